Source: an optimization exercise on an open RTL-to-GDS flow (aim: small area, a short achievable clock period and few clock cycles per item). Production flows keep margins and buffers that such runs may drop.
RTL that was checked went through simulation tests only; none was proved equivalent to the original.
Runs are listed by start time; runs that overlapped did not see each other's results, and the first one shown may already differ from the original design.
Some runs may be left out. An edit can pass the tests and still lose a function that they never use.
For runs 3 to 6 and 14 to 17, only the layout was checked, not whether the RTL still works.
Power is estimated from default activity; no workload was simulated.

[flow/design.v]
module skive_enc (
    input  wire        clk,
    input  wire        rst,           
    input  wire        in_valid,
    output wire        in_ready,
    input  wire [31:0] in_data,       
    input  wire [1:0]  in_fmt,        
    input  wire        in_last,       
    output wire        out_valid,
    input  wire        out_ready,
    output wire [7:0]  out_mant,      
    output wire [15:0] out_hdr,       
    output wire        out_last,      
    output wire        out_err        
);
    localparam [1:0] FMT_B8 = 2'd0, FMT_B6 = 2'd1;
    localparam [1:0] S_LOAD = 2'd0, S_SCALE = 2'd1, S_EMIT = 2'd2;
    reg  [1:0]  state;
    reg  [31:0] elem [0:63];
    reg  [6:0]  count;         
    reg  [1:0]  fmt;
    reg  [30:0] amax;          
    reg         nan_seen;
    reg  [15:0] hdr;
    reg  [5:0]  idx;           
    wire        in_fire   = in_valid && in_ready;
    wire [1:0]  blk_fmt   = (count == 7'd0) ? in_fmt : fmt;
    wire [6:0]  blk_size  = (blk_fmt == FMT_B8) ? 7'd32 : 7'd64;
    wire        in_is_nan = (in_data[30:23] == 8'hFF) && (in_data[22:0] != 23'd0);
    wire [30:0] in_mag    = in_data[30:0];
    assign in_ready = (state == S_LOAD);
    wire [7:0]  a_exp = amax[30:23];
    wire [22:0] a_frac = amax[22:0];
    wire signed [10:0] s_need = $signed({3'b000, a_exp}) - 11'sd127
                              + ((a_frac >= 23'h7F0000) ? 11'sd1 : 11'sd0);
    wire signed [10:0] s_b8   = (s_need < -11'sd16) ? -11'sd16 :
                                (s_need >  11'sd15) ?  11'sd15 : s_need;
    wire [23:0] a_sig  = (a_exp == 8'd0) ? {1'b0, a_frac} : {1'b1, a_frac};
    wire [7:0]  a_eeff = (a_exp == 8'd0) ? 8'd1 : a_exp;
    wire [4:0]  q_lim  = (fmt == FMT_B6) ? 5'd31 : 5'd7;
    wire [23:0] a_quo  = a_sig / q_lim;
    wire [23:0] a_rem  = a_sig % q_lim;
    reg  [4:0]  a_lead;        
    integer li;
    always @* begin
        a_lead = 5'd0;
        for (li = 0; li < 24; li = li + 1)
            if (a_quo[li]) a_lead = li[4:0];
    end
    wire signed [10:0] d_exp   = $signed({6'b0, a_lead}) + $signed({3'b0, a_eeff}) - 11'sd135;
    wire signed [10:0] d_shift = (d_exp >= 11'sd1) ? ($signed({6'b0, a_lead}) - 11'sd10)
                                                   : (11'sd126 - $signed({3'b0, a_eeff}));
    wire [4:0]  d_sh5   = (d_shift > 11'sd24) ? 5'd24 : d_shift[4:0];
    wire [23:0] d_kept  = a_quo >> d_sh5;
    wire [23:0] d_lost  = a_quo & ~({24{1'b1}} << d_sh5);
    wire        d_up    = (d_lost != 24'd0) || (a_rem != 24'd0);
    wire [15:0] d_base  = (d_exp >= 11'sd1) ? {d_exp[5:0] - 6'd1, 10'd0} : 16'd0;
    wire [16:0] d_sum   = {1'b0, d_base} + {1'b0, d_kept[15:0]} + {16'd0, d_up};
    reg  [15:0] d_val;
    always @* begin
        if (amax == 31'd0)
            d_val = 16'h0000;
        else if (a_exp == 8'hFF || d_exp > 11'sd30 || d_sum >= 17'h7C00)
            d_val = 16'h7BFF;
        else
            d_val = d_sum[15:0];
    end
    wire [15:0] hdr_next = (fmt == FMT_B8) ? {8'h00, s_b8[7:0]} : d_val;
    wire [31:0] x      = (idx < count[5:0] || count == 7'd64) ? elem[idx] : 32'd0;
    wire        x_sign = x[31];
    wire [7:0]  x_exp  = x[30:23];
    wire [23:0] x_sig  = (x_exp == 8'd0) ? {1'b0, x[22:0]} : {1'b1, x[22:0]};
    wire [7:0]  x_eeff = (x_exp == 8'd0) ? 8'd1 : x_exp;
    wire signed [10:0] b8_s  = $signed({{3{hdr[7]}}, hdr[7:0]});
    wire signed [10:0] b8_sh = 11'sd144 + b8_s - $signed({3'b0, x_eeff});
    wire [4:0]  b8_sh5 = (b8_sh > 11'sd26) ? 5'd26 : b8_sh[4:0];
    wire [49:0] b8_ext = {x_sig, 26'd0} >> b8_sh5;
    wire [23:0] b8_int = b8_ext[49:26];
    wire        b8_rb  = b8_ext[25];
    wire        b8_st  = (b8_ext[24:0] != 25'd0);
    wire [24:0] b8_rnd = {1'b0, b8_int} + {24'd0, b8_rb & (b8_st | b8_int[0])};
    reg  [6:0]  b8_mag;
    always @* begin
        if (x_exp == 8'hFF || b8_sh < 11'sd17 || b8_rnd > 25'd127)
            b8_mag = 7'd127;
        else
            b8_mag = b8_rnd[6:0];
    end
    wire [4:0]  d_efld = hdr[14:10];
    wire [9:0]  d_frac = hdr[9:0];
    reg  [3:0]  d_lead;        
    integer di;
    always @* begin
        d_lead = 4'd0;
        for (di = 0; di < 10; di = di + 1)
            if (d_frac[di]) d_lead = di[3:0];
    end
    wire [10:0] d_sig = (d_efld == 5'd0) ? ({1'b0, d_frac} << (4'd10 - d_lead))
                                         : {1'b1, d_frac};
    wire signed [10:0] d_e = (d_efld == 5'd0) ? ($signed({7'b0, d_lead}) - 11'sd24)
                                              : ($signed({6'b0, d_efld}) - 11'sd15);
    wire signed [10:0] sc_t  = $signed({3'b0, x_exp}) - 11'sd127 - d_e;
    wire [13:0] sc_quo = x_sig / d_sig;
    wire [10:0] sc_rem = x_sig % d_sig;
    wire [3:0]  sc_sh  = 4'd12 - sc_t[3:0];
    wire [13:0] sc_y   = sc_quo >> sc_sh;
    wire        sc_st  = (sc_rem != 11'd0) || ((sc_quo & ~({14{1'b1}} << sc_sh)) != 14'd0);
    wire [13:0] sc_rnd = {1'b0, sc_y[13:1]} + {13'd0, sc_y[0] & (sc_st | sc_y[1])};
    wire [13:0] sc_q   = {9'd0, q_lim};
    reg  [6:0]  sc_mag;
    always @* begin
        if (hdr == 16'h0000 || x_exp == 8'd0)
            sc_mag = 7'd0;
        else if (x_exp == 8'hFF || sc_t >= 11'sd6)
            sc_mag = {2'b0, q_lim};
        else if (sc_t <= -11'sd2)
            sc_mag = 7'd0;
        else if (sc_rnd > sc_q)
            sc_mag = {2'b0, q_lim};
        else
            sc_mag = sc_rnd[6:0];
    end
    wire [6:0] mag  = (fmt == FMT_B8) ? b8_mag : sc_mag;
    wire [7:0] mant = x_sign ? (8'd0 - {1'b0, mag}) : {1'b0, mag};
    wire [5:0] last_idx = (fmt == FMT_B8) ? 6'd31 : 6'd63;
    assign out_valid = (state == S_EMIT);
    assign out_err   = nan_seen;
    assign out_last  = nan_seen || (idx == last_idx);
    assign out_hdr   = nan_seen ? 16'h0000 : hdr;
    assign out_mant  = nan_seen ? 8'h00 : mant;
    wire out_fire = out_valid && out_ready;
    always @(posedge clk) begin
        if (in_fire)
            elem[count[5:0]] <= in_data;
    end
    always @(posedge clk) begin
        if (rst) begin
            state    <= S_LOAD;
            count    <= 7'd0;
            fmt      <= FMT_B8;
            amax     <= 31'd0;
            nan_seen <= 1'b0;
            hdr      <= 16'd0;
            idx      <= 6'd0;
        end else begin
            case (state)
                S_LOAD: begin
                    if (in_fire) begin
                        fmt   <= blk_fmt;
                        count <= count + 7'd1;
                        if (in_is_nan)
                            nan_seen <= 1'b1;
                        else if (in_mag > amax)
                            amax <= in_mag;
                        if (in_last || (count + 7'd1 == blk_size))
                            state <= S_SCALE;
                    end
                end
                S_SCALE: begin
                    hdr   <= hdr_next;
                    idx   <= 6'd0;
                    state <= S_EMIT;
                end
                S_EMIT: begin
                    if (out_fire) begin
                        if (out_last) begin
                            state    <= S_LOAD;
                            count    <= 7'd0;
                            amax     <= 31'd0;
                            nan_seen <= 1'b0;
                        end else begin
                            idx <= idx + 6'd1;
                        end
                    end
                end
                default: state <= S_LOAD;
            endcase
        end
    end
endmodule
[flow/run.sh]
#!/bin/bash
# synth_recipe.tcl (not shown) runs the flow's synth.tcl, then flattens the netlist and writes it again
# the make line also repeats each setting of config.mk as NAME=value (left out here)
make -C /OpenROAD-flow-scripts/flow DESIGN_CONFIG=/design/flow/config.mk WORK_HOME=/design/flow/orfs CLKGATE_MAP_FILE= SYNTH_SCRIPT=/design/flow/synth_recipe.tcl finish
[flow/config.mk]
export PLATFORM = sky130hd
export DESIGN_NAME = skive_enc
export DESIGN_NICKNAME = skive_enc
export VERILOG_FILES = /design/flow/design.v
export SDC_FILE = /design/flow/constraint.sdc
export NUM_CORES = 4
export LEC_CHECK = 0
export CAP_MARGIN = 20
export CORE_MARGIN = 2
export CORE_UTILIZATION = 40
export SLEW_MARGIN = 20
[flow/constraint.sdc]
create_clock -name core_clock -period 110.0 [get_ports {clk}]
set_input_delay 22.0000 -clock core_clock [delete_from_list [all_inputs] [get_ports {clk}]]
set_output_delay 22.0000 -clock core_clock [all_outputs]
set_load 0.01 [all_outputs]
==> run notes, run 1 <==
Critical path
The largest individual stage delay along the critical path comes from the cell sky130_fd_sc_hd__o21ai_1. The worst reg-to-reg path cell count is 192. The critical path endpoint is out_mant[4]. In this run the critical register-to-register path is captured at hdr[7]. The class of the most critical setup path is flip-flop to primary output. The number of cells on the critical path is 351. The largest stage delay on the critical path is 0.79 ns. The source of the worst register-to-register timing path is fmt[0].

The kind of start point of the critical path is a flip-flop. The critical path contains buffers and inverters numbering 26 combined. Setup slack on the worst reg-to-reg path comes out at 54.00 ns. The cell that appears most often on the critical path is sky130_fd_sc_hd__o21a_1. The worst setup path is captured at a primary output.

The data required time of the critical path is 88.00 ns. The signal arrival time at the worst endpoint is 79.40 ns. The cell family contributing the most delay on the critical path is compound AO/OA/AOI/OAI gates.

The maximum net fanout on the critical path is 36.

Synthesis
The share of the synthesized area in the top cell type is 55.7%. The number of warnings reported in the yosys synthesis log is 1. Counting every instance in the synthesized netlist gives 7827.

The number of flops mapped to enable cells by yosys is 2048. The count of state elements after synthesis is 2119. The cell type with the highest aggregate area in the netlist is sky130_fd_sc_hd__edfxtp_1. The sequential area share after synthesis is 57.0%. The cell area after technology mapping is 110000 sq um. The number of library cell types mapped by synthesis is 146.

After synthesis, the cell types taking the most area are sky130_fd_sc_hd__edfxtp_1 56%, sky130_fd_sc_hd__mux4_2 14%, sky130_fd_sc_hd__ha_1 4.1%. After synthesis, the mean cell area works out to 14.1 sq um. The most used flip-flop cell after synthesis is sky130_fd_sc_hd__edfxtp_1.

In the synthesized netlist the async set-or-reset flop fraction comes to 0%.

STA
The normalized max-slew margin is 26.5%. The post-route clock skew is 0.105 ns. The post-route minimum period is 101.40 ns. The measured slew at the worst slew-check pin is 1.10 ns. The count of endpoints failing hold in the final timing report is 0.

The post-layout worst setup margin is 8.60 ns. Setup violations remaining at the end of the flow were counted as 0. Of the available clock period, the critical path in the final layout requires 92.2%. Setup repair after global routing left no endpoint under its margin. Adding up every negative setup slack in the final design gives 0 ns.

The achievable clock frequency is 0.00986 GHz. The max-slew violation total from the final report is 0.

Placement
Buffers placed on the I/O ports in this run total 66. The setup slack after placement is 10.26 ns. At the end of routability-driven placement, the weighted congestion stood at 0.913. The half-perimeter wire length of the detailed placement result is 213000 um. Summing all placed instances gives a cell area of 117000 sq um.

CTS
The clock net in this run drives a total of 2119 sinks. The deepest level of the CTS H-tree is 4. Clock tree synthesis selected as its root buffer the cell sky130_fd_sc_hd__clkbuf_16.

The post-CTS resize count is 0. The clock passes through at most 3 buffers. Post-CTS timing repair inserted 0 buffers for setup. For this design, the CTS-stage hold fixing added 0 buffers. The number of buffers created by CTS is 207.

TritonCTS built the clock tree. The clock-pin slew of the registers on the worst-case setup and hold paths is 0.06 ns. At the later pin of the worst-skew pair, clock insertion delay measures 0.88 ns.

Global routing
The via count of the first global-routing pass is 71100. The first-pass GRT wire length is 477000 um. The initial antenna violation count is 18. For this run, the total global-route usage over all layers was measured as 22.9%. Entering global routing, the biggest net connects 72 pins. Summed over all layers, the global routing overflow is 0.

Route
Once detail routing completed, the nets flagged for antenna violations numbered 0. The total detailed-routing wirelength is 324000 um. The first detailed-routing pass ran for 10 iterations. After detailed routing, the number of remaining DRC violations is 0. The routed layout has 72300 vias. In the routed layout, each cell is associated on average with a via count of 6.10.

The number of DRC markers in iteration 0 is 7527. Dividing the detail-routed wire length by the instance count gives 27.3 um.

Die
In this run the count of I/O pins placed on the die edge is 67. The number of core rows is 192. The floorplan step defined a core boundary enclosing 274000 sq um. The die boundary width is 530 um. The die covers 280000 sq um. In this run the vertical extent of the chip is 530 um. The starting utilization of the core area is 40.3%.

Layout
The final non-filler cell area is 123000 sq um. Leaving out fill and tap cells, the most frequent cell in the layout is sky130_fd_sc_hd__edfxtp_1. From synthesis to final layout, the design area changed by 11.7%. In the final layout, the share of cells above drive strength 1 is 19.0%. In the layout the commonest cells are 2048 x sky130_fd_sc_hd__edfxtp_1, 670 x sky130_fd_sc_hd__mux4_2, 501 x sky130_fd_sc_hd__nor2_1, 470 x sky130_fd_sc_hd__nand2_1, 363 x sky130_fd_sc_hd__ha_1. For this run, the post-layout net count is 8392.

Run status
The flow ran to the end and the layout has no timing, DRC or antenna violations.

Min path
The cell count of the worst hold path is 2. The min-delay analysis places its worst path in the category flip-flop to flip-flop.

Job
The max-capacitance violation count is 0.
## synthesized netlist by cell type (22+ instances only)
cell	n
sky130_fd_sc_hd__mux4_2	670
sky130_fd_sc_hd__o21ai_1	28
sky130_fd_sc_hd__or3_1	63
sky130_fd_sc_hd__nor3b_1	26
sky130_fd_sc_hd__a31oi_1	53
sky130_fd_sc_hd__clkbuf_1	250
sky130_fd_sc_hd__a21boi_0	29
sky130_fd_sc_hd__ha_1	363
sky130_fd_sc_hd__o211ai_1	46
sky130_fd_sc_hd__nor2b_1	101
sky130_fd_sc_hd__a21oi_1	337
sky130_fd_sc_hd__nand2b_1	69
sky130_fd_sc_hd__o21bai_1	25
sky130_fd_sc_hd__o31a_1	22
sky130_fd_sc_hd__nor4_1	65
sky130_fd_sc_hd__a211oi_1	56
sky130_fd_sc_hd__inv_1	185
sky130_fd_sc_hd__o22ai_1	34
sky130_fd_sc_hd__a21o_1	69
sky130_fd_sc_hd__or4_1	26
sky130_fd_sc_hd__xor2_1	86
sky130_fd_sc_hd__mux2i_1	102
sky130_fd_sc_hd__mux2_2	73
sky130_fd_sc_hd__buf_1	58
sky130_fd_sc_hd__dfxtp_1	71
sky130_fd_sc_hd__o31ai_1	86
sky130_fd_sc_hd__nand2_1	470
sky130_fd_sc_hd__o21ai_0	275
sky130_fd_sc_hd__o21a_1	166
sky130_fd_sc_hd__nor2_1	567
sky130_fd_sc_hd__nor3_1	283
sky130_fd_sc_hd__edfxtp_1	2048
sky130_fd_sc_hd__nand4_1	69
sky130_fd_sc_hd__xnor2_1	156
sky130_fd_sc_hd__and3_1	50
sky130_fd_sc_hd__and2_1	52
sky130_fd_sc_hd__nand3_1	150
sky130_fd_sc_hd__or2_2	53
## routing by layer
layer,up-vias,wire length [um],global-route usage [%]
met2,2807,157000,38.1
li1,31800,-,-
met5,-,23,0
met4,6,7110,5.17
met1,37200,136000,31.6
met3,436,24100,3.44
## cell families after synthesis
family          synth area share [%]
flops                           57.0
fa+ha+maj                       4.26
compound gates                  9.65
buf+inv                         1.84
mux                             15.4
xor+xnor                        1.96
simple gates                    9.96
## worst min-delay path: cells and delay by family, from the launching register on
family,cells,cell delay (ns)
AND/OR/NAND/NOR,1,0.07
flip-flops,1,0.34
AO/OA/AOI/OAI,1,0.04
## through the flow
step	utilization, %	hold slack (ns)	std cells
final	45.0	0.492	11900
after global placement	42.5	0.480	11500
after global routing	45.0	0.538	11800
after detailed placement	42.5	0.484	11500
after floorplan	-	0.445	7827
after CTS	45.0	0.493	11800
## sequential cells by signal (all words and copies together), names as in the netlist, named ones only
signal	count
elem	2048
amax	31
hdr	16
count	7
idx	6
fmt	2
state	2
nan_seen	1
## area by class of cell
class,count,area (sq um)
Inverter,189,709
Timing Repair Buffer,285,2160
Multi-Input combinational cell,5183,46100
Clock buffer,260,5400
Fill cell,24000,151000
Antenna cell,7,17.5
Sequential cell,2119,62900
Clock inverter,124,1520
Tap cell,3686,4610
## worst min-delay path by stage
stage / from / to / slack (ns)
finish: hdr[8] / hdr[8] / 0.49
global route: hdr[8] / hdr[8] / 0.54
CTS: hdr[8] / hdr[8] / 0.49
detailed placement: hdr[8] / hdr[8] / 0.48
global placement: hdr[8] / hdr[8] / 0.48
floorplan: hdr[15] / hdr[15] / 0.45
Testbench counts, summed over its fixed seeds: cycles 327,419, items 3,200.
Power of run 1 is not shown: default switching activity piles up to over one toggle a cycle in this logic, so the estimate is an artifact.
==> run 2, diff against run 1 <==
==> flow/design.v (replaced) <==
module skive_enc (
    input  wire        clk,
    input  wire        rst,           
    input  wire        in_valid,
    output reg         in_ready,
    input  wire [31:0] in_data,       
    input  wire [1:0]  in_fmt,        
    input  wire        in_last,       
    output reg         out_valid,
    input  wire        out_ready,
    output reg  [7:0]  out_mant,      
    output reg  [15:0] out_hdr,       
    output reg         out_last,      
    output reg         out_err        
);
    localparam [1:0] FMT_B8 = 2'd0, FMT_B6 = 2'd1;
    localparam integer EW = 26;       
    localparam integer RD = 65;       
    localparam integer RW = RD - 1;   
    localparam integer RL = RD + 1;   
    reg  [EW*RL-1:0] ring;
    wire [EW-1:0]    head = ring[EW-1:0];           
    wire [EW-1:0]    wpos = ring[EW*RW +: EW];      
    reg  [6:0]  wdel;         
    reg  [6:0]  rdel;         
    reg  [6:0]  cnt;          
    reg  [5:0]  wcnt;         
    reg  [1:0]  wfmt;
    reg         wpad;         
    wire        wr_pad  = wpad && (wdel == 7'd0) && (cnt != RL[6:0]);
    wire        wr_el   = in_valid && in_ready;
    wire        wr      = wr_pad || wr_el;
    wire [1:0]  wfmt_n  = (wcnt == 6'd0) ? in_fmt : wfmt;
    wire        wend    = (wcnt == ((wfmt_n == FMT_B8) ? 6'd31 : 6'd63));    
    wire [EW-1:0] in_ent = {in_data[31:7], |in_data[6:0]};
    wire [EW-1:0] wdata  = wpad ? {EW{1'b0}} : in_ent;
    reg         nw, nfirst, nlast;
    reg  [1:0]  nfmt;
    reg  [24:0] amax;         
    reg         anan;
    wire [24:0] w_mag   = wpos[24:0];
    wire        w_nan   = (wpos[24:17] == 8'hFF) && (wpos[16:0] != 17'd0);
    wire [24:0] max_b   = nfirst ? 25'd0 : amax;
    wire        nan_b   = nfirst ? 1'b0 : anan;
    wire [24:0] max_n   = (!w_nan && (w_mag > max_b)) ? w_mag : max_b;
    wire        nan_n   = nan_b || w_nan;
    wire [7:0]  a_e = max_n[24:17];
    wire signed [9:0] s_need = $signed({2'b00, a_e}) - 10'sd127
                             + ((max_n[16:10] == 7'h7F) ? 10'sd1 : 10'sd0);
    wire signed [9:0] s_b8   = (a_e == 8'd0)       ? -10'sd16 :
                               (s_need < -10'sd16) ? -10'sd16 :
                               (s_need >  10'sd15) ?  10'sd15 : s_need;
    wire [4:0]  a_q   = (nfmt == FMT_B6) ? 5'd31 : 5'd7;
    wire [17:0] a_sig = {1'b1, max_n[16:0]};    
    reg  [17:0] a_quo;
    reg  [5:0]  a_r;
    integer ai;
    always @* begin
        a_r = 6'd0;
        for (ai = 17; ai >= 0; ai = ai - 1) begin
            a_r = {a_r[4:0], a_sig[ai]};
            if (a_r >= {1'b0, a_q}) begin
                a_r = a_r - {1'b0, a_q};
                a_quo[ai] = 1'b1;
            end else
                a_quo[ai] = 1'b0;
        end
    end
    reg [3:0] a_lead;
    always @* begin
        if (nfmt == FMT_B6) a_lead = a_quo[13] ? 4'd13 : 4'd12;
        else                a_lead = a_quo[15] ? 4'd15 : 4'd14;
    end
    wire signed [9:0] d_exp   = $signed({6'd0, a_lead}) + $signed({2'd0, a_e}) - 10'sd129;
    wire [6:0]  d_shr   = (d_exp >= 10'sd1) ? {3'd0, a_lead} - 7'd10 : 7'd120 - {1'b0, a_e[6:0]};
    wire [4:0]  d_sh5   = (d_shr > 7'd17) ? 5'd17 : d_shr[4:0];
    wire [17:0] d_kept  = a_quo >> d_sh5;
    wire        d_lost  = (a_quo & ~({18{1'b1}} << d_sh5)) != 18'd0;
    wire        d_up    = d_lost || (a_r != 6'd0);
    wire [15:0] d_base  = (d_exp >= 10'sd1) ? {1'b0, d_exp[4:0] - 5'd1, 10'd0} : 16'd0;
    wire [15:0] d_sum   = d_base + d_kept[15:0] + {15'd0, d_up};
    reg  [15:0] d_val;
    always @* begin
        if (max_n == 25'd0)
            d_val = 16'h0000;
        else if (a_e == 8'd0)
            d_val = 16'h0001;
        else if (a_e == 8'hFF || d_exp > 10'sd30 || d_sum >= 16'h7C00)
            d_val = 16'h7BFF;
        else
            d_val = d_sum;
    end
    wire [15:0] hdr_n = (nfmt == FMT_B8) ? {8'h00, s_b8[7:0]} : d_val;
    reg  [18:0] q0, q1;       
    reg  [1:0]  qn;
    wire        hpush = nw && nlast;
    wire [18:0] hq    = {hdr_n, nfmt, nan_n};
    reg  [5:0]  rj;           
    reg  [1:0]  cfmt;
    reg         cnan;
    wire        bfirst = (rj == 6'd0);
    wire [15:0] b_hdr  = bfirst ? q0[18:3] : out_hdr;
    wire [1:0]  b_fmt  = bfirst ? q0[2:1]  : cfmt;
    wire        b_nan  = bfirst ? q0[0]    : cnan;
    wire        b_end  = (rj == ((b_fmt == FMT_B8) ? 6'd31 : 6'd63));
    wire        rd_ok  = (rdel == 7'd0) && (cnt != 7'd0) && (!bfirst || qn != 2'd0);
    wire        silent = !bfirst && cnan;
    wire        rd     = rd_ok && (silent || !out_valid || out_ready);
    wire        x_s = head[25];
    wire [7:0]  x_e = head[24:17];
    wire [15:0] x_f = head[16:1];
    wire        x_t = head[0];
    reg  [3:0]  dl;           
    integer di;
    always @* begin
        dl = 4'd0;
        for (di = 0; di < 10; di = di + 1)
            if (b_hdr[di]) dl = di[3:0];
    end
    wire        is_b8  = (b_fmt == FMT_B8);
    wire [10:0] dsig   = is_b8 ? 11'h400 :
                         (b_hdr[14:10] != 5'd0) ? {1'b1, b_hdr[9:0]} :
                         ({1'b0, b_hdr[9:0]} << (4'd10 - dl));
    wire signed [9:0] dexp = is_b8 ? $signed({{2{b_hdr[7]}}, b_hdr[7:0]}) - 10'sd6 :
                             (b_hdr[14:10] != 5'd0) ? $signed({5'd0, b_hdr[14:10]}) - 10'sd15 :
                             $signed({6'd0, dl}) - 10'sd24;
    wire [6:0]  qlim   = is_b8 ? 7'd127 : (b_fmt == FMT_B6) ? 7'd31 : 7'd7;
    wire signed [9:0] tt = $signed({2'b00, x_e}) - 10'sd127 - dexp;
    wire [17:0] nn = {1'b1, x_f[15:0], 1'b0};
    reg  [7:0]  yq;
    reg  [11:0] yr;
    integer yi;
    always @* begin
        yr = {2'b00, nn[17:8]};
        for (yi = 7; yi >= 0; yi = yi - 1) begin
            yr = {yr[10:0], nn[yi]};
            if (yr >= {1'b0, dsig}) begin
                yr = yr - {1'b0, dsig};
                yq[yi] = 1'b1;
            end else
                yq[yi] = 1'b0;
        end
    end
    wire [2:0]  zsh  = 3'd6 - tt[2:0];            
    wire [7:0]  zf   = yq >> zsh;
    wire        zlost = (yq & ~(8'hFF << zsh)) != 8'd0;
    wire        zst  = zlost || (yr != 12'd0) || x_t;
    wire [6:0]  m0   = zf[7:1];
    wire [7:0]  mr   = {1'b0, m0} + {7'd0, zf[0] & (zst | m0[0])};
    reg  [6:0]  mag;
    always @* begin
        if (x_e == 8'd0)
            mag = 7'd0;
        else if (x_e == 8'hFF || tt >= 10'sd7)
            mag = qlim;
        else if (tt <= -10'sd2)
            mag = 7'd0;
        else if (mr > {1'b0, qlim})
            mag = qlim;
        else
            mag = mr[6:0];
    end
    wire [7:0]  mant = x_s ? (8'd0 - {1'b0, mag}) : {1'b0, mag};
    wire [6:0]  cnt_n  = cnt + {6'd0, wr} - {6'd0, rd};
    wire        empty_n = (cnt_n == 7'd0);
    wire [6:0]  wdel_d = (wdel == 7'd0) ? (RL[6:0] - 7'd1) : (wdel - 7'd1);
    wire [6:0]  rdel_d = (rdel == 7'd0) ? (RL[6:0] - 7'd1) : (rdel - 7'd1);
    wire [6:0]  wdel_n = empty_n ? 7'd0 : (wr ? wdel : wdel_d);
    wire [6:0]  rdel_n = empty_n ? RD[6:0] : (rd ? rdel : rdel_d);
    wire        wpad_n = wr ? (!wend && (wpad || (wr_el && in_last))) : wpad;
    always @(posedge clk) begin
        ring <= {head, ring[EW*RL-1:EW]};
        if (wr)
            ring[EW*RW +: EW] <= wdata;
    end
    always @(posedge clk) begin
        if (nw) begin
            amax <= max_n;
            anan <= nan_n;
        end
    end
    always @(posedge clk) begin
        if (rst) begin
            wdel      <= 7'd0;
            rdel      <= RD[6:0];
            cnt       <= 7'd0;
            wcnt      <= 6'd0;
            wfmt      <= FMT_B8;
            wpad      <= 1'b0;
            in_ready  <= 1'b1;
            nw        <= 1'b0;
            nfirst    <= 1'b0;
            nlast     <= 1'b0;
            nfmt      <= FMT_B8;
            qn        <= 2'd0;
            rj        <= 6'd0;
            cfmt      <= FMT_B8;
            cnan      <= 1'b0;
            out_valid <= 1'b0;
            out_mant  <= 8'd0;
            out_hdr   <= 16'd0;
            out_last  <= 1'b0;
            out_err   <= 1'b0;
        end else begin
            cnt  <= cnt_n;
            wdel <= wdel_n;
            rdel <= rdel_n;
            wpad <= wpad_n;
            in_ready <= (wdel_n == 7'd0) && (cnt_n != RL[6:0]) && !wpad_n;
            nw <= wr;
            if (wr) begin
                wcnt   <= wend ? 6'd0 : wcnt + 6'd1;
                wfmt   <= wfmt_n;
                nfirst <= (wcnt == 6'd0);
                nlast  <= wend;
                nfmt   <= wfmt_n;
            end
            if (rd && bfirst) begin
                if (hpush) begin
                    if (qn == 2'd2) begin q0 <= q1; q1 <= hq; end
                    else q0 <= hq;
                end else begin
                    q0 <= q1;
                    qn <= qn - 2'd1;
                end
            end else if (hpush) begin
                if (qn == 2'd0) q0 <= hq;
                else q1 <= hq;
                qn <= qn + 2'd1;
            end
            if (rd) begin
                rj <= b_end ? 6'd0 : rj + 6'd1;
                if (bfirst) begin
                    cfmt <= q0[2:1];
                    cnan <= q0[0];
                end
            end
            if (rd && !silent) begin
                out_valid <= 1'b1;
                out_mant  <= b_nan ? 8'd0 : mant;
                out_hdr   <= b_nan ? 16'd0 : b_hdr;
                out_last  <= b_nan || b_end;
                out_err   <= b_nan;
            end else if (out_ready)
                out_valid <= 1'b0;
        end
    end
endmodule
==> run 2 against run 1 <==
  * Routed wire length down 69%
  * Maximum frequency rose to 3.2 times the previous value
  * Clock skew down 0.045 ns
  * Final cell count down 46%
  * Worst setup slack better by 70 ns
  * Hold slack worse by 0.20 ns
  * Sequential share of layout area up 9.3 points
  * Global-route usage down 8.3 points
  * Critical path type is now flip-flop to flip-flop
  * Largest cell class unchanged
==> run notes, run 2 <==
Critical path
The critical path is of the flip-flop to flip-flop type. The number of buffers and inverters on the critical path is 8. In this run the worst path has a maximum fanout of 24. The endpoint identified for the worst register-to-register timing path is out_mant[7]. The critical path endpoint is out_mant[7].

STA classifies the critical path endpoint as a flip-flop. In this run the critical register-to-register path is launched from rj[0]. The number of cells on the critical path is 144. The cell with the largest stage delay on the worst path is sky130_fd_sc_hd__xor2_1. The worst reg-to-reg path cell count is 144. In this design, the largest share of critical-path delay is due to compound AO/OA/AOI/OAI gates. The worst setup path is launched from a flip-flop. Setup slack on the worst reg-to-reg path comes out at 78.59 ns. For the worst setup path, the data required time is 110.60 ns.

The largest stage delay on the critical path is 0.71 ns. The startpoint of the worst setup timing path is rj[0]. The dominant cell type by count on the critical path is sky130_fd_sc_hd__o21ai_0. At the worst endpoint, the arrival time is 32.01 ns.

STA
The setup TNS is 0 ns. The normalized max-slew margin is 12.3%. Setup repair after global routing left no endpoint under its margin.

The post-route minimum period is 31.41 ns. The max-slew violation total from the final report is 0. The worst hold-check slack is 0.290 ns. The achievable clock frequency is 0.0318 GHz. The count of endpoints failing hold in the final timing report was 0. The post-route clock skew is 0.0597 ns.

The post-route fraction of the period consumed by the critical path is 28.6%. At the pin with the least slew margin, the transition time is 1.30 ns. The number of setup violations in the final report is 0.

Layout
At the end of the flow, the number of nets in the layout was 4726. The top cell types in the final layout, fill and taps aside, are 1787 x sky130_fd_sc_hd__dfxtp_1, 265 x sky130_fd_sc_hd__nand2_1, 262 x sky130_fd_sc_hd__nor2_1, 222 x sky130_fd_sc_hd__ha_1, 184 x sky130_fd_sc_hd__a21oi_1. The count of filler cells inserted in the layout is 11800. Cells with a size suffix above 1 make up 9.68% of the layout. The area growth from synthesis to layout is 16.2%. In the final layout, the multi-input gates occupy 15300 sq um. The library cell used most frequently in the layout, excluding fill and tap cells, is sky130_fd_sc_hd__dfxtp_1.

The register with the most flip-flops in the layout has 1716 of them. The sequential cell area is 37700 sq um.

Global routing
The first-pass GRT wire length is 159000 um. Entering global routing, the biggest net connects 57 pins. The via count of the first global-routing pass is 29300. The total global routing track utilization is 14.6%. After global routing the overflow that remains totals 0. The initial antenna violation count is 5.

Synthesis
Counting flops with a built-in enable in the synthesized netlist gives 64. After synthesis, flip-flops and latches occupy 70.0% of the total area. The number of library cell types mapped by synthesis is 110. By instance count, the leading cell after synthesis is sky130_fd_sc_hd__dfxtp_1.

The average size of a mapped cell is 12.6 sq um. The cell type with the highest aggregate area in the netlist is sky130_fd_sc_hd__dfxtp_1. The cell area after technology mapping is 53900 sq um. For this run, the leading register cell type out of synthesis is sky130_fd_sc_hd__dfxtp_1. The cell count after synthesis is 4265. The synthesized design contains 1852 register bits. The share of synthesized flip-flops with an asynchronous set or reset is 0%.

By count the netlist is led by 1788 x sky130_fd_sc_hd__dfxtp_1, 265 x sky130_fd_sc_hd__nand2_1, 263 x sky130_fd_sc_hd__nor2_1. The synthesized design devotes to its leading area cell type 66.4% of total area. By area the synthesized netlist is led by sky130_fd_sc_hd__dfxtp_1 66%, sky130_fd_sc_hd__ha_1 5.2%, sky130_fd_sc_hd__edfxtp_1 3.6%.

The number of warnings reported in the yosys synthesis log is 1.

Route
The count of nets left with antenna violations once routing finished came out at 0. After detailed routing, the average wire length per cell comes to 15.7 um. The total detailed-routing wirelength is 99800 um. The first detailed-routing pass took 5 iterations. The post-route DRC violation count is 0.

Using the TritonRoute via totals, the vias-per-cell ratio works out to 4.72. The total via count after detailed routing is 30000. The number of DRC markers in iteration 0 is 1830.

Die
The die boundary width is 371 um. In this run the vertical extent of the chip is 371 um. The die area is 138000 sq um. The core region is 134000 sq um. The number of placed I/O pins is 67. The initial utilization of the core area, before any placement, comes to 40.3%. The initialized floorplan defines 134 standard-cell rows.

CTS
The number of buffers created by CTS is 164. The buffer levels on the longest clock path is 3. The clock-pin slew of the registers on the worst-case setup and hold paths is 0.06 ns.

In this run the post-CTS setup repair buffer count came out at 0. CTS placed an instance of sky130_fd_sc_hd__clkbuf_16 at the clock tree root. The clock drives 1852 sinks. In this run, post-CTS hold repair placed 0 buffers. The clock tree from TritonCTS is done. The deepest level of the CTS H-tree is 4. For the worst-skew pair, the clock arrives at the later sink with an insertion delay of 0.81 ns.

Post-CTS repair changed the size of 0 cells.

Placement
The routability congestion estimate from global placement is 0.865. The half-perimeter wire length of the detailed placement result is 67800 um. The port buffer count is 66.

Run status
The flow ran to the end and the layout has no timing, DRC or antenna violations.

Job
Max-cap violations in this run came to 0.

Min path
The worst min-delay path startpoint is ring[1230]. The worst min-delay path class is flip-flop to flip-flop.
## run 2: cell count changes in the layout (fill, tap and decap cells not counted), moves of 151 or more
cell and change:
sky130_fd_sc_hd__o21a_1 -151, sky130_fd_sc_hd__nor2_1 -239, sky130_fd_sc_hd__nand2_1 -205, sky130_fd_sc_hd__nor3_1 -221, sky130_fd_sc_hd__dfxtp_1 +1722, sky130_fd_sc_hd__mux4_2 -668, sky130_fd_sc_hd__buf_4 -183, sky130_fd_sc_hd__edfxtp_1 -1984
## run 2: cell type report
class,count,area share [%]
Clock inverter,70,1.69
Sequential cell,1852,60.2
Inverter,147,0.881
Antenna cell,1,0.00400
Tap cell,1768,3.53
Clock buffer,231,7.72
Multi-Input combinational cell,2189,24.5
Timing Repair Buffer,100,1.45
## run 2: worst min path at each step
| stage | to | slack [ns] | depth (start not counted) |
|---|---|---|---|
| after floorplan | ring[0] | 0.31 | 0 |
| after global placement | ring[759] | 0.31 | 0 |
| after detailed placement | ring[1351] | 0.31 | 0 |
| after CTS | ring[1204] | 0.29 | 0 |
| after global routing | ring[1577] | 0.29 | 0 |
| final | ring[1204] | 0.29 | 0 |
## run 2: through the flow
step,instances,util [%],setup slack (ns),area (sq um)
global route,6357,46.9,75.37,62600
finish,6358,46.9,78.59,62600
detailed placement,6056,42.4,78.86,56700
global placement,6056,42.4,79.47,56700
floorplan,4265,-,80.04,53900
CTS,6357,46.9,78.67,62600
## run 2: logic make-up (layout without fill, tap and decap cells)
family / count (synthesis) / after routing / share of synthesized area [%]
flops: 1852 / 1852 / 70.0
mux: 136 / 136 / 2.72
simple gates: 983 / 983 / 9.00
xor+xnor: 166 / 166 / 2.71
buf+inv: 224 / 548 / 1.60
other cells: 1 / 2 / 0.00696
fa+ha+maj: 233 / 233 / 5.57
compound gates: 670 / 670 / 8.38
## run 2: metal layers
metal / vias up / wire [um] / global-route usage, %
met1: 14200 / 50500 / 21.0
met2: 614 / 41500 / 21.5
met5: - / 0 / 0
met3: 199 / 4940 / 2.94
met4: 0 / 2800 / 5.68
li1: 15000 / - / -
Testbench counts for the RTL of run 2, summed over its fixed seeds: cycles 170,928, items 3,200.
Power of run 2 is left out for the same reason.
==> run 3, diff against run 2 <==
==> flow/design.v (replaced) <==
module skive_enc (
    input  wire        clk,
    input  wire        rst,           
    input  wire        in_valid,
    output reg         in_ready,
    input  wire [31:0] in_data,       
    input  wire [1:0]  in_fmt,        
    input  wire        in_last,       
    output reg         out_valid,
    input  wire        out_ready,
    output reg  [7:0]  out_mant,      
    output reg  [15:0] out_hdr,       
    output reg         out_last,      
    output reg         out_err        
);
    localparam [1:0] FMT_B8 = 2'd0, FMT_B6 = 2'd1;
    localparam integer EW = 26;       
    localparam integer RD = 65;       
    localparam integer RW = RD - 1;   
    localparam integer RL = RD + 1;   
    reg  [EW*RL-1:0] ring;
    wire [EW-1:0]    head = ring[EW-1:0];           
    wire [EW-1:0]    wpos = ring[EW*RW +: EW];      
    reg  [6:0]  wdel;         
    reg  [6:0]  rdel;         
    reg  [6:0]  cnt;          
    reg  [5:0]  wcnt;         
    reg  [1:0]  wfmt;
    reg         wpad;         
    wire        wr_pad  = wpad && (wdel == 7'd0) && (cnt != RL[6:0]);
    wire        wr_el   = in_valid && in_ready;
    wire        wr      = wr_pad || wr_el;
    wire [1:0]  wfmt_n  = (wcnt == 6'd0) ? in_fmt : wfmt;
    wire        wend    = (wcnt == ((wfmt_n == FMT_B8) ? 6'd31 : 6'd63));    
    wire [EW-1:0] in_ent = {in_data[31:7], |in_data[6:0]};
    wire [EW-1:0] wdata  = wpad ? {EW{1'b0}} : in_ent;
    reg         nw, nfirst, nlast;
    reg  [1:0]  nfmt;
    reg  [24:0] amax;         
    reg         anan;
    wire [24:0] w_mag   = wpos[24:0];
    wire        w_nan   = (wpos[24:17] == 8'hFF) && (wpos[16:0] != 17'd0);
    wire [24:0] max_b   = nfirst ? 25'd0 : amax;
    wire        nan_b   = nfirst ? 1'b0 : anan;
    wire [24:0] max_n   = (!w_nan && (w_mag > max_b)) ? w_mag : max_b;
    wire        nan_n   = nan_b || w_nan;
    wire [7:0]  a_e = max_n[24:17];
    wire signed [9:0] s_need = $signed({2'b00, a_e}) - 10'sd127
                             + ((max_n[16:10] == 7'h7F) ? 10'sd1 : 10'sd0);
    wire signed [9:0] s_b8   = (a_e == 8'd0)       ? -10'sd16 :
                               (s_need < -10'sd16) ? -10'sd16 :
                               (s_need >  10'sd15) ?  10'sd15 : s_need;
    wire        a_b6  = (nfmt == FMT_B6);
    wire [4:0]  a_q   = a_b6 ? 5'd31 : 5'd7;
    wire [17:0] a_sig = {1'b1, max_n[16:0]};
    wire        a_big = a_b6 ? (a_sig[17:13] == 5'b11111) : (a_sig[17:15] == 3'b111);
    wire [1:0]  a_j   = {~a_b6, a_big};                    
    reg  [4:0]  a_r0;
    reg  [10:0] a_x;
    reg         a_lx;
    always @* begin
        case (a_j)
            2'd0: begin a_r0 = a_sig[17:13];         a_x = a_sig[12:2]; a_lx = |a_sig[1:0]; end
            2'd1: begin a_r0 = {1'b0, a_sig[17:14]}; a_x = a_sig[13:3]; a_lx = |a_sig[2:0]; end
            2'd2: begin a_r0 = {2'b0, a_sig[17:15]}; a_x = a_sig[14:4]; a_lx = |a_sig[3:0]; end
            default: begin a_r0 = {3'b0, a_sig[17:16]}; a_x = a_sig[15:5]; a_lx = |a_sig[4:0]; end
        endcase
    end
    reg  [10:0] a_m;
    reg  [5:0]  a_r;
    reg  [6:0]  a_df;
    integer ai;
    always @* begin
        a_r = {1'b0, a_r0};
        for (ai = 10; ai >= 0; ai = ai - 1) begin
            a_r  = {a_r[4:0], a_x[ai]};
            a_df = {1'b0, a_r} - {2'b0, a_q};
            a_m[ai] = !a_df[6];
            if (!a_df[6]) a_r = a_df[5:0];
        end
    end
    wire        a_st   = a_lx || (a_r != 6'd0);
    wire signed [9:0] d_exp = $signed({2'd0, a_e}) - 10'sd117 + (a_b6 ? 10'sd0 : 10'sd2) + (a_big ? 10'sd1 : 10'sd0);
    wire [9:0]  d_sr    = 10'd1 - d_exp;                   
    wire [3:0]  d_sh    = (d_sr > 10'd11) ? 4'd11 : d_sr[3:0];
    wire [10:0] d_subk  = a_m >> d_sh;
    wire        d_subl  = (a_m & ~(11'h7FF << d_sh)) != 11'd0;
    wire [15:0] d_nrm   = {1'b0, d_exp[4:0], a_m[9:0]} + {15'd0, a_st};
    wire [10:0] d_sub   = d_subk + {10'd0, a_st || d_subl};
    reg  [15:0] d_val;
    always @* begin
        if (max_n == 25'd0)
            d_val = 16'h0000;
        else if (a_e == 8'd0)
            d_val = 16'h0001;
        else if (a_e == 8'hFF || d_exp > 10'sd30)
            d_val = 16'h7BFF;
        else if (d_exp < 10'sd1)
            d_val = {5'd0, d_sub};
        else if (d_nrm[14:10] == 5'b11111)
            d_val = 16'h7BFF;
        else
            d_val = d_nrm;
    end
    wire [15:0] hdr_n = (nfmt == FMT_B8) ? {8'h00, s_b8[7:0]} : d_val;
    reg  [18:0] q0, q1;       
    reg  [1:0]  qn;
    wire        hpush = nw && nlast;
    wire [18:0] hq    = {hdr_n, nfmt, nan_n};
    function [18:0] blk_terms;    
        input [15:0] h;
        input [1:0]  f;
        reg   [3:0]  l;
        integer k;
        begin
            l = 4'd0;
            for (k = 0; k < 10; k = k + 1)
                if (h[k]) l = k[3:0];
            if (f == FMT_B8)
                blk_terms = {8'd121 + h[7:0], 11'h400};
            else if (h[14:10] != 5'd0)
                blk_terms = {8'd112 + {3'd0, h[14:10]}, 1'b1, h[9:0]};
            else
                blk_terms = {8'd103 + {4'd0, l}, {1'b0, h[9:0]} << (4'd10 - l)};
        end
    endfunction
    reg  [5:0]  rj;           
    reg  [1:0]  cfmt;
    reg         cnan;
    reg  [7:0]  ctb;
    reg  [9:0]  cdsig;
    reg         rdok;         
    wire        bfirst = (rj == 6'd0);
    wire [18:0] q0_terms = blk_terms(q0[18:3], q0[2:1]);
    wire [1:0]  b_fmt  = bfirst ? q0[2:1]  : cfmt;
    wire        b_nan  = bfirst ? q0[0]    : cnan;
    wire [7:0]  b_tb   = bfirst ? q0_terms[18:11] : ctb;
    wire [10:0] dsig   = {1'b1, bfirst ? q0_terms[9:0] : cdsig};
    wire [15:0] b_hdr  = bfirst ? q0[18:3] : out_hdr;
    wire        b_end  = (rj == ((b_fmt == FMT_B8) ? 6'd31 : 6'd63));
    wire        silent = !bfirst && cnan;
    wire        rd     = rdok && (silent || !out_valid || out_ready);
    wire        x_s = head[25];
    wire [7:0]  x_e = head[24:17];
    wire [16:0] x_v = {1'b1, head[16:1]};
    wire        x_t = head[0];
    wire        is_b8 = (b_fmt == FMT_B8);
    wire [6:0]  qlim  = is_b8 ? 7'd127 : (b_fmt == FMT_B6) ? 7'd31 : 7'd7;
    wire signed [9:0] tt = $signed({2'b00, x_e}) - $signed({2'b00, b_tb});
    reg  [6:0]  dq;
    reg  [11:0] dr;
    reg  [12:0] dd;
    integer yi;
    always @* begin
        dr = {2'b00, x_v[16:7]};
        for (yi = 6; yi >= 0; yi = yi - 1) begin
            dr = {dr[10:0], x_v[yi]};
            dd = {1'b0, dr} - {2'b00, dsig};
            dq[yi] = !dd[12];
            if (!dd[12]) dr = dd[11:0];
        end
    end
    wire [7:0]  y8   = is_b8 ? x_v[16:9] : {dq, 1'b0};
    wire        yrz  = is_b8 ? (x_v[8:0] != 9'd0) : (dr != 12'd0);
    wire [2:0]  zsh  = 3'd6 - tt[2:0];            
    wire [7:0]  zf   = y8 >> zsh;
    wire        zlost = (y8 & ~(8'hFF << zsh)) != 8'd0;
    wire        zst  = zlost || yrz || x_t;
    wire [6:0]  m0   = zf[7:1];
    wire [7:0]  mr   = {1'b0, m0} + {7'd0, zf[0] & (zst | m0[0])};
    reg  [6:0]  mag;
    always @* begin
        if (x_e == 8'd0 || tt <= -10'sd2)
            mag = 7'd0;
        else if (x_e == 8'hFF || tt >= 10'sd7 || mr > {1'b0, qlim})
            mag = qlim;
        else
            mag = mr[6:0];
    end
    wire [7:0]  mant = x_s ? (8'd0 - {1'b0, mag}) : {1'b0, mag};
    wire        pop    = rd && bfirst;
    wire [1:0]  qn_n   = qn + {1'b0, hpush} - {1'b0, pop};
    wire [5:0]  rj_n   = rd ? (b_end ? 6'd0 : rj + 6'd1) : rj;
    wire [6:0]  cnt_n  = cnt + {6'd0, wr} - {6'd0, rd};
    wire        idle   = (cnt == 7'd0) && !wr;        
    wire [6:0]  wdel_d = (wdel == 7'd0) ? (RL[6:0] - 7'd1) : (wdel - 7'd1);
    wire [6:0]  rdel_d = (rdel == 7'd0) ? (RL[6:0] - 7'd1) : (rdel - 7'd1);
    wire [6:0]  wdel_n = idle ? 7'd0 : (wr ? wdel : wdel_d);
    wire [6:0]  rdel_n = idle ? RD[6:0] : (rd ? rdel : rdel_d);
    wire        wpad_n = wr ? (!wend && (wpad || (wr_el && in_last))) : wpad;
    always @(posedge clk) begin
        ring <= {head, ring[EW*RL-1:EW]};
        if (wr)
            ring[EW*RW +: EW] <= wdata;
    end
    always @(posedge clk) begin
        if (nw) begin
            amax <= max_n;
            anan <= nan_n;
        end
        if (wr) begin
            wfmt   <= wfmt_n;
            nfirst <= (wcnt == 6'd0);
            nlast  <= wend;
            nfmt   <= wfmt_n;
        end
        if (pop) begin
            cfmt  <= q0[2:1];
            cnan  <= q0[0];
            ctb   <= q0_terms[18:11];
            cdsig <= q0_terms[9:0];
        end
        if (pop ? (qn == 2'd2) : (hpush && qn != 2'd0))
            q1 <= hq;
        if (pop ? (qn == 2'd2 || hpush) : (hpush && qn == 2'd0))
            q0 <= (pop && qn == 2'd2) ? q1 : hq;
        if (rd && !silent) begin
            out_mant <= b_nan ? 8'd0 : mant;
            out_hdr  <= b_nan ? 16'd0 : b_hdr;
            out_last <= b_nan || b_end;
            out_err  <= b_nan;
        end
    end
    always @(posedge clk) begin
        if (rst) begin
            wdel      <= 7'd0;
            rdel      <= RD[6:0];
            cnt       <= 7'd0;
            wcnt      <= 6'd0;
            wpad      <= 1'b0;
            in_ready  <= 1'b1;
            nw        <= 1'b0;
            qn        <= 2'd0;
            rj        <= 6'd0;
            rdok      <= 1'b0;
            out_valid <= 1'b0;
        end else begin
            cnt  <= cnt_n;
            wdel <= wdel_n;
            rdel <= rdel_n;
            wpad <= wpad_n;
            in_ready <= (wdel_n == 7'd0) && (cnt_n != RL[6:0]) && !wpad_n;
            nw <= wr;
            if (wr)
                wcnt <= wend ? 6'd0 : wcnt + 6'd1;
            qn <= qn_n;
            rj <= rj_n;
            rdok <= (rdel_n == 7'd0) && (cnt_n != 7'd0) && (rj_n != 6'd0 || qn_n != 2'd0);
            if (rd && !silent)
                out_valid <= 1'b1;
            else if (out_ready)
                out_valid <= 1'b0;
        end
    end
endmodule
==> run 3 against run 2 <==
  * Still clean
  * Sequential share of layout area up 1.9 points
  * Final cell count down 1.7%
  * Worst setup slack better by 4.7 ns
  * Core utilization down 0.24 points
  * Non-clock buffer count unchanged
  * Hold slack better by 0.0030 ns
  * Clock-buffer cell count up 6
  * Sequential cell count up 19
  * Cell area down 0.76%
  * Clock skew down 0.017 ns
  * Global-route usage down 0.23 points
==> run notes, run 3 <==
STA
The post-route clock skew is 0.0426 ns. In the finished design, the share of the clock period the worst path needs comes to 24.2%. Static timing analysis puts the maximum clock frequency at 0.0375 GHz. The number of setup violations in the final report is 0. The count of endpoints failing hold in the final timing report is 0. The post-layout worst setup margin is 83.33 ns. The setup TNS is 0 ns. Setup repair after global routing left no endpoint under its margin.

The max-slew violation total from the final report is 0. The measured slew at the worst slew-check pin is 1.05 ns. The worst pin sits at a relative slew slack of 29.8%. The post-route minimum period is 26.67 ns.

Route
For this run, the detailed router's first-pass iteration total came to 7. The total via count after detailed routing is 29000. After detailed routing, the average wire length per cell comes to 15.6 um. For this run, design rule violations remaining after detail routing come to 0. The count of nets left with antenna violations after detail routing is 0. Summed over all layers, the routed wires come to 97500 um. The number of DRC markers in iteration 0 is 1940.

In the routed layout, each cell is associated on average with a via count of 4.64.

Global routing
Global routing consumed, over all layers together, 14.4% of the routing resources. The first global-routing pass estimated 156000 um of wire. Entering global routing, the biggest net connects 50 pins.

The via count of the first global-routing pass is 28700. For this run the aggregate overflow at the end of global routing stands at 0. The initial antenna violation count is 5.

Layout
The fraction of layout cells with a size suffix above 1 is 9.42%. The most common cell after layout, fill and taps aside is sky130_fd_sc_hd__dfxtp_1. The area of combinational cells with multiple inputs is 14000 sq um.

In the final layout, flip-flops and latches occupy 38600 sq um. The net count reported at finish is 4565. In the layout the commonest cells are 1756 x sky130_fd_sc_hd__dfxtp_1, 263 x sky130_fd_sc_hd__nand2_1, 243 x sky130_fd_sc_hd__nor2_1, 178 x sky130_fd_sc_hd__a21oi_1, 178 x sky130_fd_sc_hd__ha_1. The register with the most flip-flops in the layout has 1716 of them. The filler cells instantiated in the layout total 11800. The area growth from synthesis to layout is 15.9%.

Synthesis
The most frequent cell after synthesis is sky130_fd_sc_hd__dfxtp_1. Of all flip-flops after synthesis, the portion carrying an async set or reset was 0%. Ranked by instance count, the synthesized netlist is headed by 1756 x sky130_fd_sc_hd__dfxtp_1, 263 x sky130_fd_sc_hd__nand2_1, 244 x sky130_fd_sc_hd__nor2_1.

The count of state elements after synthesis is 1871. The average size of a mapped cell is 12.9 sq um. Of the synthesized area, sequential elements account for 72.0%. The netlist uses 117 different library cells. Counting flops with a built-in enable in the synthesized netlist gives 115.

Ranked by total cell area, the synthesized netlist is headed by sky130_fd_sc_hd__dfxtp_1 66%, sky130_fd_sc_hd__edfxtp_1 6.4%, sky130_fd_sc_hd__ha_1 4.2%. The mapped netlist covers 53600 sq um. The number of warnings reported in the yosys synthesis log is 1. Of the post-synthesis cell area, the dominant cell type holds 65.6%. The commonest register cell after synthesis is sky130_fd_sc_hd__dfxtp_1.

The cell type with the highest aggregate area in the netlist is sky130_fd_sc_hd__dfxtp_1. Synthesis produced 4164 cells.

CTS
In this run the clock root is driven by a sky130_fd_sc_hd__clkbuf_16. The clock passes through at most 3 buffers. The post-CTS resize count is 0.

The clock-pin slew of the registers on the worst-case setup and hold paths is 0.06 ns. The deepest level of the CTS H-tree is 4. The number of setup buffers added after CTS is 0. The number of hold buffers added after CTS was 0. At the later pin of the worst-skew pair, clock insertion delay measures 0.78 ns. The clock net in this run drives a total of 1871 sinks. TritonCTS built the clock tree. Clock tree synthesis inserted a total of 167 buffers.

Die
In this run the horizontal extent of the chip is 370 um. The die area is 137000 sq um. Once the floorplan was initialized, standard cells occupied 40.2% of the core. The floorplan has 134 rows. The total area inside the core boundary comes to 133000 sq um.

The number of placed I/O pins is 67. The height of the chip is 370 um.

Critical path
The largest individual stage delay along the critical path comes from the cell sky130_fd_sc_hd__xor2_1. The endpoint type of the worst setup path is a flip-flop. In this design, the critical path's most frequently occurring cell is sky130_fd_sc_hd__o21ai_0. The critical path is of the flip-flop to flip-flop type. The worst setup path is launched from a flip-flop. Data arrives at the worst endpoint at 27.16 ns. The startpoint of the worst setup timing path is q0[5].

The maximum net fanout on the critical path is 16. The source of the worst register-to-register timing path is q0[5]. The data required time of the critical path is 110.49 ns. In this design, the stage delay of the slowest critical-path cell is 0.67 ns.

Min path
The worst min-delay path startpoint is ring[614]. The worst min-delay path class is flip-flop to flip-flop.

Placement
The port buffer count is 66. Timing analysis after detailed placement gives a worst setup slack of 83.56 ns. The routability congestion estimate from global placement is 0.900. The half-perimeter wire length of the detailed placement result is 65200 um.

Job
The max-capacitance violation count is 0.

Run status
The flow ran to the end and the layout has no timing, DRC or antenna violations.
[run 3: cell types whose count changed after synthesis, sizes merged, moves of 11 or more]
cell | previous run | this run
o21ai | 148 | 137
edfxtp | 64 | 115
nand2b | 67 | 53
ha | 222 | 178
and2 | 24 | 52
xor2 | 69 | 57
inv | 144 | 159
dfxtp | 1788 | 1756
nor2 | 265 | 246
mux2 | 60 | 42
[run 3: cell type report]
class                           count  area share, %
Inverter                          162          0.979
Timing Repair Buffer              100           1.47
Antenna cell                        1        0.00403
Tap cell                         1768           3.56
Multi-Input combinational cell   2036           22.5
Clock buffer                      237           7.70
Sequential cell                  1871           62.1
Clock inverter                     72           1.61
[run 3: routing by layer]
layer / global-route usage, % / share of wire, %
met5: 0 / 0.035
met4: 5.79 / 3.2
met3: 3.90 / 6.0
met2: 21.3 / 42
met1: 19.8 / 49
[run 3: critical path: cells and delay by family (launching register included)]
family / cells / cell delay (ns)
compound gates: 70 / 14.41
xor+xnor: 2 / 0.82
fa+ha+maj: 11 / 3.16
buf+inv: 4 / 0.68
flops: 1 / 0.51
mux: 3 / 0.61
simple gates: 34 / 6.18
[run 3: final timing paths]
check        slack [ns]           to  depth (start not counted)
min                0.29    ring[588]                          0
min reg2reg        0.29    ring[588]                          0
max reg2reg       83.33  out_mant[6]                        124
max               83.33  out_mant[6]                        124
[run 3: cells by family (layout without fill, tap and decap cells)]
group                      Yosys count  count (layout)  share of synthesized area, %
and+or+nand+nor                    953             953                          8.83
DFF                               1871            1871                          72.0
muxes                              113             113                          2.28
adders and majority gates          188             188                          4.53
other                                0               1                             0
buffers and inverters              257             571                          1.90
AOI/OAI and AO/OA                  635             635                          7.97
xor gates and xnor gates           147             147                          2.44
[run 3: through the flow]
| step | util (%) | std cells | instance area, sq um | hold slack [ns] |
|---|---|---|---|---|
| 6_report | 46.6 | 6247 | 62100 | 0.293 |
| 5_1_grt | 46.6 | 6247 | 62100 | 0.310 |
| 4_1_cts | 46.6 | 6246 | 62100 | 0.297 |
| 3_5_place_dp | 42.3 | 5937 | 56300 | 0.312 |
| 3_3_place_gp | 42.3 | 5937 | 56300 | 0.309 |
| 2_1_floorplan | - | 4164 | 53600 | 0.310 |
Power of run 3 is left out for the same reason.
==> run 4, diff against run 3 <==
--- a/flow/design.v
+++ b/flow/design.v
@@ -29,5 +29,5 @@
     reg         wpad;         
-    wire        wr_pad  = wpad && (wdel == 7'd0) && (cnt != RL[6:0]);
+    reg         wpok;         
     wire        wr_el   = in_valid && in_ready;
-    wire        wr      = wr_pad || wr_el;
+    wire        wr      = wpok || wr_el;
     wire [1:0]  wfmt_n  = (wcnt == 6'd0) ? in_fmt : wfmt;
@@ -38,21 +38,13 @@
     reg  [1:0]  nfmt;
-    reg  [24:0] amax;         
-    reg         anan;
-    wire [24:0] w_mag   = wpos[24:0];
-    wire        w_nan   = (wpos[24:17] == 8'hFF) && (wpos[16:0] != 17'd0);
-    wire [24:0] max_b   = nfirst ? 25'd0 : amax;
-    wire        nan_b   = nfirst ? 1'b0 : anan;
-    wire [24:0] max_n   = (!w_nan && (w_mag > max_b)) ? w_mag : max_b;
-    wire        nan_n   = nan_b || w_nan;
-    wire [7:0]  a_e = max_n[24:17];
-    wire signed [9:0] s_need = $signed({2'b00, a_e}) - 10'sd127
-                             + ((max_n[16:10] == 7'h7F) ? 10'sd1 : 10'sd0);
-    wire signed [9:0] s_b8   = (a_e == 8'd0)       ? -10'sd16 :
-                               (s_need < -10'sd16) ? -10'sd16 :
-                               (s_need >  10'sd15) ?  10'sd15 : s_need;
+    reg  [17:0] hkey;         
+    reg         hnan;
+    wire [7:0]  a_e  = wpos[24:17];
+    wire [15:0] a_f  = wpos[16:1];
+    wire        a_nan = (a_e == 8'hFF) && (wpos[16:0] != 17'd0);
+    wire [7:0]  s_tb = a_e - 8'd6 + ((a_f[15:9] == 7'h7F) ? 8'd1 : 8'd0);
+    wire [7:0]  b8_tb = (a_e < 8'd111) ? 8'd105 : (a_e > 8'd141) ? 8'd136 :
+                        (s_tb > 8'd136) ? 8'd136 : s_tb;
     wire        a_b6  = (nfmt == FMT_B6);
-    wire [4:0]  a_q   = a_b6 ? 5'd31 : 5'd7;
-    wire [17:0] a_sig = {1'b1, max_n[16:0]};
+    wire [17:0] a_sig = {1'b1, wpos[16:0]};
     wire        a_big = a_b6 ? (a_sig[17:13] == 5'b11111) : (a_sig[17:15] == 3'b111);
-    wire [1:0]  a_j   = {~a_b6, a_big};                    
     reg  [4:0]  a_r0;
@@ -61,3 +53,3 @@
     always @* begin
-        case (a_j)
+        case ({~a_b6, a_big})
             2'd0: begin a_r0 = a_sig[17:13];         a_x = a_sig[12:2]; a_lx = |a_sig[1:0]; end
@@ -68,60 +60,52 @@
     end
-    reg  [10:0] a_m;
-    reg  [5:0]  a_r;
-    reg  [6:0]  a_df;
+    reg  [10:0] m31, m7;
+    reg  [4:0]  r31;
+    reg  [2:0]  r7;
+    reg  [5:0]  v31;
+    reg  [3:0]  v7;
     integer ai;
     always @* begin
-        a_r = {1'b0, a_r0};
+        r31 = a_r0;
+        r7  = a_r0[2:0];
         for (ai = 10; ai >= 0; ai = ai - 1) begin
-            a_r  = {a_r[4:0], a_x[ai]};
-            a_df = {1'b0, a_r} - {2'b0, a_q};
-            a_m[ai] = !a_df[6];
-            if (!a_df[6]) a_r = a_df[5:0];
-        end
-    end
-    wire        a_st   = a_lx || (a_r != 6'd0);
-    wire signed [9:0] d_exp = $signed({2'd0, a_e}) - 10'sd117 + (a_b6 ? 10'sd0 : 10'sd2) + (a_big ? 10'sd1 : 10'sd0);
-    wire [9:0]  d_sr    = 10'd1 - d_exp;                   
-    wire [3:0]  d_sh    = (d_sr > 10'd11) ? 4'd11 : d_sr[3:0];
-    wire [10:0] d_subk  = a_m >> d_sh;
-    wire        d_subl  = (a_m & ~(11'h7FF << d_sh)) != 11'd0;
-    wire [15:0] d_nrm   = {1'b0, d_exp[4:0], a_m[9:0]} + {15'd0, a_st};
-    wire [10:0] d_sub   = d_subk + {10'd0, a_st || d_subl};
-    reg  [15:0] d_val;
-    always @* begin
-        if (max_n == 25'd0)
-            d_val = 16'h0000;
-        else if (a_e == 8'd0)
-            d_val = 16'h0001;
-        else if (a_e == 8'hFF || d_exp > 10'sd30)
-            d_val = 16'h7BFF;
-        else if (d_exp < 10'sd1)
-            d_val = {5'd0, d_sub};
-        else if (d_nrm[14:10] == 5'b11111)
-            d_val = 16'h7BFF;
+            v31 = {r31, a_x[ai]};
+            m31[ai] = v31[5] || (v31[4:0] == 5'b11111);
+            r31 = m31[ai] ? (v31[4:0] + 5'd1) : v31[4:0];
+            v7 = {r7, a_x[ai]};
+            m7[ai] = v7[3] || (v7[2:0] == 3'b111);
+            r7 = m7[ai] ? (v7[2:0] + 3'd1) : v7[2:0];
+        end
+    end
+    wire [10:0] a_m  = a_b6 ? m31 : m7;
+    wire        a_st = a_lx || (a_b6 ? (r31 != 5'd0) : (r7 != 3'd0));
+    wire signed [9:0] d_exp = $signed({2'd0, a_e}) - 10'sd117 + (a_b6 ? 10'sd0 : 10'sd2)
+                            + (a_big ? 10'sd1 : 10'sd0);
+    wire [9:0]  d_sr  = 10'd1 - d_exp;
+    wire [3:0]  d_sh  = d_exp[9] ? ((d_sr > 10'd11) ? 4'd11 : d_sr[3:0]) :
+                        (d_exp == 10'sd0) ? 4'd1 : 4'd0;    
+    wire [11:0] d_one = 12'd1 << d_sh;
+    wire [11:0] d_mt  = {1'b0, a_m} & ~(d_one - 12'd1);      
+    wire        d_inc = a_st || ({1'b0, a_m} != d_mt);
+    wire [11:0] d_mi  = d_mt + (d_inc ? d_one : 12'd0);      
+    wire        d_cy  = d_mi[11];
+    wire [7:0]  d_tb  = d_exp[7:0] + 8'd112 + {7'd0, d_cy};
+    reg  [17:0] sc_key;
+    always @* begin
+        if (a_e == 8'd0)
+            sc_key = (wpos[16:0] == 17'd0) ? 18'd0 : {8'd103, 10'd0};    
+        else if (a_e == 8'hFF || d_exp > 10'sd30 || (d_exp == 10'sd30 && d_cy))
+            sc_key = {8'd142, 10'h3FF};                                  
+        else if (d_sh == 4'd11)
+            sc_key = {8'd103, 10'd0};
         else
-            d_val = d_nrm;
-    end
-    wire [15:0] hdr_n = (nfmt == FMT_B8) ? {8'h00, s_b8[7:0]} : d_val;
-    reg  [18:0] q0, q1;       
+            sc_key = {d_tb, d_cy ? 10'd0 : d_mi[9:0]};
+    end
+    wire [17:0] e_key  = a_nan ? 18'd0 : (nfmt == FMT_B8) ? {b8_tb, 10'd0} : sc_key;
+    wire [17:0] hbase  = nfirst ? 18'd0 : hkey;
+    wire [17:0] hkey_n = (e_key > hbase) ? e_key : hbase;
+    wire        hnan_n = (!nfirst && hnan) || a_nan;
+    reg  [20:0] q0, q1;       
     reg  [1:0]  qn;
     wire        hpush = nw && nlast;
-    wire [18:0] hq    = {hdr_n, nfmt, nan_n};
-    function [18:0] blk_terms;    
-        input [15:0] h;
-        input [1:0]  f;
-        reg   [3:0]  l;
-        integer k;
-        begin
-            l = 4'd0;
-            for (k = 0; k < 10; k = k + 1)
-                if (h[k]) l = k[3:0];
-            if (f == FMT_B8)
-                blk_terms = {8'd121 + h[7:0], 11'h400};
-            else if (h[14:10] != 5'd0)
-                blk_terms = {8'd112 + {3'd0, h[14:10]}, 1'b1, h[9:0]};
-            else
-                blk_terms = {8'd103 + {4'd0, l}, {1'b0, h[9:0]} << (4'd10 - l)};
-        end
-    endfunction
+    wire [20:0] hq    = {hkey_n, nfmt, hnan_n};
     reg  [5:0]  rj;           
@@ -133,9 +117,17 @@
     wire        bfirst = (rj == 6'd0);
-    wire [18:0] q0_terms = blk_terms(q0[18:3], q0[2:1]);
-    wire [1:0]  b_fmt  = bfirst ? q0[2:1]  : cfmt;
-    wire        b_nan  = bfirst ? q0[0]    : cnan;
-    wire [7:0]  b_tb   = bfirst ? q0_terms[18:11] : ctb;
-    wire [10:0] dsig   = {1'b1, bfirst ? q0_terms[9:0] : cdsig};
-    wire [15:0] b_hdr  = bfirst ? q0[18:3] : out_hdr;
+    wire [1:0]  b_fmt  = bfirst ? q0[2:1]   : cfmt;
+    wire        b_nan  = bfirst ? q0[0]     : cnan;
+    wire [7:0]  b_tb   = bfirst ? q0[20:13] : ctb;
+    wire [10:0] dsig   = {1'b1, bfirst ? q0[12:3] : cdsig};
     wire        b_end  = (rj == ((b_fmt == FMT_B8) ? 6'd31 : 6'd63));
+    wire [7:0]  q_tb   = q0[20:13];
+    wire [7:0]  q_s    = q_tb - 8'd121;
+    wire [7:0]  q_dsh  = 8'd113 - q_tb;                      
+    wire [10:0] q_sub  = {1'b1, q0[12:3]} >> q_dsh[3:0];
+    wire [7:0]  q_ef   = q_tb - 8'd112;
+    wire [15:0] q_hdr  = (q0[2:1] == FMT_B8) ? {8'h00, q_s} :
+                         (q_tb == 8'd0)      ? 16'h0000 :
+                         (q_tb > 8'd112)     ? {1'b0, q_ef[4:0], q0[12:3]} :
+                                               {6'd0, q_sub[9:0]};
+    wire [15:0] b_hdr  = bfirst ? q_hdr : out_hdr;
     wire        silent = !bfirst && cnan;
@@ -181,6 +173,4 @@
     wire        pop    = rd && bfirst;
-    wire [1:0]  qn_n   = qn + {1'b0, hpush} - {1'b0, pop};
-    wire [5:0]  rj_n   = rd ? (b_end ? 6'd0 : rj + 6'd1) : rj;
+    wire        idle   = (cnt == 7'd0) && !wr;        
     wire [6:0]  cnt_n  = cnt + {6'd0, wr} - {6'd0, rd};
-    wire        idle   = (cnt == 7'd0) && !wr;        
     wire [6:0]  wdel_d = (wdel == 7'd0) ? (RL[6:0] - 7'd1) : (wdel - 7'd1);
@@ -190,2 +180,8 @@
     wire        wpad_n = wr ? (!wend && (wpad || (wr_el && in_last))) : wpad;
+    wire        waln_n = (wr || cnt == 7'd0 || wdel == 7'd1) &&
+                         !(!rd && (cnt == RL[6:0] || (wr && cnt == RL[6:0] - 7'd1)));
+    wire        cnz_n  = wr ? 1'b1 : (cnt > 7'd1 || (cnt == 7'd1 && !rd));
+    wire        raln_n = !idle && (rd || rdel == 7'd1);
+    wire        rjz_n  = rd ? b_end : bfirst;
+    wire        qnz_n  = hpush || qn == 2'd2 || (qn == 2'd1 && !pop);
     always @(posedge clk) begin
@@ -197,4 +193,4 @@
         if (nw) begin
-            amax <= max_n;
-            anan <= nan_n;
+            hkey <= hkey_n;
+            hnan <= hnan_n;
         end
@@ -209,4 +205,4 @@
             cnan  <= q0[0];
-            ctb   <= q0_terms[18:11];
-            cdsig <= q0_terms[9:0];
+            ctb   <= q0[20:13];
+            cdsig <= q0[12:3];
         end
@@ -230,2 +226,3 @@
             wpad      <= 1'b0;
+            wpok      <= 1'b0;
             in_ready  <= 1'b1;
@@ -241,3 +238,4 @@
             wpad <= wpad_n;
-            in_ready <= (wdel_n == 7'd0) && (cnt_n != RL[6:0]) && !wpad_n;
+            in_ready <= waln_n && !wpad_n;
+            wpok     <= waln_n && wpad_n;
             nw <= wr;
@@ -245,5 +243,6 @@
                 wcnt <= wend ? 6'd0 : wcnt + 6'd1;
-            qn <= qn_n;
-            rj <= rj_n;
-            rdok <= (rdel_n == 7'd0) && (cnt_n != 7'd0) && (rj_n != 6'd0 || qn_n != 2'd0);
+            qn <= qn + {1'b0, hpush} - {1'b0, pop};
+            if (rd)
+                rj <= b_end ? 6'd0 : rj + 6'd1;
+            rdok <= raln_n && cnz_n && (!rjz_n || qnz_n);
             if (rd && !silent)
==> run 4 against run 3 <==
  * Register-to-register slack better by 1.4 ns
  * Non-clock buffer count shrank 12
  * First-iteration DRC count fell by 21%
  * Sequential share of layout area is essentially flat
  * Maximum frequency rose by 5.4%
  * Critical path type unchanged
  * Critical endpoint is now q0[14]
==> run notes, run 4 <==
Global routing
The pin count of the biggest net entering global routing is 45. The first global-routing pass estimated 145000 um of wire. The overflow left after global routing is 0. The initial antenna violation count is 5. The via count of the first global-routing pass is 27800. For this run, the total global-route usage over all layers was measured as 13.1%.

Critical path
The largest stage delay on the critical path is 0.78 ns. Following the worst setup path forward leads to its endpoint at q0[14]. The number of cells on the critical path is 109.

The startpoint of the worst setup timing path is wfmt[0]. The source of the worst register-to-register timing path is wfmt[0]. The signal arrival time at the worst endpoint is 25.81 ns. The worst setup path is captured at a flip-flop. Across all register-to-register paths, the minimum setup slack is 84.69 ns.

The cell with the largest stage delay on the worst path is sky130_fd_sc_hd__nor3_1. Data on the critical path is required at its endpoint by 110.50 ns. The endpoint of the worst register-to-register path is q0[14]. The cell that appears most often on the critical path is sky130_fd_sc_hd__ha_1. The cell family with the largest share of critical-path delay is compound AO/OA/AOI/OAI gates. The worst setup path is launched from a flip-flop. The maximum net fanout on the critical path is 44. The worst setup path is of the flip-flop to flip-flop kind.

Together, buffers and inverters on the worst path number 4. The worst reg-to-reg path cell count is 109.

CTS
Buffers inserted to repair hold after CTS numbered 0. The total number of clock tree sinks is 1868. Clock tree synthesis inserted a total of 163 buffers. The clock tree from TritonCTS is done. The number of buffers inserted to repair setup after CTS is 0. The clock-pin slew of the registers on the worst-case setup and hold paths is 0.07 ns. The clock reaches the later pin of the worst-skew pair after 0.77 ns. The post-CTS resize count is 0. In this run the deepest clock path goes through 3 buffers. The deepest level of the CTS H-tree is 4. CTS placed an instance of sky130_fd_sc_hd__clkbuf_16 at the clock tree root.

Die
The area of the core region is 133000 sq um. The height of the chip is 370 um. The die boundary width is 370 um. The die area is 137000 sq um. After floorplanning, the core was divided into 134 placement rows. The starting utilization of the core area is 40.3%. For this design the top-level I/O count stands at 67.

Synthesis
By count the netlist is led by 1757 x sky130_fd_sc_hd__dfxtp_1, 242 x sky130_fd_sc_hd__nand2_1, 212 x sky130_fd_sc_hd__nor2_1. In the synthesized netlist the async set-or-reset flop fraction comes to 0%. The commonest register cell after synthesis is sky130_fd_sc_hd__dfxtp_1.

Yosys attributes the largest share of cell area to sky130_fd_sc_hd__dfxtp_1 65%, sky130_fd_sc_hd__edfxtp_1 6.2%, sky130_fd_sc_hd__ha_1 4.7%. After synthesis the netlist holds a flip-flop and latch count of 1868. The share of the synthesized area in the top cell type is 65.5%. The cell count after synthesis came out at 4129.

Counting flops with a built-in enable in the synthesized netlist gives 111. The most frequent cell after synthesis is sky130_fd_sc_hd__dfxtp_1. Sequential elements use 71.7% of the synthesized area.

The average size of a mapped cell is 13.0 sq um. The cell type with the highest aggregate area in the netlist is sky130_fd_sc_hd__dfxtp_1. The number of library cell types mapped by synthesis is 99. The cell area that synthesis handed to floorplanning was 53700 sq um. For this run, the number of Yosys warnings is 1.

Route
The total detailed-routing wirelength is 90200 um. The total via count after detailed routing is 28800. Dividing the detail-routed wire length by the instance count gives 14.6 um.

The post-route DRC violation count is 0. The number of detailed-routing iterations run before antenna repair is 6. The number of DRC markers in iteration 0 is 1536.

In this run the remaining antenna-violating nets after routing total 0. The average vias per placed instance is 4.65.

Layout
The register with the most flip-flops in the layout has 1716 of them. The library cell used most frequently in the layout, excluding fill and tap cells, is sky130_fd_sc_hd__dfxtp_1. Compared with the post-synthesis result, the final layout area differs by 15.4%. The number of antenna repair diodes is 0. In the layout the commonest cells are 1757 x sky130_fd_sc_hd__dfxtp_1, 242 x sky130_fd_sc_hd__nand2_1, 212 x sky130_fd_sc_hd__nor2_1, 201 x sky130_fd_sc_hd__ha_1, 164 x sky130_fd_sc_hd__clkbuf_16. In the final layout, the share of cells above drive strength 1 is 8.83%.

The net count reported at finish is 4544.

STA
The post-route clock skew is 0.0593 ns. The measured slew at the worst slew-check pin is 1.16 ns. The number of setup violations in the final report is 0.

For this run, the top clock speed supported by timing is 0.0395 GHz. The max-slew violation total from the final report is 0. Setup repair after global routing left no endpoint under its margin. The worst path needs 25.31 ns of the cycle, external delays included. The normalized max-slew margin is 22.1%. The post-route fraction of the period consumed by the critical path is 23.0%. Summed over all failing endpoints, the final setup total negative slack is 0 ns. The count of endpoints failing hold in the final timing report is 0.

Run status
The run finished with no timing, DRC or antenna violations.

Placement
The port buffer count is 65. The half-perimeter wire length of the detailed placement result is 61500 um. Routability-driven placement finished with a final weighted congestion of 0.839.

Min path
The worst min-delay path class is flip-flop to flip-flop. The worst hold path begins at ring[1548].

Job
The max-capacitance violation count is 0.
==> run 4: worst min path at each step <==
stage | end | slack [ns] | depth (start not counted)
2_1_floorplan | ring[0] | 0.31 | 0
3_3_place_gp | ring[931] | 0.31 | 0
3_5_place_dp | ring[127] | 0.31 | 0
4_1_cts | ring[1522] | 0.27 | 0
5_1_grt | ring[1275] | 0.27 | 0
6_report | ring[1522] | 0.27 | 0
==> run 4: cell families (layout without fill, tap and decap cells) <==
kind of cell	count (synthesis)	after routing	share of synthesized area, %
flops	1868	1868	71.7
simple gates	885	885	8.19
compound gates	621	621	7.88
buf+inv	245	535	1.75
fa+ha+maj	213	213	5.11
xor+xnor	162	162	2.66
mux	134	134	2.70
other cells	1	1	0.00698
==> run 4: layer usage <==
layer,wire length [um],share of wire (%),track usage [%],up-vias
li1,-,-,-,14500
met1,45500,50,18.7,13600
met2,38400,43,19.8,520
met3,4010,4.4,2.75,169
met4,2240,2.5,4.21,0
met5,0,0,0,-
==> run 4: cell type report <==
type / instances / area [sq um]
fillers: 11800 / 71300
flip-flops and latches: 1868 / 38500
multi-input cells: 2016 / 14300
clock buffers: 222 / 4600
well taps: 1768 / 2210
clock inverters: 69 / 961
repair buffers: 88 / 823
inverters: 156 / 587
==> run 4: per-stage QoR <==
stage	std cells	area, sq um	hold WS (ns)	setup slack [ns]	util, %
2_1_floorplan	4129	53700	0.310	85.41	-
3_3_place_gp	5895	56400	0.310	84.43	42.3
3_5_place_dp	5895	56400	0.312	84.36	42.3
4_1_cts	6186	62000	0.267	84.69	46.5
5_1_grt	6187	62000	0.269	82.37	46.5
6_report	6187	62000	0.271	84.69	46.5
Power of run 4 is left out for the same reason.
==> run 5, diff against run 4 <==
--- a/flow/design.v
+++ b/flow/design.v
@@ -48,14 +48,11 @@
     wire [17:0] a_sig = {1'b1, wpos[16:0]};
-    wire        a_big = a_b6 ? (a_sig[17:13] == 5'b11111) : (a_sig[17:15] == 3'b111);
-    reg  [4:0]  a_r0;
-    reg  [10:0] a_x;
-    reg         a_lx;
-    always @* begin
-        case ({~a_b6, a_big})
-            2'd0: begin a_r0 = a_sig[17:13];         a_x = a_sig[12:2]; a_lx = |a_sig[1:0]; end
-            2'd1: begin a_r0 = {1'b0, a_sig[17:14]}; a_x = a_sig[13:3]; a_lx = |a_sig[2:0]; end
-            2'd2: begin a_r0 = {2'b0, a_sig[17:15]}; a_x = a_sig[14:4]; a_lx = |a_sig[3:0]; end
-            default: begin a_r0 = {3'b0, a_sig[17:16]}; a_x = a_sig[15:5]; a_lx = |a_sig[4:0]; end
-        endcase
-    end
+    wire        big31 = (a_sig[17:13] == 5'b11111);
+    wire        big7  = (a_sig[17:15] == 3'b111);
+    wire        a_big = a_b6 ? big31 : big7;
+    wire [4:0]  r31_0 = big31 ? {1'b0, a_sig[17:14]} : a_sig[17:13];
+    wire [10:0] x31   = big31 ? a_sig[13:3] : a_sig[12:2];
+    wire        l31   = big31 ? |a_sig[2:0] : |a_sig[1:0];
+    wire [2:0]  r7_0  = big7 ? {1'b0, a_sig[17:16]} : a_sig[17:15];
+    wire [10:0] x7    = big7 ? a_sig[15:5] : a_sig[14:4];
+    wire        l7    = big7 ? |a_sig[4:0] : |a_sig[3:0];
     reg  [10:0] m31, m7;
@@ -67,11 +64,11 @@
     always @* begin
-        r31 = a_r0;
-        r7  = a_r0[2:0];
+        r31 = r31_0;
+        r7  = r7_0;
         for (ai = 10; ai >= 0; ai = ai - 1) begin
-            v31 = {r31, a_x[ai]};
-            m31[ai] = v31[5] || (v31[4:0] == 5'b11111);
-            r31 = m31[ai] ? (v31[4:0] + 5'd1) : v31[4:0];
-            v7 = {r7, a_x[ai]};
-            m7[ai] = v7[3] || (v7[2:0] == 3'b111);
-            r7 = m7[ai] ? (v7[2:0] + 3'd1) : v7[2:0];
+            v31 = {r31, x31[ai]};
+            m31[ai] = v31[5] || (&v31[4:0]);
+            r31 = v31[4:0] ^ ({&v31[3:0], &v31[2:0], &v31[1:0], v31[0], 1'b1} & {5{m31[ai]}});
+            v7 = {r7, x7[ai]};
+            m7[ai] = v7[3] || (&v7[2:0]);
+            r7 = v7[2:0] ^ ({&v7[1:0], v7[0], 1'b1} & {3{m7[ai]}});
         end
@@ -79,3 +76,3 @@
     wire [10:0] a_m  = a_b6 ? m31 : m7;
-    wire        a_st = a_lx || (a_b6 ? (r31 != 5'd0) : (r7 != 3'd0));
+    wire        a_st = a_b6 ? (l31 || r31 != 5'd0) : (l7 || r7 != 3'd0);
     wire signed [9:0] d_exp = $signed({2'd0, a_e}) - 10'sd117 + (a_b6 ? 10'sd0 : 10'sd2)
@@ -172,5 +169,7 @@
     wire [7:0]  mant = x_s ? (8'd0 - {1'b0, mag}) : {1'b0, mag};
-    wire        pop    = rd && bfirst;
+    reg         pop;          
     wire        idle   = (cnt == 7'd0) && !wr;        
-    wire [6:0]  cnt_n  = cnt + {6'd0, wr} - {6'd0, rd};
+    wire [6:0]  cnt_up = cnt + 7'd1;
+    wire [6:0]  cnt_dn = cnt - 7'd1;
+    wire [6:0]  cnt_n  = (wr == rd) ? cnt : wr ? cnt_up : cnt_dn;
     wire [6:0]  wdel_d = (wdel == 7'd0) ? (RL[6:0] - 7'd1) : (wdel - 7'd1);
@@ -202,3 +201,3 @@
         end
-        if (pop) begin
+        if (bfirst) begin
             cfmt  <= q0[2:1];
@@ -230,2 +229,3 @@
             qn        <= 2'd0;
+            pop       <= 1'b0;
             rj        <= 6'd0;
@@ -244,2 +244,3 @@
             qn <= qn + {1'b0, hpush} - {1'b0, pop};
+            pop <= rd && bfirst;
             if (rd)
--- a/flow/config.mk
+++ b/flow/config.mk
@@ -7,2 +7,3 @@
 export LEC_CHECK = 0
+export ABC_AREA = 1
 export CAP_MARGIN = 20
@@ -10,2 +11,5 @@
 export CORE_UTILIZATION = 40
+export CTS_BUF_LIST = sky130_fd_sc_hd__clkbuf_8
+export CTS_CLUSTER_DIAMETER = 50
+export CTS_CLUSTER_SIZE = 16
 export SLEW_MARGIN = 20
==> run 5 against run 4 <==
  * Still clean
  * Register-to-register slack gained 4.5 ns
  * Synthesized cell count grew 0.85%
  * Clock skew shrank 0.012 ns
  * Routed wire length shrank 12%
  * Cell area shrank 9.4%
  * Sequential share of layout area grew 6.1 points
  * Global-route usage shrank 0.79 points
  * First-iteration DRC count shrank 5.4%
  * Clock-buffer cell count shrank 72
  * Critical endpoint is now rdel[0]
==> run notes, run 5 <==
Placement
The half-perimeter wire length of the detailed placement result is 54000 um. The cell count after placement is 5845. The routability congestion estimate from global placement is 0.847. The setup slack after placement is 84.63 ns. Port buffering added 65 buffers.

Route
The number of detailed-routing iterations run before antenna repair is 5. The total detailed-routing wirelength is 79300 um. Across all layers, the routed design uses 26400 vias. After detailed routing, the number of vias per cell comes to 4.37. The count of nets left with antenna violations once routing finished came out at 0. After detailed routing, the average wire length per cell comes to 13.1 um.

The detailed router finished its first iteration with 1453 violations. After detailed routing, the number of remaining DRC violations is 0.

Die
The die covers 130000 sq um. The core region is 126000 sq um. In this run the core area contains 130 standard-cell rows.

The number of placed I/O pins is 67. The starting utilization of the core area is 40.4%. The die boundary width is 361 um. The die is 361 um tall.

Power
The fraction of power spent switching nets is 33.6%. Dividing total power by cell area gives a power density of 29.8 nW/um^2. The worst-case IR drop observed on VDD is 0.0256 mV. The net switching power is 562 uW. Sequential cells account for 48.4% of the total power.

The combinational share of power is 30.8%. Internal power comes to 1110 uW. The analysis attributes to cell leakage a power of 0.0240 uW. The clock share of power is 20.7%.

STA
Summed over all failing endpoints, the final setup total negative slack is 0 ns. The worst pin sits at a relative slew slack of 30.3%. Setup repair after global routing left no endpoint under its margin. The post-route clock skew is 0.0474 ns.

The clock period could shrink to 24.45 ns. In the post-route analysis, the smallest setup slack over all paths is 85.55 ns. Setup violations remaining at the end of the flow were counted as 0. The post-route fraction of the period consumed by the critical path is 22.2%. The achievable clock frequency is 0.0409 GHz. The count of endpoints failing hold in the final timing report is 0.

The max-slew violation total from the final report is 0. The measured slew at the worst slew-check pin is 1.04 ns.

Global routing
The via count of the first global-routing pass came to 25200. Global routing consumed, on the met1 layer, 17.8% of the routing resources. The pin count of the biggest net entering global routing is 63. For met3 alone, demand over resource in global routing was 2.84%. For this run, global-route usage on met2 was measured as 17.8%.

The first global-routing pass estimated 129000 um of wire. The initial antenna violation count is 11. In the global route stage, overall resource usage came out at 12.3%. The overflow left after global routing is 0. The layer flagged by global routing as most heavily used is met1.

Layout
The net count reported at finish is 4563. Leaving out fill and tap cells, the most frequent cell in the layout is sky130_fd_sc_hd__dfxtp_1. The register with the most flip-flops in the layout has 1716 of them.

In the layout the commonest cells are 1779 x sky130_fd_sc_hd__dfxtp_1, 597 x sky130_fd_sc_hd__nand2_1, 341 x sky130_fd_sc_hd__inv_1, 232 x sky130_fd_sc_hd__o21ai_0, 184 x sky130_fd_sc_hd__nor2_1. Cells with a size suffix above 1 make up 7.81% of the layout. From synthesis to final layout, the design area changed by 10.3%.

Excluding fillers, the count of instances in the completed layout stands at 6046.

Synthesis
The largest family of logic cells by synthesized area is simple AND/OR/NAND/NOR gates. Of all flip-flops after synthesis, the portion carrying an async set or reset was 0%. After technology mapping, the gate count stands at 4164. The number of warnings reported in the yosys synthesis log is 1. After Yosys synthesis, and, or, nand and nor cells account for 9.18% of the synthesized area. In the post-synthesis netlist, the biggest area contributors are sky130_fd_sc_hd__dfxtp_1 70%, sky130_fd_sc_hd__edfxtp_1 5.3%, sky130_fd_sc_hd__nand2_1 4.4%. The cell area after technology mapping is 50900 sq um. Among all flip-flop cells after synthesis, the most frequent one is sky130_fd_sc_hd__dfxtp_1. The count of state elements after synthesis is 1869. The cell type with the highest aggregate area in the netlist is sky130_fd_sc_hd__dfxtp_1. After synthesis, the largest area contributor takes up 69.9% of total cell area.

The most frequent cell after synthesis is sky130_fd_sc_hd__dfxtp_1. After Yosys synthesis, XOR and XNOR cells account for 2.06% of the synthesized area. Summing the areas of all compound-gate instances in the mapped netlist gives 5.66% of the synthesized area. The mux cell area share after synthesis is 0.143%. The number of flops mapped to enable cells by yosys is 90. The post-synthesis adder-cell area fraction is 4.57%. The average size of a mapped cell is 12.2 sq um. Sorting the synthesized cells by how often they occur yields 1779 x sky130_fd_sc_hd__dfxtp_1, 597 x sky130_fd_sc_hd__nand2_1, 333 x sky130_fd_sc_hd__inv_1. The synthesized netlist contains 69 unique library cells. After synthesis, flip-flops and latches occupy 75.2% of the total area.

CTS
The clock latency on the worst-skew pair is 0.88 ns. No sink is reached through more buffers than the 3 on the longest clock path. Once the clock tree was built, the resizer swapped 0 gates to a different size. The deepest level of the CTS H-tree is 4. The root buffer cell chosen for the clock tree is sky130_fd_sc_hd__clkbuf_8. CTS saw 1869 sinks. Clock tree synthesis inserted a total of 147 buffers. After clock tree synthesis, the flow added hold-fix buffers numbering 0.

Post-CTS timing repair inserted 0 buffers for setup. Clock-pin slew was measured on the worst setup and hold paths at 0.09 ns. The clock tree from TritonCTS is done.

Critical path
The worst setup path is launched from a primary input. The endpoint type of the worst setup path is a flip-flop. For the worst setup path, the data arrival time is 25.25 ns. The data required time of the critical path is 110.81 ns. Of all nets on the critical path, the largest fanout is 62. The critical path in this run is classified as primary input to flip-flop. The source of the worst register-to-register timing path is rj[0]. The startpoint of the worst setup timing path is in_valid.

Min path
The startpoint identified for the worst hold timing path is ring[693]. In this run the worst hold path is classified as flip-flop to flip-flop.

Run status
The flow ran to the end and the layout has no timing, DRC or antenna violations.

Job
Across the run, the number of max-cap violations was 0.
run 5: cells by family after synthesis:
group,after synthesis
buffers and inverters,410
flip-flops,1869
AND/OR/NAND/NOR,1073
multiplexers,7
XOR/XNOR,120
AO/OA/AOI/OAI,503
adder cells (fa/ha/maj),180
other,2
run 5: layout make-up:
cell class | instances | area [sq um]
antenna | 3 | 7.51
clock buffer | 150 | 2060
clock inverter | 48 | 546
fill | 11500 | 69900
inverter | 356 | 1340
multi-input combinational | 1886 | 11000
sequential | 1869 | 38300
tap | 1650 | 2060
timing repair buffer | 84 | 793
run 5: power groups by stage:
stage / sequential [uW] / combinational [uW] / clock, uW
2_1_floorplan: 811 / 415 / 0
3_3_place_gp: 826 / 503 / 0
3_5_place_dp: 826 / 513 / 0
4_1_cts: 812 / 517 / 364
5_1_grt: 820 / 594 / 389
6_report: 810 / 516 / 347
run 5: layer usage:
metal	up-vias	routed length, um
met3	148	3730
li1	13700	-
met4	0	2050
met2	466	31900
met5	-	0
met1	12100	41600
run 5: through the flow:
step	hold WS, ns	total power [uW]	instance area [sq um]	utilization [%]
2_1_floorplan	0.310	1230	50900	-
3_3_place_gp	0.310	1330	53500	42.5
3_5_place_dp	0.312	1340	53500	42.5
4_1_cts	0.309	1690	56200	44.5
5_1_grt	0.317	1800	56200	44.6
6_report	0.307	1670	56200	44.6
run 5: worst max-delay path: stages:
cell and delay, ns:
sky130_fd_sc_hd__clkdlybuf4s50_1 0.40, sky130_fd_sc_hd__nand2_1 0.06, sky130_fd_sc_hd__inv_1 0.06, sky130_fd_sc_hd__nor2_4 0.07
sky130_fd_sc_hd__buf_4 0.60, sky130_fd_sc_hd__clkinv_1 0.77, sky130_fd_sc_hd__o21ai_0 0.62, sky130_fd_sc_hd__inv_1 0.16
sky130_fd_sc_hd__o21ai_0 0.30, sky130_fd_sc_hd__inv_1 0.11, sky130_fd_sc_hd__o21ai_0 0.09
run 5: final timing paths:
kind / endpoint / slack (ns) / depth (start not counted)
worst max-delay path: rdel[0] / 85.55 / 11
worst min-delay path: ring[667] / 0.31 / 0
worst max register to register: out_mant[6] / 89.19 / 131
worst min register to register: ring[667] / 0.31 / 0
==> run 6, diff against run 5 <==
--- a/flow/config.mk
+++ b/flow/config.mk
@@ -10,3 +10,3 @@
 export CORE_MARGIN = 2
-export CORE_UTILIZATION = 40
+export CORE_UTILIZATION = 65
 export CTS_BUF_LIST = sky130_fd_sc_hd__clkbuf_8
@@ -14,2 +14,3 @@
 export CTS_CLUSTER_SIZE = 16
+export PLACE_DENSITY = 0.75
 export SLEW_MARGIN = 20
==> run 6 against run 5 <==
  * Still clean on timing, DRC and antenna
  * Area after synthesis unchanged
  * Register-to-register slack got worse by 0.15 ns
  * Worst setup slack hardly changed
  * Critical path type unchanged
  * Highest routed layer unchanged
==> run notes, run 6 <==
Critical path
The worst setup path is captured at a flip-flop. The signal arrival time at the worst endpoint is 25.17 ns. The source of the worst register-to-register timing path is rj[0].

The worst setup path is launched from a primary input. For the worst setup path, the data required time is 110.72 ns. In this run the register-to-register setup slack is 89.04 ns. The endpoint of the worst register-to-register path is out_mant[4]. The class of the most critical setup path is primary input to flip-flop.

Measured in cells, the most critical reg-to-reg path has a length of 124. The maximum net fanout on the critical path is 62.

STA
The post-route clock skew is 0.0489 ns. The measured slew at the worst slew-check pin is 1.07 ns. The clock period could shrink to 24.45 ns. The count of endpoints failing hold in the final timing report came to 0. The setup TNS is 0 ns. Setup violations remaining at the end of the flow were counted as 0. Setup repair after global routing left no endpoint under its margin. The post-route fraction of the period consumed by the critical path is 22.2%.

Derived from the worst setup path, the maximum achievable clock frequency is 0.0409 GHz. Measured against its own limit, the worst slew margin works out to 28.8%. The max-slew violation total from the final report came to 0.

Placement
Detailed placement finished with a half-perimeter wire length of 54400 um. The routability congestion estimate from global placement is 0.887. The port buffer count is 65.

Layout
In the final layout, the share of cells above drive strength 1 is 7.54%. The net count of the finished layout is 4557. The most common cell after layout, fill and taps aside is sky130_fd_sc_hd__dfxtp_1.

Compared with the post-synthesis result, the final layout area differs by 8.55%. The flip-flop count of the largest register after layout is 1716. The library cells used most frequently in the layout, excluding fill and tap cells, are 1779 x sky130_fd_sc_hd__dfxtp_1, 597 x sky130_fd_sc_hd__nand2_1, 338 x sky130_fd_sc_hd__inv_1, 225 x sky130_fd_sc_hd__o21ai_0, 184 x sky130_fd_sc_hd__nor2_1.

Synthesis
Synthesis inferred 1869 register bits. The cell area after technology mapping is 50900 sq um. The most used flip-flop cell after synthesis is sky130_fd_sc_hd__dfxtp_1. The most frequent cell after synthesis is sky130_fd_sc_hd__dfxtp_1. The average size of a mapped cell is 12.2 sq um. By area the synthesized netlist is led by sky130_fd_sc_hd__dfxtp_1 70%, sky130_fd_sc_hd__edfxtp_1 5.3%, sky130_fd_sc_hd__nand2_1 4.4%. Summed over all instances, the cell type with the most area after synthesis is sky130_fd_sc_hd__dfxtp_1.

Synthesis produced 4164 cells. Ranked by instance count, the synthesized netlist is headed by 1779 x sky130_fd_sc_hd__dfxtp_1, 597 x sky130_fd_sc_hd__nand2_1, 333 x sky130_fd_sc_hd__inv_1. The synthesized design devotes to its leading area cell type 69.9% of total area. The share of synthesized flip-flops with an asynchronous set or reset is 0%.

The number of flops mapped to enable cells by yosys is 90. After synthesis, flip-flops and latches occupy 75.2% of the total area. For this run, the number of Yosys warnings is 1. The number of different library cells used by synthesis comes to 69.

Die
The area of the core region is 77500 sq um. The die boundary width is 284 um. Row generation in the floorplan step produced 102 rows. The number of placed I/O pins is 67.

The height of the chip is 284 um. The starting utilization of the core area is 65.7%. The die covers 80600 sq um.

Global routing
The initial antenna violation count is 9. In the global route stage, overall resource usage came out at 20.5%. The first-pass GRT wire length is 133000 um.

Summed over all layers, the global routing overflow is 0. The via count of the first global-routing pass is 26000. Entering global routing, the biggest net connects 63 pins.

CTS
The tree is rooted in a sky130_fd_sc_hd__clkbuf_8. The total number of clock tree sinks is 1869. The clock tree from TritonCTS is done. The hold-fix buffer count after cts is 0.

The post-CTS resize count is 0. The clock latency on the worst-skew pair is 0.80 ns. The deepest level of the CTS H-tree is 4. The longest clock path from root to sink contains 3 buffers.

The number of setup buffers added after CTS is 0. The number of buffers created by CTS is 143. The clock-pin slew of the registers on the worst-case setup and hold paths is 0.10 ns.

Min path
The worst min-delay path startpoint is ring[27]. The worst hold path was traced through 0 stages. The worst min-delay path class is flip-flop to flip-flop. For hold timing, the worst endpoint is ring[1].

Route
Detailed routing inserted a total of 26700 vias. Dividing the detail-routed wire length by the instance count gives 14.9 um. Dividing the detail-routed via count by the number of cells gives 4.94. The count of nets left with antenna violations after detail routing is 0. The pre-antenna-repair detailed-routing pass consisted of 7 iterations. The number of DRC markers in iteration 0 is 1633. For this run, design rule violations remaining after detail routing come to 0. Summed over all layers, the routed wires come to 80500 um.

Job
The tool flagged a number of max-cap violations equal to 0.

Run status
The run finished with no timing, DRC or antenna violations.
==> run 6: kinds of logic after synthesis <==
| group | count (synthesis) | synth area share, % |
|---|---|---|
| AND/OR/NAND/NOR | 1073 | 9.18 |
| flip-flops | 1869 | 75.2 |
| AO/OA/AOI/OAI | 503 | 5.66 |
| adder cells (fa/ha/maj) | 180 | 4.57 |
| multiplexers | 7 | 0.143 |
| buffers and inverters | 410 | 3.14 |
| XOR/XNOR | 120 | 2.06 |
| other | 2 | 0.0147 |
==> run 6: layer usage <==
metal / wire (um) / vias to the layer above / GRT usage (%)
met5: 0 / - / 0
met4: 1710 / 0 / 6.23
met3: 3910 / 130 / 3.49
met2: 34700 / 565 / 31.3
met1: 40200 / 12400 / 30.1
li1: - / 13700 / -
==> run 6: through the flow <==
stage / instances / instance area [sq um] / worst slack, ns / hold WS, ns / util (%)
after floorplan: 4165 / 50900 / 86.02 / 0.310 / -
after global placement: 5233 / 52800 / 84.82 / 0.310 / 68.1
after detailed placement: 5233 / 52800 / 84.78 / 0.312 / 68.1
after CTS: 5416 / 55300 / 85.63 / 0.303 / 71.4
after global routing: 5417 / 55300 / 85.26 / 0.308 / 71.4
final: 5417 / 55300 / 85.55 / 0.301 / 71.4
==> run 6: layout make-up <==
type	instances	area, sq um
inverters	356	1340
flip-flops and latches	1869	38300
clock buffers	143	1970
multi-input cells	1886	11000
well taps	1040	1300
repair buffers	82	778
fillers	5201	22200
clock inverters	40	542
diodes	1	2.50
==> run 6: worst max path at each step <==
stage / from / to / slack, ns
after floorplan: out_ready / out_hdr[0] / 86.02
after global placement: in_valid / rdel[0] / 84.82
after detailed placement: in_valid / rdel[0] / 84.78
after CTS: in_valid / rdel[0] / 85.63
after global routing: in_valid / rdel[0] / 85.26
final: in_valid / rdel[0] / 85.55
==> run 6: critical path, stage by stage <==
cell and delay (ns):
sky130_fd_sc_hd__clkdlybuf4s50_1 0.39, sky130_fd_sc_hd__nand2_1 0.06, sky130_fd_sc_hd__inv_1 0.06, sky130_fd_sc_hd__nor2_4 0.07
sky130_fd_sc_hd__buf_4 0.56, sky130_fd_sc_hd__clkinv_1 0.74, sky130_fd_sc_hd__o21ai_0 0.58, sky130_fd_sc_hd__inv_1 0.17
sky130_fd_sc_hd__o21ai_0 0.29, sky130_fd_sc_hd__inv_1 0.12, sky130_fd_sc_hd__o21ai_0 0.10
Power of run 6 is not shown: the default activity estimate is doubtful for this run.
==> run 7, diff against run 6 <==
--- a/flow/design.v
+++ b/flow/design.v
@@ -170,3 +170,2 @@
     reg         pop;          
-    wire        idle   = (cnt == 7'd0) && !wr;        
     wire [6:0]  cnt_up = cnt + 7'd1;
@@ -176,4 +175,4 @@
     wire [6:0]  rdel_d = (rdel == 7'd0) ? (RL[6:0] - 7'd1) : (rdel - 7'd1);
-    wire [6:0]  wdel_n = idle ? 7'd0 : (wr ? wdel : wdel_d);
-    wire [6:0]  rdel_n = idle ? RD[6:0] : (rd ? rdel : rdel_d);
+    wire [6:0]  wdel_n = (cnt == 7'd0) ? 7'd0 : (wr ? wdel : wdel_d);
+    wire [6:0]  rdel_n = (cnt == 7'd0) ? (wr ? RD[6:0] - 7'd1 : RD[6:0]) : (rd ? rdel : rdel_d);
     wire        wpad_n = wr ? (!wend && (wpad || (wr_el && in_last))) : wpad;
@@ -182,3 +181,3 @@
     wire        cnz_n  = wr ? 1'b1 : (cnt > 7'd1 || (cnt == 7'd1 && !rd));
-    wire        raln_n = !idle && (rd || rdel == 7'd1);
+    wire        raln_n = (cnt != 7'd0) && (rd || rdel == 7'd1);
     wire        rjz_n  = rd ? b_end : bfirst;
@@ -187,3 +186,3 @@
         ring <= {head, ring[EW*RL-1:EW]};
-        if (wr)
+        if (in_ready || wpok)
             ring[EW*RW +: EW] <= wdata;
--- a/flow/config.mk
+++ b/flow/config.mk
@@ -10,7 +10,6 @@
 export CORE_MARGIN = 2
-export CORE_UTILIZATION = 65
-export CTS_BUF_LIST = sky130_fd_sc_hd__clkbuf_8
-export CTS_CLUSTER_DIAMETER = 50
-export CTS_CLUSTER_SIZE = 16
-export PLACE_DENSITY = 0.75
+export CORE_UTILIZATION = 40
+export CTS_BUF_LIST = sky130_fd_sc_hd__clkbuf_16
+export CTS_CLUSTER_DIAMETER = 60
+export CTS_CLUSTER_SIZE = 30
 export SLEW_MARGIN = 20
==> run 7 against run 6 <==
  * Still clean on timing, DRC and antenna
  * Via count decreased by 1.9%
  * Final cell count increased by 10%
  * Global-route usage decreased by 8.5 points
  * Clock skew decreased by 0.0065 ns
  * Area after synthesis about the same
  * Critical path type unchanged
==> run notes, run 7 <==
Placement
The setup slack after placement is 85.35 ns. The half-perimeter wire length of the detailed placement result is 54300 um. The port buffer count is 65. The routability congestion estimate from global placement is 0.827.

Die
In this run the core area contains 130 standard-cell rows. In this run the horizontal extent of the chip is 361 um. The area of the core region is 126000 sq um. The floorplan step defined a die boundary enclosing 130000 sq um. The floorplan step set the die height to 361 um. The number of placed I/O pins is 67.

The starting utilization of the core area is 40.4%.

Synthesis
The share of the synthesized area in the top cell type is 69.9%. After synthesis, the most frequently instantiated cells are 1779 x sky130_fd_sc_hd__dfxtp_1, 533 x sky130_fd_sc_hd__nand2_1, 350 x sky130_fd_sc_hd__inv_1. In the post-synthesis netlist, the biggest area contributors are sky130_fd_sc_hd__dfxtp_1 70%, sky130_fd_sc_hd__edfxtp_1 5.3%, sky130_fd_sc_hd__ha_1 4.2%. The commonest register cell after synthesis is sky130_fd_sc_hd__dfxtp_1.

sky130_fd_sc_hd__dfxtp_1 is the most common cell in the netlist. The number of warnings reported in the yosys synthesis log is 1. The cell count after synthesis is 4146. For this run, asynchronously set or reset flops after synthesis account for 0%. The sequential area share after synthesis is 75.2%.

Summed over all instances, the cell type with the most area after synthesis is sky130_fd_sc_hd__dfxtp_1. The cell area after technology mapping is 51000 sq um. The average size of a mapped cell is 12.3 sq um. Yosys mapped a number of flops with a built-in enable equal to 90. The number of library cell types mapped by synthesis is 72.

The count of state elements after synthesis is 1869.

STA
In the finished design, the share of the clock period the worst path needs comes to 21.6%. In this run the tightest slew margin relative to its limit is 31.2%. The max-slew violation total from the final report is 0.

Across all setup checks in the final design, the least slack found is 86.20 ns. The setup TNS is 0 ns. Setup violations remaining at the end of the flow were counted as 0.

The clock arrives with 0.0424 ns of skew. The count of endpoints failing hold in the final timing report is 0. Setup repair after global routing left no endpoint under its margin. Based on the critical path, the design can be clocked at up to 0.0420 GHz. The measured slew at the worst slew-check pin is 1.03 ns. The worst path needs 23.80 ns of the cycle, external delays included.

Global routing
After global routing the overflow that remains totals 0. The most used routing layer in global routing is met1. The initial antenna violation count is 8.

The pin count of the biggest net entering global routing is 35. The global-route met2 utilization is 17.3%. The via count of the first global-routing pass was 24700. The first-pass GRT wire length is 127000 um. The met3 track utilization from global routing is 2.42%. Global routing consumed, over all layers together, 12.0% of the routing resources. The met1 routing resource usage after global routing is 17.7%.

Layout
The register with the most flip-flops in the layout has 1716 of them. The net count reported at finish is 4485. Of the cells placed in the final design, the portion with a size suffix greater than 1 is 6.86%. The most common cell after layout, fill and taps aside is sky130_fd_sc_hd__dfxtp_1. The number of antenna repair diodes is 0. The area growth from synthesis to layout is 11.4%. In the layout the commonest cells are 1779 x sky130_fd_sc_hd__dfxtp_1, 532 x sky130_fd_sc_hd__nand2_1, 354 x sky130_fd_sc_hd__inv_1, 199 x sky130_fd_sc_hd__o21ai_0, 172 x sky130_fd_sc_hd__nor2_1.

Run status
The run finished with no timing, DRC or antenna violations.

Route
After detailed routing, the total wire length is 78200 um. In the routed design, unresolved DRC markers number 0. The first detailed-routing pass took 5 iterations. The count of nets left with antenna violations once routing finished came out at 0. The average vias per placed instance is 4.39. The final route contains 26200 vias. The number of DRC markers in iteration 0 is 1798.

The routed length per placed instance is 13.1 um.

CTS
The buffer levels on the longest clock path is 3. The cell at the root of the clock tree is sky130_fd_sc_hd__clkbuf_16. After clock tree synthesis, the flow added hold-fix buffers numbering 0.

The post-CTS resize count is 0. CTS saw 1869 sinks. TritonCTS built the clock tree. After clock tree synthesis, the clock-pin slew on the worst setup and hold paths is 0.10 ns. The number of buffers inserted to repair setup after CTS is 0. The number of buffers created by CTS is 92. At the later pin of the worst-skew pair, clock insertion delay measures 0.69 ns. The deepest level of the CTS H-tree is 3.

Critical path
The worst setup path is of the primary input to flip-flop kind. The worst setup path is launched from a primary input. STA classifies the critical path endpoint as a flip-flop. The maximum net fanout on the critical path is 13. Data on the critical path is required at its endpoint by 110.56 ns.

The signal arrival time at the worst endpoint is 24.36 ns.

Min path
The path class of the tightest hold or removal check is flip-flop to flip-flop.

Job
The tool flagged a number of max-cap violations equal to 0.
## run 7: cell type report
type	instances	area, sq um
Fill cell	11500	69300
Sequential cell	1869	38300
Multi-Input combinational cell	1846	11000
Clock buffer	94	2350
Tap cell	1650	2060
Inverter	373	1400
Clock inverter	61	845
Timing Repair Buffer	85	801
## run 7: critical path, stage by stage
cell and delay (ns):
sky130_fd_sc_hd__clkdlybuf4s50_1 0.39, sky130_fd_sc_hd__inv_1 0.07, sky130_fd_sc_hd__nand3_1 0.07, sky130_fd_sc_hd__and2_1 0.28, sky130_fd_sc_hd__inv_1 0.39, sky130_fd_sc_hd__nor2_1 0.12
sky130_fd_sc_hd__inv_1 0.15, sky130_fd_sc_hd__nand3_1 0.10, sky130_fd_sc_hd__or2_2 0.29, sky130_fd_sc_hd__or2_2 0.29, sky130_fd_sc_hd__xor2_1 0.15, sky130_fd_sc_hd__nor2_1 0.05
## run 7: cells by family (layout without fill, tap and decap cells)
group | Yosys count | count (layout) | share of synthesized area [%]
AOI/OAI and AO/OA | 518 | 518 | 5.92
xor gates and xnor gates | 118 | 118 | 2.03
adders and majority gates | 179 | 179 | 4.54
buffers and inverters | 432 | 613 | 3.30
DFF | 1869 | 1869 | 75.2
muxes | 9 | 9 | 0.182
other | 2 | 3 | 0.0147
and+or+nand+nor | 1019 | 1019 | 8.82
## run 7: worst paths after layout
| path | from | end | slack (ns) | depth (start not counted) |
|---|---|---|---|---|
| max | out_ready | rdel[5] | 86.20 | 12 |
| min | ring[948] | ring[922] | 0.29 | 0 |
| max reg2reg | rj[0] | out_mant[6] | 89.16 | 123 |
| min reg2reg | ring[948] | ring[922] | 0.29 | 0 |
## run 7: routing by layer
layer,up-vias,share of wire (%)
met5,-,0
met4,0,2.9
met3,142,5.1
met2,387,40
met1,12100,52
li1,13600,-
## run 7: stage by stage
stage | cell area (sq um) | instances | hold slack, ns | util (%)
final | 56700 | 5978 | 0.286 | 45.0
after global routing | 56700 | 5978 | 0.291 | 45.0
after CTS | 56700 | 5978 | 0.287 | 45.0
after detailed placement | 53500 | 5823 | 0.312 | 42.5
after global placement | 53500 | 5823 | 0.310 | 42.5
after floorplan | 51000 | 4147 | 0.310 | -
Testbench counts for the RTL of run 7, summed over its fixed seeds: cycles 170,928, items 3,200.
Power of run 7 is left out: the tool's default activity adds up to more than one toggle a clock period on the data nets, which glitch-free logic cannot reach.
==> run 8, diff against run 7 <==
--- a/flow/config.mk
+++ b/flow/config.mk
@@ -11,5 +11,5 @@
 export CORE_UTILIZATION = 40
-export CTS_BUF_LIST = sky130_fd_sc_hd__clkbuf_16
-export CTS_CLUSTER_DIAMETER = 60
-export CTS_CLUSTER_SIZE = 30
+export CTS_BUF_LIST = sky130_fd_sc_hd__clkbuf_8
+export CTS_CLUSTER_DIAMETER = 50
+export CTS_CLUSTER_SIZE = 16
 export SLEW_MARGIN = 20
==> run 8 against run 7 <==
  * Non-clock buffer count stayed put
  * Critical endpoint is now out_valid
  * Core utilization is 0.45 points lower
  * Synthesized cell count did not move
  * Area after synthesis is the same
  * Sequential cell count stayed put
  * Hold slack improved by 0.024 ns
==> run notes, run 8 <==
STA
Setup violations remaining at the end of the flow were counted as 0. The count of endpoints failing hold in the final timing report is 0. The final critical path takes up 21.6% of the cycle.

The post-layout worst setup margin is 86.25 ns. On the final layout, the worst clock skew is 0.0366 ns. The post-route minimum period is 23.75 ns. For the pin with the worst max-slew slack, the measured transition is 1.03 ns. The normalized max-slew margin is 31.0%. The max-slew violation total from the final report is 0.

Setup total negative slack on the finished layout was measured at 0 ns. Setup repair after global routing left no endpoint under its margin. The achievable clock frequency is 0.0421 GHz.

Synthesis
The share of synthesized flip-flops with an asynchronous set or reset is 0%. The biggest area contributor in the post-synthesis netlist is sky130_fd_sc_hd__dfxtp_1. The commonest cells after synthesis are 1779 x sky130_fd_sc_hd__dfxtp_1, 533 x sky130_fd_sc_hd__nand2_1, 350 x sky130_fd_sc_hd__inv_1. The commonest register cell after synthesis is sky130_fd_sc_hd__dfxtp_1. For this run, the number of Yosys warnings is 1. Synthesis handed over a netlist of 4146 instances. The cell area that synthesis handed to floorplanning was 51000 sq um. The number of library cell types mapped by synthesis is 72. Yosys mapped a number of flops with a built-in enable equal to 90. The top cell type by area accounts for 69.9% of the synthesized area. By area the synthesized netlist is led by sky130_fd_sc_hd__dfxtp_1 70%, sky130_fd_sc_hd__edfxtp_1 5.3%, sky130_fd_sc_hd__ha_1 4.2%. Summing the sequential cell areas from Yosys gives 75.2% of the chip area. A synthesized cell averages 12.3 sq um.

The count of state elements after synthesis is 1869. In the post-synthesis netlist, the cell with the most instances is sky130_fd_sc_hd__dfxtp_1.

CTS
CTS saw 1869 sinks. For this design, the CTS-stage hold fixing added 0 buffers. After clock tree synthesis, the setup repair step added 0 buffers. The buffer levels on the longest clock path is 3. CTS built an H-tree with a depth of 4.

The clock tree from TritonCTS is done. The clock latency on the worst-skew pair is 0.84 ns. After clock tree synthesis, the clock-pin slew on the worst setup and hold paths is 0.10 ns. Once the clock tree was built, the resizer swapped 0 gates to a different size. The cell at the root of the clock tree is sky130_fd_sc_hd__clkbuf_8. The number of buffers created by CTS is 147.

Layout
The area growth from synthesis to layout is 10.3%. The count of filler cells inserted in the layout is 11600. The area of combinational cells with multiple inputs is 11000 sq um. At the end of the flow, the number of nets in the layout was 4540. Leaving out fill and tap cells, the most frequent cells in the layout are 1779 x sky130_fd_sc_hd__dfxtp_1, 532 x sky130_fd_sc_hd__nand2_1, 355 x sky130_fd_sc_hd__inv_1, 199 x sky130_fd_sc_hd__o21ai_0, 172 x sky130_fd_sc_hd__nor2_1. The most common cell after layout, fill and taps aside is sky130_fd_sc_hd__dfxtp_1.

The flip-flop count of the largest register after layout is 1716. The fraction of layout cells with a size suffix above 1 is 7.83%. The sequential cells in the finished layout cover a total of 38300 sq um.

Job
Across the run, the number of max-cap violations was 0.

Global routing
The total overflow left after global routing is 0. The total global routing track utilization is 12.2%. The global-route met2 utilization is 17.3%. In the global route stage, met3 resource usage came out at 3.07%. The pin count of the biggest net entering global routing is 35. The first global-routing pass estimated 128000 um of wire. The global routing stage identified its most utilized layer as met1. Global routing used 17.7% of the available met1 tracks. The via count of the first global-routing pass is 25200. The initial antenna violation count is 10.

Min path
The min-delay analysis places its worst path in the category flip-flop to flip-flop.

Critical path
On the critical path, the stage with the largest delay is an instance of sky130_fd_sc_hd__clkdlybuf4s50_1. The number of buffers and inverters on the critical path is 1. The critical path goes through clkdlybuf4s50_1. The largest stage delay on the critical path is 0.54 ns. The data required time of the critical path is 88.00 ns.

The signal arrival time at the worst endpoint is 1.75 ns. Broken down by cell family, the worst path's largest delay share belongs to buffers and inverters. The worst setup path is launched from a flip-flop. The critical path is of the flip-flop to primary output type.

The maximum net fanout on the critical path is 3. The endpoint type of the worst setup path is a primary output.

Die
The die boundary width is 361 um. The height of the chip is 361 um. After floorplanning, the core was sized to cover 126000 sq um. The number of core rows is 130.

The initial utilization of the core area, before any placement, comes to 40.4%. The die covers 130000 sq um. 67 I/O pins were placed.

Run status
The run finished with no timing, DRC or antenna violations.

Placement
The half-perimeter wire length of the detailed placement result is 54300 um. The port buffer count is 65. The setup slack after placement is 85.35 ns.

The congestion estimate from routability-driven global placement came to 0.827.

Route
Wires add up to 78500 um. The post-route DRC violation count is 0. After the first detailed-routing iteration, the DRC count stood at 1666. The number of detailed-routing iterations run before antenna repair is 5. After detailed routing, the number of vias per cell comes to 4.40. The routed layout has 26500 vias. The count of nets left with antenna violations after detail routing is 0. After detailed routing, the average wire length per cell comes to 13.0 um.
[run 8: logic make-up after synthesis]
logic type | after synthesis | synth area share, %
and+or+nand+nor | 1019 | 8.82
other | 2 | 0.0147
AOI/OAI and AO/OA | 518 | 5.92
buffers and inverters | 432 | 3.30
xor gates and xnor gates | 118 | 2.03
muxes | 9 | 0.182
DFF | 1869 | 75.2
adders and majority gates | 179 | 4.54
[run 8: final cells by class]
class	instances	share of cell area (%)
sequential	1869	68.2
antenna	3	0.0134
inverter	373	2.49
timing repair buffer	85	1.43
clock buffer	154	3.77
tap	1650	3.67
multi-input combinational	1846	19.5
clock inverter	41	0.893
[run 8: stage by stage]
| stage | cells | cell area, sq um | utilization (%) | hold WS (ns) |
|---|---|---|---|---|
| after floorplan | 4147 | 51000 | - | 0.310 |
| after global placement | 5823 | 53500 | 42.5 | 0.310 |
| after detailed placement | 5823 | 53500 | 42.5 | 0.312 |
| after CTS | 6018 | 56200 | 44.6 | 0.304 |
| after global routing | 6020 | 56200 | 44.6 | 0.309 |
| final | 6021 | 56200 | 44.6 | 0.310 |
[run 8: final timing paths]
kind	start	endpoint	slack [ns]	depth (start not counted)
min	ring[1637]	ring[1611]	0.31	0
max	out_valid	out_valid	86.25	1
min reg2reg	ring[1637]	ring[1611]	0.31	0
max reg2reg	rj[0]	out_mant[6]	89.13	123
[run 8: routing by layer]
metal | vias to the layer above | part of all wire, %
met2 | 449 | 40
met5 | - | 0
met4 | 0 | 3.0
li1 | 13700 | -
met3 | 156 | 5.8
met1 | 12200 | 51
Power of run 8 is left out for the same reason.
==> run 9, diff against run 8 <==
==> flow/flow/run.sh (new file) <==
#!/bin/bash
# The standard layout, with the port buffers made of sky130_fd_sc_hd__buf_2
# instead of the delay buffers buffer_ports picks by default. The full output
# of the flow goes to standard.log in the work folder; ORFS's own per-step logs
# are under orfs/logs/.
set -euo pipefail
bash standard.sh 'BUFFER_PORTS_ARGS=-buffer_cell sky130_fd_sc_hd__buf_2' finish > standard.log 2>&1
==> flow/standard.sh (new file) <==
#!/bin/bash
# synth_recipe.tcl (not shown) runs the flow's synth.tcl, then flattens the netlist and writes it again
# the make line also repeats each setting of config.mk as NAME=value (left out here)
make -C /OpenROAD-flow-scripts/flow DESIGN_CONFIG=/design/flow/config.mk WORK_HOME=/design/flow/orfs CLKGATE_MAP_FILE= SYNTH_SCRIPT=/design/flow/synth_recipe.tcl "${@:-finish}"
removed: flow/run.sh
==> run 9 against run 8 <==
  * Clock skew up 0.010 ns
  * Core utilization is 0.29 points lower
  * Routed wire length up 0.32%
  * Global-route usage decreased by 0.21 points
  * First-iteration DRC count down 12%
  * Cell area fell by 0.66%
  * Critical path type unchanged
  * Sequential cell count stayed put
  * Hold slack got worse by 0.013 ns
  * Final cell count about the same
  * Via count decreased by 0.39%
  * Worst setup slack gained 0.37 ns
  * Critical path depth is the same
==> run notes, run 9 <==
Synthesis
Of all cell types, the one taking the most synthesized area is sky130_fd_sc_hd__dfxtp_1. In this run the biggest area consumer among cell types represents 69.9% of the synthesized area. By count the netlist is led by 1779 x sky130_fd_sc_hd__dfxtp_1, 533 x sky130_fd_sc_hd__nand2_1, 350 x sky130_fd_sc_hd__inv_1. The cell area that synthesis handed to floorplanning was 51000 sq um. The number of library cell types mapped by synthesis is 72.

By area the synthesized netlist is led by sky130_fd_sc_hd__dfxtp_1 70%, sky130_fd_sc_hd__edfxtp_1 5.3%, sky130_fd_sc_hd__ha_1 4.2%. The cell count after synthesis is 4146. The number of warnings reported in the yosys synthesis log is 1. The synthesized design contains 90 enable-type register cells. In the synthesized netlist the async set-or-reset flop fraction comes to 0%. A synthesized cell averages 12.3 sq um. The commonest register cell after synthesis is sky130_fd_sc_hd__dfxtp_1. The sequential area share after synthesis is 75.2%. In this run, synthesis produced a sequential element count of 1869. sky130_fd_sc_hd__dfxtp_1 is the most common cell in the netlist.

Layout
Leaving out fill and tap cells, the most frequent cells in the layout are 1779 x sky130_fd_sc_hd__dfxtp_1, 533 x sky130_fd_sc_hd__nand2_1, 354 x sky130_fd_sc_hd__inv_1, 199 x sky130_fd_sc_hd__o21ai_0, 172 x sky130_fd_sc_hd__nor2_1. The register with the most flip-flops in the layout has 1716 of them. The area growth from synthesis to layout is 9.54%.

The net count reported at finish is 4540. The post-route netlist has 9.30% of its cells at a drive strength greater than 1. The count of filler cells inserted in the layout is 11600. The library cell used most frequently in the layout, excluding fill and tap cells, is sky130_fd_sc_hd__dfxtp_1. The share of the core filled with cells in the final layout is 44.3%.

Critical path
In this run the critical register-to-register path is launched from rj[0]. The number of buffers and inverters on the critical path is 1. Setup slack on the worst reg-to-reg path comes out at 88.96 ns. The endpoint type of the worst setup path is a primary output. Data on the critical path is required at its endpoint by 88.00 ns.

Following the worst setup path forward leads to its endpoint at out_hdr[12]. The critical path is of the flip-flop to primary output type. The worst reg-to-reg path cell count is 123.

The maximum net fanout on the critical path is 1. In this run the critical register-to-register path is captured at out_mant[2]. The kind of start point of the critical path is a flip-flop. The cell family with the largest share of critical-path delay is flip-flops. The largest stage delay on the critical path is 0.39 ns. In this run the number of cells on the critical path is 1. Among all stages on the critical path, the largest delay is contributed by sky130_fd_sc_hd__edfxtp_1. STA puts the critical path data arrival time at 1.38 ns. Traced cell by cell, the critical path runs through buf_2. Tracing the worst setup path back leads to its startpoint at out_hdr[12].

STA
The post-route clock skew is 0.0469 ns. Setup violations remaining at the end of the flow were counted as 0. The normalized max-slew margin is 29.1%.

The achievable clock frequency is 0.0428 GHz. The post-route fraction of the period consumed by the critical path is 21.3%. The setup TNS is 0 ns. The max-slew violation total from the final report is 0. The post-route minimum period is 23.38 ns. Setup repair after global routing left no endpoint under its margin. The measured slew at the worst slew-check pin is 1.06 ns. The count of endpoints failing hold in the final timing report came to 0.

Run status
The flow ran to the end and the layout has no timing, DRC or antenna violations.

CTS
No sink is reached through more buffers than the 3 on the longest clock path. The clock latency on the worst-skew pair is 0.84 ns. After clock tree synthesis, the flow added hold-fix buffers numbering 0.

Clock tree synthesis inserted a total of 146 buffers. The number of gates resized after CTS was 0. The cell at the root of the clock tree is sky130_fd_sc_hd__clkbuf_8. In this run the number of H-tree levels came out at 4.

The number of buffers inserted to repair setup after CTS is 0. Clock-pin slew was measured on the worst setup and hold paths at 0.10 ns. Clock tree synthesis found a total of 1869 sinks. The clock tree from TritonCTS is done.

Route
The number of DRC markers in iteration 0 is 1467. The count of nets left with antenna violations after detail routing is 0. The average vias per placed instance is 4.38.

The routed length per placed instance is 13.1 um. The post-route DRC violation count is 0. For this block, the routed nets add up to 78700 um of wire. The first TritonRoute pass finished after 5 iterations. The total via count after detailed routing is 26400.

Die
The height of the chip is 361 um. For this configuration, the core starts out at a cell density of 40.4%. The die boundary width is 361 um. The number of placed I/O pins is 67. In this run the standard cell core region covers 126000 sq um. Row generation in the floorplan step produced 130 rows. The die covers 130000 sq um.

Placement
The port buffer count is 65. The routability congestion estimate from global placement is 0.823. The half-perimeter wire length of the detailed placement result is 54200 um.

Global routing
The total global routing track utilization is 12.0%. The overflow left after global routing is 0. The pin count of the biggest net entering global routing is 35. The via count of the first global-routing pass is 24800. The first-pass GRT wire length is 126000 um. The initial antenna violation count is 7.

Job
The max-capacitance violation count is 0.

Min path
The worst min-delay path class is flip-flop to flip-flop.
==> run 9: worst min path at each step <==
stage / start / end / slack [ns] / cells past startpoint
6_report: ring[1204] / ring[1178] / 0.30 / 0
5_1_grt: ring[974] / ring[948] / 0.29 / 0
4_1_cts: ring[1204] / ring[1178] / 0.29 / 0
3_5_place_dp: ring[1179] / ring[1153] / 0.31 / 0
3_3_place_gp: ring[743] / ring[717] / 0.31 / 0
2_1_floorplan: ring[26] / ring[0] / 0.31 / 0
==> run 9: per-stage QoR <==
stage	hold WS [ns]	instance area (sq um)	std cells	setup WS [ns]
2_1_floorplan	0.310	51000	4147	86.45
3_3_place_gp	0.310	53200	5824	85.76
3_5_place_dp	0.312	53200	5824	85.70
4_1_cts	0.292	55800	6017	86.49
5_1_grt	0.293	55800	6018	86.50
6_report	0.297	55800	6019	86.62
==> run 9: logic make-up after synthesis <==
family,synth area share (%)
other,0.0147
multiplexers,0.182
XOR/XNOR,2.03
AO/OA/AOI/OAI,5.92
flip-flops,75.2
adder cells (fa/ha/maj),4.54
buffers and inverters,3.30
AND/OR/NAND/NOR,8.82
==> run 9: cell type report <==
cell class                 count  area [sq um]  area share [%]
antenna                        2          5.00         0.00897
clock buffer                 150          2060            3.70
clock inverter                43           509           0.912
inverter                     373          1400            2.51
multi-input combinational   1846         11000            19.7
sequential                  1869         38300            68.7
tap                         1650          2060            3.70
timing repair buffer          86           483           0.865
==> run 9: layer usage <==
layer  vias to the layer above  GRT usage (%)  part of all wire (%)
li1                      13700              -                     -
met1                     12200           17.5                    53
met2                       401           17.2                    40
met3                       134           2.85                   4.9
met4                         0           4.55                   2.5
met5                         -              0                     0
Power of run 9 is left out for the same reason.
==> run 10, diff against run 9 <==
--- a/flow/design.v
+++ b/flow/design.v
@@ -16,3 +16,3 @@
     localparam [1:0] FMT_B8 = 2'd0, FMT_B6 = 2'd1;
-    localparam integer EW = 26;       
+    localparam integer EW = 24;       
     localparam integer RD = 65;       
@@ -34,3 +34,7 @@
     wire        wend    = (wcnt == ((wfmt_n == FMT_B8) ? 6'd31 : 6'd63));    
-    wire [EW-1:0] in_ent = {in_data[31:7], |in_data[6:0]};
+    wire [7:0]  in_e  = in_data[30:23];
+    wire [5:0]  in_ec = (in_e == 8'hFF) ? 6'd63 : (in_e > 8'd149) ? 6'd53 :
+                        (in_e > 8'd101) ? {~in_e[5], in_e[4:0]} :
+                        (in_e == 8'd0 && in_data[22:0] == 23'd0) ? 6'd0 : 6'd5;
+    wire [EW-1:0] in_ent = {in_data[31], in_ec, in_data[22:7], |in_data[6:0]};
     wire [EW-1:0] wdata  = wpad ? {EW{1'b0}} : in_ent;
@@ -38,10 +42,10 @@
     reg  [1:0]  nfmt;
-    reg  [17:0] hkey;         
+    reg  [15:0] hkey;         
     reg         hnan;
-    wire [7:0]  a_e  = wpos[24:17];
+    wire [5:0]  a_c  = wpos[22:17];
     wire [15:0] a_f  = wpos[16:1];
-    wire        a_nan = (a_e == 8'hFF) && (wpos[16:0] != 17'd0);
-    wire [7:0]  s_tb = a_e - 8'd6 + ((a_f[15:9] == 7'h7F) ? 8'd1 : 8'd0);
-    wire [7:0]  b8_tb = (a_e < 8'd111) ? 8'd105 : (a_e > 8'd141) ? 8'd136 :
-                        (s_tb > 8'd136) ? 8'd136 : s_tb;
+    wire        a_nan = (a_c == 6'd63) && (wpos[16:0] != 17'd0);
+    wire [5:0]  s_tb = a_c - 6'd6 + ((a_f[15:9] == 7'h7F) ? 6'd1 : 6'd0);
+    wire [5:0]  b8_tb = (a_c < 6'd15) ? 6'd9 : (a_c > 6'd45) ? 6'd40 :
+                        (s_tb > 6'd40) ? 6'd40 : s_tb;
     wire        a_b6  = (nfmt == FMT_B6);
@@ -77,3 +81,3 @@
     wire        a_st = a_b6 ? (l31 || r31 != 5'd0) : (l7 || r7 != 3'd0);
-    wire signed [9:0] d_exp = $signed({2'd0, a_e}) - 10'sd117 + (a_b6 ? 10'sd0 : 10'sd2)
+    wire signed [9:0] d_exp = $signed({4'd0, a_c}) - 10'sd21 + (a_b6 ? 10'sd0 : 10'sd2)
                             + (a_big ? 10'sd1 : 10'sd0);
@@ -87,11 +91,11 @@
     wire        d_cy  = d_mi[11];
-    wire [7:0]  d_tb  = d_exp[7:0] + 8'd112 + {7'd0, d_cy};
-    reg  [17:0] sc_key;
-    always @* begin
-        if (a_e == 8'd0)
-            sc_key = (wpos[16:0] == 17'd0) ? 18'd0 : {8'd103, 10'd0};    
-        else if (a_e == 8'hFF || d_exp > 10'sd30 || (d_exp == 10'sd30 && d_cy))
-            sc_key = {8'd142, 10'h3FF};                                  
+    wire [5:0]  d_tb  = d_exp[5:0] + 6'd16 + {5'd0, d_cy};
+    reg  [15:0] sc_key;
+    always @* begin
+        if (a_c == 6'd0)
+            sc_key = 16'd0;                                              
+        else if (a_c == 6'd63 || d_exp > 10'sd30 || (d_exp == 10'sd30 && d_cy))
+            sc_key = {6'd46, 10'h3FF};                                   
         else if (d_sh == 4'd11)
-            sc_key = {8'd103, 10'd0};
+            sc_key = {6'd7, 10'd0};                                      
         else
@@ -99,10 +103,10 @@
     end
-    wire [17:0] e_key  = a_nan ? 18'd0 : (nfmt == FMT_B8) ? {b8_tb, 10'd0} : sc_key;
-    wire [17:0] hbase  = nfirst ? 18'd0 : hkey;
-    wire [17:0] hkey_n = (e_key > hbase) ? e_key : hbase;
+    wire [15:0] e_key  = a_nan ? 16'd0 : (nfmt == FMT_B8) ? {b8_tb, 10'd0} : sc_key;
+    wire [15:0] hbase  = nfirst ? 16'd0 : hkey;
+    wire [15:0] hkey_n = (e_key > hbase) ? e_key : hbase;
     wire        hnan_n = (!nfirst && hnan) || a_nan;
-    reg  [20:0] q0, q1;       
+    reg  [18:0] q0, q1;       
     reg  [1:0]  qn;
     wire        hpush = nw && nlast;
-    wire [20:0] hq    = {hkey_n, nfmt, hnan_n};
+    wire [18:0] hq    = {hkey_n, nfmt, hnan_n};
     reg  [5:0]  rj;           
@@ -110,3 +114,3 @@
     reg         cnan;
-    reg  [7:0]  ctb;
+    reg  [5:0]  ctb;
     reg  [9:0]  cdsig;
@@ -116,13 +120,13 @@
     wire        b_nan  = bfirst ? q0[0]     : cnan;
-    wire [7:0]  b_tb   = bfirst ? q0[20:13] : ctb;
+    wire [5:0]  b_tb   = bfirst ? q0[18:13] : ctb;
     wire [10:0] dsig   = {1'b1, bfirst ? q0[12:3] : cdsig};
     wire        b_end  = (rj == ((b_fmt == FMT_B8) ? 6'd31 : 6'd63));
-    wire [7:0]  q_tb   = q0[20:13];
-    wire [7:0]  q_s    = q_tb - 8'd121;
-    wire [7:0]  q_dsh  = 8'd113 - q_tb;                      
+    wire [5:0]  q_tb   = q0[18:13];
+    wire [7:0]  q_s    = {2'b00, q_tb} - 8'd25;
+    wire [5:0]  q_dsh  = 6'd17 - q_tb;                       
     wire [10:0] q_sub  = {1'b1, q0[12:3]} >> q_dsh[3:0];
-    wire [7:0]  q_ef   = q_tb - 8'd112;
+    wire [5:0]  q_ef   = q_tb - 6'd16;
     wire [15:0] q_hdr  = (q0[2:1] == FMT_B8) ? {8'h00, q_s} :
-                         (q_tb == 8'd0)      ? 16'h0000 :
-                         (q_tb > 8'd112)     ? {1'b0, q_ef[4:0], q0[12:3]} :
+                         (q_tb == 6'd0)      ? 16'h0000 :
+                         (q_tb > 6'd16)      ? {1'b0, q_ef[4:0], q0[12:3]} :
                                                {6'd0, q_sub[9:0]};
@@ -131,4 +135,4 @@
     wire        rd     = rdok && (silent || !out_valid || out_ready);
-    wire        x_s = head[25];
-    wire [7:0]  x_e = head[24:17];
+    wire        x_s = head[23];
+    wire [5:0]  x_c = head[22:17];
     wire [16:0] x_v = {1'b1, head[16:1]};
@@ -137,3 +141,3 @@
     wire [6:0]  qlim  = is_b8 ? 7'd127 : (b_fmt == FMT_B6) ? 7'd31 : 7'd7;
-    wire signed [9:0] tt = $signed({2'b00, x_e}) - $signed({2'b00, b_tb});
+    wire signed [7:0] tt = $signed({2'b00, x_c}) - $signed({2'b00, b_tb});
     reg  [6:0]  dq;
@@ -161,5 +165,5 @@
     always @* begin
-        if (x_e == 8'd0 || tt <= -10'sd2)
+        if (x_c == 6'd0 || tt <= -8'sd2)
             mag = 7'd0;
-        else if (x_e == 8'hFF || tt >= 10'sd7 || mr > {1'b0, qlim})
+        else if (x_c == 6'd63 || tt >= 8'sd7 || mr > {1'b0, qlim})
             mag = qlim;
@@ -203,3 +207,3 @@
             cnan  <= q0[0];
-            ctb   <= q0[20:13];
+            ctb   <= q0[18:13];
             cdsig <= q0[12:3];
==> run 10 against run 9 <==
  * Maximum frequency hardly changed
  * Still clean on timing, DRC and antenna
  * Sequential share of layout area shrank 1.1 points
  * Critical path type unchanged
  * Cell area shrank 6.0%
  * Register-to-register slack improved by 0.24 ns
  * Routed wire length decreased by 5.0%
  * First-iteration DRC count up 18%
  * Sequential cell count is 140 lower
  * Highest routed layer unchanged
  * Synthesized cell count down 4.5%
==> run notes, run 10 <==
Min path
The worst min-delay path class is flip-flop to flip-flop.

CTS
The clock net in this run drives a total of 1729 sinks. Counting the buffers created by CTS gives 142. The buffer levels on the longest clock path is 3. The clock latency on the worst-skew pair is 0.86 ns.

The hold-fix buffer count after cts is 0. The deepest level of the CTS H-tree is 4. TritonCTS built the clock tree. The number of buffers inserted to repair setup after CTS is 0. Clock-pin slew was measured on the worst setup and hold paths at 0.10 ns. The cell at the root of the clock tree is sky130_fd_sc_hd__clkbuf_8. The post-CTS resize count is 0.

Die
The die area is 122000 sq um. During I/O placement, the number of pins put on the boundary was 67. The floorplan has 126 rows. Once the floorplan was initialized, standard cells occupied 40.4% of the core. The die boundary width is 349 um. The area of the core region is 118000 sq um. The die is 349 um tall.

Synthesis
The cell area after technology mapping is 47600 sq um. The simple-gate area share of the yosys netlist is 9.31%. The mux cell area share after synthesis is 0.197%. In this run the biggest area consumer among cell types represents 69.1% of the synthesized area. The cell type with the highest aggregate area in the netlist is sky130_fd_sc_hd__dfxtp_1. The synthesized design contains 84 enable-type register cells. The post-synthesis adder-cell area fraction is 4.75%. After synthesis, the share of flip-flops with an asynchronous set or reset is 0%. The synthesized netlist devotes 5.76% of its cell area to compound gates. Ranked by total cell area, the synthesized netlist is headed by sky130_fd_sc_hd__dfxtp_1 69%, sky130_fd_sc_hd__edfxtp_1 5.3%, sky130_fd_sc_hd__nand2_1 4.4%.

The average size of a mapped cell is 12.0 sq um. The number of library cell types mapped by synthesis is 69. The commonest register cell after synthesis is sky130_fd_sc_hd__dfxtp_1.

Synthesis produced 3958 cells. Synthesis inferred 1729 register bits. The xor-xnor portion of the synthesized cell area is 2.13%.

The most frequent cell after synthesis is sky130_fd_sc_hd__dfxtp_1. The largest family of logic cells by synthesized area is simple AND/OR/NAND/NOR gates. The sequential area share after synthesis is 74.4%.

The number of warnings reported in the yosys synthesis log is 1. The commonest cells after synthesis are 1645 x sky130_fd_sc_hd__dfxtp_1, 558 x sky130_fd_sc_hd__nand2_1, 351 x sky130_fd_sc_hd__inv_1.

Critical path
The slowest stage of the critical path is the sky130_fd_sc_hd__edfxtp_1 cell. The worst setup path is captured at a primary output. The number of buffers and inverters on the critical path is 1.

The maximum net fanout on the critical path is 1. Traced cell by cell, the critical path runs through buf_2. For this run, the slowest stage of the critical path takes 0.39 ns. The reg2reg setup slack is 89.20 ns. The cell family with the largest share of critical-path delay is flip-flops. The critical path is of the flip-flop to primary output type.

STA classifies the critical path startpoint as a flip-flop. Data on the critical path is required at its endpoint by 88.00 ns. The signal arrival time at the worst endpoint is 1.39 ns.

Global routing
After global routing the overflow that remains totals 0. Global routing used 12.4% of the available tracks across all layers. The initial antenna violation count is 5. The global-route met2 utilization is 18.0%.

After global routing, the most crowded layer is met2. Global routing used 2.80% of the available met3 tracks. The first global-routing pass estimated 120000 um of wire. Entering global routing, the biggest net connects 43 pins. The met1 routing resource usage after global routing is 17.8%.

The via count of the first global-routing pass is 23700.

Layout
The most common cell after layout, fill and taps aside is sky130_fd_sc_hd__dfxtp_1. The register with the most flip-flops in the layout has 1584 of them. The area growth from synthesis to layout is 10.1%. The fraction of layout cells with a size suffix above 1 is 8.79%. The final layout contains 4348 nets. Leaving out fill and tap cells, the most frequent cells in the layout are 1645 x sky130_fd_sc_hd__dfxtp_1, 558 x sky130_fd_sc_hd__nand2_1, 357 x sky130_fd_sc_hd__inv_1, 194 x sky130_fd_sc_hd__o21ai_0, 168 x sky130_fd_sc_hd__nor2_1. The count of filler cells inserted in the layout is 10800.

Route
The post-route DRC violation count is 0. In the routed layout, each cell is associated on average with a via count of 4.42. The count of nets left with antenna violations once routing finished came out at 0. The routed length per placed instance is 13.1 um. The detailed router finished its first iteration with 1731 violations.

The pre-antenna-repair detailed-routing pass consisted of 7 iterations. Detailed routing inserted a total of 25300 vias. The total detailed-routing wirelength is 74800 um.

Placement
The half-perimeter wire length of the detailed placement result is 50900 um. The congestion estimate from routability-driven global placement came to 0.869. The port buffer count is 65.

STA
The count of endpoints failing hold in the final timing report came to 0. The number of setup violations in the final report is 0. The worst path needs 23.39 ns of the cycle, external delays included. The achievable clock frequency is 0.0428 GHz. Across the routed clock network, the largest skew measured is 0.0464 ns. Setup repair after global routing left no endpoint under its margin. The max-slew violation total from the final report is 0. The normalized max-slew margin is 32.1%. The measured slew at the worst slew-check pin is 1.02 ns. Adding up every negative setup slack in the final design gives 0 ns. The post-route fraction of the period consumed by the critical path is 21.3%.

Run status
The flow ran to the end and the layout has no timing, DRC or antenna violations.

Job
The max-capacitance violation count is 0.
## run 10: area by class of cell
type                            count  area (sq um)  share of cell area [%]
Multi-Input combinational cell   1807         10600                    20.2
Clock inverter                     50           602                    1.15
Inverter                          372          1400                    2.67
Clock buffer                      148          2040                    3.88
Timing Repair Buffer               82           453                   0.864
Antenna cell                        2          5.00                 0.00954
Tap cell                         1536          1920                    3.66
Sequential cell                  1729         35500                    67.6
## run 10: cell families (layout without fill, tap and decap cells)
family | after synthesis | in the layout
other | 2 | 5
buffers and inverters | 423 | 652
XOR/XNOR | 116 | 116
adder cells (fa/ha/maj) | 175 | 175
multiplexers | 9 | 9
AO/OA/AOI/OAI | 484 | 484
AND/OR/NAND/NOR | 1020 | 1020
flip-flops | 1729 | 1729
## run 10: stage by stage
| stage | instance area, sq um | worst slack [ns] | utilization (%) | hold slack, ns | std cells |
|---|---|---|---|---|---|
| after floorplan | 47700 | 86.44 | - | 0.310 | 3959 |
| after global placement | 49800 | 85.74 | 42.2 | 0.310 | 5526 |
| after detailed placement | 49800 | 85.67 | 42.2 | 0.312 | 5526 |
| after CTS | 52400 | 86.47 | 44.4 | 0.298 | 5724 |
| after global routing | 52400 | 86.49 | 44.4 | 0.292 | 5725 |
| final | 52400 | 86.61 | 44.4 | 0.291 | 5726 |
## run 10: routing by layer
metal | share of wire [%] | up-vias
met4 | 2.2 | 0
met2 | 41 | 456
met1 | 52 | 11700
met3 | 4.8 | 119
met5 | 0 | -
li1 | - | 13100
## run 10: path summary, 6_finish.rpt
kind,startpoint,end,cells past startpoint
setup / recovery,out_hdr[7],out_hdr[7],1
hold / removal,ring[1223],ring[1199],0
setup reg to reg,rj[0],out_mant[4],123
hold reg to reg,ring[1223],ring[1199],0
Testbench counts for the RTL of run 10, summed over its fixed seeds: cycles 170,928, items 3,200.
Power of run 10 is left out for the same reason.
==> run 11, diff against run 10 <==
==> flow/run.sh (new file) <==
#!/bin/bash
# synth_recipe.tcl (not shown) runs the flow's synth.tcl, then flattens the netlist and writes it again
# the make line also repeats each setting of config.mk as NAME=value (left out here)
make -C /OpenROAD-flow-scripts/flow DESIGN_CONFIG=/design/flow/config.mk WORK_HOME=/design/flow/orfs CLKGATE_MAP_FILE= SYNTH_SCRIPT=/design/flow/synth_recipe.tcl finish
removed: flow/flow/run.sh
removed: flow/standard.sh
==> run 11 against run 10 <==
  * Non-clock buffer count grew 1
  * Still clean on timing, DRC and antenna
  * Clock skew is 0.015 ns lower
  * Global-route usage rose by 0.13 points
  * Maximum frequency decreased by 1.5%
  * Routed wire length grew 0.47%
  * Sequential share of layout area decreased by 0.33 points
  * Clock-buffer cell count shrank 3
  * Final cell count is 0.10% lower
  * Sequential cell count unchanged
==> run notes, run 11 <==
Synthesis
The share of the synthesized area in the top cell type is 69.1%. The netlist uses 69 different library cells. The average size of a mapped cell is 12.0 sq um. The cell count after synthesis is 3958. The count of state elements after synthesis is 1729.

The number of flops mapped to enable cells by yosys is 84. Sequential elements use 74.4% of the synthesized area. Yosys attributes the largest share of cell area to sky130_fd_sc_hd__dfxtp_1 69%, sky130_fd_sc_hd__edfxtp_1 5.3%, sky130_fd_sc_hd__nand2_1 4.4%. For this run, the number of Yosys warnings is 1. After synthesis, the most frequently instantiated cells are 1645 x sky130_fd_sc_hd__dfxtp_1, 558 x sky130_fd_sc_hd__nand2_1, 351 x sky130_fd_sc_hd__inv_1. After synthesis, the share of flip-flops with an asynchronous set or reset is 0%. The commonest register cell after synthesis is sky130_fd_sc_hd__dfxtp_1. The cell area after technology mapping is 47600 sq um. sky130_fd_sc_hd__dfxtp_1 takes more of the synthesized area than any other cell.

The most frequent cell after synthesis is sky130_fd_sc_hd__dfxtp_1.

Global routing
The pin count of the biggest net entering global routing is 43. The via count of the first global-routing pass is 24100. The total global routing track utilization is 12.5%. The first-pass GRT wire length is 122000 um. After global routing the overflow that remains totals 0. The initial antenna violation count was 4.

STA
Setup repair after global routing left no endpoint under its margin. In the finished design, the share of the clock period the worst path needs comes to 21.6%. The post-route clock skew is 0.0311 ns.

The tightest hold path in the finished design has a slack of 0.301 ns. After routing, the total negative slack on setup checks comes to 0 ns. Based on the critical path, the design can be clocked at up to 0.0421 GHz.

The count of endpoints failing hold in the final timing report is 0. The worst path in the final design needs a cycle of 23.74 ns, including I/O delays and setup. The max-slew violation total from the final report was 0. At the pin with the least slew margin, the transition time is 1.08 ns. Setup violations remaining at the end of the flow were counted as 0.

The normalized max-slew margin is 28.3%.

Placement
The cell count after placement is 5527. The routability congestion estimate from global placement is 0.862. The port buffer count is 65.

Once detailed placement completed, the half-perimeter wirelength came to 51200 um.

CTS
The H-tree was split into 4 levels. The buffer levels on the longest clock path is 3. The total number of clock tree sinks is 1729. The cell at the root of the clock tree is sky130_fd_sc_hd__clkbuf_8.

After clock tree synthesis, the flow added hold-fix buffers numbering 0. TritonCTS built the clock tree. The clock-pin slew of the registers on the worst-case setup and hold paths is 0.10 ns. The post-CTS resize count is 0. The number of buffers created by CTS is 139. The number of setup buffers added after CTS is 0. The clock latency on the worst-skew pair is 0.81 ns.

Critical path
The worst register-to-register path begins at rj[0]. Setup slack on the worst reg-to-reg path comes out at 89.49 ns. The number of buffers and inverters on the critical path is 1. The endpoint of the worst register-to-register path is out_mant[4]. The endpoint type of the worst setup path is a primary output.

For the worst setup path, the data required time is 88.00 ns. Grouping stages by cell kind, the critical path spends the most delay in buffers and inverters. Walking the worst path, the cells encountered are clkdlybuf4s50_1. The largest individual stage delay along the critical path comes from the cell sky130_fd_sc_hd__clkdlybuf4s50_1.

On the worst path, the slowest cell contributes a delay of 0.56 ns. The worst setup path is launched from a flip-flop. For the worst setup path, the data arrival time is 1.74 ns.

For the worst flop-to-flop path, the logic depth is 123. The class of the most critical setup path is flip-flop to primary output. Along the worst path, the maximum fanout reaches 3.

Min path
Counting instances, the worst hold path has a depth of 0. The worst hold path terminates at ring[406]. The worst min-delay path startpoint is ring[430]. In this run the worst hold path is classified as flip-flop to flip-flop.

Die
The number of placed I/O pins is 67. The height of the chip is 349 um. The initialized floorplan defines 126 standard-cell rows. The core region is 118000 sq um. For this configuration, the core starts out at a cell density of 40.4%. In this run the horizontal extent of the chip is 349 um. The die covers 122000 sq um.

Route
The number of DRC markers in iteration 0 is 1504. Dividing the detail-routed via count by the number of cells gives 4.39. Once detail routing completed, the nets flagged for antenna violations numbered 0. The first detailed-routing pass ran for 6 iterations. Wires add up to 75100 um.

After detailed routing, the average wire length per cell comes to 13.1 um. After detailed routing, the number of remaining DRC violations is 0. Across all layers, the routed design uses 25100 vias.

Layout
The net count reported at finish is 4346. In the layout the commonest cells are 1645 x sky130_fd_sc_hd__dfxtp_1, 558 x sky130_fd_sc_hd__nand2_1, 355 x sky130_fd_sc_hd__inv_1, 194 x sky130_fd_sc_hd__o21ai_0, 169 x sky130_fd_sc_hd__nor2_1. Excluding fillers, the count of instances in the completed layout stands at 5720.

Relative to the synthesized area, the layout overhead comes to 10.6%. The most common cell after layout, fill and taps aside is sky130_fd_sc_hd__dfxtp_1. The register with the most flip-flops in the layout has 1584 of them. The fraction of layout cells with a size suffix above 1 is 7.11%.

Job
The max-capacitance violation count is 0.

Run status
The flow ran to the end and the layout has no timing, DRC or antenna violations.
-- run 11: layout make-up --
cell class              count  area, sq um
fillers                 10800        65400
flip-flops and latches   1729        35500
multi-input cells        1807        10600
clock buffers             145         2000
well taps                1536         1920
inverters                 372         1400
repair buffers             83          786
clock inverters            44          563
diodes                      4         10.0
-- run 11: worst max-delay path by stage --
stage,cells past startpoint,startpoint,slack [ns],end
after floorplan,6,out_ready,86.44,out_hdr[0]
after global placement,6,out_ready,85.34,out_hdr[6]
after detailed placement,7,out_ready,85.62,out_hdr[10]
after CTS,1,out_valid,86.15,out_valid
after global routing,1,out_valid,86.16,out_valid
final,1,out_valid,86.26,out_valid
-- run 11: layer usage --
layer  global-route usage, %  part of all wire [%]
met5                       0                     0
met4                    4.86                   2.8
met3                    2.71                   4.3
met2                    18.3                    41
met1                    17.9                    52
-- run 11: metrics by stage --
stage | area, sq um | setup WS, ns | util (%)
after floorplan | 47700 | 86.44 | -
after global placement | 50100 | 85.34 | 42.5
after detailed placement | 50100 | 85.62 | 42.5
after CTS | 52700 | 86.15 | 44.6
after global routing | 52700 | 86.16 | 44.6
final | 52700 | 86.26 | 44.6
-- run 11: cells by family after synthesis --
kind of cell	after synthesis	share of synthesized area [%]
DFF	1729	74.4
and+or+nand+nor	1020	9.31
AOI/OAI and AO/OA	484	5.76
buffers and inverters	423	3.42
adders and majority gates	175	4.75
xor gates and xnor gates	116	2.13
muxes	9	0.197
other	2	0.0158
Power of run 11 is left out for the same reason.
==> run 12, diff against run 11 <==
==> flow/flow/run.sh (new file) <==
#!/bin/bash
# The standard layout, with the port buffers made of sky130_fd_sc_hd__buf_2
# instead of the delay buffers buffer_ports picks by default. The full output
# of the flow goes to standard.log in the work folder; ORFS's own per-step logs
# are under orfs/logs/.
set -euo pipefail
bash standard.sh 'BUFFER_PORTS_ARGS=-buffer_cell sky130_fd_sc_hd__buf_2' finish > standard.log 2>&1
==> flow/standard.sh (new file) <==
#!/bin/bash
# synth_recipe.tcl (not shown) runs the flow's synth.tcl, then flattens the netlist and writes it again
# the make line also repeats each setting of config.mk as NAME=value (left out here)
make -C /OpenROAD-flow-scripts/flow DESIGN_CONFIG=/design/flow/config.mk WORK_HOME=/design/flow/orfs CLKGATE_MAP_FILE= SYNTH_SCRIPT=/design/flow/synth_recipe.tcl "${@:-finish}"
--- a/flow/config.mk
+++ b/flow/config.mk
@@ -11,3 +11,3 @@
 export CORE_UTILIZATION = 40
-export CTS_BUF_LIST = sky130_fd_sc_hd__clkbuf_8
+export CTS_BUF_LIST = sky130_fd_sc_hd__clkbuf_8 sky130_fd_sc_hd__clkbuf_16
 export CTS_CLUSTER_DIAMETER = 50
removed: flow/run.sh
==> run 12 against run 11 <==
  * Sequential share of layout area fell by 1.9 points
  * Hold slack improved by 0.0057 ns
  * First-iteration DRC count rose by 6.3%
  * Clock-buffer cell count grew 3
  * Maximum frequency increased by 1.9%
  * Non-clock buffer count decreased by 1
  * Die area stayed put
  * Final cell count grew 0.10%
  * Routed wire length rose by 0.74%
  * Critical path depth stayed put
  * Sequential cell count is the same
==> run notes, run 12 <==
Synthesis
The number of library cell types mapped by synthesis is 69. The top cell type by area accounts for 69.1% of the synthesized area. Sequential elements use 74.4% of the synthesized area. For this run, the leading register cell type out of synthesis is sky130_fd_sc_hd__dfxtp_1. After synthesis, the cell types taking the most area are sky130_fd_sc_hd__dfxtp_1 69%, sky130_fd_sc_hd__edfxtp_1 5.3%, sky130_fd_sc_hd__nand2_1 4.4%.

Summed over all instances, the cell type with the most area after synthesis is sky130_fd_sc_hd__dfxtp_1. The mapped netlist covers 47600 sq um. For this run, the number of Yosys warnings is 1. In the synthesized netlist, the cells that appear most often are 1645 x sky130_fd_sc_hd__dfxtp_1, 558 x sky130_fd_sc_hd__nand2_1, 351 x sky130_fd_sc_hd__inv_1.

The number of flops mapped to enable cells by yosys is 84. The count of state elements after synthesis is 1729. In the post-synthesis netlist, the cell with the most instances is sky130_fd_sc_hd__dfxtp_1.

A synthesized cell averages 12.0 sq um. Counting flops with an async set or reset pin after synthesis yields a share of 0%. The cell count after synthesis is 3958.

STA
The post-route clock skew is 0.0344 ns. The achievable clock frequency is 0.0429 GHz. The setup TNS is 0 ns. The count of endpoints failing hold in the final timing report is 0. The max-slew violation total from the final report is 0.

The worst path in the final design needs a cycle of 23.29 ns, including I/O delays and setup. Setup repair after global routing left no endpoint under its margin. After layout, the worst path uses 21.2% of the clock period. For the pin with the worst max-slew slack, the measured transition is 1.05 ns. The number of setup violations in the final report is 0. The normalized max-slew margin is 29.9%.

Global routing
The total global routing track utilization is 12.5%. The first global-routing pass estimated 122000 um of wire. The pin count of the biggest net entering global routing is 43. The initial antenna violation count is 7. Global routing finished with a remaining overflow of 0. The via count of the first global-routing pass is 24000.

CTS
After clock tree synthesis, the clock-pin slew on the worst setup and hold paths is 0.07 ns. TritonCTS built the clock tree. Buffers inserted during clock tree synthesis total 142. The later pin in the worst-skew pair is clocked with a latency of 0.75 ns.

The buffer levels on the longest clock path is 3. The hold-fix buffer count after cts is 0. The total number of clock tree sinks is 1729. The number of buffers inserted to repair setup after CTS is 0.

In this run the clock root is driven by a sky130_fd_sc_hd__clkbuf_16. In this run the number of H-tree levels came out at 4. The post-CTS resize count is 0.

Die
The die area is 122000 sq um. The height of the chip is 349 um. The area of the core region is 118000 sq um. For this configuration, the core starts out at a cell density of 40.4%. The number of core rows is 126.

The number of placed I/O pins is 67. The die boundary width is 349 um.

Layout
The flip-flop count of the largest register after layout is 1584. The fraction of layout cells with a size suffix above 1 is 8.79%. In the final design database the tool counted 4348 nets. The area growth from synthesis to layout is 13.8%.

The library cell used most frequently in the layout, excluding fill and tap cells, is sky130_fd_sc_hd__dfxtp_1. In the layout the commonest cells are 1645 x sky130_fd_sc_hd__dfxtp_1, 558 x sky130_fd_sc_hd__nand2_1, 357 x sky130_fd_sc_hd__inv_1, 194 x sky130_fd_sc_hd__o21ai_0, 168 x sky130_fd_sc_hd__nor2_1.

Route
The post-route DRC violation count is 0. The routed length per placed instance is 13.2 um. The count of nets left with antenna violations after detail routing is 0. The number of detailed-routing iterations run before antenna repair is 7. The total detailed-routing wirelength is 75700 um. The routed layout has 25300 vias. The detailed router finished its first iteration with 1598 violations. The average vias per placed instance is 4.42.

Critical path
The worst setup path is of the flip-flop to primary output kind. Traced cell by cell, the critical path runs through buf_2. Of all nets on the critical path, the largest fanout is 1.

The endpoint type of the worst setup path is a primary output. For this design, the slowest cell found on the critical path is sky130_fd_sc_hd__edfxtp_1. Grouping stages by cell kind, the critical path spends the most delay in flip-flops. The worst setup path is launched from a flip-flop.

The number of buffers and inverters on the critical path is 1. For this run, the slowest stage of the critical path takes 0.38 ns. The signal arrival time at the worst endpoint is 1.29 ns. At the worst endpoint, the required time is 88.00 ns.

Placement
The routability congestion estimate from global placement is 0.869. Port buffering added 65 buffers. The half-perimeter wire length of the detailed placement result is 50900 um.

Run status
The flow ran to the end and the layout has no timing, DRC or antenna violations.

Min path
The min-delay analysis places its worst path in the category flip-flop to flip-flop.

Job
The max-capacitance violation count is 0.
## run 12: cell types whose count changed in the layout (fill, tap and decap cells not counted), sizes merged
cell,previous run,this run
bufinv,7,4
clkinvlp,5,2
diode,4,2
clkinv,15,25
buf,18,82
clkdlybuf4s50,65,0
clkbuf,145,148
inv,389,391
## run 12: logic make-up after synthesis
group,after synthesis,share of synthesized area [%]
flops,1729,74.4
simple gates,1020,9.31
compound gates,484,5.76
buf+inv,423,3.42
fa+ha+maj,175,4.75
xor+xnor,116,2.13
mux,9,0.197
other cells,2,0.0158
## run 12: final timing paths
| check | end | from | cells past startpoint | slack, ns |
|---|---|---|---|---|
| max | out_hdr[7] | out_hdr[7] | 1 | 86.71 |
| min | ring[1199] | ring[1223] | 0 | 0.31 |
| max reg2reg | out_mant[4] | rj[0] | 123 | 89.18 |
| min reg2reg | ring[1199] | ring[1223] | 0 | 0.31 |
## run 12: layout make-up
type | count | area [sq um]
multi-input cells | 1807 | 10600
clock buffers | 148 | 3680
well taps | 1536 | 1920
flip-flops and latches | 1729 | 35500
diodes | 2 | 5.00
repair buffers | 82 | 453
clock inverters | 50 | 713
inverters | 372 | 1400
fillers | 10600 | 63900
## run 12: layer usage
metal | vias up | track usage [%] | wire, um | share of wire [%]
met5 | - | 0 | 0 | 0
met4 | 0 | 5.37 | 1990 | 2.6
met3 | 128 | 2.78 | 4060 | 5.4
met2 | 467 | 18.3 | 31100 | 41
met1 | 11600 | 17.8 | 38500 | 51
li1 | 13100 | - | - | -
## run 12: stage by stage
step,worst slack [ns],instances,utilization (%),hold WS [ns],instance area [sq um]
2_1_floorplan,86.44,3959,-,0.310,47700
3_3_place_gp,85.74,5526,42.2,0.310,49800
3_5_place_dp,85.67,5526,42.2,0.312,49800
4_1_cts,86.54,5724,45.9,0.307,54200
5_1_grt,86.50,5724,45.9,0.303,54200
6_report,86.71,5726,45.9,0.307,54200
Power of run 12 is left out for the same reason.
==> run 13, diff against run 12 <==
--- a/flow/config.mk
+++ b/flow/config.mk
@@ -11,5 +11,5 @@
 export CORE_UTILIZATION = 40
-export CTS_BUF_LIST = sky130_fd_sc_hd__clkbuf_8 sky130_fd_sc_hd__clkbuf_16
-export CTS_CLUSTER_DIAMETER = 50
-export CTS_CLUSTER_SIZE = 16
+export CTS_BUF_LIST = sky130_fd_sc_hd__clkbuf_4
+export CTS_CLUSTER_DIAMETER = 35
+export CTS_CLUSTER_SIZE = 10
 export SLEW_MARGIN = 20
==> run 13 against run 12 <==
  * Critical path type unchanged
  * Still clean
  * Register-to-register slack gained 0.05 ns
  * Clock-buffer cell count rose by 92
  * Area after synthesis did not move
  * Cell area shrank 3.4%
  * Non-clock buffer count unchanged
  * Worst setup slack lost 0.39 ns
==> run notes, run 13 <==
Run status
The run finished with no timing, DRC or antenna violations.

STA
The count of endpoints failing hold in the final timing report was 0. The achievable clock frequency is 0.0422 GHz. The number of setup violations in the final report is 0. The max-slew violation total from the final report was 0. The setup TNS is 0 ns.

In the finished design, the share of the clock period the worst path needs comes to 21.5%. The post-route minimum period is 23.68 ns. The post-route clock skew is 0.0853 ns. The worst pin sits at a relative slew slack of 28.8%. The measured slew at the worst slew-check pin is 1.07 ns. Setup repair after global routing left no endpoint under its margin.

Global routing
The initial antenna violation count came to 3. The pin count of the biggest net entering global routing is 43. The via count of the first global-routing pass came to 24600. For this run, the total global-route usage over all layers was measured as 12.6%. Global routing finished with a remaining overflow of 0. The first global-routing pass estimated 123000 um of wire.

Route
The number of detailed-routing iterations run before antenna repair is 5. Once detail routing completed, the nets flagged for antenna violations numbered 0. The routed length per placed instance is 12.9 um. The total via count after detailed routing is 25800. The total detailed-routing wirelength is 75500 um. The post-route DRC violation count is 0. In this run, the number of DRC markers left after iteration 0 of detailed routing was 1465. Using the TritonRoute via totals, the vias-per-cell ratio works out to 4.42.

Placement
The HPWL after detailed placement is 50900 um. The port buffer count is 65. The congestion estimate from routability-driven global placement came to 0.869.

After detailed placement, the design holds a cell count of 5526.

Layout
The sequential cell area is 35500 sq um. The net count reported at finish is 4426. The register with the most flip-flops in the layout has 1584 of them. Once layout is complete, the cells apart from fillers number 5849. The fraction of layout cells with a size suffix above 1 is 11.2%. The area growth from synthesis to layout is 9.89%. In the layout the commonest cells are 1645 x sky130_fd_sc_hd__dfxtp_1, 558 x sky130_fd_sc_hd__nand2_1, 351 x sky130_fd_sc_hd__inv_1, 240 x sky130_fd_sc_hd__clkbuf_4, 194 x sky130_fd_sc_hd__o21ai_0. In the final layout, the multi-input gates occupy 10600 sq um. The most common cell after layout, fill and taps aside is sky130_fd_sc_hd__dfxtp_1. Fill cells in the final layout number 11000.

Synthesis
The number of flops mapped to enable cells by yosys is 84. The share of the synthesized area in the top cell type is 69.1%. Sequential cells were found to cover 74.4% of the synthesized design area. Of all flip-flops after synthesis, the portion carrying an async set or reset was 0%. The synthesized netlist occupies a cell area of 47600 sq um.

The number of warnings reported in the yosys synthesis log is 1. The commonest register cell after synthesis is sky130_fd_sc_hd__dfxtp_1. In this run, synthesis produced a sequential element count of 1729. The cell type with the highest aggregate area in the netlist is sky130_fd_sc_hd__dfxtp_1.

Sorting the synthesized cells by how often they occur yields 1645 x sky130_fd_sc_hd__dfxtp_1, 558 x sky130_fd_sc_hd__nand2_1, 351 x sky130_fd_sc_hd__inv_1. The average size of a mapped cell is 12.0 sq um. Synthesis produced a netlist whose cell count is 3958. Sorting the synthesized cells by area gives the leading types as sky130_fd_sc_hd__dfxtp_1 69%, sky130_fd_sc_hd__edfxtp_1 5.3%, sky130_fd_sc_hd__nand2_1 4.4%.

The most frequent cell after synthesis is sky130_fd_sc_hd__dfxtp_1. The netlist uses 69 different library cells.

Critical path
Walking the worst path, the cells encountered are buf_2. The maximum net fanout on the critical path is 1. The cell with the largest stage delay on the worst path is sky130_fd_sc_hd__edfxtp_1. STA classifies the critical path startpoint as a flip-flop.

At the worst endpoint, the arrival time is 1.68 ns. The largest stage delay on the critical path is 0.39 ns. The critical path is of the flip-flop to primary output type.

The cell family with the largest share of critical-path delay is flip-flops. For the worst setup path, the data required time is 88.00 ns. The endpoint type of the worst setup path is a primary output. Together, buffers and inverters on the worst path number 1.

CTS
The H-tree generated during clock tree synthesis spans 4 levels. The buffer levels on the longest clock path is 3. TritonCTS built the clock tree. The hold-fix buffer count after cts is 0.

The tree built by TritonCTS fans out to 1729 sinks. Buffers added to address setup during post-CTS repair amount to 0. The post-CTS resize count is 0. The later pin in the worst-skew pair is clocked with a latency of 1.15 ns.

The number of buffers created by CTS is 220. Clock-pin slew was measured on the worst setup and hold paths at 0.10 ns. The cell at the root of the clock tree is sky130_fd_sc_hd__clkbuf_4.

Die
The floorplan has 126 rows. The number of placed I/O pins is 67. The die area is 122000 sq um. The die is 349 um wide. For this configuration, the core starts out at a cell density of 40.4%. The die is 349 um tall. The area of the core region is 118000 sq um.

Job
The max-capacitance violation count is 0.

Min path
The tightest min-delay check is of the flip-flop to flip-flop type.
run 13: changes by cell type in the layout (fill, tap and decap cells not counted), sizes merged:
cell	before	now
clkinvlp	2	9
clkinv	25	35
inv	391	394
clkbuf	148	240
diode	2	8
bufinv	4	9
run 13: final timing paths:
path,start,to,slack (ns),cells after the start
max,out_hdr[7],out_hdr[7],86.32,1
min,ring[1046],ring[1022],0.27,0
max reg2reg,rj[0],out_mant[4],89.23,123
min reg2reg,ring[1046],ring[1022],0.27,0
run 13: per-stage QoR:
stage	cell area [sq um]	utilization [%]	hold WS (ns)	setup slack, ns
after detailed placement	49800	42.2	0.312	85.67
after CTS	52300	44.3	0.264	86.12
after global routing	52400	44.3	0.274	86.14
final	52400	44.3	0.269	86.32
after global placement	49800	42.2	0.310	85.74
after floorplan	47700	-	0.310	86.44
run 13: cell type report:
cell class	count	area share (%)
Tap cell	1536	3.67
Multi-Input combinational cell	1807	20.2
Antenna cell	8	0.0382
Clock inverter	75	1.41
Sequential cell	1729	67.7
Inverter	372	2.67
Timing Repair Buffer	82	0.865
Clock buffer	240	3.44
run 13: layer usage:
layer	vias to the layer above	track usage, %	share of wire, %
li1	13300	-	-
met4	0	5.30	2.6
met3	149	3.13	5.0
met1	11900	17.8	51
met5	-	0	0
met2	484	18.2	41
run 13: worst register-to-register path, delay by kind of cell, from the launching register on:
kind	cells	cell delay, ns
multiplexers	1	0.38
flip-flops	1	0.38
AND/OR/NAND/NOR	43	4.76
buffers and inverters	13	2.36
adder cells (fa/ha/maj)	11	3.69
AO/OA/AOI/OAI	55	8.97
run 13: cells by family after synthesis:
group	count (synthesis)	share of synthesized area (%)
compound gates	484	5.76
xor+xnor	116	2.13
fa+ha+maj	175	4.75
buf+inv	423	3.42
flops	1729	74.4
mux	9	0.197
other cells	2	0.0158
simple gates	1020	9.31
Power of run 13 is left out for the same reason.
==> run 14, diff against run 13 <==
--- a/flow/design.v
+++ b/flow/design.v
@@ -155,4 +155,4 @@
     end
-    wire [7:0]  y8   = is_b8 ? x_v[16:9] : {dq, 1'b0};
-    wire        yrz  = is_b8 ? (x_v[8:0] != 9'd0) : (dr != 12'd0);
+    wire [7:0]  y8   = {dq, is_b8 & dr[9]};
+    wire        yrz  = (dr[8:0] != 9'd0) || (!is_b8 && dr[11:9] != 3'd0);
     wire [2:0]  zsh  = 3'd6 - tt[2:0];            
@@ -162,13 +162,8 @@
     wire [6:0]  m0   = zf[7:1];
-    wire [7:0]  mr   = {1'b0, m0} + {7'd0, zf[0] & (zst | m0[0])};
-    reg  [6:0]  mag;
-    always @* begin
-        if (x_c == 6'd0 || tt <= -8'sd2)
-            mag = 7'd0;
-        else if (x_c == 6'd63 || tt >= 8'sd7 || mr > {1'b0, qlim})
-            mag = qlim;
-        else
-            mag = mr[6:0];
-    end
-    wire [7:0]  mant = x_s ? (8'd0 - {1'b0, mag}) : {1'b0, mag};
+    wire        up   = zf[0] & (zst | m0[0]);
+    wire        zero = (x_c == 6'd0) || (tt <= -8'sd2);
+    wire        sat  = (x_c == 6'd63) || (tt >= 8'sd7) || (m0 > qlim) || (m0 == qlim && up);
+    wire [7:0]  mrs  = ({1'b0, m0} ^ {8{x_s}}) + {7'd0, x_s ^ up};
+    wire [7:0]  qls  = x_s ? (8'd0 - {1'b0, qlim}) : {1'b0, qlim};
+    wire [7:0]  mant = zero ? 8'd0 : sat ? qls : mrs;
     reg         pop;          
--- a/flow/config.mk
+++ b/flow/config.mk
@@ -11,5 +11,5 @@
 export CORE_UTILIZATION = 40
-export CTS_BUF_LIST = sky130_fd_sc_hd__clkbuf_4
-export CTS_CLUSTER_DIAMETER = 35
-export CTS_CLUSTER_SIZE = 10
+export CTS_BUF_LIST = sky130_fd_sc_hd__clkbuf_8
+export CTS_CLUSTER_DIAMETER = 50
+export CTS_CLUSTER_SIZE = 16
 export SLEW_MARGIN = 20
==> run 14 against run 13 <==
  * Global-route usage decreased by 0.26 points
  * Worst setup slack got worse by 0.37 ns
  * Clock skew decreased by 0.027 ns
  * Via count decreased by 3.6%
  * Register-to-register slack improved by 0.09 ns
  * Cell area decreased by 0.28%
  * Area after synthesis decreased by 0.29%
  * Sequential share of layout area increased by 0.19 points
  * Still clean
  * Highest routed layer unchanged
  * Maximum frequency decreased by 1.5%
==> run notes, run 14 <==
Placement
Once placement completed, the tool counted placed cells totaling 5482. The port buffer count is 65. The congestion estimate from routability-driven global placement came to 0.849. The half-perimeter wire length of the detailed placement result is 50900 um.

Synthesis
For this run, the leading register cell type out of synthesis is sky130_fd_sc_hd__dfxtp_1. Of the total synthesized cell area, the portion taken by AND, OR, NAND and NOR gates is 8.65%. The cell type with the highest aggregate area in the netlist is sky130_fd_sc_hd__dfxtp_1. The synthesized design contains 84 enable-type register cells. The xor-xnor portion of the synthesized cell area is 2.32%.

For this run, asynchronously set or reset flops after synthesis account for 0%. By area the synthesized netlist is led by sky130_fd_sc_hd__dfxtp_1 69%, sky130_fd_sc_hd__edfxtp_1 5.3%, sky130_fd_sc_hd__ha_1 4.3%. The average size of a mapped cell is 12.2 sq um. By count the netlist is led by 1645 x sky130_fd_sc_hd__dfxtp_1, 515 x sky130_fd_sc_hd__nand2_1, 374 x sky130_fd_sc_hd__inv_1.

The largest family of logic cells by synthesized area is simple AND/OR/NAND/NOR gates. The share of the synthesized area in the top cell type is 69.3%. Summing every instance area after synthesis gives 47500 sq um. After synthesis, the netlist uses 65 different library cells.

The share of the synthesized area in compound gates (AO/OA/AOI/OAI) is 6.03%. Of the post-synthesis cell area, the part taken by muxes is 0.0211%. The number of warnings reported in the yosys synthesis log is 1. After Yosys synthesis, full adders, half adders and majority gates account for 4.77% of the synthesized area.

The most frequent cell after synthesis is sky130_fd_sc_hd__dfxtp_1. The cell count after synthesis is 3909. The sequential area share after synthesis is 74.6%. Synthesis inferred 1729 register bits.

Die
The die covers 122000 sq um. Once the floorplan was initialized, standard cells occupied 40.3% of the core. Pin placement for this block handled 67 I/O pins. The die boundary width is 349 um.

The region available for standard cell placement spans 118000 sq um. The initialized floorplan defines 126 standard-cell rows. The height of the chip is 349 um.

Critical path
The maximum net fanout on the critical path is 2. In this run the worst setup path begins at in_data[11]. The signal arrival time at the worst endpoint is 24.68 ns. The class of the most critical setup path is primary input to flip-flop.

The endpoint type of the worst setup path is a flip-flop. The data required time of the critical path is 110.64 ns. STA classifies the critical path startpoint as a primary input.

The source of the worst register-to-register timing path is rj[0].

STA
The max-slew violation total from the final report is 0. The count of endpoints failing hold in the final timing report is 0. At the pin with the least slew margin, the transition time is 1.10 ns.

The worst pin sits at a relative slew slack of 26.6%. In the finished design, the share of the clock period the worst path needs comes to 21.9%. Between clock sinks in the finished design, the worst skew comes to 0.0581 ns. Setup violations remaining at the end of the flow were counted as 0. For the final routed database, the setup TNS stands at 0 ns.

Setup repair after global routing left no endpoint under its margin. For this run, the top clock speed supported by timing is 0.0416 GHz. For the finished layout, the period the worst path requires is 24.05 ns.

CTS
The clock-pin slew of the registers on the worst-case setup and hold paths is 0.09 ns. The post-CTS resize count is 0. The deepest level of the CTS H-tree is 4. The clock latency on the worst-skew pair is 0.82 ns. The tree is rooted in a sky130_fd_sc_hd__clkbuf_8. The hold-fix buffer count after cts is 0.

The number of buffers inserted to repair setup after CTS is 0. The clock tree from TritonCTS is done. The total number of clock tree sinks is 1729.

Clock tree synthesis inserted a total of 139 buffers. The longest clock path from root to sink contains 3 buffers.

Route
Using the TritonRoute via totals, the vias-per-cell ratio works out to 4.39. The number of DRC markers in iteration 0 is 1342. The post-route DRC violation count is 0. The final layout contains routed wiring with a total length of 73500 um. The count of nets left with antenna violations after detail routing is 0. The routed length per placed instance is 13.0 um. The total via count after detailed routing is 24900.

The first detailed-routing pass took 5 iterations.

Global routing
The overflow left after global routing is 0. Entering global routing, the biggest net connects 36 pins. The total global routing track utilization is 12.3%. The first-pass GRT wire length is 121000 um. The initial antenna violation count is 1. The via count of the first global-routing pass is 23900.

Layout
For this run, the post-layout net count is 4301. The flip-flop count of the largest register after layout is 1584. The fraction of layout cells with a size suffix above 1 is 8.78%.

The area growth from synthesis to layout is 9.89%. The library cells used most frequently in the layout, excluding fill and tap cells, are 1645 x sky130_fd_sc_hd__dfxtp_1, 515 x sky130_fd_sc_hd__nand2_1, 383 x sky130_fd_sc_hd__inv_1, 195 x sky130_fd_sc_hd__o21ai_0, 165 x sky130_fd_sc_hd__ha_1. The non-filler instance count after layout is 5676. The count of filler cells inserted in the layout is 10800. The library cell used most frequently in the layout, excluding fill and tap cells, is sky130_fd_sc_hd__dfxtp_1.

Min path
In this run the worst hold path is classified as flip-flop to flip-flop. The worst min-delay path startpoint is ring[201].

Job
The tool flagged a number of max-cap violations equal to 0.

Run status
The flow ran to the end and the layout has no timing, DRC or antenna violations.
run 14: changes by cell type in the layout (fill, tap and decap cells not counted), sizes merged, moves of 9 or more:
cell / before / now
clkbuf: 240 / 143
clkinv: 35 / 22
inv: 394 / 413
nand2: 586 / 549
nand3: 138 / 118
nor2: 172 / 153
nor3: 41 / 30
o211ai: 6 / 18
o21bai: 23 / 32
xor2: 66 / 75
run 14: layout make-up:
type,count,area (sq um),share of cell area (%)
multi-input cells,1738,10400,19.9
well taps,1536,1920,3.68
flip-flops and latches,1729,35500,67.9
inverters,394,1480,2.83
clock inverters,47,513,0.982
diodes,4,10.0,0.0192
repair buffers,85,475,0.911
clock buffers,143,1970,3.77
run 14: final timing paths:
path / endpoint / slack [ns] / depth (start not counted)
worst min register to register: ring[177] / 0.31 / 0
worst max-delay path: ring[1555] / 85.96 / 11
worst min-delay path: ring[177] / 0.31 / 0
worst max register to register: out_mant[6] / 89.32 / 114
run 14: stage by stage:
| step | worst slack, ns | util [%] | instance area [sq um] | hold slack [ns] |
|---|---|---|---|---|
| final | 85.96 | 44.3 | 52200 | 0.312 |
| after global routing | 86.02 | 44.3 | 52200 | 0.310 |
| after CTS | 86.20 | 44.3 | 52200 | 0.312 |
| after detailed placement | 85.31 | 42.2 | 49700 | 0.312 |
| after global placement | 85.36 | 42.2 | 49700 | 0.310 |
| after floorplan | 86.42 | - | 47500 | 0.310 |
run 14: logic make-up (layout without fill, tap and decap cells):
logic type / Yosys count / in the layout
DFF: 1729 / 1729
and+or+nand+nor: 933 / 933
AOI/OAI and AO/OA: 500 / 500
buffers and inverters: 443 / 669
adders and majority gates: 175 / 175
xor gates and xnor gates: 126 / 126
other: 2 / 7
muxes: 1 / 1
run 14: worst max-delay path, cell delays in order:
cell and delay (ns):
sky130_fd_sc_hd__buf_2 0.11, sky130_fd_sc_hd__nor4_2 0.46, sky130_fd_sc_hd__buf_4 0.29, sky130_fd_sc_hd__nand4_1 0.63, sky130_fd_sc_hd__nor4_2 0.38, sky130_fd_sc_hd__buf_4 0.28, sky130_fd_sc_hd__nand4_1 0.11, sky130_fd_sc_hd__nand3_1 0.10
sky130_fd_sc_hd__nand2_1 0.07, sky130_fd_sc_hd__a21oi_1 0.12, sky130_fd_sc_hd__o22ai_1 0.08
run 14: routing by layer:
metal / routed length, um / global-route usage [%] / part of all wire (%) / vias to the layer above
li1: - / - / - / 12900
met1: 39500 / 18.0 / 54 / 11600
met2: 29700 / 18.0 / 40 / 371
met3: 2970 / 2.61 / 4.0 / 105
met4: 1350 / 3.92 / 1.8 / 0
met5: 0 / 0 / 0 / -
Power of run 14 is left out for the same reason.
==> run 15, diff against run 14 <==
==> flow/flow/run.sh (replaced) <==
#!/bin/bash
# The standard layout, with the port buffers made of sky130_fd_sc_hd__buf_2
# instead of the delay buffers buffer_ports picks by default, and clock tree
# synthesis without dummy loads. The full output of the flow goes to
# standard.log in the work folder; ORFS's own per-step logs are under
# orfs/logs/.
set -euo pipefail
bash standard.sh 'BUFFER_PORTS_ARGS=-buffer_cell sky130_fd_sc_hd__buf_2' \
  'CTS_ARGS=-sink_clustering_enable -repair_clock_nets -sink_clustering_size 16 -sink_clustering_max_diameter 50 -buf_list sky130_fd_sc_hd__clkbuf_8 -dont_use_dummy_load' \
  finish > standard.log 2>&1
==> run 15 against run 14 <==
  * Still clean
  * Via count is 0.18% lower
  * Worst setup slack better by 0.059 ns
  * Register-to-register slack worse by 0.03 ns
  * Cell area is 1.1% lower
  * Global-route usage is 0.072 points lower
  * Die area stayed put
  * Core utilization is 0.48 points lower
  * Critical endpoint unchanged
  * Largest cell class unchanged
  * Highest routed layer is now met5
==> run notes, run 15 <==
Route
The routed length per placed instance is 13.0 um. The pre-antenna-repair detailed-routing pass consisted of 5 iterations. The average vias per placed instance is 4.42. In this run, the number of DRC markers left after iteration 0 of detailed routing was 1338. After detailed routing, the total wire length is 73200 um. The detailed router placed 24900 vias in this run. The count of nets left with antenna violations after detail routing is 0. The post-route DRC violation count is 0.

Synthesis
After synthesis, the largest family of logic cells by area is simple AND/OR/NAND/NOR gates. The commonest register cell after synthesis is sky130_fd_sc_hd__dfxtp_1. The cell area after technology mapping is 47500 sq um.

The share of the Yosys chip area taken by registers is 74.6%. The synthesized netlist devotes 6.03% of its cell area to compound gates. For this run, the number of Yosys warnings is 1. Yosys instantiated no cell more often than sky130_fd_sc_hd__dfxtp_1. The biggest area contributor in the post-synthesis netlist is sky130_fd_sc_hd__dfxtp_1. The average size of a mapped cell is 12.2 sq um.

The mux cell area share after synthesis is 0.0211%. Synthesis produced a netlist whose cell count is 3909. The number of library cell types mapped by synthesis is 65.

The xor-xnor portion of the synthesized cell area is 2.32%. The commonest cells after synthesis are 1645 x sky130_fd_sc_hd__dfxtp_1, 515 x sky130_fd_sc_hd__nand2_1, 374 x sky130_fd_sc_hd__inv_1. By area the synthesized netlist is led by sky130_fd_sc_hd__dfxtp_1 69%, sky130_fd_sc_hd__edfxtp_1 5.3%, sky130_fd_sc_hd__ha_1 4.3%. The share of the synthesized area in the top cell type is 69.3%.

The count of state elements after synthesis is 1729. The number of flops mapped to enable cells by yosys is 84. The post-synthesis adder-cell area fraction is 4.77%. The simple-gate area share of the yosys netlist is 8.65%. The share of synthesized flip-flops with an asynchronous set or reset is 0%.

STA
The count of endpoints failing hold in the final timing report is 0. For the pin with the worst max-slew slack, the measured transition is 1.05 ns. On the final layout, the worst clock skew is 0.125 ns. In the finished design, the share of the clock period the worst path needs comes to 21.8%.

The max-slew violation total from the final report is 0. The post-route minimum period is 23.99 ns. For this run, the top clock speed supported by timing is 0.0417 GHz. The normalized max-slew margin is 29.9%. The number of setup violations in the final report is 0. Setup repair after global routing left no endpoint under its margin. Adding up every negative setup slack in the final design gives 0 ns.

Min path
The worst hold path begins at ring[89]. The end of the worst hold path is ring[65]. The cell count of the worst hold path is 0.

The worst min-delay path class is flip-flop to flip-flop.

CTS
The clock latency on the worst-skew pair is 0.82 ns. CTS placed an instance of sky130_fd_sc_hd__clkbuf_8 at the clock tree root. The clock-pin slew of the registers on the worst-case setup and hold paths is 0.09 ns. TritonCTS built the clock tree. The post-CTS resize count is 0. The number of buffers inserted to repair setup after CTS is 0. Buffers inserted during clock tree synthesis total 139. In this run the number of H-tree levels came out at 4. The buffer levels on the longest clock path is 3. Counting every sink on the clock net gives 1729. The hold-fix buffer count after cts is 0.

Global routing
The first global-routing pass estimated 119000 um of wire. The via count of the first global-routing pass was 23700. The initial antenna violation count was 6. The overflow left after global routing is 0. The total global routing track utilization is 12.2%. Entering global routing, the biggest net connects 36 pins.

Critical path
The worst register-to-register path has a depth of 114. The kind of start point of the critical path is a primary input. For the worst setup path, the data required time is 110.60 ns. In this run the register-to-register setup slack is 89.29 ns. The endpoint of the worst register-to-register path is out_mant[6]. In this run the worst path has a maximum fanout of 2. On the critical path, the stage with the largest delay is an instance of sky130_fd_sc_hd__nand4_1. The class of the most critical setup path is primary input to flip-flop. The endpoint type of the worst setup path is a flip-flop. The signal arrival time at the worst endpoint is 24.59 ns.

The source of the worst register-to-register timing path is rj[0]. The largest stage delay on the critical path is 0.61 ns. Traced cell by cell, the critical path runs through buf_2 > nor4_2 > buf_4 > nand4_1 > nor4_2 > buf_4 > nand4_1 > nand3_1 > nand2_1 > a21oi_1 > o22ai_1.

Placement
The port buffer count is 65. The routability congestion estimate from global placement is 0.849. Once detailed placement completed, the half-perimeter wirelength came to 50900 um.

Die
The height of the chip is 349 um. The starting utilization of the core area is 40.3%. Measured along the x axis, the die boundary spans 349 um. The area of the core region is 118000 sq um.

The number of placed I/O pins is 67. The die area is 122000 sq um. The number of core rows is 126.

Layout
From synthesis to final layout, the design area changed by 8.70%. Of the cells placed in the final design, the portion with a size suffix greater than 1 is 7.86%. The flip-flop count of the largest register after layout is 1584.

Leaving out fill and tap cells, the most frequent cells in the layout are 1645 x sky130_fd_sc_hd__dfxtp_1, 515 x sky130_fd_sc_hd__nand2_1, 374 x sky130_fd_sc_hd__inv_1, 195 x sky130_fd_sc_hd__o21ai_0, 165 x sky130_fd_sc_hd__ha_1. The share of the core filled with cells in the final layout is 43.8%. The most common cell after layout, fill and taps aside is sky130_fd_sc_hd__dfxtp_1.

The net count reported at finish is 4301. The count of filler cells inserted in the layout is 10800.

Run status
The flow ran to the end and the layout has no timing, DRC or antenna violations.

Job
The max-capacitance violation count is 0.
-- run 15: cell counts after synthesis --
Identical to the previous run, type by type.
-- run 15: final cells by class --
cell class | count | area (sq um) | share of cell area, %
Antenna cell | 4 | 10.0 | 0.0194
Clock buffer | 139 | 1910 | 3.70
Inverter | 394 | 1480 | 2.86
Multi-Input combinational cell | 1738 | 10400 | 20.1
Sequential cell | 1729 | 35500 | 68.6
Tap cell | 1536 | 1920 | 3.72
Timing Repair Buffer | 85 | 475 | 0.921
-- run 15: logic make-up (layout without fill, tap and decap cells) --
logic type / Yosys count / after routing
buffers and inverters: 443 / 618
other: 2 / 7
AO/OA/AOI/OAI: 500 / 500
adder cells (fa/ha/maj): 175 / 175
flip-flops: 1729 / 1729
XOR/XNOR: 126 / 126
AND/OR/NAND/NOR: 933 / 933
multiplexers: 1 / 1
-- run 15: worst max path at each step --
| stage | startpoint | end | slack (ns) | cells past startpoint |
|---|---|---|---|---|
| after floorplan | out_ready | out_hdr[0] | 86.42 | 6 |
| after detailed placement | in_data[11] | ring[1555] | 85.31 | 11 |
| final | in_data[11] | ring[1555] | 86.01 | 11 |
| after CTS | in_data[11] | ring[1555] | 86.16 | 11 |
| after global placement | in_data[11] | ring[1555] | 85.36 | 11 |
| after global routing | in_data[11] | ring[1555] | 85.98 | 11 |
-- run 15: critical path: cells and delay by family --
kind / cells / cell delay, ns
AND/OR/NAND/NOR: 6 / 1.70
buffers and inverters: 3 / 0.65
AO/OA/AOI/OAI: 2 / 0.20
-- run 15: layer usage --
layer / up-vias / routed length, um / GRT usage, %
li1: 12800 / - / -
met1: 11400 / 38600 / 17.8
met2: 462 / 28800 / 17.7
met3: 148 / 3770 / 2.66
met4: 2 / 2040 / 4.52
met5: - / 13 / 0
-- run 15: metrics by stage --
step | hold WS [ns] | instances | area, sq um | setup WS, ns
finish | 0.268 | 5625 | 51600 | 86.01
global route | 0.266 | 5622 | 51600 | 85.98
global placement | 0.310 | 5482 | 49700 | 85.36
CTS | 0.268 | 5621 | 51600 | 86.16
floorplan | 0.310 | 3910 | 47500 | 86.42
detailed placement | 0.312 | 5482 | 49700 | 85.31
Power of run 15 is left out for the same reason.
==> run 16, diff against run 15 <==
--- a/flow/design.v
+++ b/flow/design.v
@@ -37,3 +37,3 @@
                         (in_e > 8'd101) ? {~in_e[5], in_e[4:0]} :
-                        (in_e == 8'd0 && in_data[22:0] == 23'd0) ? 6'd0 : 6'd5;
+                        (in_e == 8'd0) ? 6'd0 : 6'd5;
     wire [EW-1:0] in_ent = {in_data[31], in_ec, in_data[22:7], |in_data[6:0]};
@@ -95,3 +95,3 @@
         if (a_c == 6'd0)
-            sc_key = 16'd0;                                              
+            sc_key = (wpos[16:0] == 17'd0) ? 16'd0 : {6'd7, 10'd0};      
         else if (a_c == 6'd63 || d_exp > 10'sd30 || (d_exp == 10'sd30 && d_cy))
==> flow/flow/run.sh (replaced) <==
#!/bin/bash
# The standard layout, with the port buffers made of sky130_fd_sc_hd__buf_2
# instead of the delay buffers buffer_ports picks by default. The full output
# of the flow goes to standard.log in the work folder; ORFS's own per-step logs
# are under orfs/logs/.
set -euo pipefail
bash standard.sh 'BUFFER_PORTS_ARGS=-buffer_cell sky130_fd_sc_hd__buf_2' finish > standard.log 2>&1
==> run 16 against run 15 <==
  * Sequential share of layout area shrank 0.45 points
  * Worst setup slack gained 0.49 ns
  * Critical endpoint is now cnt[3]
  * Hold slack gained 0.035 ns
  * Cell area grew 0.66%
  * Area after synthesis shrank 0.38%
  * Synthesized cell count shrank 1.6%
  * Highest routed layer is now met4
==> run notes, run 16 <==
Synthesis
By area, the combinational part of the netlist is dominated by simple AND/OR/NAND/NOR gates. The cell count after synthesis is 3845. The share of synthesized flip-flops with an asynchronous set or reset is 0%. The mux cell area share after synthesis is 0.0449%. The share of the Yosys chip area taken by registers is 74.9%.

The simple-gate area share of the yosys netlist is 8.58%. Summed over all instances, the cell type with the most area after synthesis is sky130_fd_sc_hd__dfxtp_1. Of the total synthesized cell area, the portion taken by XOR and XNOR cells is 2.20%. The cell area that synthesis handed to floorplanning was 47300 sq um. Yosys attributes the largest share of cell area to sky130_fd_sc_hd__dfxtp_1 70%, sky130_fd_sc_hd__edfxtp_1 5.3%, sky130_fd_sc_hd__ha_1 4.4%.

The number of library cell types mapped by synthesis is 76. The synthesized design devotes to its leading area cell type 69.6% of total area. Among all cell types in the netlist, the one instantiated most often is sky130_fd_sc_hd__dfxtp_1.

Summing the areas of all compound-gate instances in the mapped netlist gives 6.28% of the synthesized area. After Yosys synthesis, full adders, half adders and majority gates account for 4.78% of the synthesized area. The most used flip-flop cell after synthesis is sky130_fd_sc_hd__dfxtp_1.

By count the netlist is led by 1645 x sky130_fd_sc_hd__dfxtp_1, 511 x sky130_fd_sc_hd__nand2_1, 325 x sky130_fd_sc_hd__inv_1. Counting flops with a built-in enable in the synthesized netlist gives 84. The count of state elements after synthesis is 1729. The average size of a mapped cell is 12.3 sq um. For this run, the number of Yosys warnings is 1.

Critical path
Data on the critical path arrives at its endpoint at 24.27 ns. The data required time of the critical path is 110.77 ns. The endpoint of the worst register-to-register path is out_mant[6]. In this run the number of cells on the critical path is 12. Counting cells, the worst reg-to-reg path comes to 116.

The maximum net fanout on the critical path is 18. The largest stage delay on the critical path is 0.61 ns. The cell family contributing the most delay on the critical path is simple AND/OR/NAND/NOR gates.

The source of the worst register-to-register timing path is rj[0]. In this run the register-to-register setup slack is 89.82 ns. The number of buffers and inverters on the critical path is 5. The class of the most critical setup path is primary input to flip-flop.

STA classifies the critical path startpoint as a primary input. On the critical path, the stage with the largest delay is an instance of sky130_fd_sc_hd__nor2_1. The worst setup path is captured at a flip-flop.

Walking the worst path, the cells encountered are buf_2 > nand2_1 > inv_1 > nor2_1 > inv_1 > nor2_1 > inv_1 > nand2_1 > inv_1 > nor2_1 > o21ai_0 > a21oi_1. The dominant cell type by count on the critical path is sky130_fd_sc_hd__inv_1.

Min path
The cell count of the worst hold path is 0. The path with the worst hold slack has its endpoint at ring[598]. The worst min-delay path startpoint is ring[622]. In this run the worst hold path is classified as flip-flop to flip-flop.

Global routing
The via count of the first global-routing pass came to 23700. The first global-routing pass estimated 119000 um of wire. The initial antenna violation count is 5. The total global routing track utilization is 12.2%. Global routing consumed, on the met3 layer, 2.77% of the routing resources. The pin count of the biggest net entering global routing is 30. The overflow left after global routing is 0.

In the global route stage, met1 resource usage came out at 17.8%. The most used routing layer in global routing is met1. Global routing used 17.7% of the available met2 tracks.

Layout
The area growth from synthesis to layout is 9.83%. The count of filler cells inserted in the layout is 10900. The fraction of layout cells with a size suffix above 1 is 9.24%. Leaving out fill and tap cells, the most frequent cell in the layout is sky130_fd_sc_hd__dfxtp_1.

The library cells used most frequently in the layout, excluding fill and tap cells, are 1645 x sky130_fd_sc_hd__dfxtp_1, 511 x sky130_fd_sc_hd__nand2_1, 329 x sky130_fd_sc_hd__inv_1, 200 x sky130_fd_sc_hd__o21ai_0, 165 x sky130_fd_sc_hd__ha_1. Summing all non-filler instances in the final layout gives an area of 52000 sq um. The register with the most flip-flops in the layout has 1584 of them. After the last flow step, the layout net total stands at 4238.

The multi-input combinational cells in the finished layout cover a total of 10400 sq um. The sequential cell area is 35500 sq um.

Die
Row generation in the floorplan step produced 126 rows. After floorplanning, the core was sized to cover 118000 sq um. The die is 348 um tall.

For this configuration, the core starts out at a cell density of 40.2%. The die covers 121000 sq um. The die boundary width is 348 um. In this run the count of I/O pins placed on the die edge is 67.

CTS
Post-CTS repair changed the size of 0 cells. The number of buffers created by CTS is 139. The deepest level of the CTS H-tree is 4. The number of buffers inserted to repair setup after CTS is 0. The clock net in this run drives a total of 1729 sinks. TritonCTS built the clock tree.

Clock latency on the worst-skew pair, taken at its later pin, is 0.86 ns. In this run the deepest clock path goes through 3 buffers. The clock-pin slew of the registers on the worst-case setup and hold paths is 0.09 ns. The cell at the root of the clock tree is sky130_fd_sc_hd__clkbuf_8. Buffers inserted to repair hold after CTS numbered 0.

Placement
The port buffer count is 65. Routability-driven placement finished with a final weighted congestion of 0.834. The setup slack after placement is 85.51 ns. The placed cell area is 49500 sq um. The half-perimeter wire length of the detailed placement result is 49600 um.

STA
Based on the critical path, the design can be clocked at up to 0.0426 GHz. Setup repair after global routing left no endpoint under its margin. The tightest hold path in the finished design has a slack of 0.303 ns. The measured slew at the worst slew-check pin is 0.995 ns. The post-layout worst setup margin is 86.51 ns. The post-route clock skew is 0.0512 ns. The post-route fraction of the period consumed by the critical path is 21.4%. Setup violations remaining at the end of the flow were counted as 0. The max-slew violation total from the final report was 0.

The worst pin sits at a relative slew slack of 33.6%. The post-route minimum period is 23.49 ns. The setup TNS is 0 ns. The count of endpoints failing hold in the final timing report is 0.

Route
The count of nets left with antenna violations after detail routing is 0. The average vias per placed instance is 4.37. Across all layers, the routed design uses 24500 vias. The number of detailed-routing iterations run before antenna repair is 7.

Dividing the detail-routed wire length by the instance count gives 12.8 um. The first routing iteration left 1293 violations. The post-route DRC violation count is 0. The total detailed-routing wirelength is 72000 um.

Run status
The flow ran to the end and the layout has no timing, DRC or antenna violations.

Job
The max-capacitance violation count is 0.
## run 16: worst max path at each step
stage / slack (ns) / endpoint / startpoint
global route: 86.32 / cnt[3] / in_valid
floorplan: 86.38 / out_hdr[0] / out_ready
finish: 86.51 / cnt[3] / in_valid
detailed placement: 85.51 / out_hdr[10] / out_ready
CTS: 86.48 / out_hdr[10] / out_ready
global placement: 85.57 / out_hdr[10] / out_ready
## run 16: metrics by stage
stage,std cells,utilization [%]
finish,5608,44.1
global route,5606,44.1
CTS,5605,44.1
detailed placement,5419,42.0
global placement,5419,42.0
floorplan,3846,-
## run 16: area by class of cell
| cell class | instances | area share (%) |
|---|---|---|
| antenna | 3 | 0.0144 |
| clock buffer | 143 | 3.79 |
| clock inverter | 43 | 0.958 |
| inverter | 339 | 2.46 |
| multi-input combinational | 1732 | 20.0 |
| sequential | 1729 | 68.2 |
| tap | 1536 | 3.70 |
| timing repair buffer | 83 | 0.886 |
## run 16: cell families (layout without fill, tap and decap cells)
family                   count (synthesis)  after routing
AO/OA/AOI/OAI                          502            502
XOR/XNOR                               119            119
adder cells (fa/ha/maj)                175            175
buffers and inverters                  385            608
flip-flops                            1729           1729
multiplexers                             2              2
other                                    2              6
AND/OR/NAND/NOR                        931            931
## run 16: metal layers
metal / wire, um / vias up
li1: - / 12700
met1: 38500 / 11300
met2: 29200 / 336
met3: 2850 / 111
met4: 1440 / 0
met5: 0 / -
Power of run 16 is not shown: the default activity estimate is doubtful for this run.
==> run 17, diff against run 16 <==
==> flow/flow/run.sh (replaced) <==
#!/bin/bash
# The standard layout, with the port buffers made of sky130_fd_sc_hd__buf_2
# instead of the delay buffers buffer_ports picks by default, and clock tree
# synthesis without dummy loads. The full output of the flow goes to
# standard.log in the work folder; ORFS's own per-step logs are under
# orfs/logs/.
set -euo pipefail
bash standard.sh 'BUFFER_PORTS_ARGS=-buffer_cell sky130_fd_sc_hd__buf_2' \
  'CTS_ARGS=-sink_clustering_enable -repair_clock_nets -sink_clustering_size 16 -sink_clustering_max_diameter 50 -buf_list sky130_fd_sc_hd__clkbuf_8 -dont_use_dummy_load' \
  finish > standard.log 2>&1
==> run 17 against run 16 <==
  * Register-to-register slack worse by 0.03 ns
  * Final cell count is 0.80% lower
  * Routed wire length is 0.43% lower
  * Area after synthesis stayed put
  * First-iteration DRC count is 5.3% higher
  * Clock skew is 0.055 ns higher
  * Core utilization is 0.47 points lower
  * Global-route usage is 0.050 points lower
  * Die area stayed put
  * Critical path depth stayed put
  * Cell area is 1.1% lower
  * Clock-buffer cell count is 4 lower
  * Highest routed layer unchanged
==> run notes, run 17 <==
Run status
The run finished with no timing, DRC or antenna violations.

Critical path
The worst setup path is launched from a primary input. The maximum net fanout on the critical path is 18. For the worst setup path, the data required time is 110.76 ns. By startpoint and endpoint, the worst setup path is classified as primary input to flip-flop. The number of buffers and inverters on the critical path is 5.

For this run, the slowest stage of the critical path takes 0.61 ns. The largest individual stage delay along the critical path comes from the cell sky130_fd_sc_hd__nor2_1. The endpoint type of the worst setup path is a flip-flop. Grouping stages by cell kind, the critical path spends the most delay in simple AND/OR/NAND/NOR gates. The critical path goes through buf_2 > nand2_1 > inv_1 > nor2_1 > inv_1 > nor2_1 > inv_1 > nand2_1 > inv_1 > nor2_1 > o21ai_0 > a21oi_1.

The signal arrival time at the worst endpoint is 24.27 ns. Among the stages of the critical path, the cell type that occurs most often is sky130_fd_sc_hd__inv_1.

Die
In this run the vertical extent of the chip is 348 um. The area of the core region is 118000 sq um. The floorplan step defined a die boundary enclosing 121000 sq um.

The die is 348 um wide. For this configuration, the core starts out at a cell density of 40.2%. In this run the core area contains 126 standard-cell rows. During I/O placement, the number of pins put on the boundary was 67.

Layout
For this run, the post-layout net count is 4238. The count of filler cells inserted in the layout is 10900. In the layout the commonest cells are 1645 x sky130_fd_sc_hd__dfxtp_1, 511 x sky130_fd_sc_hd__nand2_1, 325 x sky130_fd_sc_hd__inv_1, 200 x sky130_fd_sc_hd__o21ai_0, 165 x sky130_fd_sc_hd__ha_1. The area of combinational cells with multiple inputs is 10400 sq um. The fraction of layout cells with a size suffix above 1 is 8.28%. The library cell used most frequently in the layout, excluding fill and tap cells, is sky130_fd_sc_hd__dfxtp_1. Across the whole layout, storage elements account for 35500 sq um. Compared with the post-synthesis result, the final layout area differs by 8.67%. The register with the most flip-flops in the layout has 1584 of them.

CTS
The clock-pin slew of the registers on the worst-case setup and hold paths is 0.09 ns. After clock tree synthesis, the flow added hold-fix buffers numbering 0. The number of buffers inserted to repair setup after CTS is 0. The clock tree from TritonCTS is done. The cell at the root of the clock tree is sky130_fd_sc_hd__clkbuf_8. The deepest level of the CTS H-tree is 4. CTS saw 1729 sinks.

The post-CTS resize count is 0. The number of buffers created by CTS is 139. The longest clock path from root to sink contains 3 buffers. Clock latency on the worst-skew pair, taken at its later pin, is 0.85 ns.

Synthesis
Averaged over all synthesized cells, the footprint is 12.3 sq um. Sorting the synthesized cells by how often they occur yields 1645 x sky130_fd_sc_hd__dfxtp_1, 511 x sky130_fd_sc_hd__nand2_1, 325 x sky130_fd_sc_hd__inv_1. The most frequent cell after synthesis is sky130_fd_sc_hd__dfxtp_1. Yosys mapped a number of flops with a built-in enable equal to 84.

The sequential area share after synthesis is 74.9%. The commonest register cell after synthesis is sky130_fd_sc_hd__dfxtp_1. The cell count after synthesis is 3845. Summing every instance area after synthesis gives 47300 sq um. In this run, distinct cell masters in the synthesized netlist total 76. The top cell type by area accounts for 69.6% of the synthesized area. Summed over all instances, the cell type with the most area after synthesis is sky130_fd_sc_hd__dfxtp_1. The count of state elements after synthesis is 1729. For this run, the number of Yosys warnings is 1. By area the synthesized netlist is led by sky130_fd_sc_hd__dfxtp_1 70%, sky130_fd_sc_hd__edfxtp_1 5.3%, sky130_fd_sc_hd__ha_1 4.4%. The share of synthesized flip-flops with an asynchronous set or reset is 0%.

Route
The count of nets left with antenna violations after detail routing is 0. In the routed design, unresolved DRC markers number 0. The total via count after detailed routing is 24400. Using the TritonRoute via totals, the vias-per-cell ratio works out to 4.39. The routed wire length on met2 is 28900 um.

The routed wire length on met3 is 2910 um. After the first detailed-routing iteration, the DRC count stood at 1362. After detailed routing, the average wire length per cell comes to 12.9 um. The uppermost signal routing layer after detailed routing is met4.

The first TritonRoute pass finished after 7 iterations. Wires add up to 71700 um. After detailed routing, the wire length on met1 is 38400 um.

STA
The measured slew at the worst slew-check pin is 0.957 ns. The clock arrives with 0.106 ns of skew. Derived from the worst setup path, the maximum achievable clock frequency is 0.0425 GHz. The post-route minimum period is 23.52 ns. The post-route fraction of the period consumed by the critical path is 21.4%.

Setup repair after global routing left no endpoint under its margin. The number of setup violations in the final report is 0. The setup TNS is 0 ns.

The max-slew violation total from the final report is 0. In this run the tightest slew margin relative to its limit is 36.1%. The count of endpoints failing hold in the final timing report is 0.

Global routing
Summed over all layers, the global routing overflow is 0. The via count of the first global-routing pass is 23600. The initial antenna violation count is 6. The total global routing track utilization is 12.2%.

The first global-routing pass estimated 119000 um of wire. The pin count of the biggest net entering global routing is 30.

Placement
Once detailed placement completed, the half-perimeter wirelength came to 49600 um. The port buffer count is 65. Routability-driven placement finished with a final weighted congestion of 0.834.

Min path
The min-delay analysis places its worst path in the category flip-flop to flip-flop.

Job
Max-cap violations in this run came to 0.
## run 17: cell counts after synthesis
No cell type changed its count.
## run 17: kinds of logic (layout without fill, tap and decap cells)
| family | count (synthesis) | count (layout) | share of synthesized area (%) |
|---|---|---|---|
| muxes | 2 | 2 | 0.0449 |
| adders and majority gates | 175 | 175 | 4.78 |
| DFF | 1729 | 1729 | 74.9 |
| other | 2 | 8 | 0.0159 |
| buffers and inverters | 385 | 561 | 3.19 |
| and+or+nand+nor | 931 | 931 | 8.58 |
| xor gates and xnor gates | 119 | 119 | 2.20 |
| AOI/OAI and AO/OA | 502 | 502 | 6.28 |
## run 17: per-stage QoR
stage | utilization, % | instance area [sq um] | instances | worst slack (ns) | hold slack, ns
after floorplan | - | 47300 | 3846 | 86.38 | 0.310
after global placement | 42.0 | 49500 | 5419 | 85.57 | 0.310
after detailed placement | 42.0 | 49500 | 5419 | 85.51 | 0.312
after CTS | 43.7 | 51400 | 5558 | 86.44 | 0.263
after global routing | 43.7 | 51400 | 5561 | 86.32 | 0.269
final | 43.7 | 51400 | 5563 | 86.48 | 0.267
## run 17: final timing paths
path | cells after the start | startpoint | to | slack, ns
setup / recovery | 12 | in_valid | cnt[3] | 86.48
hold / removal | 0 | ring[1137] | ring[1113] | 0.27
setup reg to reg | 116 | rj[0] | out_mant[6] | 89.79
hold reg to reg | 0 | ring[1137] | ring[1113] | 0.27
## run 17: routing by layer
layer / GRT usage, % / vias to the layer above
li1: - / 12700
met1: 17.8 / 11300
met2: 17.6 / 345
met3: 2.69 / 131
met4: 4.40 / 0
met5: 0 / -
## run 17: area by class of cell
type | instances | share of cell area [%]
Antenna cell | 5 | 0.0243
Multi-Input combinational cell | 1732 | 20.2
Sequential cell | 1729 | 68.9
Tap cell | 1536 | 3.74
Inverter | 339 | 2.48
Timing Repair Buffer | 83 | 0.895
Clock buffer | 139 | 3.72
Power of run 17 is not shown: the default activity estimate is doubtful for this run.
==> run 18, diff against run 17 <==
--- a/flow/design.v
+++ b/flow/design.v
@@ -193,3 +193,3 @@
         end
-        if (wr) begin
+        if (in_ready || wpok) begin
             wfmt   <= wfmt_n;
==> run 18 against run 17 <==
  * Die area about the same
  * Area after synthesis about the same
  * Worst setup slack better by 0.20 ns
  * Global-route usage up 0.19 points
  * Register-to-register slack worse by 0.54 ns
  * Critical path depth down 11
  * Final cell count about the same
  * Critical path type is now flip-flop to primary output
==> run notes, run 18 <==
Critical path
The number of buffers and inverters on the critical path is 1. STA classifies the critical path endpoint as a primary output. Broken down by cell family, the worst path's largest delay share belongs to flip-flops. The startpoint of the worst setup timing path is out_hdr[2]. The number of cells on the critical path is 1. In this run the critical register-to-register path is captured at out_mant[7]. The worst reg-to-reg path cell count is 111. The maximum net fanout on the critical path is 1.

Traced cell by cell, the critical path runs through buf_2. The largest stage delay on the critical path is 0.38 ns. At the worst endpoint, the required time is 88.00 ns. The source of the worst register-to-register timing path is rj[0]. The reg2reg setup slack is 89.25 ns. STA classifies the critical path startpoint as a flip-flop.

The worst setup path is of the flip-flop to primary output kind. Following the worst setup path forward leads to its endpoint at out_hdr[2]. The cell with the largest stage delay on the worst path is sky130_fd_sc_hd__edfxtp_1. The signal arrival time at the worst endpoint is 1.32 ns.

CTS
The total number of clock tree sinks is 1729. The number of buffers inserted to repair setup after CTS is 0. The cell at the root of the clock tree is sky130_fd_sc_hd__clkbuf_8. In this run, post-CTS hold repair placed 0 buffers. CTS built an H-tree with a depth of 4. The clock passes through at most 3 buffers. The clock-pin slew of the registers on the worst-case setup and hold paths is 0.08 ns.

The clock tree from TritonCTS is done. The post-CTS resize count is 0. Counting the buffers created by CTS gives 147. The clock reaches the later pin of the worst-skew pair after 0.82 ns.

STA
The clock period could shrink to 23.32 ns. The normalized max-slew margin is 36.8%. Setup violations remaining at the end of the flow were counted as 0. Setup slack on the critical path of the routed design comes to 86.68 ns. Setup repair after global routing left no endpoint under its margin.

The post-route fraction of the period consumed by the critical path is 21.2%. The measured slew at the worst slew-check pin is 0.946 ns. The max-slew violation total from the final report came to 0. The post-route clock skew is 0.0907 ns. Derived from the worst setup path, the maximum achievable clock frequency is 0.0429 GHz. The setup TNS is 0 ns. The count of endpoints failing hold in the final timing report is 0.

Synthesis
By area the synthesized netlist is led by sky130_fd_sc_hd__dfxtp_1 70%, sky130_fd_sc_hd__edfxtp_1 5.3%, sky130_fd_sc_hd__ha_1 4.4%. Yosys mapped a number of flops with a built-in enable equal to 84. The cell type with the highest aggregate area in the netlist is sky130_fd_sc_hd__dfxtp_1.

The commonest register cell after synthesis is sky130_fd_sc_hd__dfxtp_1. Yosys instantiated no cell more often than sky130_fd_sc_hd__dfxtp_1. For this run, asynchronously set or reset flops after synthesis account for 0%. The mapped netlist covers 47300 sq um. The number of warnings reported in the yosys synthesis log is 1. In this run, synthesis produced a sequential element count of 1729. In this run the mean area of a mapped cell was 12.3 sq um. The number of library cell types mapped by synthesis is 68.

By count the netlist is led by 1645 x sky130_fd_sc_hd__dfxtp_1, 495 x sky130_fd_sc_hd__nand2_1, 338 x sky130_fd_sc_hd__inv_1. The share of the synthesized area in the top cell type is 69.6%. The sequential area share after synthesis is 74.9%.

The cell count after synthesis is 3842.

Route
The detailed router finished its first iteration with 1080 violations. Once detail routing completed, the nets flagged for antenna violations numbered 0. For this run, design rule violations remaining after detail routing come to 0. After detailed routing, the average wire length per cell comes to 13.2 um. The total detailed-routing wirelength is 73300 um. The total via count after detailed routing is 24500. In the routed layout, each cell is associated on average with a via count of 4.40. The number of detailed-routing iterations run before antenna repair is 5.

Layout
The post-route netlist has 8.62% of its cells at a drive strength greater than 1. The non-filler instance count after layout is 5568. The area growth from synthesis to layout is 8.99%. After the last flow step, the layout net total stands at 4242. The most common cell after layout, fill and taps aside is sky130_fd_sc_hd__dfxtp_1. The register with the most flip-flops in the layout has 1584 of them.

Leaving out fill and tap cells, the most frequent cells in the layout are 1645 x sky130_fd_sc_hd__dfxtp_1, 495 x sky130_fd_sc_hd__nand2_1, 338 x sky130_fd_sc_hd__inv_1, 190 x sky130_fd_sc_hd__o21ai_0, 165 x sky130_fd_sc_hd__ha_1.

Global routing
The first global-routing pass estimated 120000 um of wire. The initial antenna violation count is 9. The pin count of the biggest net entering global routing is 30. The via count of the first global-routing pass was 23600. The overflow left after global routing is 0. The total global routing track utilization is 12.4%.

Min path
The worst min-delay path startpoint is ring[919]. The worst min-delay path class is flip-flop to flip-flop.

Die
The number of placed I/O pins is 67. The die is 348 um tall. The initialized floorplan defines 126 standard-cell rows. The die is 348 um wide. The die covers 121000 sq um. For this configuration, the core starts out at a cell density of 40.2%. The total area inside the core boundary comes to 118000 sq um.

Placement
The cell count after placement is 5415. Timing analysis after detailed placement gives a worst setup slack of 85.73 ns. The routability congestion estimate from global placement is 0.840. Input and output buffers added on the ports amount to 65. The half-perimeter wire length of the detailed placement result is 50200 um.

Run status
The run finished with no timing, DRC or antenna violations.

Job
Max-cap violations in this run came to 0.
-- run 18: per-stage QoR --
| stage | hold WS, ns | cell area [sq um] | util [%] |
|---|---|---|---|
| floorplan | 0.310 | 47400 | - |
| global placement | 0.310 | 49600 | 42.1 |
| detailed placement | 0.312 | 49600 | 42.1 |
| CTS | 0.224 | 51600 | 43.8 |
| global route | 0.231 | 51600 | 43.8 |
| finish | 0.233 | 51600 | 43.8 |
-- run 18: cells by family after synthesis --
family	after synthesis	share of synthesized area, %
flip-flops	1729	74.9
AND/OR/NAND/NOR	905	8.43
AO/OA/AOI/OAI	505	6.31
buffers and inverters	397	3.18
adder cells (fa/ha/maj)	175	4.78
XOR/XNOR	126	2.33
multiplexers	3	0.0661
other	2	0.0159
-- run 18: per-layer routing --
layer,up-vias,wire (um),track usage (%),share of wire (%)
met5,-,0,0,0
li1,12700,-,-,-
met1,11300,37700,17.5,51
met3,168,3250,2.64,4.4
met2,415,30300,18.4,41
met4,0,2090,4.95,2.9
-- run 18: worst min path at each step --
stage | to | slack (ns) | cells after the start
after floorplan | ring[0] | 0.31 | 0
after global placement | ring[1040] | 0.31 | 0
after detailed placement | ring[1015] | 0.31 | 0
after CTS | ring[895] | 0.22 | 0
after global routing | ring[895] | 0.23 | 0
final | ring[895] | 0.23 | 0
-- run 18: final cells by class --
class | count | area [sq um]
fillers | 10800 | 66200
inverters | 351 | 1320
multi-input cells | 1717 | 10400
well taps | 1536 | 1920
clock buffers | 147 | 2020
flip-flops and latches | 1729 | 35500
repair buffers | 82 | 453
diodes | 6 | 15.0
Testbench counts for the RTL of run 18, summed over its fixed seeds: cycles 170,928, items 3,200.
Power of run 18 is not shown: the default activity estimate is doubtful for this run.
==> run 19, diff against run 18 <==
--- a/flow/config.mk
+++ b/flow/config.mk
@@ -10,3 +10,3 @@
 export CORE_MARGIN = 2
-export CORE_UTILIZATION = 40
+export CORE_UTILIZATION = 55
 export CTS_BUF_LIST = sky130_fd_sc_hd__clkbuf_8
==> run 19 against run 18 <==
  * Clock skew about the same
  * Maximum frequency hardly changed
  * First-iteration DRC count rose by 9.1%
==> run notes, run 19 <==
Run status
The run finished with no timing, DRC or antenna violations.

Layout
The sequential cell area is 35500 sq um. The area of combinational cells with multiple inputs is 10400 sq um. At the end of the flow, the number of nets in the layout was 4234. In the layout the commonest cells are 1645 x sky130_fd_sc_hd__dfxtp_1, 495 x sky130_fd_sc_hd__nand2_1, 338 x sky130_fd_sc_hd__inv_1, 189 x sky130_fd_sc_hd__o21ai_0, 165 x sky130_fd_sc_hd__ha_1.

The count of filler cells inserted in the layout is 6985. The area growth from synthesis to layout is 7.68%. The register with the most flip-flops in the layout has 1584 of them. The most common cell after layout, fill and taps aside is sky130_fd_sc_hd__dfxtp_1.

The fraction of layout cells with a size suffix above 1 is 8.41%.

Critical path
The endpoint type of the worst setup path is a primary output. The largest stage delay on the critical path is 0.40 ns. The worst register-to-register path begins at rj[0]. The signal on the critical path passes through buf_2. The slowest stage of the critical path belongs to the cell sky130_fd_sc_hd__edfxtp_1.

The most critical setup path has its endpoint at out_hdr[10]. Together, buffers and inverters on the worst path number 1. In this run the register-to-register setup slack is 88.99 ns. In this run the number of cells on the critical path is 1. STA classifies the critical path startpoint as a flip-flop. The startpoint of the worst setup timing path is out_hdr[10].

In this run the critical register-to-register path is captured at out_mant[6]. The worst reg-to-reg path cell count is 110. Data on the critical path arrives at its endpoint at 1.32 ns. The setup path with the least slack is of type flip-flop to primary output.

In this design, the largest share of critical-path delay is due to flip-flops. The maximum net fanout on the critical path is 1. The data required time of the critical path is 88.00 ns.

Route
The average vias per placed instance is 4.68. The detail route stage leaves a number of antenna-violating nets equal to 0. After detailed routing, the average wire length per cell comes to 13.9 um. Before antenna repair, the detailed router went through 5 iterations.

The post-route DRC violation count is 0. The total detailed-routing wirelength is 71700 um. The number of DRC markers in iteration 0 is 1178. The total via count after detailed routing is 24200.

CTS
The H-tree was split into 4 levels. At the later pin of the worst-skew pair, clock insertion delay measures 0.82 ns. TritonCTS built the clock tree.

The buffer levels on the longest clock path is 3. Once the clock tree was built, the setup fixing pass inserted 0 buffers. After clock tree synthesis, the clock-pin slew on the worst setup and hold paths is 0.09 ns. The number of buffers created by CTS is 139.

The total number of clock tree sinks is 1729. Post-CTS repair changed the size of 0 cells. In this run the clock root is driven by a sky130_fd_sc_hd__clkbuf_8. Hold repair after CTS inserted 0 buffers.

STA
The worst path in the final design needs a cycle of 23.32 ns, including I/O delays and setup. The post-route clock skew is 0.0909 ns. Setup repair after global routing left no endpoint under its margin.

For the pin with the worst max-slew slack, the measured transition is 0.973 ns. In the final timing run, aggregate negative setup slack is 0 ns. The count of endpoints failing hold in the final timing report was 0. The achievable clock frequency is 0.0429 GHz. The post-route fraction of the period consumed by the critical path is 21.2%. In this run the tightest slew margin relative to its limit is 34.3%.

The number of setup violations in the final report is 0. The max-slew violation total from the final report was 0.

Global routing
The overflow left after global routing is 0. Entering global routing, the biggest net connects 30 pins. The initial antenna violation count is 9. The first-pass GRT wire length is 118000 um.

Global routing used 16.6% of the available tracks across all layers. The via count of the first global-routing pass is 23100.

Synthesis
Of the synthesized area, sequential elements account for 74.9%. The share of synthesized flip-flops with an asynchronous set or reset is 0%. By instance count, the leading cell after synthesis is sky130_fd_sc_hd__dfxtp_1. In this run the biggest area consumer among cell types represents 69.6% of the synthesized area. Sorting the synthesized cells by area gives the leading types as sky130_fd_sc_hd__dfxtp_1 70%, sky130_fd_sc_hd__edfxtp_1 5.3%, sky130_fd_sc_hd__ha_1 4.4%.

Counting flops with a built-in enable in the synthesized netlist gives 84. By count the netlist is led by 1645 x sky130_fd_sc_hd__dfxtp_1, 495 x sky130_fd_sc_hd__nand2_1, 338 x sky130_fd_sc_hd__inv_1. The number of warnings reported in the yosys synthesis log is 1. The count of state elements after synthesis is 1729. In this run the cell area of the synthesized design comes to 47300 sq um. A synthesized cell averages 12.3 sq um. The commonest register cell after synthesis is sky130_fd_sc_hd__dfxtp_1. After synthesis, the netlist uses 68 different library cells.

The cell count after synthesis is 3842. sky130_fd_sc_hd__dfxtp_1 takes more of the synthesized area than any other cell.

Die
The die area is 88500 sq um. The height of the chip is 297 um. The die boundary width is 297 um. The core region is 85300 sq um. The number of core rows is 107. The number of placed I/O pins is 67. The starting utilization of the core area is 55.5%.

Placement
The routability congestion estimate from global placement is 0.855. The half-perimeter wire length of the detailed placement result is 49300 um. In this run the tool buffered the top-level ports with 65 buffer cells.

Job
The max-capacitance violation count is 0.

Min path
The path class of the tightest hold or removal check is flip-flop to flip-flop.
-- run 19: cell counts after synthesis --
No cell type changed its count.
-- run 19: area by class of cell --
type	count	share of cell area, %
multi-input combinational	1717	20.4
sequential	1729	69.5
inverter	351	2.59
tap	1144	2.81
timing repair buffer	82	0.888
clock buffer	139	3.75
antenna	2	0.00982
-- run 19: worst min-delay path by stage --
stage | startpoint | endpoint | cells after the start
after detailed placement | ring[1296] | ring[1272] | 0
after CTS | ring[465] | ring[441] | 0
final | ring[465] | ring[441] | 0
after global routing | ring[874] | ring[850] | 0
after global placement | ring[1389] | ring[1365] | 0
after floorplan | ring[24] | ring[0] | 0
-- run 19: through the flow --
step                utilization (%)  hold WS (ns)  std cells  area [sq um]  setup slack (ns)
finish                         59.8         0.261       5164         51000             86.68
global route                   59.8         0.255       5163         51000             86.31
CTS                            59.8         0.256       5162         51000             86.57
detailed placement             57.5         0.312       5023         49100             86.01
global placement               57.5         0.310       5023         49100             85.66
floorplan                         -         0.310       3843         47400             86.45
-- run 19: logic make-up after synthesis --
family / synth area share, %
AND/OR/NAND/NOR: 8.43
multiplexers: 0.0661
adder cells (fa/ha/maj): 4.78
other: 0.0159
AO/OA/AOI/OAI: 6.31
flip-flops: 74.9
buffers and inverters: 3.18
XOR/XNOR: 2.33
-- run 19: metal layers --
layer	global-route usage, %	vias up	routed length [um]
met5	0	-	0
met4	5.89	0	1730
met3	3.61	133	3380
met2	23.9	398	29000
met1	24.7	11000	37600
li1	-	12600	-
Power of run 19 is not shown: the default activity estimate is doubtful for this run.
==> run 20, diff against run 19 <==
--- a/flow/flow/run.sh
+++ b/flow/flow/run.sh
@@ -8,3 +8,3 @@
 bash standard.sh 'BUFFER_PORTS_ARGS=-buffer_cell sky130_fd_sc_hd__buf_2' \
-  'CTS_ARGS=-sink_clustering_enable -repair_clock_nets -sink_clustering_size 16 -sink_clustering_max_diameter 50 -buf_list sky130_fd_sc_hd__clkbuf_8 -dont_use_dummy_load' \
+  'CTS_ARGS=-sink_clustering_enable -repair_clock_nets -sink_clustering_size 20 -sink_clustering_max_diameter 40 -buf_list sky130_fd_sc_hd__clkbuf_8 -dont_use_dummy_load' \
   finish > standard.log 2>&1
--- a/flow/config.mk
+++ b/flow/config.mk
@@ -12,4 +12,4 @@
 export CTS_BUF_LIST = sky130_fd_sc_hd__clkbuf_8
-export CTS_CLUSTER_DIAMETER = 50
-export CTS_CLUSTER_SIZE = 16
+export CTS_CLUSTER_DIAMETER = 40
+export CTS_CLUSTER_SIZE = 20
 export SLEW_MARGIN = 20
==> run 20 against run 19 <==
  * First-iteration DRC count shrank 1.0%
  * Non-clock buffer count is the same
  * Via count grew 0.20%
  * Sequential cell count is the same
  * Routed wire length shrank 0.35%
  * Die area is the same
  * Core utilization grew 0.21 points
  * Critical endpoint unchanged
==> run notes, run 20 <==
Critical path
Traced cell by cell, the critical path runs through buf_2. The cell with the largest stage delay on the worst path is sky130_fd_sc_hd__edfxtp_1. The critical path starts at out_hdr[10]. The endpoint type of the worst setup path is a primary output.

STA puts the critical path data required time at 88.00 ns. Together, buffers and inverters on the worst path number 1. In this design, the stage delay of the slowest critical-path cell is 0.40 ns. The setup path with the least slack is of type flip-flop to primary output. The cell family contributing the most delay on the critical path is flip-flops. Data arrives at the worst endpoint at 1.30 ns. STA classifies the critical path startpoint as a flip-flop. The source of the worst register-to-register timing path is rj[0]. The maximum net fanout on the critical path is 1.

Route
The total via count after detailed routing is 24200. The first routing iteration left 1166 violations. Dividing the detail-routed wire length by the instance count gives 13.8 um. The total detailed-routing wirelength is 71400 um.

The count of nets left with antenna violations after detail routing is 0. The post-route DRC violation count is 0. The average vias per placed instance is 4.68. Before antenna repair, the detailed router went through 5 iterations.

Run status
The flow ran to the end and the layout has no timing, DRC or antenna violations.

STA
Based on the critical path, the design can be clocked at up to 0.0429 GHz. The post-layout worst setup margin is 86.70 ns. The count of endpoints failing hold in the final timing report is 0. For the pin with the worst max-slew slack, the measured transition is 0.963 ns. The worst hold-check slack is 0.256 ns. The max-slew violation total from the final report is 0.

Setup violations remaining at the end of the flow were counted as 0. On the final layout, the worst clock skew is 0.0750 ns. Summed over all failing endpoints, the final setup total negative slack is 0 ns. The post-route minimum period is 23.30 ns.

The normalized max-slew margin is 35.0%. The post-route fraction of the period consumed by the critical path is 21.2%. Setup repair after global routing left no endpoint under its margin.

CTS
The clock tree from TritonCTS is done. The total number of clock tree sinks is 1729. Clock-pin slew was measured on the worst setup and hold paths at 0.10 ns.

The buffer levels on the longest clock path is 3. The deepest level of the CTS H-tree is 4. After clock tree synthesis, the repair step resized 0 gates. The hold-fix buffer count after cts is 0. The number of buffers created by CTS is 151.

The cell sitting at the root of the clock tree is a sky130_fd_sc_hd__clkbuf_8. The number of buffers inserted to repair setup after CTS is 0. At the later pin of the worst-skew pair, clock insertion delay measures 0.79 ns.

Synthesis
The number of flops mapped to enable cells by yosys is 84. Ranked by total cell area, the synthesized netlist is headed by sky130_fd_sc_hd__dfxtp_1 70%, sky130_fd_sc_hd__edfxtp_1 5.3%, sky130_fd_sc_hd__ha_1 4.4%. By count the netlist is led by 1645 x sky130_fd_sc_hd__dfxtp_1, 495 x sky130_fd_sc_hd__nand2_1, 338 x sky130_fd_sc_hd__inv_1. Counting every instance in the synthesized netlist gives 3842. Counting flops with an async set or reset pin after synthesis yields a share of 0%. The most used flip-flop cell after synthesis is sky130_fd_sc_hd__dfxtp_1.

The count of state elements after synthesis is 1729. The cell area after technology mapping is 47300 sq um. The sequential area share after synthesis is 74.9%. In this run the mean area of a mapped cell was 12.3 sq um. sky130_fd_sc_hd__dfxtp_1 takes more of the synthesized area than any other cell. The share of the synthesized area in the top cell type is 69.6%. The number of warnings reported in the yosys synthesis log is 1. Yosys mapped the design onto 68 distinct sky130hd cell types.

Yosys instantiated no cell more often than sky130_fd_sc_hd__dfxtp_1.

Die
The die area is 88500 sq um. In this run the horizontal extent of the chip is 297 um. The core region is 85300 sq um.

After floorplanning, the core was divided into 107 placement rows. The starting utilization of the core area is 55.5%. The number of placed I/O pins is 67. The height of the chip is 297 um.

Global routing
The first global-routing pass estimated 117000 um of wire. The total global routing track utilization is 16.6%. The initial antenna violation count is 9. Global routing finished with a remaining overflow of 0. The via count of the first global-routing pass came to 23100. The pin count of the biggest net entering global routing is 30.

Layout
The final layout contains 4246 nets. The most common cell after layout, fill and taps aside is sky130_fd_sc_hd__dfxtp_1. Leaving out fill and tap cells, the most frequent cells in the layout are 1645 x sky130_fd_sc_hd__dfxtp_1, 495 x sky130_fd_sc_hd__nand2_1, 338 x sky130_fd_sc_hd__inv_1, 189 x sky130_fd_sc_hd__o21ai_0, 165 x sky130_fd_sc_hd__ha_1. The post-route netlist has 8.68% of its cells at a drive strength greater than 1.

From synthesis to final layout, the design area changed by 8.05%. The register with the most flip-flops in the layout has 1584 of them. The share of the core filled with cells in the final layout is 60.0%.

Placement
The routability congestion estimate from global placement is 0.855. The half-perimeter wire length of the detailed placement result is 49300 um. Timing analysis after detailed placement gives a worst setup slack of 86.01 ns.

The port buffer count is 65.

Min path
The worst hold path belongs to the class flip-flop to flip-flop. In this run the most critical hold path is launched from ring[68].

Job
The max-capacitance violation count is 0.
[run 20: cells by family after synthesis]
family / share of synthesized area, %
xor gates and xnor gates: 2.33
AOI/OAI and AO/OA: 6.31
DFF: 74.9
and+or+nand+nor: 8.43
other: 0.0159
buffers and inverters: 3.18
muxes: 0.0661
adders and majority gates: 4.78
[run 20: per-layer routing]
metal / vias to the layer above / GRT usage (%) / part of all wire (%)
met3: 143 / 3.57 / 4.5
met4: 0 / 6.16 / 2.7
met5: - / 0 / 0
met2: 388 / 23.8 / 40
met1: 11000 / 24.6 / 53
li1: 12700 / - / -
[run 20: worst paths after layout]
kind / depth (start not counted) / slack [ns] / endpoint
worst min register to register: 0 / 0.26 / ring[44]
worst max register to register: 110 / 89.00 / out_mant[6]
worst min-delay path: 0 / 0.26 / ring[44]
worst max-delay path: 1 / 86.70 / out_hdr[10]
[run 20: final cells by class]
type                            instances  area [sq um]
Clock buffer                          151          2080
Timing Repair Buffer                   82           453
Tap cell                             1144          1430
Multi-Input combinational cell       1717         10400
Antenna cell                            7          17.5
Fill cell                            7005         34100
Inverter                              351          1320
Sequential cell                      1729         35500
[run 20: metrics by stage]
stage	cell area, sq um	cells
floorplan	47400	3843
global placement	49100	5023
detailed placement	49100	5023
CTS	51100	5174
global route	51200	5179
finish	51200	5181
Power of run 20 is not shown: the default activity estimate is doubtful for this run.
==> run 21, diff against run 20 <==
--- a/flow/flow/run.sh
+++ b/flow/flow/run.sh
@@ -8,3 +8,3 @@
 bash standard.sh 'BUFFER_PORTS_ARGS=-buffer_cell sky130_fd_sc_hd__buf_2' \
-  'CTS_ARGS=-sink_clustering_enable -repair_clock_nets -sink_clustering_size 20 -sink_clustering_max_diameter 40 -buf_list sky130_fd_sc_hd__clkbuf_8 -dont_use_dummy_load' \
+  'CTS_ARGS=-sink_clustering_enable -repair_clock_nets -sink_clustering_size 16 -sink_clustering_max_diameter 50 -buf_list sky130_fd_sc_hd__clkbuf_8 -dont_use_dummy_load' \
   finish > standard.log 2>&1
--- a/flow/config.mk
+++ b/flow/config.mk
@@ -10,6 +10,7 @@
 export CORE_MARGIN = 2
-export CORE_UTILIZATION = 55
+export CORE_UTILIZATION = 70
 export CTS_BUF_LIST = sky130_fd_sc_hd__clkbuf_8
-export CTS_CLUSTER_DIAMETER = 40
-export CTS_CLUSTER_SIZE = 20
+export CTS_CLUSTER_DIAMETER = 50
+export CTS_CLUSTER_SIZE = 16
+export PLACE_DENSITY = 0.8
 export SLEW_MARGIN = 20
==> run 21 against run 20 <==
  * Still clean on timing, DRC and antenna
  * Die area down 21%
  * Sequential share of layout area up 0.76 points
  * Core utilization up 15 points
  * Worst setup slack worse by 0.042 ns
  * Area after synthesis unchanged
  * Cell area down 1.1%
  * Clock skew up 0.015 ns
  * Via count up 3.0%
  * Maximum frequency down 0.18%
  * Non-clock buffer count down 3
  * Synthesized cell count unchanged
  * Critical path type unchanged
==> run notes, run 21 <==
Critical path
The class of the most critical setup path is flip-flop to primary output. The cell with the largest stage delay on the worst path is sky130_fd_sc_hd__edfxtp_1. Data on the critical path is required at its endpoint by 88.00 ns. For the worst setup path, the data arrival time is 1.35 ns. Walking the worst path, the cells encountered are buf_2.

Together, buffers and inverters on the worst path number 1. In this run the worst path has a maximum fanout of 1. For this run, the slowest stage of the critical path takes 0.42 ns. The worst setup path is captured at a primary output. Broken down by cell family, the worst path's largest delay share belongs to flip-flops. The kind of start point of the critical path is a flip-flop.

Global routing
The first global-routing pass estimated 127000 um of wire. Entering global routing, the biggest net connects 30 pins. For this run the aggregate overflow at the end of global routing stands at 0. The via count of the first global-routing pass was 24900. The initial antenna violation count is 4. Global routing used 23.0% of the available tracks.

Layout
The net count reported at finish is 4229. The area growth from synthesis to layout is 6.88%. The share of the core filled with cells in the final layout is 75.5%. Leaving out fill and tap cells, the most frequent cells in the layout are 1645 x sky130_fd_sc_hd__dfxtp_1, 495 x sky130_fd_sc_hd__nand2_1, 338 x sky130_fd_sc_hd__inv_1, 189 x sky130_fd_sc_hd__o21ai_0, 165 x sky130_fd_sc_hd__ha_1. The fraction of layout cells with a size suffix above 1 is 8.30%. The most common cell after layout, fill and taps aside is sky130_fd_sc_hd__dfxtp_1. The sequential cell area is 35500 sq um. Fill cells in the final layout number 4222. The flip-flop count of the largest register after layout is 1584.

The area of combinational cells with multiple inputs is 10400 sq um.

Route
The number of DRC markers in iteration 0 is 1719. For this block, the routed nets add up to 77800 um of wire. The average vias per placed instance is 5.11.

In this run the remaining antenna-violating nets after routing total 0. For this run, the detailed router's first-pass iteration total came to 7. The post-route DRC violation count is 0.

Dividing the detail-routed wire length by the instance count gives 15.9 um. The routed layout has 25000 vias.

Synthesis
The most frequent cell after synthesis is sky130_fd_sc_hd__dfxtp_1. The cell area after technology mapping is 47300 sq um. Of all flip-flops after synthesis, the portion carrying an async set or reset was 0%.

After synthesis, the netlist uses 68 different library cells. Synthesis produced a netlist whose cell count is 3842. The share of the synthesized area in the top cell type is 69.6%. sky130_fd_sc_hd__dfxtp_1 takes more of the synthesized area than any other cell.

The sequential area share after synthesis is 74.9%. Ranked by instance count, the synthesized netlist is headed by 1645 x sky130_fd_sc_hd__dfxtp_1, 495 x sky130_fd_sc_hd__nand2_1, 338 x sky130_fd_sc_hd__inv_1. The commonest register cell after synthesis is sky130_fd_sc_hd__dfxtp_1. A synthesized cell averages 12.3 sq um. The count of state elements after synthesis is 1729. Yosys mapped a number of flops with a built-in enable equal to 84.

After synthesis, the cell types taking the most area are sky130_fd_sc_hd__dfxtp_1 70%, sky130_fd_sc_hd__edfxtp_1 5.3%, sky130_fd_sc_hd__ha_1 4.4%. For this run, the number of Yosys warnings is 1.

CTS
TritonCTS built the clock tree. The buffer levels on the longest clock path is 3. The deepest level of the CTS H-tree is 4.

The clock latency on the worst-skew pair is 0.77 ns. The cell at the root of the clock tree is sky130_fd_sc_hd__clkbuf_8. The clock net in this run drives a total of 1729 sinks.

Clock-pin slew was measured on the worst setup and hold paths at 0.08 ns. The number of clock buffers added by TritonCTS is 137. The hold-fix buffer count after cts is 0.

In this run, post-CTS repair resized a total of 0 instances. The number of buffers inserted to repair setup after CTS is 0.

STA
The normalized max-slew margin is 29.0%. The count of endpoints failing hold in the final timing report came to 0. The post-route fraction of the period consumed by the critical path is 21.2%. The achievable clock frequency is 0.0428 GHz. The measured slew at the worst slew-check pin is 1.06 ns.

Setup violations remaining at the end of the flow were counted as 0. For the finished layout, the period the worst path requires is 23.35 ns. The setup TNS is 0 ns. The max-slew violation total from the final report came to 0. Setup repair after global routing left no endpoint under its margin. The clock arrives with 0.0901 ns of skew.

Die
The floorplan step defined a die boundary enclosing 69700 sq um. The starting utilization of the core area is 70.6%. The floorplan step set the die height to 264 um. During I/O placement, the number of pins put on the boundary was 67. The core region is 67000 sq um. The initialized floorplan defines 95 standard-cell rows. The die is 264 um wide.

Min path
The worst min-delay path class is flip-flop to flip-flop.

Placement
The port buffer count is 65. The routability congestion estimate from global placement is 0.929. The half-perimeter wire length of the detailed placement result is 51700 um.

Run status
The run finished with no timing, DRC or antenna violations.

Job
The max-capacitance violation count is 0.
run 21: cells by family after synthesis:
logic type	count (synthesis)	share of synthesized area, %
buf+inv	397	3.18
xor+xnor	126	2.33
fa+ha+maj	175	4.78
compound gates	505	6.31
flops	1729	74.9
other cells	2	0.0159
simple gates	905	8.43
mux	3	0.0661
run 21: worst register-to-register path: cells and delay by family (launching register included):
| kind | cells | cell delay, ns |
|---|---|---|
| compound gates | 63 | 11.09 |
| fa+ha+maj | 10 | 3.58 |
| buf+inv | 15 | 2.89 |
| simple gates | 23 | 2.67 |
| flops | 1 | 0.37 |
| xor+xnor | 2 | 0.31 |
run 21: final timing paths:
check	startpoint	end	slack, ns	depth (start not counted)
max	out_hdr[10]	out_hdr[10]	86.65	1
max reg2reg	rj[0]	out_mant[6]	88.89	113
min reg2reg	ring[69]	ring[45]	0.25	0
min	ring[69]	ring[45]	0.25	0
run 21: final cells by class:
type	count	share of cell area, %
antenna	1	0.00494
clock buffer	137	3.73
inverter	351	2.61
multi-input combinational	1717	20.6
sequential	1729	70.1
tap	873	2.16
timing repair buffer	79	0.851
run 21: through the flow:
| step | hold slack [ns] | worst slack [ns] | instances | instance area, sq um |
|---|---|---|---|---|
| 2_1_floorplan | 0.310 | 86.45 | 3843 | 47400 |
| 3_3_place_gp | 0.310 | 85.77 | 4749 | 48700 |
| 3_5_place_dp | 0.312 | 86.06 | 4749 | 48700 |
| 4_1_cts | 0.254 | 86.58 | 4886 | 50600 |
| 5_1_grt | 0.238 | 86.58 | 4887 | 50600 |
| 6_report | 0.254 | 86.65 | 4887 | 50600 |
run 21: layer usage:
layer	global-route usage (%)	share of wire [%]	vias to the layer above
li1	-	-	12600
met1	31.8	47	11600
met2	37.4	46	584
met3	4.07	4.6	140
met4	7.17	2.3	0
met5	0	0	-
Power of run 21 is not shown: the default activity estimate is doubtful for this run.
==> run 22, diff against run 21 <==
--- a/flow/design.v
+++ b/flow/design.v
@@ -11,3 +11,3 @@
     output reg  [7:0]  out_mant,      
-    output reg  [15:0] out_hdr,       
+    output wire [15:0] out_hdr,       
     output reg         out_last,      
@@ -107,9 +107,8 @@
     wire        hnan_n = (!nfirst && hnan) || a_nan;
-    reg  [18:0] q0, q1;       
+    reg  [17:0] q0, q1;       
     reg  [1:0]  qn;
     wire        hpush = nw && nlast;
-    wire [18:0] hq    = {hkey_n, nfmt, hnan_n};
+    wire [17:0] hq    = {hnan_n ? 6'h3F : hkey_n[15:10], hkey_n[9:0], nfmt};
     reg  [5:0]  rj;           
     reg  [1:0]  cfmt;
-    reg         cnan;
     reg  [5:0]  ctb;
@@ -118,18 +117,20 @@
     wire        bfirst = (rj == 6'd0);
-    wire [1:0]  b_fmt  = bfirst ? q0[2:1]   : cfmt;
-    wire        b_nan  = bfirst ? q0[0]     : cnan;
-    wire [5:0]  b_tb   = bfirst ? q0[18:13] : ctb;
-    wire [10:0] dsig   = {1'b1, bfirst ? q0[12:3] : cdsig};
+    wire [1:0]  b_fmt  = bfirst ? q0[1:0]   : cfmt;
+    wire [5:0]  b_tb   = bfirst ? q0[17:12] : ctb;
+    wire        b_nan  = (b_tb == 6'h3F);
+    wire [10:0] dsig   = {1'b1, bfirst ? q0[11:2] : cdsig};
     wire        b_end  = (rj == ((b_fmt == FMT_B8) ? 6'd31 : 6'd63));
-    wire [5:0]  q_tb   = q0[18:13];
+    wire [5:0]  q_tb   = q0[17:12];
     wire [7:0]  q_s    = {2'b00, q_tb} - 8'd25;
     wire [5:0]  q_dsh  = 6'd17 - q_tb;                       
-    wire [10:0] q_sub  = {1'b1, q0[12:3]} >> q_dsh[3:0];
+    wire [10:0] q_sub  = {1'b1, q0[11:2]} >> q_dsh[3:0];
     wire [5:0]  q_ef   = q_tb - 6'd16;
-    wire [15:0] q_hdr  = (q0[2:1] == FMT_B8) ? {8'h00, q_s} :
+    wire [15:0] q_hdr  = (q0[1:0] == FMT_B8) ? {8'h00, q_s} :
                          (q_tb == 6'd0)      ? 16'h0000 :
-                         (q_tb > 6'd16)      ? {1'b0, q_ef[4:0], q0[12:3]} :
+                         (q_tb > 6'd16)      ? {1'b0, q_ef[4:0], q0[11:2]} :
                                                {6'd0, q_sub[9:0]};
+    reg  [14:0] hdr_r;        
+    assign out_hdr = {1'b0, hdr_r};
     wire [15:0] b_hdr  = bfirst ? q_hdr : out_hdr;
-    wire        silent = !bfirst && cnan;
+    wire        silent = !bfirst && (ctb == 6'h3F);
     wire        rd     = rdok && (silent || !out_valid || out_ready);
@@ -200,6 +201,5 @@
         if (bfirst) begin
-            cfmt  <= q0[2:1];
-            cnan  <= q0[0];
-            ctb   <= q0[18:13];
-            cdsig <= q0[12:3];
+            cfmt  <= q0[1:0];
+            ctb   <= q0[17:12];
+            cdsig <= q0[11:2];
         end
@@ -211,3 +211,3 @@
             out_mant <= b_nan ? 8'd0 : mant;
-            out_hdr  <= b_nan ? 16'd0 : b_hdr;
+            hdr_r    <= b_nan ? 15'd0 : b_hdr[14:0];
             out_last <= b_nan || b_end;
--- a/flow/config.mk
+++ b/flow/config.mk
@@ -10,3 +10,3 @@
 export CORE_MARGIN = 2
-export CORE_UTILIZATION = 70
+export CORE_UTILIZATION = 55
 export CTS_BUF_LIST = sky130_fd_sc_hd__clkbuf_8
@@ -14,3 +14,2 @@
 export CTS_CLUSTER_SIZE = 16
-export PLACE_DENSITY = 0.8
 export SLEW_MARGIN = 20
==> run 22 against run 21 <==
  * Cell area up 0.62%
  * Core utilization down 16 points
  * Clock-buffer cell count up 2
  * Die area up 27%
  * Hold slack better by 0.018 ns
  * Area after synthesis down 0.11%
  * Sequential cell count down 3
  * Clock skew up 0.020 ns
  * Sequential share of layout area down 0.59 points
  * First-iteration DRC count down 29%
  * Critical endpoint is now out_hdr[13]
==> run notes, run 22 <==
Run status
The run finished with no timing, DRC or antenna violations.

CTS
The post-CTS resize count is 0. Counting every sink on the clock net gives 1726. The deepest level of the CTS H-tree is 4. Clock latency on the worst-skew pair, taken at its later pin, is 0.82 ns. The number of buffers created by CTS is 139. The number of buffers inserted to repair setup after CTS is 0. The cell at the root of the clock tree is sky130_fd_sc_hd__clkbuf_8.

The clock tree from TritonCTS is done. Buffers inserted to repair hold after CTS numbered 0. The buffer levels on the longest clock path is 3.

Clock-pin slew was measured on the worst setup and hold paths at 0.09 ns.

Synthesis
For this run, the number of Yosys warnings is 1. In the synthesized netlist, the cells that appear most often are 1644 x sky130_fd_sc_hd__dfxtp_1, 500 x sky130_fd_sc_hd__nand2_1, 336 x sky130_fd_sc_hd__inv_1. The commonest register cell after synthesis is sky130_fd_sc_hd__dfxtp_1. The share of synthesized flip-flops with an asynchronous set or reset is 0%.

The most common cell in the synthesized netlist is sky130_fd_sc_hd__dfxtp_1. After synthesis, the cell types taking the most area are sky130_fd_sc_hd__dfxtp_1 70%, sky130_fd_sc_hd__edfxtp_1 5.2%, sky130_fd_sc_hd__ha_1 4.4%. The cell count after synthesis is 3861. The number of library cell types mapped by synthesis is 70. The count of state elements after synthesis is 1726. The number of flops mapped to enable cells by yosys is 82.

The biggest area contributor in the post-synthesis netlist is sky130_fd_sc_hd__dfxtp_1. Sequential elements use 74.8% of the synthesized area. After synthesis, the largest area contributor takes up 69.6% of total cell area. Dividing the synthesized area by the synthesized cell count gives 12.3 sq um.

The cell area after technology mapping is 47300 sq um.

STA
Counting I/O delays and the setup requirement, the final critical path takes 23.31 ns. Headroom to the max-slew limit came out at 35.5%. The post-route clock skew is 0.110 ns. Setup repair after global routing left no endpoint under its margin. The setup TNS is 0 ns.

Based on the critical path, the design can be clocked at up to 0.0429 GHz. The measured slew at the worst slew-check pin is 0.967 ns. The max-slew violation total from the final report was 0. Across all hold checks on the routed design, the worst slack comes to 0.272 ns. After layout, the worst path uses 21.2% of the clock period. Setup violations remaining at the end of the flow were counted as 0.

The count of endpoints failing hold in the final timing report is 0.

Global routing
The initial antenna violation count is 4. After global routing the overflow that remains totals 0. The first-pass GRT wire length is 117000 um. The pin count of the biggest net entering global routing is 29. The via count of the first global-routing pass was 23200. Across every metal layer, demand over resource in global routing totals 16.4%.

Critical path
STA puts the critical path data required time at 88.00 ns. The cell with the largest stage delay on the worst path is sky130_fd_sc_hd__edfxtp_1. The number of buffers and inverters on the critical path is 1. STA classifies the critical path endpoint as a primary output. The critical path is of the flip-flop to primary output type.

Walking the worst path, the cells encountered are buf_2. The largest stage delay on the critical path is 0.39 ns. The maximum net fanout on the critical path is 1. The reg2reg setup slack is 88.93 ns.

The signal arrival time at the worst endpoint is 1.31 ns. The worst setup path is launched from a flip-flop. The cell family with the largest share of critical-path delay is flip-flops.

Job
The max-capacitance violation count is 0.

Route
The first TritonRoute pass finished after 6 iterations. In this run, the number of DRC markers left after iteration 0 of detailed routing was 1229. The post-route DRC violation count is 0. Dividing the detail-routed wire length by the instance count gives 13.7 um. The average vias per placed instance is 4.70. The detailed router placed 24400 vias in this run. After detailed routing, the total wire length is 70800 um.

In this run the remaining antenna-violating nets after routing total 0.

Die
In this run the core area contains 107 standard-cell rows. Measured along the x axis, the die boundary spans 297 um. After floorplanning, the core was sized to cover 85100 sq um.

In this run the vertical extent of the chip is 297 um. The starting utilization of the core area is 55.6%. The die area is 88400 sq um. The number of placed I/O pins is 67.

Placement
Port buffering added 65 buffers. The congestion estimate from routability-driven global placement came to 0.876. The half-perimeter wire length of the detailed placement result is 48700 um.

Layout
The flip-flop count of the largest register after layout is 1584. The post-route netlist has 8.20% of its cells at a drive strength greater than 1. The net count reported at finish is 4252.

The area growth from synthesis to layout is 7.66%. The most common cell after layout, fill and taps aside is sky130_fd_sc_hd__dfxtp_1. Leaving out fill and tap cells, the most frequent cells in the layout are 1644 x sky130_fd_sc_hd__dfxtp_1, 500 x sky130_fd_sc_hd__nand2_1, 336 x sky130_fd_sc_hd__inv_1, 201 x sky130_fd_sc_hd__o21ai_0, 165 x sky130_fd_sc_hd__ha_1.

Min path
The worst min-delay path class is flip-flop to flip-flop.
==> run 22: through the flow <==
| step | worst slack (ns) | utilization [%] | cell area [sq um] | cells |
|---|---|---|---|---|
| 2_1_floorplan | 86.73 | - | 47300 | 3862 |
| 3_3_place_gp | 86.11 | 57.5 | 49000 | 5041 |
| 3_5_place_dp | 86.06 | 57.5 | 49000 | 5041 |
| 4_1_cts | 86.58 | 59.8 | 50900 | 5180 |
| 5_1_grt | 86.27 | 59.8 | 50900 | 5181 |
| 6_report | 86.69 | 59.8 | 50900 | 5182 |
==> run 22: final timing paths <==
check	depth (start not counted)	from	endpoint
worst max-delay path	1	hdr_r[13]	out_hdr[13]
worst max register to register	118	rj[0]	out_mant[4]
worst min register to register	0	ring[52]	ring[28]
worst min-delay path	0	ring[52]	ring[28]
==> run 22: cells by family (layout without fill, tap and decap cells) <==
logic type,count (synthesis),after routing,share of synthesized area [%]
simple gates,920,920,8.52
xor+xnor,122,122,2.26
buf+inv,406,580,3.27
fa+ha+maj,175,175,4.79
mux,4,4,0.0873
flops,1726,1726,74.8
other cells,2,5,0.0159
compound gates,506,506,6.27
==> run 22: layout make-up <==
class                   count  area, sq um
diodes                      2         5.00
clock buffers             139         1910
fillers                  7005        34200
inverters                 359         1350
multi-input cells        1730        10400
flip-flops and latches   1726        35400
well taps                1144         1430
repair buffers             82          453
==> run 22: per-layer routing <==
metal | vias to the layer above | global-route usage (%) | wire [um]
met5 | - | 0 | 0
met4 | 0 | 6.04 | 1820
met3 | 124 | 3.64 | 3340
met2 | 391 | 23.4 | 28200
met1 | 11200 | 24.5 | 37500
li1 | 12700 | - | -
Testbench counts for the RTL of run 22, summed over its fixed seeds: cycles 170,928, items 3,200.
Power of run 22 is not shown: the default activity estimate is doubtful for this run.
==> run 23, diff against run 22 <==
--- a/flow/flow/run.sh
+++ b/flow/flow/run.sh
@@ -8,3 +8,3 @@
 bash standard.sh 'BUFFER_PORTS_ARGS=-buffer_cell sky130_fd_sc_hd__buf_2' \
-  'CTS_ARGS=-sink_clustering_enable -repair_clock_nets -sink_clustering_size 16 -sink_clustering_max_diameter 50 -buf_list sky130_fd_sc_hd__clkbuf_8 -dont_use_dummy_load' \
+  'CTS_ARGS=-sink_clustering_enable -repair_clock_nets -sink_clustering_size 12 -sink_clustering_max_diameter 40 -buf_list "sky130_fd_sc_hd__clkbuf_4 sky130_fd_sc_hd__clkbuf_8" -dont_use_dummy_load' \
   finish > standard.log 2>&1
--- a/flow/config.mk
+++ b/flow/config.mk
@@ -11,5 +11,5 @@
 export CORE_UTILIZATION = 55
-export CTS_BUF_LIST = sky130_fd_sc_hd__clkbuf_8
-export CTS_CLUSTER_DIAMETER = 50
-export CTS_CLUSTER_SIZE = 16
+export CTS_BUF_LIST = sky130_fd_sc_hd__clkbuf_4 sky130_fd_sc_hd__clkbuf_8
+export CTS_CLUSTER_DIAMETER = 40
+export CTS_CLUSTER_SIZE = 12
 export SLEW_MARGIN = 20
==> run 23 against run 22 <==
  * Synthesized cell count unchanged
  * Area after synthesis stayed put
  * The run now fails in 4_1_cts
==> run notes, run 23 <==
Run status
The flow did not finish. The stage at which the flow ended is 4_1_cts. The first error in the log reads "[ERROR STA-0564] clock_tree_synthesis positional arguments not supported".

Placement
The routability congestion estimate from global placement is 0.876. Once placement completed, the tool counted placed cells totaling 5041. Summing all placed instances gives a cell area of 49000 sq um.

The half-perimeter wire length of the detailed placement result is 48700 um. Input and output buffers added on the ports amount to 65.

Synthesis
The share of synthesized flip-flops with an asynchronous set or reset is 0%. The number of flops mapped to enable cells by yosys is 82. Sorting the synthesized cells by area gives the leading types as sky130_fd_sc_hd__dfxtp_1 70%, sky130_fd_sc_hd__edfxtp_1 5.2%, sky130_fd_sc_hd__ha_1 4.4%. The top cell type by area accounts for 69.6% of the synthesized area.

The most frequent cell after synthesis is sky130_fd_sc_hd__dfxtp_1. By count the netlist is led by 1644 x sky130_fd_sc_hd__dfxtp_1, 500 x sky130_fd_sc_hd__nand2_1, 336 x sky130_fd_sc_hd__inv_1. The number of warnings reported in the yosys synthesis log is 1. The commonest register cell after synthesis is sky130_fd_sc_hd__dfxtp_1. The sequential area share after synthesis is 74.8%.

The average size of a mapped cell is 12.3 sq um. Counting flops and latches in the post-synthesis netlist gives 1726. In this run, distinct cell masters in the synthesized netlist total 70. The cell area after technology mapping is 47300 sq um.

The cell count after synthesis is 3861. sky130_fd_sc_hd__dfxtp_1 takes more of the synthesized area than any other cell.

Die
After floorplanning, the core was divided into 107 placement rows. The die is 297 um wide. For this configuration, the core starts out at a cell density of 55.6%.

The height of the chip is 297 um. For this design the top-level I/O count stands at 67.
## run 23: cell counts after synthesis
Identical to the previous run, type by type.
## run 23: cell families after synthesis
group           share of synthesized area, %
fa+ha+maj                               4.79
xor+xnor                                2.26
mux                                   0.0873
compound gates                          6.27
flops                                   74.8
simple gates                            8.52
other cells                           0.0159
buf+inv                                 3.27
## run 23: worst max-delay path by stage
stage,cells after the start,from,endpoint
floorplan,9,in_valid,wdel[5]
global placement,11,out_ready,cnt[6]
detailed placement,11,out_ready,cnt[6]
## run 23: stage by stage
step	util, %	setup slack (ns)	hold slack (ns)
floorplan	-	86.73	0.310
global placement	57.5	86.11	0.310
detailed placement	57.5	86.06	0.312
==> run 24, diff against run 23 <==
--- a/flow/flow/run.sh
+++ b/flow/flow/run.sh
@@ -8,3 +8,3 @@
 bash standard.sh 'BUFFER_PORTS_ARGS=-buffer_cell sky130_fd_sc_hd__buf_2' \
-  'CTS_ARGS=-sink_clustering_enable -repair_clock_nets -sink_clustering_size 12 -sink_clustering_max_diameter 40 -buf_list "sky130_fd_sc_hd__clkbuf_4 sky130_fd_sc_hd__clkbuf_8" -dont_use_dummy_load' \
+  'CTS_ARGS=-sink_clustering_enable -repair_clock_nets -sink_clustering_size 12 -sink_clustering_max_diameter 40 -buf_list {sky130_fd_sc_hd__clkbuf_4 sky130_fd_sc_hd__clkbuf_8} -dont_use_dummy_load' \
   finish > standard.log 2>&1
==> run 24 against run 23 <==
  * The run now finishes clean
  * Area after synthesis did not move
  * Synthesized cell count unchanged
==> run notes, run 24 <==
Run status
The run finished with no timing, DRC or antenna violations.

Die
The number of core rows is 107. The area of the core region is 85100 sq um. The die boundary width is 297 um. The height of the chip is 297 um. The starting utilization of the core area is 55.6%. The number of placed I/O pins is 67. The die covers 88400 sq um.

Placement
The setup slack after placement is 86.06 ns. In this run the tool buffered the top-level ports with 65 buffer cells. Once placement completed, the tool counted placed cells totaling 5041. The half-perimeter wire length of the detailed placement result is 48700 um. The routability congestion estimate from global placement is 0.876.

Synthesis
The cell area after technology mapping is 47300 sq um. The cell count after synthesis is 3861. Of the post-synthesis cell area, the dominant cell type holds 69.6%. The share of synthesized flip-flops with an asynchronous set or reset is 0%.

The sequential area share after synthesis is 74.8%. Each instance of the synthesized netlist takes up on average 12.3 sq um. Sorting the synthesized cells by how often they occur yields 1644 x sky130_fd_sc_hd__dfxtp_1, 500 x sky130_fd_sc_hd__nand2_1, 336 x sky130_fd_sc_hd__inv_1. The most frequent cell after synthesis is sky130_fd_sc_hd__dfxtp_1. For this run, the number of Yosys warnings is 1.

The count of state elements after synthesis is 1726. In the synthesized netlist the dominant register cell turns out to be sky130_fd_sc_hd__dfxtp_1. By area the synthesized netlist is led by sky130_fd_sc_hd__dfxtp_1 70%, sky130_fd_sc_hd__edfxtp_1 5.2%, sky130_fd_sc_hd__ha_1 4.4%. The cell type with the highest aggregate area in the netlist is sky130_fd_sc_hd__dfxtp_1. The synthesized design contains 82 enable-type register cells. Counting distinct cell types in the post-synthesis netlist gives 70.

Layout
The library cell used most frequently in the layout, excluding fill and tap cells, is sky130_fd_sc_hd__dfxtp_1. The fraction of layout cells with a size suffix above 1 is 9.06%. The area growth from synthesis to layout is 8.77%.

The net count reported at finish is 4290. Leaving out fill and tap cells, the most frequent cells in the layout are 1644 x sky130_fd_sc_hd__dfxtp_1, 500 x sky130_fd_sc_hd__nand2_1, 336 x sky130_fd_sc_hd__inv_1, 201 x sky130_fd_sc_hd__o21ai_0, 177 x sky130_fd_sc_hd__clkbuf_8. After the flow finishes, the layout carries non-filler instances totaling 5221. The register with the most flip-flops in the layout has 1584 of them.

CTS
The clock-pin slew of the registers on the worst-case setup and hold paths is 0.07 ns. The hold-fix buffer count after cts is 0. Clock latency on the worst-skew pair, taken at its later pin, is 0.82 ns. The total number of clock tree sinks is 1726. The clock passes through at most 3 buffers. Once the clock tree was built, the resizer swapped 0 gates to a different size. The cell sitting at the root of the clock tree is a sky130_fd_sc_hd__clkbuf_8.

The clock tree from TritonCTS is done. The clock tree synthesis step divided the H-tree into 4 levels. The number of buffers created by CTS is 177. In this run the post-CTS setup repair buffer count came out at 0.

STA
Once routing completed, OpenROAD measured the worst setup slack at 86.71 ns. The count of endpoints failing hold in the final timing report was 0. The post-route minimum period is 23.29 ns. At the pin with the least slew margin, the transition time is 0.963 ns. Setup repair after global routing left no endpoint under its margin. After layout, the worst path uses 21.2% of the clock period. The achievable clock frequency is 0.0429 GHz. The setup TNS is 0 ns. The normalized max-slew margin is 35.7%. Final hold analysis gives a worst-case slack of 0.281 ns. The number of setup violations in the final report is 0. The max-slew violation total from the final report came to 0. The post-route clock skew is 0.0836 ns.

Route
The count of nets left with antenna violations after detail routing is 0. The number of detailed-routing iterations run before antenna repair is 5. The routed length per placed instance is 13.7 um. The total detailed-routing wirelength is 71300 um. The first routing iteration left 1279 violations. The total via count after detailed routing is 24600.

The post-route DRC violation count is 0. The average vias per placed instance is 4.72.

Critical path
The number of buffers and inverters on the critical path is 1. The maximum net fanout on the critical path is 1. The cell family contributing the most delay on the critical path is flip-flops. The kind of start point of the critical path is a flip-flop. Among all stages on the critical path, the largest delay is contributed by sky130_fd_sc_hd__edfxtp_1. STA puts the critical path data arrival time at 1.29 ns. Data on the critical path is required at its endpoint by 88.00 ns. The largest stage delay on the critical path is 0.38 ns. Walking the worst path, the cells encountered are buf_2. The class of the most critical setup path is flip-flop to primary output. The endpoint type of the worst setup path is a primary output.

Global routing
The overflow left after global routing is 0. Entering global routing, the biggest net connects 29 pins. The first-pass GRT wire length is 118000 um. The via count of the first global-routing pass is 23600. The initial antenna violation count is 4. The total global routing track utilization is 16.6%.

Job
Max-cap violations in this run came to 0.

Min path
The worst min-delay path class is flip-flop to flip-flop.
## run 24: cell counts after synthesis
Identical to the previous run, type by type.
## run 24: final cells by class
type	instances	area (sq um)
timing repair buffer	82	453
clock buffer	177	2440
multi-input combinational	1730	10400
inverter	359	1350
sequential	1726	35400
tap	1144	1430
fill	6994	33700
antenna	3	7.51
## run 24: path summary, 6_finish.rpt
| path | depth (start not counted) | slack, ns | from | endpoint |
|---|---|---|---|---|
| worst max-delay path | 1 | 86.71 | hdr_r[1] | out_hdr[1] |
| worst min-delay path | 0 | 0.28 | ring[1501] | ring[1477] |
| worst max register to register | 118 | 88.89 | rj[0] | out_mant[4] |
| worst min register to register | 0 | 0.28 | ring[1501] | ring[1477] |
## run 24: routing by layer
layer | global-route usage, % | up-vias | part of all wire, %
met1 | 24.3 | 11200 | 52
met3 | 4.05 | 145 | 5.5
met4 | 6.41 | 0 | 2.8
met2 | 23.6 | 463 | 40
li1 | - | 12800 | -
met5 | 0 | - | 0
## run 24: through the flow
step / util [%] / instance area (sq um)
floorplan: - / 47300
CTS: 60.4 / 51400
global route: 60.4 / 51400
finish: 60.4 / 51400
global placement: 57.5 / 49000
detailed placement: 57.5 / 49000
## run 24: logic make-up (layout without fill, tap and decap cells)
kind of cell    Yosys count  in the layout  synth area share (%)
mux                       4              4                0.0873
buf+inv                 406            618                  3.27
xor+xnor                122            122                  2.26
simple gates            920            920                  8.52
flops                  1726           1726                  74.8
other cells               2              6                0.0159
compound gates          506            506                  6.27
fa+ha+maj               175            175                  4.79
Power of run 24 is not shown: the default activity estimate is doubtful for this run.
==> run 25, diff against run 24 <==
--- a/flow/flow/run.sh
+++ b/flow/flow/run.sh
@@ -8,3 +8,3 @@
 bash standard.sh 'BUFFER_PORTS_ARGS=-buffer_cell sky130_fd_sc_hd__buf_2' \
-  'CTS_ARGS=-sink_clustering_enable -repair_clock_nets -sink_clustering_size 12 -sink_clustering_max_diameter 40 -buf_list {sky130_fd_sc_hd__clkbuf_4 sky130_fd_sc_hd__clkbuf_8} -dont_use_dummy_load' \
+  'CTS_ARGS=-sink_clustering_enable -repair_clock_nets -sink_clustering_size 16 -sink_clustering_max_diameter 50 -buf_list sky130_fd_sc_hd__clkbuf_8 -dont_use_dummy_load' \
   finish > standard.log 2>&1
==> flow/config.mk (replaced) <==
export PLATFORM = sky130hd
export DESIGN_NAME = skive_enc
export DESIGN_NICKNAME = skive_enc
export VERILOG_FILES = /design/flow/design.v
export SDC_FILE = /design/flow/constraint.sdc
export NUM_CORES = 4
export LEC_CHECK = 0
export ABC_AREA = 1
export CAP_MARGIN = 0
export CORE_MARGIN = 2
export CORE_UTILIZATION = 55
export CTS_BUF_LIST = sky130_fd_sc_hd__clkbuf_8
export CTS_CLUSTER_DIAMETER = 50
export CTS_CLUSTER_SIZE = 16
export SLEW_MARGIN = 0
==> run 25 against run 24 <==
  * Critical endpoint is now out_hdr[13]
  * Still clean
  * Maximum frequency barely moved
  * Area after synthesis did not move
  * Clock skew rose by 0.027 ns
  * Hold slack got worse by 0.0083 ns
  * Global-route usage fell by 0.13 points
  * Non-clock buffer count did not move
  * Die area did not move
  * Via count fell by 1.0%
  * Sequential share of layout area rose by 0.72 points
==> run notes, run 25 <==
Global routing
The initial antenna violation count is 4. The via count of the first global-routing pass is 23200. The first-pass GRT wire length is 117000 um. Global routing used 16.4% of the available tracks. The overflow left after global routing is 0. Entering global routing, the biggest net connects 29 pins.

Layout
The library cell used most frequently in the layout, excluding fill and tap cells, is sky130_fd_sc_hd__dfxtp_1. The non-filler instance count after layout is 5182. In the final design database the tool counted 4252 nets. Leaving out fill and tap cells, the most frequent cells in the layout are 1644 x sky130_fd_sc_hd__dfxtp_1, 500 x sky130_fd_sc_hd__nand2_1, 336 x sky130_fd_sc_hd__inv_1, 201 x sky130_fd_sc_hd__o21ai_0, 165 x sky130_fd_sc_hd__ha_1.

The register with the most flip-flops in the layout has 1584 of them. Relative to the synthesized area, the layout overhead comes to 7.64%. The fraction of layout cells with a size suffix above 1 is 8.20%.

STA
The max-slew violation total from the final report is 0. Based on the critical path, the design can be clocked at up to 0.0429 GHz. The count of endpoints failing hold in the final timing report is 0. In this run the tightest slew margin relative to its limit is 21.6%.

Setup repair after global routing left no endpoint under its margin. The post-route fraction of the period consumed by the critical path is 21.2%. The post-route clock skew is 0.111 ns.

Setup total negative slack on the finished layout was measured at 0 ns. The routed design could run at a clock period as short as 23.31 ns. The number of setup violations in the final report is 0.

For the pin with the worst max-slew slack, the measured transition is 1.17 ns.

CTS
The hold-fix buffer count after cts is 0. The clock latency on the worst-skew pair is 0.82 ns. After clock tree synthesis, the clock-pin slew on the worst setup and hold paths is 0.09 ns. The number of buffers inserted to repair setup after CTS is 0. The H-tree was split into 4 levels. Counting the buffers created by CTS gives 139. The total number of clock tree sinks is 1726. The cell at the root of the clock tree is sky130_fd_sc_hd__clkbuf_8. The buffer levels on the longest clock path is 3.

TritonCTS built the clock tree. Once the clock tree was built, the resizer swapped 0 gates to a different size.

Route
After detailed routing, the total wire length is 70900 um. The total via count after detailed routing is 24400. The routed length per placed instance is 13.7 um. The number of DRC markers in iteration 0 is 1249. The post-route DRC violation count is 0. The number of detailed-routing iterations run before antenna repair is 6. In the routed layout, each cell is associated on average with a via count of 4.70. The count of nets left with antenna violations once routing finished came out at 0.

Synthesis
The share of synthesized flip-flops with an asynchronous set or reset is 0%. Counting instances in the post-synthesis netlist gives the leading cell types as 1644 x sky130_fd_sc_hd__dfxtp_1, 500 x sky130_fd_sc_hd__nand2_1, 336 x sky130_fd_sc_hd__inv_1. After Yosys synthesis, and, or, nand and nor cells account for 8.52% of the synthesized area.

Averaged over all synthesized cells, the footprint is 12.3 sq um. By area, the combinational part of the netlist is dominated by simple AND/OR/NAND/NOR gates. The cell type with the highest aggregate area in the netlist is sky130_fd_sc_hd__dfxtp_1. The mux cell area share after synthesis is 0.0873%. The share of the synthesized area in compound gates (AO/OA/AOI/OAI) is 6.27%. The number of warnings reported in the yosys synthesis log is 1. The count of state elements after synthesis is 1726. By instance count, the leading cell after synthesis is sky130_fd_sc_hd__dfxtp_1. The number of flops mapped to enable cells by yosys is 82. By area the synthesized netlist is led by sky130_fd_sc_hd__dfxtp_1 70%, sky130_fd_sc_hd__edfxtp_1 5.2%, sky130_fd_sc_hd__ha_1 4.4%. The sequential area share after synthesis is 74.8%.

The post-synthesis adder-cell area fraction is 4.79%. The share of synthesized area in the top cell type comes to 69.6%. The cell area after technology mapping is 47300 sq um.

The cell count after synthesis is 3861. The number of library cell types mapped by synthesis is 70. The xor-xnor portion of the synthesized cell area is 2.26%. The most used flip-flop cell after synthesis is sky130_fd_sc_hd__dfxtp_1.

Die
The floorplan step defined a die boundary enclosing 88400 sq um. The floorplan has 107 rows. In this run the vertical extent of the chip is 297 um. The die is 297 um wide. For this design the top-level I/O count stands at 67. In this run the standard cell core region covers 85100 sq um. The initial utilization of the core area, before any placement, comes to 55.6%.

Job
The max-capacitance violation count is 0.

Critical path
By startpoint and endpoint, the worst setup path is classified as flip-flop to primary output. The signal arrival time at the worst endpoint is 1.31 ns. The endpoint type of the worst setup path is a primary output.

The largest single stage delay on the critical path is 0.39 ns. The setup check on the worst reg-to-reg path leaves a slack of 88.92 ns. The number of buffers and inverters on the critical path is 1. STA puts the critical path data required time at 88.00 ns.

The maximum net fanout on the critical path is 1. For this design, the slowest cell found on the critical path is sky130_fd_sc_hd__edfxtp_1. On the critical path the largest part of the delay comes from flip-flops. STA classifies the critical path startpoint as a flip-flop. Walking the worst path, the cells encountered are buf_2.

Min path
The worst min-delay path class is flip-flop to flip-flop.

Placement
The half-perimeter wire length of the detailed placement result is 48700 um. The routability congestion estimate from global placement is 0.876. After detailed placement, the design holds a cell count of 5041.

The port buffer count is 65.

Run status
The run finished with no timing, DRC or antenna violations.
[run 25: cell count changes in the layout (fill, tap and decap cells not counted)]
cell / previous run / this run
sky130_fd_sc_hd__clkbuf_8: 177 / 139
sky130_fd_sc_hd__diode_2: 3 / 2
sky130_fd_sc_hd__nor3_2: 0 / 1
sky130_fd_sc_hd__nor3_4: 1 / 0
[run 25: metrics by stage]
| step | util, % | instance area (sq um) | hold slack (ns) | setup slack (ns) |
|---|---|---|---|---|
| after detailed placement | 57.5 | 49000 | 0.312 | 86.06 |
| after global routing | 59.8 | 50900 | 0.270 | 86.27 |
| after global placement | 57.5 | 49000 | 0.310 | 86.11 |
| after CTS | 59.8 | 50900 | 0.269 | 86.58 |
| after floorplan | - | 47300 | 0.310 | 86.73 |
| final | 59.8 | 50900 | 0.273 | 86.69 |
[run 25: cell families (layout without fill, tap and decap cells)]
family          count (synthesis)  after routing
compound gates                506            506
xor+xnor                      122            122
fa+ha+maj                     175            175
buf+inv                       406            580
flops                        1726           1726
mux                             4              4
other cells                     2              5
simple gates                  920            920
[run 25: path summary, 6_finish.rpt]
kind | startpoint | end | cells after the start
hold reg to reg | ring[52] | ring[28] | 0
setup / recovery | hdr_r[13] | out_hdr[13] | 1
hold / removal | ring[52] | ring[28] | 0
setup reg to reg | rj[0] | out_mant[4] | 118
[run 25: area by class of cell]
type                            count  area, sq um
Sequential cell                  1726        35400
Multi-Input combinational cell   1730        10400
Fill cell                        7005        34200
Inverter                          359         1350
Timing Repair Buffer               82          453
Clock buffer                      139         1910
Tap cell                         1144         1430
Antenna cell                        2         5.00
[run 25: per-layer routing]
layer	share of wire (%)	up-vias	global-route usage, %	routed length [um]
met4	2.5	0	6.04	1800
met2	40	415	23.4	28300
met3	4.8	116	3.64	3370
li1	-	12700	-	-
met5	0	-	0	0
met1	53	11100	24.5	37400
Power of run 25 is not shown: the default activity estimate is doubtful for this run.
==> run 26, diff against run 25 <==
--- a/flow/config.mk
+++ b/flow/config.mk
@@ -8,3 +8,3 @@
 export ABC_AREA = 1
-export CAP_MARGIN = 0
+export CAP_MARGIN = 20
 export CORE_MARGIN = 2
@@ -14,2 +14,4 @@
 export CTS_CLUSTER_SIZE = 16
-export SLEW_MARGIN = 0
+export GPL_ROUTABILITY_DRIVEN = 0
+export GPL_TIMING_DRIVEN = 0
+export SLEW_MARGIN = 20
==> run 26 against run 25 <==
  * Still clean
  * Clock skew fell by 0.011 ns
  * First-iteration DRC count is 12% higher
  * Hold slack worse by 0.021 ns
  * Die area is the same
  * Worst setup slack worse by 0.016 ns
  * Critical path depth is the same
  * Core utilization rose by 0.12 points
  * Synthesized cell count unchanged
  * Sequential share of layout area fell by 0.13 points
  * Register-to-register slack got worse by 2.0 ns
==> run notes, run 26 <==
CTS
The clock reaches the later pin of the worst-skew pair after 0.82 ns. The number of buffers inserted to repair setup after CTS is 0. The cell sitting at the root of the clock tree is a sky130_fd_sc_hd__clkbuf_8.

Clock-pin slew was measured on the worst setup and hold paths at 0.09 ns. The number of buffers created by CTS is 139. The H-tree was split into 4 levels. The number of hold buffers added after CTS was 0. Post-CTS repair changed the size of 0 cells.

The buffer levels on the longest clock path is 3. The tree built by TritonCTS fans out to 1726 sinks. TritonCTS built the clock tree.

STA
Setup violations remaining at the end of the flow were counted as 0. Counting I/O delays and the setup requirement, the final critical path takes 23.33 ns. Clock skew on the completed layout was measured at 0.100 ns.

The post-layout worst setup margin is 86.67 ns. The count of endpoints failing hold in the final timing report is 0. The max-slew violation total from the final report was 0.

At the pin with the least slew margin, the transition time is 1.04 ns. The normalized max-slew margin is 30.4%. After layout, the worst path uses 21.2% of the clock period. Setup repair after global routing left no endpoint under its margin.

The achievable clock frequency is 0.0429 GHz. The setup TNS is 0 ns.

Critical path
The kind of start point of the critical path is a flip-flop. In this run the worst path has a maximum fanout of 1. The endpoint type of the worst setup path is a primary output. The data required time of the critical path is 88.00 ns. For the worst setup path, the data arrival time is 1.33 ns. The critical path in this run is classified as flip-flop to primary output. The largest stage delay on the critical path is 0.41 ns.

The number of buffers and inverters on the critical path is 1. The cell family with the largest share of critical-path delay is flip-flops. Among all stages on the critical path, the largest delay is contributed by sky130_fd_sc_hd__edfxtp_1. Traced cell by cell, the critical path runs through buf_2.

Synthesis
The synthesized design devotes to its leading area cell type 69.6% of total area. The number of flops mapped to enable cells by yosys is 82. The average size of a mapped cell is 12.3 sq um.

The commonest cells after synthesis are 1644 x sky130_fd_sc_hd__dfxtp_1, 500 x sky130_fd_sc_hd__nand2_1, 336 x sky130_fd_sc_hd__inv_1. After technology mapping, the gate count stands at 3861. The number of warnings reported in the yosys synthesis log is 1. The share of synthesized flip-flops with an asynchronous set or reset is 0%. The cell type with the highest aggregate area in the netlist is sky130_fd_sc_hd__dfxtp_1. The synthesized design contains 1726 register bits. The cell area after technology mapping is 47300 sq um.

By area the synthesized netlist is led by sky130_fd_sc_hd__dfxtp_1 70%, sky130_fd_sc_hd__edfxtp_1 5.2%, sky130_fd_sc_hd__ha_1 4.4%. Among all flip-flop cells after synthesis, the most frequent one is sky130_fd_sc_hd__dfxtp_1. The most frequent cell after synthesis is sky130_fd_sc_hd__dfxtp_1. Sequential elements use 74.8% of the synthesized area.

The number of library cell types mapped by synthesis is 70.

Placement
Prior to clock tree synthesis, the placed netlist has a worst setup slack of 86.12 ns. The cell count after placement is 5073. In this run the cell area measured after placement is 49100 sq um. Buffers placed on the I/O ports in this run total 65. The wire-length estimate of the detail-placed layout is 48800 um.

Route
Once detail routing completed, the nets flagged for antenna violations numbered 0. The first TritonRoute pass finished after 5 iterations. The total detailed-routing wirelength is 70800 um. After detailed routing, the average wire length per cell comes to 13.6 um.

Dividing the detail-routed via count by the number of cells gives 4.71. The number of DRC markers in iteration 0 is 1400. In the routed design, unresolved DRC markers number 0. For this block, the via count after detailed routing is 24600.

Layout
The finished cells cover 51000 sq um. The area growth from synthesis to layout is 7.85%. The count of filler cells inserted in the layout is 6973. After the last flow step, the layout net total stands at 4284. The non-filler instance count after layout is 5215.

The sequential cell area is 35400 sq um. The register with the most flip-flops in the layout has 1584 of them. The most common cell after layout, fill and taps aside is sky130_fd_sc_hd__dfxtp_1. The fraction of layout cells with a size suffix above 1 is 7.96%. The multi-input combinational cells in the finished layout cover a total of 10400 sq um. The library cells used most frequently in the layout, excluding fill and tap cells, are 1644 x sky130_fd_sc_hd__dfxtp_1, 500 x sky130_fd_sc_hd__nand2_1, 336 x sky130_fd_sc_hd__inv_1, 193 x sky130_fd_sc_hd__o21ai_0, 165 x sky130_fd_sc_hd__ha_1.

Global routing
Entering global routing, the biggest net connects 19 pins. The first global-routing pass estimated 116000 um of wire. The total global routing track utilization is 16.3%.

The initial antenna violation count came to 8. The via count of the first global-routing pass is 23300. The overflow left after global routing is 0.

Die
The total area inside the core boundary comes to 85100 sq um. The starting utilization of the core area is 55.6%. The floorplan step set the die width to 297 um. The die area is 88400 sq um. The height of the chip is 297 um. The number of core rows is 107.

The number of placed I/O pins is 67.

Job
The max-capacitance violation count is 0.

Run status
The flow ran to the end and the layout has no timing, DRC or antenna violations.

Min path
The min-delay analysis places its worst path in the category flip-flop to flip-flop.
run 26: cell counts after synthesis:
No cell type changed its count.
run 26: cells by family (layout without fill, tap and decap cells):
family                     count (synthesis)  in the layout  share of synthesized area [%]
and+or+nand+nor                          920            920                           8.52
AOI/OAI and AO/OA                        506            506                           6.27
adders and majority gates                175            175                           4.79
xor gates and xnor gates                 122            122                           2.26
buffers and inverters                    406            612                           3.27
other                                      2              6                         0.0159
DFF                                     1726           1726                           74.8
muxes                                      4              4                         0.0873
run 26: final cells by class:
type / instances / area share [%]
sequential: 1726 / 69.3
multi-input combinational: 1730 / 20.4
clock buffer: 139 / 3.75
tap: 1144 / 2.81
inverter: 359 / 2.64
timing repair buffer: 67 / 0.682
buffer: 47 / 0.395
antenna: 3 / 0.0147
run 26: path summary, 6_finish.rpt:
kind / startpoint / endpoint / slack, ns / depth (start not counted)
max: out_err / out_err / 86.67 / 1
min: ring[340] / ring[316] / 0.25 / 0
max reg2reg: rj[0] / out_mant[4] / 86.90 / 121
min reg2reg: ring[340] / ring[316] / 0.25 / 0
run 26: worst register-to-register path, delay by kind of cell, from the launching register on:
kind | cells | cell delay [ns]
AO/OA/AOI/OAI | 63 | 11.52
XOR/XNOR | 2 | 0.29
adder cells (fa/ha/maj) | 10 | 3.55
flip-flops | 1 | 0.32
buffers and inverters | 23 | 4.83
AND/OR/NAND/NOR | 23 | 2.48
run 26: stage by stage:
step | hold WS (ns) | util, %
after floorplan | 0.310 | -
after global placement | 0.310 | 57.6
after detailed placement | 0.312 | 57.7
after CTS | 0.244 | 59.9
after global routing | 0.240 | 59.9
final | 0.252 | 59.9
run 26: layer usage:
layer	wire length [um]	GRT usage (%)	share of wire, %
met2	28000	23.2	40
met4	1940	6.24	2.7
met1	37100	24.2	52
met5	0	0	0
met3	3780	3.70	5.3
Power of run 26 is not shown: the default activity estimate is doubtful for this run.

==> what the ideal ports hide <==
The results above use ideal ports. As a check the final layouts listed here were re-extracted and re-timed, cells and wires unchanged. Step 1: set_driving_cell puts a clkbuf_16 on clk and a buf_2 on each other input, an assumption about the parent block. Step 2, shift: input delay + t, output delay - t, t = (earliest + latest rising clock arrival at the registers) / 2. This alone moves slack from input paths to output paths. Three values: no drivers, after step 1, after step 2; two values: the first two.
run | shift t [ns] | setup WS [ns] | hold slack, ns | worst setup path after step 2 | pins driven straight from the clock port
run 1 | 0.918 | 8.598 / 8.511 / 9.429 | 0.492 / 0.492 / 0.492 | register to output | 1
run 2 | 0.839 | 78.593 / 78.593 / 78.593 | 0.290 / 0.290 / 0.290 | register to register | 1
run 3 | 0.833 | 83.327 / 83.327 / 83.327 | 0.293 / 0.293 / 0.293 | register to register | 1
run 4 | 0.810 | 84.687 / 84.687 / 84.375 | 0.271 / 0.271 / 0.271 | input to register | 1
run 5 | 0.920 | 85.552 / 85.594 / 84.674 | 0.307 / 0.307 / 0.307 | input to register | 1
run 6 | 0.837 | 85.552 / 85.588 / 84.752 | 0.301 / 0.301 / 0.301 | input to register | 1
run 7 | 0.742 | 86.198 / 86.247 / 85.506 | 0.286 / 0.286 / 0.286 | input to register | 1
run 8 | 0.893 | 86.253 / 86.187 / 85.512 | 0.310 / 0.310 / 0.310 | input to register | 1
run 9 | 0.891 | 86.620 / 86.553 / 85.829 | 0.297 / 0.297 / 0.297 | input to register | 1
run 10 | 0.896 | 86.610 / 86.546 / 86.033 | 0.291 / 0.291 / 0.291 | input to register | 1
run 11 | 0.857 | 86.264 / 86.198 / 85.621 | 0.301 / 0.301 / 0.301 | input to register | 1
run 12 | 0.804 | 86.714 / 86.648 / 86.007 | 0.307 / 0.307 / 0.307 | input to register | 1
run 13 | 1.169 | 86.321 / 86.258 / 86.027 | 0.269 / 0.269 / 0.269 | input to register | 1
run 14 | 0.855 | 85.955 / 85.998 / 85.143 | 0.312 / 0.312 / 0.312 | input to register | 1
run 15 | 0.821 | 86.014 / 86.057 / 85.237 | 0.268 / 0.268 / 0.268 | input to register | 1
run 16 | 0.895 | 86.507 / 86.544 / 85.663 | 0.303 / 0.303 / 0.303 | input to register | 1
run 17 | 0.859 | 86.483 / 86.533 / 85.674 | 0.267 / 0.267 / 0.267 | input to register | 1
run 18 | 0.835 | 86.683 / 86.618 / 86.067 | 0.233 / 0.233 / 0.233 | input to register | 1
run 19 | 0.817 | 86.682 / 86.622 / 86.008 | 0.261 / 0.261 / 0.261 | input to register | 1
run 20 | 0.827 | 86.696 / 86.628 / 86.023 | 0.256 / 0.256 / 0.256 | input to register | 1
run 21 | 0.806 | 86.654 / 86.592 / 86.074 | 0.254 / 0.254 / 0.254 | input to register | 1
run 22 | 0.832 | 86.694 / 86.630 / 86.035 | 0.272 / 0.272 / 0.272 | input to register | 1
run 24 | 0.838 | 86.706 / 86.645 / 86.023 | 0.281 / 0.281 / 0.281 | input to register | 1
run 25 | 0.835 | 86.689 / 86.624 / 86.017 | 0.273 / 0.273 / 0.273 | input to register | 1
run 26 | 0.839 | 86.673 / 86.608 / 86.063 | 0.252 / 0.252 / 0.252 | input to register | 1
After both steps setup and hold are still met in every run listed. The setup slack of run 5, which loses most, moves by +0.042 ns with the drivers and by -0.878 ns with both steps.
